This design comes from an exercise in tuning for small area, a short achievable clock period and few clock cycles on the open sky130 flow, not from production work.
The RTL was checked by simulation tests, not by an equivalence proof against the original design.
Order is by start time. A run may have started before the one above it ended, and the first run may already hold edits.
The series may have gaps, and a smaller design here may also do less where the tests do not look.
Power figures rest on the tool's default switching activity, not on a simulated workload.

==> design.v <==
module anchor_cvt_in (
    input  wire [31:0] x,         
    input  wire [15:0] rec,       
    output reg  [47:0] q,         
    output reg         nv,        
    output reg         loss       
);
    localparam [47:0] NAN_MARK  = 48'h8000_0000_0000;
    localparam [47:0] NINF_MARK = 48'h8000_0000_0001;
    localparam [47:0] PINF_MARK = 48'h7FFF_FFFF_FFFF;
    wire        sgn  = x[31];
    wire [7:0]  ex   = x[30:23];
    wire [22:0] fr   = x[22:0];
    wire [7:0]  rexp = rec[15:8];
    wire        bad  = rec[7] | (rexp == 8'hFF);      
    wire [7:0]  tcode = (rexp == 8'd0) ? 8'd1 : rexp;
    wire [7:0]  eeff = (ex == 8'd0) ? 8'd1 : ex;
    wire [23:0] sig  = {(ex != 8'd0), fr};
    wire [7:0]  dsh  = tcode - eeff;
    wire [62:0] full = {sig, 39'd0};                   
    wire [8:0]  rsh  = {1'b0, dsh} + 9'd24;            
    wire [62:0] shr  = full >> rsh;
    wire [38:0] m    = shr[38:0];
    wire [62:0] lost_mask = ~({63{1'b1}} << rsh);
    wire        lost = |(full & lost_mask);
    always @* begin
        q    = 48'd0;
        nv   = 1'b0;
        loss = 1'b0;
        if (bad) begin
            q  = NAN_MARK;
            nv = 1'b1;
        end else if (ex == 8'hFF && fr != 23'd0) begin
            q  = NAN_MARK;
            nv = ~fr[22];                               
        end else if (ex == 8'hFF) begin
            q  = sgn ? NINF_MARK : PINF_MARK;
        end else if (ex == 8'd0 && fr == 23'd0) begin
            q  = 48'd0;
        end else if (ex > tcode) begin
            q  = NAN_MARK;                              
            nv = 1'b1;
        end else begin
            q    = sgn ? -{9'd0, m} : {9'd0, m};
            loss = lost;
        end
    end
endmodule
module anchor_cvt_out (
    input  wire [47:0] q,         
    input  wire [15:0] rec,       
    input  wire [2:0]  rnd,       
    output reg  [31:0] y,         
    output reg         nv,
    output reg         of,
    output reg         uf,
    output reg         nx
);
    localparam [47:0] NAN_MARK  = 48'h8000_0000_0000;
    localparam [47:0] NINF_MARK = 48'h8000_0000_0001;
    localparam [47:0] PINF_MARK = 48'h7FFF_FFFF_FFFF;
    localparam [2:0] RNE = 3'd0, RTZ = 3'd1, RU = 3'd2, RD = 3'd3, RNA = 3'd4;
    function round_up;
        input [2:0] mode;
        input       neg, lsb, g, s;
        begin
            case (mode)
                RNE:     round_up = g & (s | lsb);
                RU:      round_up = ~neg & (g | s);
                RD:      round_up = neg & (g | s);
                RNA:     round_up = g;
                default: round_up = 1'b0;
            endcase
        end
    endfunction
    wire [7:0]  rexp  = rec[15:8];
    wire        bad   = rec[7] | (rexp == 8'hFF);
    wire        binv  = rec[5] & rec[4];              
    wire [7:0]  tcode = (rexp == 8'd0) ? 8'd1 : rexp;
    wire        sgn = q[47];
    wire [46:0] mag = sgn ? (~q[46:0] + 47'd1) : q[46:0];
    reg [5:0] p;
    integer i;
    always @* begin
        p = 6'd0;
        for (i = 0; i < 47; i = i + 1)
            if (mag[i]) p = i[5:0];
    end
    wire signed [10:0] ebias = $signed({5'd0, p}) + $signed({3'd0, tcode}) - 11'sd38;
    wire [6:0]  sub_sa = 7'd39 - {1'b0, tcode[5:0]};
    wire [6:0]  sa     = (tcode >= 8'd39) ? {1'b0, p} :
                         (({1'b0, p} > sub_sa) ? {1'b0, p} : sub_sa);
    wire [71:0] wide   = {mag, 25'd0};
    wire [71:0] sh     = wide >> sa;
    wire [23:0] m      = sh[25:2];
    wire        g      = sh[1];
    wire [71:0] lmask  = ~({72{1'b1}} << sa);
    wire        s      = sh[0] | (|(wide & lmask));
    wire        inexact = g | s;
    wire        normal = (ebias >= 11'sd1);
    wire        ovf0   = (ebias >= 11'sd255);
    wire [30:0] base   = normal ? {ebias[7:0], m[22:0]} : {8'd0, m[22:0]};
    wire        up     = round_up(rnd, sgn, m[0], g, s);
    wire [30:0] rsum   = base + {30'd0, up};
    wire        ovf    = ovf0 | (rsum[30:23] == 8'hFF);
    always @* begin
        y  = 32'd0;
        nv = binv;
        of = 1'b0;
        uf = 1'b0;
        nx = 1'b0;
        if (bad) begin
            y  = 32'h7FC0_0000;
            nv = 1'b1;
        end else if (q == NAN_MARK) begin
            y  = 32'h7FC0_0000;
        end else if (q == PINF_MARK) begin
            y  = 32'h7F80_0000;
        end else if (q == NINF_MARK) begin
            y  = 32'hFF80_0000;
        end else if (q == 48'd0) begin
            y  = 32'h0000_0000;
        end else if (ovf) begin
            of = 1'b1;
            nx = 1'b1;
            case (rnd)
                RTZ:     y = {sgn, 31'h7F7F_FFFF};
                RU:      y = sgn ? 32'hFF7F_FFFF : 32'h7F80_0000;
                RD:      y = sgn ? 32'hFF80_0000 : 32'h7F7F_FFFF;
                default: y = {sgn, 31'h7F80_0000};
            endcase
        end else begin
            y  = {sgn, rsum};
            nx = inexact;
        end
    end
endmodule
module kn4_anchor_sum (
    input  wire        clk,
    input  wire        rst,           
    input  wire        in_valid,
    output wire        in_ready,
    input  wire [31:0] in_data,       
    input  wire        in_last,       
    input  wire [15:0] in_rec,        
    input  wire [2:0]  in_rnd,        
    output reg         out_valid,
    input  wire        out_ready,
    output reg  [31:0] out_data,      
    output reg  [3:0]  out_flags,     
    output reg  [8:0]  out_loss,      
    output reg  [47:0] out_sum,       
    output reg  [15:0] out_rec        
);
    localparam [47:0] NAN_MARK  = 48'h8000_0000_0000;
    localparam [47:0] NINF_MARK = 48'h8000_0000_0001;
    localparam [47:0] PINF_MARK = 48'h7FFF_FFFF_FFFF;
    reg        busy;        
    reg        fin;         
    reg [15:0] rec_r;
    reg [2:0]  rnd_r;
    reg [47:0] acc;
    reg        nv_r, nx_r;
    reg [8:0]  loss_r;
    reg [7:0]  cexp_r;      
    reg [2:0]  cflg_r;      
    wire out_free = ~out_valid | out_ready;
    assign in_ready = ~fin & out_free;
    wire take = in_valid & in_ready;
    wire [15:0] rec_c = busy ? rec_r : in_rec;
    wire [47:0] qin;
    wire        qin_nv, qin_loss;
    anchor_cvt_in u_in (
        .x(in_data), .rec(rec_c), .q(qin), .nv(qin_nv), .loss(qin_loss)
    );
    wire [47:0] acc_c = busy ? acc : 48'd0;
    reg  [47:0] aadd;
    always @* begin
        if (acc_c == NAN_MARK || qin == NAN_MARK)
            aadd = NAN_MARK;
        else if ((acc_c == PINF_MARK && qin == NINF_MARK) ||
                 (acc_c == NINF_MARK && qin == PINF_MARK))
            aadd = NAN_MARK;
        else if (acc_c == PINF_MARK || acc_c == NINF_MARK)
            aadd = acc_c;
        else if (qin == PINF_MARK || qin == NINF_MARK)
            aadd = qin;
        else
            aadd = acc_c + qin;
    end
    wire [7:0] x_exp  = in_data[30:23];
    wire       x_nan  = (x_exp == 8'hFF) & (in_data[22:0] != 23'd0);
    wire       x_inf  = (x_exp == 8'hFF) & (in_data[22:0] == 23'd0);
    wire       x_zero = (in_data[30:0] == 31'd0);
    wire [7:0] x_code = (x_nan | x_inf | x_zero) ? 8'd0 :
                        (x_exp == 8'd0) ? 8'd1 : x_exp;
    wire [7:0] cexp_c = busy ? cexp_r : 8'd0;
    wire [2:0] cflg_c = busy ? cflg_r : 3'd0;
    wire [31:0] y;
    wire        y_nv, y_of, y_uf, y_nx;
    anchor_cvt_out u_out (
        .q(acc), .rec(rec_r), .rnd(rnd_r),
        .y(y), .nv(y_nv), .of(y_of), .uf(y_uf), .nx(y_nx)
    );
    always @(posedge clk) begin
        if (rst) begin
            busy      <= 1'b0;
            fin       <= 1'b0;
            out_valid <= 1'b0;
        end else begin
            if (out_valid && out_ready)
                out_valid <= 1'b0;
            if (take) begin
                if (!busy) begin
                    rec_r <= in_rec;
                    rnd_r <= in_rnd;
                end
                acc    <= aadd;
                nv_r   <= (busy & nv_r) | qin_nv;
                nx_r   <= (busy & nx_r) | qin_loss;
                loss_r <= (busy ? loss_r : 9'd0) + {8'd0, qin_loss};
                cexp_r <= (x_code > cexp_c) ? x_code : cexp_c;
                cflg_r <= cflg_c | {x_nan, x_inf & ~in_data[31], x_inf & in_data[31]};
                busy   <= ~in_last;
                fin    <= in_last;
            end
            if (fin && out_free) begin
                fin       <= 1'b0;
                out_valid <= 1'b1;
                out_data  <= y;
                out_flags <= {nv_r | y_nv, y_of, y_uf, nx_r | y_nx};
                out_loss  <= loss_r;
                out_sum   <= acc;
                out_rec   <= {cexp_r, 1'b0, cflg_r, 4'd0};
            end
        end
    end
endmodule
==> run.sh <==
#!/bin/bash
# synth_recipe.tcl (not shown) runs the flow's synth.tcl, then flattens the netlist and writes it again
# the make line also repeats each setting of config.mk as NAME=value (left out here)
make -C /OpenROAD-flow-scripts/flow DESIGN_CONFIG=/design/flow/config.mk WORK_HOME=/design/flow/orfs CLKGATE_MAP_FILE= SYNTH_SCRIPT=/design/flow/synth_recipe.tcl finish
==> config.mk <==
export PLATFORM = sky130hd
export DESIGN_NAME = kn4_anchor_sum
export DESIGN_NICKNAME = kn4_anchor_sum
export VERILOG_FILES = /design/flow/design.v
export SDC_FILE = /design/flow/constraint.sdc
export NUM_CORES = 4
export LEC_CHECK = 0
export CAP_MARGIN = 20
export CORE_MARGIN = 2
export CORE_UTILIZATION = 40
export PLACE_DENSITY = 0.6
export SLEW_MARGIN = 20
==> constraint.sdc <==
create_clock -name core_clock -period 12.0 [get_ports {clk}]
set_input_delay 2.4000 -clock core_clock [delete_from_list [all_inputs] [get_ports {clk}]]
set_output_delay 2.4000 -clock core_clock [all_outputs]
set_load 0.01 [all_outputs]
==> reports/results.ini, run 1 <==
[run_status]
status = finished clean

[worst_setup_path]
endpoint_kind = register
worstRegToRegCells = 45
path_common_cell = a21oi_1
timing.rr.end = out_data[23]
r2r-start = acc[0]
cp_max_fo = 8
worstPathArrival_ns = 11.57
cp_slowest_stage_delay_ns = 0.54
cp.required_ns = 12.20
crit_type = in2reg
cp-start-kind = primary input
crit_slowest_cell = fa_2
rrSetupSlack_ns = 0.71

[synthesis]
avgSynthCellArea_um2 = 7.87
synth.area.top_cells = edfxtp_1 24%, nand2_1 5.2%, mux2i_1 5.0%, ha_1 5.0%, a21oi_1 4.5%
synth.top_cell.area_share_pct = 23.9
ys_top_cells_by_count = 324 x nand2_1, 245 x nor2_1, 210 x a21oi_1, 190 x o21ai_0, 187 x edfxtp_1
synth-seq-area-share_pct = 24.2
synth_top_area_cell = edfxtp_1
yosysUniqueCellTypes = 108
yosysWarnings = 3
netlist_area_mm2 = 0.0235
synth.most_common_cell = nand2_1
async_flop_share_pct = 0
synth_edf_count = 187
yosys_most_used_dff = edfxtp_1
ys_ff_latch = 190
synth_cells = 2985

[route]
drc = 0
drt_iter0_drc = 2230
ant_nets = 0
dr.pass1.iters = 6
wirelength_um = 95400
wire_per_inst_um = 23.8
vias_per_cell = 6.31
via_count = 25300

[placement]
post-dp-hpwl_um = 75400
place_area_mm2 = 0.0273
portBuffers = 155
gp_congestion = 0.996
pre_cts_slack_ns = 0.0693
placed_cells = 3971

[sta]
whs_ns = 0.464
slew_headroom_pct = 27.6
skew_ns = 0.0148
rsz0062_at_grt = yes
setup_slack_ns = 0.624
fin_tns_setup_ns = 0
setup_violations = 0
fmax_ghz = 0.0879
finalCritPeriodShare_pct = 94.8
worst_pin_slew_ns = 1.09
finalHoldViolCount = 0
drv_slew = 0
min_period_ns = 11.38

[layout]
nets = 3380
syn_to_final_growth_pct = 19.2
post-route-util_pct = 48.3
final_area_mm2 = 0.0280
final_cells = 4006
drive_gt1_share_pct = 14.5

[power]
power.total_mw = 3.34
leakage_nw = 10.7
p_int_mw = 1.82
seqPwrFrac_pct = 24.2
p_sw_mw = 1.53
combinationalPowerShare_pct = 57.3
p_sw_share_pct = 45.6
pwr-share-clk_pct = 18.4
power_density_mw_per_mm2 = 119
irDropWorstVdd_uv = 111

[floorplanning]
row_count = 88
dieArea_mm2 = 0.0607
die_h_um = 246
io_pins = 167
core-area_mm2 = 0.0579
start_util_pct = 40.6
die_x_um = 246

[global_routing]
grt_pass1_vias = 24300
grtUsageTotal_pct = 30.9
antenna_found_initial = 1
grt_first_pass_wirelength_um = 145000
grt_max_degree = 66
overflow = 0

[worst_hold_path]
min_to = out_rec[8]
min_path_cells = 0
min_path_type = reg2reg
hold_start = cexp_r[0]

[cts]
cts_max_path_buffers = 2
clkTransAtPathRegs_ns = 0.09
htreeDepth = 4
clk_latency_ns = 0.49
cts_made_buffers = 17
cts_root_buf = clkbuf_16
clkSinkCount = 190
cts_tree = done

[job]
maxCapViolCount = 0

## flip-flops by register name (all words and copies together), names as in the netlist
register / flops
nx_r: 1
out_rec: 11
out_sum: 48
rnd_r: 3
fin: 1
out_flags: 3
nv_r: 1
rec_r: 11
busy: 1
out_loss: 9
cflg_r: 3
cexp_r: 8
acc: 48
loss_r: 9
out_data: 32
out_valid: 1
## cell type report
cell class	instances	area, um2
Antenna cell	1	2.50
Inverter	82	308
Sequential cell	190	5680
Timing Repair Buffer	433	3710
Tap cell	765	957
Clock inverter	15	211
Multi-Input combinational cell	2503	16700
Clock buffer	17	425
Fill cell	5822	29900
## metal layers
metal / GRT usage (%) / part of all wire, % / routed length [um] / vias to the layer above
met5: 0 / 0 / 0 / -
met4: 16.5 / 5.7 / 5450 / 0
met3: 3.58 / 5.4 / 5140 / 229
met2: 53.0 / 48 / 46100 / 1019
met1: 38.0 / 41 / 38700 / 12300
li1: - / - / - / 11800
## power groups by stage
stage / clock network, mW / logic [mW] / registers (mW)
global placement: 0 / 1.85 / 0.824
CTS: 0.632 / 1.88 / 0.810
floorplan: 0 / 1.20 / 0.805
global route: 0.657 / 2.06 / 0.814
detailed placement: 0 / 1.87 / 0.825
finish: 0.616 / 1.92 / 0.811
## cell usage in the layout (no fill, tap or decap), types with 42 or more instances in the layout
master             n
nand2_1          323
buf_4            272
nor2_1           240
a21oi_1          207
o21ai_0          189
edfxtp_1         187
clkdlybuf4s50_1  155
mux2i_1          117
xnor2_1          103
nand3_1          102
ha_1              94
nor3_1            88
inv_1             80
and2_1            70
a211oi_1          69
nand4_1           56
xor2_1            51
o22ai_1           42
## logic make-up after synthesis
logic type / Yosys count / share of synthesized area (%)
mux: 170 / 8.02
compound gates: 925 / 26.5
simple gates: 1143 / 24.6
xor+xnor: 159 / 5.96
other cells: 1 / 0.0160
fa+ha+maj: 100 / 5.39
flops: 190 / 24.2
buf+inv: 297 / 5.34
## repair_timing
| action | 4_1_cts | 5_1_grt |
|---|---|---|
| hold buffers | 0 | 0 |
| setup endpoints to repair | 0 | 26 |
| setup buffers | 0 | 2 |
| gates resized for setup | 0 | 12 |
## worst max-delay path by stage
stage	startpoint	end	slack, ns	cells past startpoint
finish	in_rec[11]	acc[46]	0.62	43
global route	in_rec[11]	acc[46]	-0.009	44
CTS	in_rec[11]	acc[46]	0.59	42
detailed placement	in_rec[11]	acc[46]	0.07	42
global placement	in_rec[11]	acc[46]	0.25	42
floorplan	in_data[23]	acc[46]	0.79	41
## critical path, delay by kind of cell
kind                     cells  cell delay [ns]
AO/OA/AOI/OAI               18             3.35
XOR/XNOR                     2             0.29
adder cells (fa/ha/maj)      4             1.23
buffers and inverters        5             0.92
multiplexers                 2             0.78
AND/OR/NAND/NOR             12             2.59
Testbench counts, summed over its fixed seeds: cycles 19,350.
==> run 2, diff against run 1 <==
==> design.v (replaced) <==
module anchor_cvt_in (
    input  wire [31:0] x,         
    input  wire [7:0]  tcode,     
    input  wire        bad,       
    output wire [38:0] m,         
    output wire        nan,       
    output wire        pinf,      
    output wire        ninf,      
    output wire        nv,        
    output wire        loss,      
    output wire [7:0]  code,      
    output wire        xnan       
);
    wire        sgn  = x[31];
    wire [7:0]  ex   = x[30:23];
    wire [22:0] fr   = x[22:0];
    wire        ex_max  = (ex == 8'hFF);
    wire        ex_zero = (ex == 8'd0);
    wire        fr_zero = (fr == 23'd0);
    wire        is_nan  = ex_max & ~fr_zero;
    wire        is_inf  = ex_max & fr_zero;
    wire        is_zero = ex_zero & fr_zero;
    wire        fin_nz  = ~ex_max & ~is_zero;
    wire [7:0]  eeff = ex_zero ? 8'd1 : ex;
    wire [23:0] sig  = {~ex_zero, fr};
    wire [8:0]  dsh9 = {1'b0, tcode} - {1'b0, eeff};
    wire        uncov = dsh9[8];
    wire [7:0]  dsh  = dsh9[7:0];
    wire        big  = (dsh >= 8'd39);
    wire [38:0] sh = {sig, 15'd0} >> dsh[5:0];
    assign m = big ? 39'd0 : sh;
    reg [4:0] tz;
    integer i;
    always @* begin
        tz = 5'd23;
        for (i = 22; i >= 0; i = i - 1)
            if (sig[i]) tz = i[4:0];
    end
    wire        lost = (dsh > ({3'd0, tz} + 8'd15));
    assign nan  = bad | is_nan | (fin_nz & uncov);
    assign pinf = is_inf & ~sgn;
    assign ninf = is_inf & sgn;
    assign nv   = bad | (is_nan & ~fr[22]) | (fin_nz & uncov);
    assign loss = ~bad & fin_nz & ~uncov & lost;
    assign code = fin_nz ? eeff : 8'd0;
    assign xnan = is_nan;
endmodule
module anchor_cvt_out (
    input  wire        clk,
    input  wire [47:0] q,         
    input  wire [7:0]  tcode,     
    input  wire [2:0]  rnd,       
    output reg  [31:0] y,         
    output wire        zero,      
    output wire        of,
    output wire        nx
);
    localparam [2:0] RNE = 3'd0, RTZ = 3'd1, RU = 3'd2, RD = 3'd3, RNA = 3'd4;
    wire        sgn1 = q[47];
    wire [46:0] mag1 = sgn1 ? (~q[46:0] + 47'd1) : q[46:0];
    reg [5:0] p;
    integer i;
    always @* begin
        p = 6'd0;
        for (i = 0; i < 47; i = i + 1)
            if (mag1[i]) p = i[5:0];
    end
    wire signed [9:0] ebias = $signed({4'd0, p}) + $signed({2'd0, tcode}) - 10'sd38;
    wire [6:0]  sub_sa = 7'd39 - {1'b0, tcode[5:0]};
    wire [5:0]  sa1    = (tcode >= 8'd39) ? p :
                         (({1'b0, p} > sub_sa) ? p : sub_sa[5:0]);
    reg [46:0] mag;
    reg [5:0]  sa;
    reg [7:0]  eb;
    reg        normal, ovf0, sgn, zr;
    always @(posedge clk) begin
        mag    <= mag1;
        sa     <= sa1;
        eb     <= ebias[7:0];
        normal <= (ebias >= 10'sd1);
        ovf0   <= (ebias >= 10'sd255);
        sgn    <= sgn1;
        zr     <= (q == 48'd0);
    end
    wire [71:0] wide  = {mag, 25'd0};
    wire [71:0] sh    = wide >> sa;
    wire [23:0] m     = sh[25:2];
    wire        g     = sh[1];
    wire [71:0] lmask = ~({72{1'b1}} << sa);
    wire        s     = sh[0] | (|(wide & lmask));
    reg up;
    always @* begin
        case (rnd)
            RNE:     up = g & (s | m[0]);
            RU:      up = ~sgn & (g | s);
            RD:      up = sgn & (g | s);
            RNA:     up = g;
            default: up = 1'b0;
        endcase
    end
    wire [30:0] base = normal ? {eb, m[22:0]} : {8'd0, m[22:0]};
    wire [30:0] rsum = base + {30'd0, up};
    wire        ovf  = ovf0 | (rsum[30:23] == 8'hFF);
    always @* begin
        if (ovf) begin
            case (rnd)
                RTZ:     y = {sgn, 31'h7F7F_FFFF};
                RU:      y = sgn ? 32'hFF7F_FFFF : 32'h7F80_0000;
                RD:      y = sgn ? 32'hFF80_0000 : 32'h7F7F_FFFF;
                default: y = {sgn, 31'h7F80_0000};
            endcase
        end else begin
            y = {sgn, rsum};
        end
    end
    assign zero = zr;
    assign of   = ovf;
    assign nx   = ovf | g | s;
endmodule
module kn4_anchor_sum (
    input  wire        clk,
    input  wire        rst,           
    input  wire        in_valid,
    output reg         in_ready,
    input  wire [31:0] in_data,       
    input  wire        in_last,       
    input  wire [15:0] in_rec,        
    input  wire [2:0]  in_rnd,        
    output reg         out_valid,
    input  wire        out_ready,
    output reg  [31:0] out_data,      
    output reg  [3:0]  out_flags,     
    output reg  [8:0]  out_loss,      
    output reg  [47:0] out_sum,       
    output reg  [15:0] out_rec        
);
    localparam [47:0] NAN_MARK  = 48'h8000_0000_0000;
    localparam [47:0] NINF_MARK = 48'h8000_0000_0001;
    localparam [47:0] PINF_MARK = 48'h7FFF_FFFF_FFFF;
    wire take = in_valid & in_ready;
    reg  first_n;                   
    reg  a_done;                    
    reg  o_occ;                     
    reg  o_cvt;                     
    wire o_free   = ~o_occ | (out_valid & out_ready);
    wire xfer     = a_done & o_free;
    wire stall    = a_done & ~o_free;
    wire [7:0] rexp = in_rec[15:8];
    reg  [7:0] e_tcode;
    reg        e_bad, e_binv;
    reg  [2:0] e_rnd;
    always @(posedge clk)
        if (take & first_n) begin
            e_tcode <= (rexp == 8'd0) ? 8'd1 : rexp;
            e_bad   <= in_rec[7] | (rexp == 8'hFF);
            e_binv  <= in_rec[5] & in_rec[4];
            e_rnd   <= in_rnd;
        end
    reg        i_valid, i_last, i_first;
    reg [31:0] i_x;
    always @(posedge clk) begin
        if (rst)
            i_valid <= 1'b0;
        else if (~stall)
            i_valid <= take;
        if (~stall) begin
            i_x     <= in_data;
            i_last  <= in_last;
            i_first <= first_n;
        end
    end
    wire [38:0] c_m;
    wire        c_nan, c_pinf, c_ninf, c_nv, c_loss, c_xnan;
    wire [7:0]  c_code;
    anchor_cvt_in u_in (
        .x(i_x), .tcode(e_tcode), .bad(e_bad),
        .m(c_m), .nan(c_nan), .pinf(c_pinf), .ninf(c_ninf),
        .nv(c_nv), .loss(c_loss), .code(c_code), .xnan(c_xnan)
    );
    reg        d_valid, d_last, d_first;
    reg [38:0] d_m;
    reg        d_sgn, d_nan, d_pinf, d_ninf, d_nv, d_loss, d_xnan;
    reg [7:0]  d_code;
    reg [7:0]  d_tcode;             
    reg [2:0]  d_rnd;
    always @(posedge clk) begin
        if (rst)
            d_valid <= 1'b0;
        else if (~stall)
            d_valid <= i_valid;
        if (~stall) begin
            d_last  <= i_last;
            d_first <= i_first;
            d_m     <= c_m;
            d_sgn   <= i_x[31];
            d_nan   <= c_nan;
            d_pinf  <= c_pinf;
            d_ninf  <= c_ninf;
            d_nv    <= c_nv | (i_first & e_binv);
            d_loss  <= c_loss;
            d_xnan  <= c_xnan;
            d_code  <= c_code;
            if (i_valid & i_first) begin
                d_tcode <= e_tcode;
                d_rnd   <= e_rnd;
            end
        end
    end
    reg [47:0] a_num;
    reg        a_nan, a_pinf, a_ninf, a_nv, a_nx, a_xnan;
    reg [8:0]  a_loss;
    reg [7:0]  a_cexp;
    reg [7:0]  a_tcode;
    reg [2:0]  a_rnd;
    wire [47:0] a_base = d_first ? 48'd0 : a_num;
    wire [47:0] addend = {{9{d_sgn}}, d_m ^ {39{d_sgn}}};
    wire [47:0] a_sum  = a_base + addend + {47'd0, d_sgn};
    wire [7:0]  cexp_b = d_first ? 8'd0 : a_cexp;
    always @(posedge clk) begin
        if (rst)
            a_done <= 1'b0;
        else if (~stall)
            a_done <= d_valid & d_last;
        if (~stall & d_valid) begin
            a_num  <= a_sum;
            a_nan  <= (~d_first & a_nan)  | d_nan;
            a_pinf <= (~d_first & a_pinf) | d_pinf;
            a_ninf <= (~d_first & a_ninf) | d_ninf;
            a_nv   <= (~d_first & a_nv)   | d_nv;
            a_nx   <= (~d_first & a_nx)   | d_loss;
            a_xnan <= (~d_first & a_xnan) | d_xnan;
            a_loss <= (d_first ? 9'd0 : a_loss) + {8'd0, d_loss};
            a_cexp <= (d_code > cexp_b) ? d_code : cexp_b;
            if (d_first) begin
                a_tcode <= d_tcode;
                a_rnd   <= d_rnd;
            end
        end
    end
    wire a_isnan  = a_nan | (a_pinf & a_ninf);
    wire a_ispinf = ~a_isnan & a_pinf;
    wire a_isninf = ~a_isnan & a_ninf;
    wire a_spec   = a_nan | a_pinf | a_ninf;
    wire [31:0] y;
    wire        y_zero, y_of, y_nx;
    reg  [2:0]  o_rnd;
    reg         o_spec, o_nan, o_pinf;
    reg         o_nv, o_nx;
    anchor_cvt_out u_out (
        .clk(clk), .q(a_num), .tcode(a_tcode), .rnd(o_rnd),
        .y(y), .zero(y_zero), .of(y_of), .nx(y_nx)
    );
    wire        y_fin = ~o_spec & ~y_zero;
    always @(posedge clk) begin
        if (rst) begin
            o_occ     <= 1'b0;
            o_cvt     <= 1'b0;
            out_valid <= 1'b0;
            first_n   <= 1'b1;
            in_ready  <= 1'b1;
        end else begin
            if (take)
                first_n <= in_last;
            o_occ <= xfer | (o_occ & ~(out_valid & out_ready));
            o_cvt <= xfer;
            if (out_valid & out_ready)
                out_valid <= 1'b0;
            if (o_cvt)
                out_valid <= 1'b1;
            in_ready <= ~((stall | (d_valid & d_last)) &
                          (xfer | (o_occ & ~(out_valid & out_ready))));
        end
        if (xfer) begin
            out_sum  <= a_isnan  ? NAN_MARK :
                        a_ispinf ? PINF_MARK :
                        a_isninf ? NINF_MARK : a_num;
            out_loss <= a_loss;
            out_rec  <= {a_cexp, 1'b0, a_xnan, a_pinf, a_ninf, 4'd0};
            o_rnd    <= a_rnd;
            o_spec   <= a_spec;
            o_nan    <= a_isnan;
            o_pinf   <= a_ispinf;
            o_nv     <= a_nv;
            o_nx     <= a_nx;
        end
        if (o_cvt) begin
            out_data  <= o_spec ? (o_nan ? 32'h7FC0_0000 :
                                   o_pinf ? 32'h7F80_0000 : 32'hFF80_0000) :
                         y_zero ? 32'h0000_0000 : y;
            out_flags <= {o_nv, y_fin & y_of, 1'b0, o_nx | (y_fin & y_nx)};
        end
    end
endmodule
==> run 2 against run 1 <==
Utilization fell by 1.8 points. Synthesized area is 4.8% higher. Maximum frequency up 73%. Sequential power up 95%. Combinational power decreased by 52%. Die area rose by 4.7%. Synthesized cell count shrank 22%. Still clean. Critical path depth decreased by 18.
==> reports/results.ini, run 2 <==
[sta]
drv_slew = 0  ; unchanged
min_period_ns = 6.57  ; -4.80 ns
fmax_ghz = 0.152  ; +73%
slew_headroom_pct = 31.0  ; +3.4 points
finalHoldViolCount = 0  ; unchanged
fin_tns_setup_ns = 0  ; unchanged
setup_slack_ns = 5.43  ; +4.80 ns
skew_ns = 0.0379  ; +0.0230 ns
rsz0062_at_grt = no
setup_violations = 0  ; unchanged
worst_pin_slew_ns = 1.03  ; -0.0597 ns
finalCritPeriodShare_pct = 54.8  ; -40 points

[route]
drc = 0  ; unchanged
wire_per_inst_um = 20.0  ; -16%
dr.pass1.iters = 6  ; unchanged
wirelength_um = 64800  ; -32%
via_count = 18500  ; -27%
ant_nets = 0  ; unchanged
drt_iter0_drc = 1239  ; -44%
vias_per_cell = 5.70  ; -9.7%

[global_routing]
overflow = 0  ; unchanged
grt_pass1_vias = 17900  ; -26%
grt_max_degree = 83  ; +26%
grtUsageTotal_pct = 20.0  ; -11 points
grt_first_pass_wirelength_um = 100000  ; -31%
antenna_found_initial = 0  ; -1

[layout]
fillers = 5636  ; -3.2%
nets = 2571  ; -24%
final_common_cell = edfxtp_1
antenna_cells = 0  ; -1
final_cells = 3243  ; -19%
drive_gt1_share_pct = 10.7  ; -3.8 points
reg.largest.list = a_num x48, out_sum x48, u_out.mag x47
layout_common_cells = 307 x edfxtp_1, 175 x nand2_1, 171 x nor2_1
syn_to_final_growth_pct = 14.6

[worst_setup_path]
crit_family = simple AND/OR/NAND/NOR gates
cp_max_fo = 14  ; +6
crit_slowest_cell = edfxtp_1
cp_slowest_stage_delay_ns = 0.62  ; +0.08 ns
rrSetupSlack_ns = 5.43  ; +4.72 ns
critPathBufInv = 3  ; -2
worstPathArrival_ns = 7.06  ; -4.51 ns
crit_type = reg2reg
endpoint_kind = register
cp.required_ns = 12.49  ; +0.29 ns
cp-start-kind = register

[synthesis]
yosysUniqueCellTypes = 102  ; -5.6%
avgSynthCellArea_um2 = 10.6  ; +35%
yosysWarnings = 3  ; unchanged
synth_top_area_cell = edfxtp_1
synth.area.top_cells = edfxtp_1 37%, mux4_2 7.7%, dfxtp_1 5.9%, ha_1 4.4%, xor2_1 3.3%
synth.top_cell.area_share_pct = 37.5  ; +14 points
async_flop_share_pct = 0  ; unchanged
ys_ff_latch = 380  ; +100%
synth_cells = 2323  ; -22%
yosys_most_used_dff = edfxtp_1
synth-seq-area-share_pct = 43.4  ; +19 points
netlist_area_mm2 = 0.0246  ; +4.8%
synth_edf_count = 307  ; +64%
synth.most_common_cell = edfxtp_1
ys_top_cells_by_count = 307 x edfxtp_1, 176 x nand2_1, 172 x nor2_1, 136 x a21oi_1

[floorplanning]
die_h_um = 252  ; +2.3%
core-area_mm2 = 0.0606  ; +4.6%
die_x_um = 252  ; +2.3%
row_count = 90  ; +2.3%
io_pins = 167  ; unchanged
start_util_pct = 40.6  ; +0.067 points
dieArea_mm2 = 0.0635  ; +4.7%

[cts]
clkTransAtPathRegs_ns = 0.06  ; -0.03 ns
cts_setup_buffers = 0  ; unchanged
cts_hold_buf = 0  ; unchanged
clk_latency_ns = 0.60  ; +0.11 ns
cts_made_buffers = 44  ; +27
cts_tree = done
cts_max_path_buffers = 3  ; +1
cts_resized = 0  ; unchanged
clkSinkCount = 380  ; +100%
cts_root_buf = clkbuf_16
htreeDepth = 2  ; -2

[run_status]
status = finished clean

[placement]
post-dp-hpwl_um = 48700  ; -35%
portBuffers = 155  ; unchanged
placed_cells = 3161  ; -20%
gp_congestion = 0.959  ; -3.7%
pre_cts_slack_ns = 5.52  ; +5.45 ns

[power]
power_density_mw_per_mm2 = 136  ; +14%
irDropWorstVdd_uv = 101  ; -8.9%
leakage_nw = 10.6  ; -0.59%

[job]
maxCapViolCount = 0  ; unchanged

[worst_hold_path]
min_path_type = reg2reg

run 2: changes by cell type after synthesis, sizes merged, moves of 44 or more:
cell,delta
a21oi,-69
and2,-58
clkbuf,-62
dfxtp,+70
edfxtp,+120
mux2i,-57
mux4,+74
nand2,-149
nand3,-55
nor2,-73
nor2b,+47
nor3,-44
o21ai,-100
run 2: layer usage:
| layer | GRT usage [%] | wire [um] | vias up | part of all wire, % |
|---|---|---|---|---|
| li1 | - | - | 8874 | - |
| met1 | 26.6 | 28100 | 8949 | 43 |
| met3 | 2.73 | 3360 | 100 | 5.2 |
| met5 | 0 | 0 | - | 0 |
| met4 | 6.53 | 1910 | 0 | 2.9 |
| met2 | 33.8 | 31500 | 556 | 49 |
run 2: metrics by stage:
step / hold WS (ns) / area (um2) / power (mW) / utilization, %
detailed placement: 0.406 / 26800 / 2.53 / 44.2
CTS: 0.415 / 28200 / 3.86 / 46.6
floorplan: 0.346 / 24600 / 2.29 / -
finish: 0.416 / 28200 / 3.83 / 46.6
global route: 0.420 / 28200 / 4.00 / 46.6
global placement: 0.404 / 26800 / 2.52 / 44.2
run 2: area by class of cell:
class                           count  area [um2]  area share (%)
Sequential cell                   380       10700            37.9
Tap cell                          782         978            3.47
Inverter                          101         379            1.34
Clock inverter                     23         240           0.852
Multi-Input combinational cell   1719       13000            46.0
Clock buffer                       59        1210            4.28
Timing Repair Buffer              179        1730            6.14
run 2: worst paths after layout:
kind         startpoint          to  depth (start not counted)
max reg2reg   a_num[12]  u_out.ovf0                         25
min reg2reg  d_tcode[4]  a_tcode[4]                          0
max           a_num[12]  u_out.ovf0                         25
min          d_tcode[4]  a_tcode[4]                          0
run 2: logic make-up after synthesis:
family / Yosys count / share of synthesized area [%]
AND/OR/NAND/NOR: 700 / 14.4
AO/OA/AOI/OAI: 569 / 15.5
flip-flops: 380 / 43.4
buffers and inverters: 229 / 4.06
XOR/XNOR: 177 / 6.30
multiplexers: 176 / 11.6
adder cells (fa/ha/maj): 91 / 4.71
other: 1 / 0.0152
run 2: where the power goes:
| part | total [mW] | internal [mW] | switching (mW) |
|---|---|---|---|
| logic | 0.927 | 0.400 | 0.527 |
| registers | 1.58 | 1.50 | 0.0809 |
| clock network | 1.32 | 0.762 | 0.558 |
run 2: worst reg2reg max path, cell delays in order (launching register included):
cell and delay (ns):
edfxtp_1 0.62, nor4_2 0.51, nand3_1 0.36, nor4_1 0.51
nand2_1 0.31, o31a_1 0.32, xnor2_1 0.19, inv_1 0.14
or4_1 0.53, a21o_1 0.17, nand2_1 0.09, o21ai_1 0.14
a21oi_1 0.18, ha_1 0.20, inv_1 0.06, fa_1 0.40
inv_1 0.08, a21oi_1 0.06, nor2_1 0.10, nor2_1 0.07
xnor2_1 0.17, or3_1 0.40, xnor2_1 0.17, nor3_1 0.32
o21ai_0 0.13, o32ai_1 0.23
Testbench counts for the RTL of run 2, summed over its fixed seeds: cycles 18,210.
==> run 3, diff against run 2 <==
--- a/design.v
+++ b/design.v
@@ -1,6 +1,6 @@
 module anchor_cvt_in (
     input  wire [31:0] x,         
-    input  wire [7:0]  tcode,     
+    input  wire [8:0]  dsh9,      
     input  wire        bad,       
     output wire [38:0] m,         
     output wire        nan,       
@@ -23,20 +23,20 @@
     wire        fin_nz  = ~ex_max & ~is_zero;
     wire [7:0]  eeff = ex_zero ? 8'd1 : ex;
     wire [23:0] sig  = {~ex_zero, fr};
-    wire [8:0]  dsh9 = {1'b0, tcode} - {1'b0, eeff};
     wire        uncov = dsh9[8];
     wire [7:0]  dsh  = dsh9[7:0];
     wire        big  = (dsh >= 8'd39);
     wire [38:0] sh = {sig, 15'd0} >> dsh[5:0];
     assign m = big ? 39'd0 : sh;
-    reg [4:0] tz;
+    reg  [63:0] sigrev;
     integer i;
-    always @* begin
-        tz = 5'd23;
-        for (i = 22; i >= 0; i = i - 1)
-            if (sig[i]) tz = i[4:0];
-    end
-    wire        lost = (dsh > ({3'd0, tz} + 8'd15));
+    always @*
+        for (i = 0; i < 64; i = i + 1)
+            sigrev[i] = (i >= 40) ? sig[63 - i] : 1'b0;
+    wire [5:0]  tzr;
+    anchor_lzc64 u_tz (.x(sigrev), .p(tzr));
+    wire [5:0]  tz   = 6'd63 - tzr;
+    wire        lost = (dsh > ({2'd0, tz} + 8'd15));
     assign nan  = bad | is_nan | (fin_nz & uncov);
     assign pinf = is_inf & ~sgn;
     assign ninf = is_inf & sgn;
@@ -57,37 +57,44 @@
 );
     localparam [2:0] RNE = 3'd0, RTZ = 3'd1, RU = 3'd2, RD = 3'd3, RNA = 3'd4;
     wire        sgn1 = q[47];
-    wire [46:0] mag1 = sgn1 ? (~q[46:0] + 47'd1) : q[46:0];
-    reg [5:0] p;
+    wire [46:0] x1   = q[46:0] ^ {47{sgn1}};
+    wire [46:0] mag1 = x1 + {46'd0, sgn1};
+    wire [5:0]  p;                  
+    wire [5:0]  tzr;                
+    reg  [63:0] qrev;
     integer i;
-    always @* begin
-        p = 6'd0;
-        for (i = 0; i < 47; i = i + 1)
-            if (mag1[i]) p = i[5:0];
-    end
-    wire signed [9:0] ebias = $signed({4'd0, p}) + $signed({2'd0, tcode}) - 10'sd38;
-    wire [6:0]  sub_sa = 7'd39 - {1'b0, tcode[5:0]};
-    wire [5:0]  sa1    = (tcode >= 8'd39) ? p :
-                         (({1'b0, p} > sub_sa) ? p : sub_sa[5:0]);
+    always @*
+        for (i = 0; i < 64; i = i + 1)
+            qrev[i] = (i >= 17) ? q[63 - i] : 1'b0;
+    anchor_lzc64 u_p  (.x({17'd0, x1}), .p(p));
+    anchor_lzc64 u_tz (.x(qrev), .p(tzr));
+    wire [5:0]  tz1 = 6'd63 - tzr;              
+    wire [8:0]  nlim  = 9'd39  - {1'b0, tcode};    
+    wire [9:0]  olim  = 10'd293 - {2'd0, tcode};   
+    wire        nrm1  = nlim[8] | ({3'd0, p} >= nlim);
+    wire        ovf1  = (olim[9:6] == 4'd0) & ({4'd0, p} >= olim);
+    wire [5:0]  sub   = nlim[8] ? 6'd0 : nlim[5:0];
+    wire [5:0]  sa1   = nrm1 ? p : sub;
+    wire [7:0]  eb1   = {2'd0, p} + tcode - 8'd38;
+    wire [6:0]  tz25  = {1'b0, tz1} + 7'd25;
+    wire        st1   = (tz25 <= {1'b0, p}) | (tz25 <= {1'b0, sub});
     reg [46:0] mag;
     reg [5:0]  sa;
     reg [7:0]  eb;
-    reg        normal, ovf0, sgn, zr;
+    reg        normal, ovf0, sgn, zr, s;
     always @(posedge clk) begin
         mag    <= mag1;
         sa     <= sa1;
-        eb     <= ebias[7:0];
-        normal <= (ebias >= 10'sd1);
-        ovf0   <= (ebias >= 10'sd255);
+        eb     <= eb1;
+        normal <= nrm1;
+        ovf0   <= ovf1;
         sgn    <= sgn1;
         zr     <= (q == 48'd0);
+        s      <= st1;
     end
-    wire [71:0] wide  = {mag, 25'd0};
-    wire [71:0] sh    = wide >> sa;
-    wire [23:0] m     = sh[25:2];
-    wire        g     = sh[1];
-    wire [71:0] lmask = ~({72{1'b1}} << sa);
-    wire        s     = sh[0] | (|(wide & lmask));
+    wire [71:0] sh = {mag, 25'd0} >> sa;
+    wire [24:0] m  = sh[26:2];
+    wire        g  = sh[1];
     reg up;
     always @* begin
         case (rnd)
@@ -98,9 +105,11 @@
             default: up = 1'b0;
         endcase
     end
-    wire [30:0] base = normal ? {eb, m[22:0]} : {8'd0, m[22:0]};
-    wire [30:0] rsum = base + {30'd0, up};
-    wire        ovf  = ovf0 | (rsum[30:23] == 8'hFF);
+    wire [30:0] base  = normal ? {eb, m[22:0]} : {7'd0, m[23:0]};
+    wire [30:0] base1 = base + 31'd1;
+    wire [7:0]  ebp1  = eb + 8'd1;
+    wire [30:0] rsum  = m[24] ? {ebp1, 23'd0} : (up ? base1 : base);
+    wire        ovf   = ovf0 | (rsum[30:23] == 8'hFF);
     always @* begin
         if (ovf) begin
             case (rnd)
@@ -117,6 +126,42 @@
     assign of   = ovf;
     assign nx   = ovf | g | s;
 endmodule
+module anchor_lzc64 (
+    input  wire [63:0] x,
+    output wire [5:0]  p
+);
+    reg [31:0] v1, p1;
+    reg [15:0] v2; reg [31:0] p2;
+    reg [7:0]  v3; reg [23:0] p3;
+    reg [3:0]  v4; reg [15:0] p4;
+    reg [1:0]  v5; reg [9:0]  p5;
+    reg [5:0]  p6;
+    integer i;
+    always @* begin
+        for (i = 0; i < 32; i = i + 1) begin
+            v1[i] = x[2*i+1] | x[2*i];
+            p1[i] = x[2*i+1];
+        end
+        for (i = 0; i < 16; i = i + 1) begin
+            v2[i] = v1[2*i+1] | v1[2*i];
+            p2[2*i +: 2] = v1[2*i+1] ? {1'b1, p1[2*i+1]} : {1'b0, p1[2*i]};
+        end
+        for (i = 0; i < 8; i = i + 1) begin
+            v3[i] = v2[2*i+1] | v2[2*i];
+            p3[3*i +: 3] = v2[2*i+1] ? {1'b1, p2[2*(2*i+1) +: 2]} : {1'b0, p2[2*(2*i) +: 2]};
+        end
+        for (i = 0; i < 4; i = i + 1) begin
+            v4[i] = v3[2*i+1] | v3[2*i];
+            p4[4*i +: 4] = v3[2*i+1] ? {1'b1, p3[3*(2*i+1) +: 3]} : {1'b0, p3[3*(2*i) +: 3]};
+        end
+        for (i = 0; i < 2; i = i + 1) begin
+            v5[i] = v4[2*i+1] | v4[2*i];
+            p5[5*i +: 5] = v4[2*i+1] ? {1'b1, p4[4*(2*i+1) +: 4]} : {1'b0, p4[4*(2*i) +: 4]};
+        end
+        p6 = v5[1] ? {1'b1, p5[9:5]} : {1'b0, p5[4:0]};
+    end
+    assign p = p6;
+endmodule
 module kn4_anchor_sum (
     input  wire        clk,
     input  wire        rst,           
@@ -142,9 +187,9 @@
     reg  a_done;                    
     reg  o_occ;                     
     reg  o_cvt;                     
-    wire o_free   = ~o_occ | (out_valid & out_ready);
-    wire xfer     = a_done & o_free;
-    wire stall    = a_done & ~o_free;
+    reg  stall;                     
+    wire xfer     = a_done & ~o_occ;
+    wire o_deliv  = out_valid & out_ready;
     wire [7:0] rexp = in_rec[15:8];
     reg  [7:0] e_tcode;
     reg        e_bad, e_binv;
@@ -156,8 +201,11 @@
             e_binv  <= in_rec[5] & in_rec[4];
             e_rnd   <= in_rnd;
         end
+    wire [7:0] tc_now   = first_n ? ((rexp == 8'd0) ? 8'd1 : rexp) : e_tcode;
+    wire [7:0] eeff_now = (in_data[30:23] == 8'd0) ? 8'd1 : in_data[30:23];
     reg        i_valid, i_last, i_first;
     reg [31:0] i_x;
+    reg [8:0]  i_dsh;
     always @(posedge clk) begin
         if (rst)
             i_valid <= 1'b0;
@@ -167,22 +215,21 @@
             i_x     <= in_data;
             i_last  <= in_last;
             i_first <= first_n;
+            i_dsh   <= {1'b0, tc_now} - {1'b0, eeff_now};
         end
     end
     wire [38:0] c_m;
     wire        c_nan, c_pinf, c_ninf, c_nv, c_loss, c_xnan;
     wire [7:0]  c_code;
     anchor_cvt_in u_in (
-        .x(i_x), .tcode(e_tcode), .bad(e_bad),
+        .x(i_x), .dsh9(i_dsh), .bad(e_bad),
         .m(c_m), .nan(c_nan), .pinf(c_pinf), .ninf(c_ninf),
         .nv(c_nv), .loss(c_loss), .code(c_code), .xnan(c_xnan)
     );
     reg        d_valid, d_last, d_first;
-    reg [38:0] d_m;
+    reg [38:0] d_m;                 
     reg        d_sgn, d_nan, d_pinf, d_ninf, d_nv, d_loss, d_xnan;
     reg [7:0]  d_code;
-    reg [7:0]  d_tcode;             
-    reg [2:0]  d_rnd;
     always @(posedge clk) begin
         if (rst)
             d_valid <= 1'b0;
@@ -191,7 +238,7 @@
         if (~stall) begin
             d_last  <= i_last;
             d_first <= i_first;
-            d_m     <= c_m;
+            d_m     <= c_m ^ {39{i_x[31]}};
             d_sgn   <= i_x[31];
             d_nan   <= c_nan;
             d_pinf  <= c_pinf;
@@ -200,10 +247,6 @@
             d_loss  <= c_loss;
             d_xnan  <= c_xnan;
             d_code  <= c_code;
-            if (i_valid & i_first) begin
-                d_tcode <= e_tcode;
-                d_rnd   <= e_rnd;
-            end
         end
     end
     reg [47:0] a_num;
@@ -213,7 +256,7 @@
     reg [7:0]  a_tcode;
     reg [2:0]  a_rnd;
     wire [47:0] a_base = d_first ? 48'd0 : a_num;
-    wire [47:0] addend = {{9{d_sgn}}, d_m ^ {39{d_sgn}}};
+    wire [47:0] addend = {{9{d_sgn}}, d_m};
     wire [47:0] a_sum  = a_base + addend + {47'd0, d_sgn};
     wire [7:0]  cexp_b = d_first ? 8'd0 : a_cexp;
     always @(posedge clk) begin
@@ -232,8 +275,8 @@
             a_loss <= (d_first ? 9'd0 : a_loss) + {8'd0, d_loss};
             a_cexp <= (d_code > cexp_b) ? d_code : cexp_b;
             if (d_first) begin
-                a_tcode <= d_tcode;
-                a_rnd   <= d_rnd;
+                a_tcode <= e_tcode;
+                a_rnd   <= e_rnd;
             end
         end
     end
@@ -251,24 +294,29 @@
         .y(y), .zero(y_zero), .of(y_of), .nx(y_nx)
     );
     wire        y_fin = ~o_spec & ~y_zero;
+    wire a_done_n = stall | (d_valid & d_last);
+    wire o_occ_n  = xfer | (o_occ & ~o_deliv);
     always @(posedge clk) begin
         if (rst) begin
             o_occ     <= 1'b0;
             o_cvt     <= 1'b0;
             out_valid <= 1'b0;
             first_n   <= 1'b1;
+            stall     <= 1'b0;
             in_ready  <= 1'b1;
         end else begin
             if (take)
                 first_n <= in_last;
-            o_occ <= xfer | (o_occ & ~(out_valid & out_ready));
+            o_occ <= o_occ_n;
             o_cvt <= xfer;
-            if (out_valid & out_ready)
+            if (o_deliv)
                 out_valid <= 1'b0;
             if (o_cvt)
                 out_valid <= 1'b1;
-            in_ready <= ~((stall | (d_valid & d_last)) &
-                          (xfer | (o_occ & ~(out_valid & out_ready))));
+            stall <= a_done_n & o_occ_n;
+            in_ready <= ~(a_done_n & o_occ_n) &
+                        ~((take ? in_last : first_n) &
+                          (stall ? i_valid & i_first : take & first_n));
         end
         if (xfer) begin
             out_sum  <= a_isnan  ? NAN_MARK :
==> flow/run.sh (new file) <==
#!/bin/bash
set -euo pipefail
bash standard.sh SETUP_SLACK_MARGIN=6.9 finish > standard.log 2>&1
==> standard.sh (new file) <==
#!/bin/bash
# synth_recipe.tcl (not shown) runs the flow's synth.tcl, then flattens the netlist and writes it again
# the make line also repeats each setting of config.mk as NAME=value (left out here)
make -C /OpenROAD-flow-scripts/flow DESIGN_CONFIG=/design/flow/config.mk WORK_HOME=/design/flow/orfs CLKGATE_MAP_FILE= SYNTH_SCRIPT=/design/flow/synth_recipe.tcl "${@:-finish}"
removed: run.sh
==> run 3 against run 2 <==
Still clean on timing, DRC and antenna. Synthesized area up 7.9%. Sequential power up 4%. Register-to-register slack better by 1.7 ns. Non-clock buffer count up 21. Via count up 12%. Utilization down 0.10 points. Critical path type unchanged. Largest power group unchanged.
==> reports/results.ini, run 3 <==
[synthesis]
netlist_area_mm2 = 0.0266  ; +7.9%
synth.area.top_cells = edfxtp_1 34%, dfxtp_1 5.7%, ha_1 5.5%, mux4_2 5.3%, xnor2_1 4.1%
synth_cells = 2648  ; +14%
yosys_most_used_dff = edfxtp_1
avgSynthCellArea_um2 = 10.0  ; -5.3%
synth.most_common_cell = edfxtp_1
synth.top_cell.area_share_pct = 34.5  ; -3.0 points
synth_edf_count = 305  ; -0.65%
synth_top_area_cell = edfxtp_1
async_flop_share_pct = 0  ; unchanged
ys_top_cells_by_count = 305 x edfxtp_1, 242 x nand2_1, 241 x nor2_1, 149 x a21oi_1, 125 x xnor2_1
ys_ff_latch = 380  ; unchanged
yosysWarnings = 4  ; +1
synth-seq-area-share_pct = 40.1  ; -3.3 points
yosysUniqueCellTypes = 96  ; -5.9%

[worst_hold_path]
hold_start = e_rnd[2]
min_to = a_rnd[2]
min_path_cells = 0  ; unchanged
min_path_type = reg2reg

[worst_setup_path]
crit_type = reg2reg
worstPathArrival_ns = 5.24  ; -1.82 ns
cp-start-kind = register
cp_max_fo = 30  ; +16
rrSetupSlack_ns = 7.08  ; +1.65 ns
r2r-start = u_out.sa[2]
endpoint_kind = register
cp.required_ns = 12.32  ; -0.17 ns
timing.rr.end = out_data[1]
worstRegToRegCells = 15  ; -40%

[route]
wire_per_inst_um = 20.2  ; +1.2%
dr.pass1.iters = 5  ; -1
ant_nets = 0  ; unchanged
maxUsedRoutingLayer = met4
routed-wl-met3_um = 3050  ; -9.2%
met2_wirelength_um = 36200  ; +15%
wl_met1_um = 31600  ; +12%
drt_iter0_drc = 1802  ; +45%
vias_per_cell = 5.68  ; -0.26%
via_count = 20600  ; +12%
drc = 0  ; unchanged
wirelength_um = 73400  ; +13%

[run_status]
status = finished clean

[sta]
whs_ns = 0.417  ; +0.00135 ns
finalCritPeriodShare_pct = 41.0  ; -14 points
rsz0062_at_grt = no
drv_slew = 0  ; unchanged
min_period_ns = 4.92  ; -1.65 ns
fmax_ghz = 0.203  ; +34%
setup_violations = 0  ; unchanged
finalHoldViolCount = 0  ; unchanged
worst_pin_slew_ns = 0.940  ; -0.0861 ns
skew_ns = 0.0544  ; +0.0165 ns
fin_tns_setup_ns = 0  ; unchanged
slew_headroom_pct = 36.9  ; +5.9 points

[global_routing]
overflow = 0  ; unchanged
antenna_found_initial = 0  ; unchanged
grt_max_degree = 91  ; +9.6%
grt_pass1_vias = 20000  ; +11%
grt_first_pass_wirelength_um = 114000  ; +13%
grtUsageTotal_pct = 21.0  ; +0.98 points

[layout]
drive_gt1_share_pct = 11.1  ; +0.41 points
nets = 2906  ; +13%
final_area_mm2 = 0.0305  ; +8.3%
syn_to_final_growth_pct = 15.0
post-route-util_pct = 46.5  ; -0.10 points
final_common_cell = edfxtp_1
layout_common_cells = 305 x edfxtp_1, 242 x nand2_1, 236 x nor2_1
reg.largest.list = a_num x48, out_sum x48, u_out.mag x47
antenna_cells = 0  ; unchanged

[placement]
post-dp-hpwl_um = 54600  ; +12%
portBuffers = 155  ; unchanged
place_area_mm2 = 0.0286  ; +6.9%
gp_congestion = 0.932  ; -2.8%

[floorplanning]
die_x_um = 262  ; +3.8%
start_util_pct = 40.4  ; -0.22 points
die_h_um = 262  ; +3.8%
core-area_mm2 = 0.0657  ; +8.5%
io_pins = 167  ; unchanged
dieArea_mm2 = 0.0685  ; +7.8%
row_count = 94  ; +4.4%

[power]
power.total_mw = 4.10  ; +7.1%
irDropWorstVdd_uv = 112  ; +11%
power_density_mw_per_mm2 = 134  ; -1.1%
leakage_nw = 11.5  ; +8.2%

[cts]
cts_made_buffers = 44  ; unchanged
cts_root_buf = clkbuf_16
clk_latency_ns = 0.60  ; about the same
htreeDepth = 2  ; unchanged
cts_max_path_buffers = 3  ; unchanged
cts_tree = done
clkSinkCount = 380  ; unchanged
clkTransAtPathRegs_ns = 0.06  ; about the same

[job]
maxCapViolCount = 0  ; unchanged

[run 3: logic make-up (layout without fill, tap and decap cells)]
group / count (synthesis) / in the layout / synth area share [%]
compound gates: 610 / 610 / 15.2
xor+xnor: 201 / 201 / 6.63
fa+ha+maj: 120 / 120 / 5.77
buf+inv: 265 / 376 / 4.52
flops: 380 / 380 / 40.1
mux: 211 / 211 / 12.2
other cells: 1 / 6 / 0.0141
simple gates: 860 / 862 / 15.5
[run 3: how the worst max path moves through the flow]
stage                            from             to  slack [ns]  cells after the start
after detailed placement  u_out.sa[0]    out_data[7]        5.81                     14
after floorplan             a_num[47]  u_out.mag[44]        6.98                     21
final                     u_out.sa[2]    out_data[1]        7.08                     15
after global placement    u_out.sa[0]    out_data[8]        5.99                     14
after global routing      u_out.sa[0]    out_data[7]        6.90                     15
after CTS                 u_out.sa[2]    out_data[7]        6.90                     15
[run 3: timing repair]
| action | in CTS | in global routing |
|---|---|---|
| pin swaps | 3 | 3 |
| endpoints found under the setup margin | 46 | 47 |
| gates resized for setup | 20 | 38 |
| setup buffers | 3 | 11 |
| hold buffers | 0 | 0 |
| gates cloned | 2 | 3 |
[run 3: routing by layer]
| layer | vias up | GRT usage [%] |
|---|---|---|
| met2 | 582 | 36.2 |
| li1 | 9935 | - |
| met4 | 0 | 7.80 |
| met3 | 126 | 2.31 |
| met5 | - | 0 |
| met1 | 9988 | 27.2 |
[run 3: cell type report]
class | instances | area [um2]
multi-input cells | 2010 | 14800
clock buffers | 60 | 1250
well taps | 864 | 1080
clock inverters | 22 | 302
fillers | 6043 | 35200
inverters | 94 | 368
repair buffers | 200 | 2030
flip-flops and latches | 380 | 10700
[run 3: power by group]
part | total, mW | internal (mW) | leakage (nW) | switching [mW]
Clock | 1.40 | 0.833 | 0.752 | 0.571
Sequential | 1.64 | 1.53 | 3.56 | 0.106
Combinational | 1.06 | 0.457 | 7.19 | 0.599
Total | 4.10 | 2.82 | 11.5 | 1.28
[run 3: metrics by stage]
stage	instances	setup WS (ns)
after global routing	3630	6.90
after floorplan	2653	6.98
after CTS	3616	6.90
after global placement	3529	5.99
final	3630	7.08
after detailed placement	3529	5.81
[run 3: critical path, stage by stage, from the launching register on]
cell and delay, ns:
dfxtp_1 0.33, buf_6 0.31, and2b_1 0.29, a2bb2oi_2 0.17, a21oi_1 0.10, a311o_1 0.34, a221o_1 0.42, or3_4 0.46
nor4_4 0.40, nand2_2 0.13, o311a_1 0.40, a211o_1 0.29, o41ai_4 0.38, buf_4 0.25, or3_4 0.22, o21ai_0 0.12
Testbench counts for the RTL of run 3, summed over its fixed seeds: cycles 18,211.
==> run 4, diff against run 3 <==
--- a/design.v
+++ b/design.v
@@ -58,7 +58,6 @@
     localparam [2:0] RNE = 3'd0, RTZ = 3'd1, RU = 3'd2, RD = 3'd3, RNA = 3'd4;
     wire        sgn1 = q[47];
     wire [46:0] x1   = q[46:0] ^ {47{sgn1}};
-    wire [46:0] mag1 = x1 + {46'd0, sgn1};
     wire [5:0]  p;                  
     wire [5:0]  tzr;                
     reg  [63:0] qrev;
@@ -69,6 +68,11 @@
     anchor_lzc64 u_p  (.x({17'd0, x1}), .p(p));
     anchor_lzc64 u_tz (.x(qrev), .p(tzr));
     wire [5:0]  tz1 = 6'd63 - tzr;              
+    reg  [46:0] above;
+    always @*
+        for (i = 0; i < 47; i = i + 1)
+            above[i] = (tz1 < i);
+    wire [46:0] mag1 = q[46:0] ^ (above & {47{sgn1}});
     wire [8:0]  nlim  = 9'd39  - {1'b0, tcode};    
     wire [9:0]  olim  = 10'd293 - {2'd0, tcode};   
     wire        nrm1  = nlim[8] | ({3'd0, p} >= nlim);
@@ -106,9 +110,7 @@
         endcase
     end
     wire [30:0] base  = normal ? {eb, m[22:0]} : {7'd0, m[23:0]};
-    wire [30:0] base1 = base + 31'd1;
-    wire [7:0]  ebp1  = eb + 8'd1;
-    wire [30:0] rsum  = m[24] ? {ebp1, 23'd0} : (up ? base1 : base);
+    wire [30:0] rsum  = base + {7'd0, m[24], 22'd0, up};
     wire        ovf   = ovf0 | (rsum[30:23] == 8'hFF);
     always @* begin
         if (ovf) begin
@@ -324,13 +326,13 @@
                         a_isninf ? NINF_MARK : a_num;
             out_loss <= a_loss;
             out_rec  <= {a_cexp, 1'b0, a_xnan, a_pinf, a_ninf, 4'd0};
-            o_rnd    <= a_rnd;
-            o_spec   <= a_spec;
-            o_nan    <= a_isnan;
-            o_pinf   <= a_ispinf;
-            o_nv     <= a_nv;
-            o_nx     <= a_nx;
         end
+        o_rnd  <= a_rnd;
+        o_spec <= a_spec;
+        o_nan  <= a_isnan;
+        o_pinf <= a_ispinf;
+        o_nv   <= a_nv;
+        o_nx   <= a_nx;
         if (o_cvt) begin
             out_data  <= o_spec ? (o_nan ? 32'h7FC0_0000 :
                                    o_pinf ? 32'h7F80_0000 : 32'hFF80_0000) :
==> flow/run.sh (replaced) <==
#!/bin/bash
set -euo pipefail
bash standard.sh SETUP_SLACK_MARGIN=6.9 \
  "BUFFER_PORTS_ARGS=-buffer_cell sky130_fd_sc_hd__buf_1" finish > standard.log 2>&1
==> run 4 against run 3 <==
Clock skew shrank 0.020 ns. Sequential power is essentially flat. Wire length rose by 3.1%. Register-to-register slack got worse by 0.06 ns. Still clean on timing, DRC and antenna. Final cell count shrank 2.6%. Largest power group unchanged. Critical path type unchanged. Worst hold slack got worse by 0.074 ns. Total power shrank 1.8%. Highest routed layer is now met5. First-iteration DRC count decreased by 8.2%. Sequential share of layout area is 1.6 points higher.
==> reports/results.ini, run 4 <==
[cts]
cts_max_path_buffers = 3  ; unchanged
cts_tree = done
clkTransAtPathRegs_ns = 0.06  ; about the same
cts_hold_buf = 0  ; unchanged
cts_root_buf = clkbuf_16
htreeDepth = 2  ; unchanged
clk_latency_ns = 0.60  ; about the same
clkSinkCount = 380  ; unchanged
cts_made_buffers = 44  ; unchanged

[worst_setup_path]
cp_max_fo = 16  ; -47%
worstRegToRegCells = 17  ; +2
timing.rr.end = out_data[17]
path_common_cell = mux2i_1
cp-start-kind = register
crit_slowest_cell = mux4_2
rrSetupSlack_ns = 7.02  ; -0.06 ns
crit_chain = bufbuf_16 > mux4_2 > mux2i_1 > mux2i_1 > a21oi_1 > o22ai_1 > mux2_2 > ha_1 > o2111a_2 > a41oi_2 > or3_4 > a2111oi_4 > buf_4 > a21oi_4 > buf_12 > nand3b_4 > o21ai_2
endpoint_kind = register
cp.required_ns = 12.45  ; +0.13 ns
worstPathArrival_ns = 5.43  ; +0.19 ns
cp_slowest_stage_delay_ns = 0.56  ; +0.10 ns
r2r-start = u_out.sa[0]
crit_type = reg2reg

[route]
vias_per_cell = 5.72  ; +0.61%
via_count = 20200  ; -2.0%
ant_nets = 0  ; unchanged
wire_per_inst_um = 21.4  ; +5.9%
dr.pass1.iters = 6  ; +1
wirelength_um = 75700  ; +3.1%
drt_iter0_drc = 1654  ; -8.2%
drc = 0  ; unchanged

[synthesis]
avgSynthCellArea_um2 = 10.0  ; about the same
ys_ff_latch = 380  ; unchanged
yosysUniqueCellTypes = 90  ; -6.3%
synth_top_area_cell = edfxtp_1
yosys_most_used_dff = edfxtp_1
netlist_area_mm2 = 0.0255  ; -4.0%
yosysWarnings = 4  ; unchanged
synth_edf_count = 297  ; -2.6%
synth.most_common_cell = edfxtp_1
synth.top_cell.area_share_pct = 35.0  ; +0.50 points
async_flop_share_pct = 0  ; unchanged
ys_top_cells_by_count = 297 x edfxtp_1, 226 x nand2_1, 217 x nor2_1, 162 x a21oi_1, 116 x ha_1
synth-seq-area-share_pct = 41.5  ; +1.4 points
synth.area.top_cells = edfxtp_1 35%, dfxtp_1 6.5%, ha_1 5.7%, mux4_2 5.5%, xnor2_1 3.4%
synth_cells = 2543  ; -4.0%

[global_routing]
antenna_found_initial = 2  ; +2
grt_max_degree = 94  ; +3.3%
grt_pass1_vias = 19700  ; -1.6%
grt_first_pass_wirelength_um = 115000  ; +1.5%
overflow = 0  ; unchanged
grtUsageTotal_pct = 22.3  ; +1.3 points

[floorplanning]
die_x_um = 256  ; -2.0%
row_count = 92  ; -2.1%
start_util_pct = 40.4  ; about the same
core-area_mm2 = 0.0631  ; -4.1%
dieArea_mm2 = 0.0658  ; -3.9%
io_pins = 167  ; unchanged
die_h_um = 256  ; -2.0%

[sta]
min_period_ns = 4.98  ; +0.0594 ns
drv_slew = 0  ; unchanged
fin_tns_setup_ns = 0  ; unchanged
slew_headroom_pct = 32.5  ; -4.4 points
setup_violations = 0  ; unchanged
whs_ns = 0.343  ; -0.0741 ns
worst_pin_slew_ns = 1.01  ; +0.0714 ns
skew_ns = 0.0342  ; -0.0202 ns
rsz0062_at_grt = no
finalHoldViolCount = 0  ; unchanged
fmax_ghz = 0.201  ; -1.2%
finalCritPeriodShare_pct = 41.5  ; +0.49 points

[placement]
post-dp-hpwl_um = 56000  ; +2.5%
portBuffers = 155  ; unchanged
placed_cells = 3415  ; -3.2%
place_area_mm2 = 0.0267  ; -6.8%
gp_congestion = 0.940  ; +0.85%

[worst_hold_path]
min_path_type = reg2reg
min_to = o_rnd[2]
min_path_cells = 0  ; unchanged
hold_start = a_rnd[2]

[layout]
drive_gt1_share_pct = 12.7  ; +1.6 points
fillers = 6067  ; +0.40%
seqCellArea_mm2 = 0.0106  ; -0.74%
reg.largest.list = a_num x48, out_sum x48, u_out.mag x47
antenna_cells = 0  ; unchanged
multi_input_comb_area_mm2 = 0.0142  ; -4.0%
nets = 2832  ; -2.5%
final_common_cell = edfxtp_1
layout_common_cells = 297 x edfxtp_1, 225 x nand2_1, 211 x nor2_1
post-route-util_pct = 45.9  ; -0.51 points
final_cells = 3536  ; -2.6%
final_area_mm2 = 0.0290  ; -5.1%
syn_to_final_growth_pct = 13.7

[job]
maxCapViolCount = 0  ; unchanged

[power]
power_density_mw_per_mm2 = 139  ; +3.5%
irDropWorstVdd_uv = 117  ; +4.7%
leakage_nw = 11.0  ; -4.6%

[run_status]
status = finished clean

-- run 4: kinds of logic after synthesis --
family,count (synthesis),share of synthesized area (%)
AND/OR/NAND/NOR,798,15.1
AO/OA/AOI/OAI,610,15.8
flip-flops,380,41.5
buffers and inverters,264,4.37
multiplexers,187,10.9
XOR/XNOR,183,6.29
adder cells (fa/ha/maj),120,6.01
other,1,0.0147
-- run 4: how the worst max path moves through the flow --
stage,startpoint,depth (start not counted),endpoint
6_report,u_out.sa[0],17,out_data[17]
5_1_grt,a_num[11],20,u_out.sa[3]
4_1_cts,d_first,15,a_num[45]
3_5_place_dp,u_out.sa[0],19,out_data[3]
3_3_place_gp,u_out.sa[0],19,out_data[4]
2_1_floorplan,u_out.sa[0],21,out_data[22]
-- run 4: critical path, delay by kind of cell, from the launching register on --
kind / cells / cell delay [ns]
fa+ha+maj: 1 / 0.36
compound gates: 7 / 1.36
buf+inv: 3 / 0.71
simple gates: 2 / 0.63
flops: 1 / 0.41
mux: 4 / 1.36
-- run 4: metrics by stage --
stage                     setup WS, ns  total power [mW]
after floorplan                   7.03              2.36
after global placement            5.60              2.62
after detailed placement          5.48              2.63
after CTS                         6.81              4.03
after global routing              6.83              4.21
final                             7.02              4.03
-- run 4: what timing repair did --
| action | in CTS | in global routing |
|---|---|---|
| cloned | 5 | 3 |
| endpoints found under the setup margin | 42 | 45 |
| pin swaps | 4 | 8 |
| setup buffers | 13 | 20 |
| gates resized for setup | 39 | 46 |
-- run 4: cell type report --
cell class                      instances  share of cell area (%)
Multi-Input combinational cell       1909                    49.2
Inverter                              106                    1.46
Clock inverter                         23                   0.889
Timing Repair Buffer                  215                    4.06
Tap cell                              846                    3.65
Sequential cell                       380                    36.5
Clock buffer                           57                    4.25
-- run 4: where the power goes --
| group | internal, mW | leakage, nW | total, mW | switching [mW] |
|---|---|---|---|---|
| Combinational | 0.427 | 6.66 | 1.04 | 0.610 |
| Clock | 0.797 | 0.716 | 1.36 | 0.559 |
| Sequential | 1.53 | 3.59 | 1.64 | 0.107 |
| Total | 2.75 | 11.0 | 4.03 | 1.28 |
-- run 4: per-layer routing --
| layer | GRT usage [%] | wire, um | share of wire (%) | vias to the layer above |
|---|---|---|---|---|
| met2 | 38.5 | 36800 | 49 | 643 |
| met3 | 3.00 | 3880 | 5.1 | 134 |
| met4 | 7.74 | 2680 | 3.5 | 2 |
| met1 | 28.7 | 32300 | 43 | 9849 |
| li1 | - | - | - | 9592 |
| met5 | 0 | 13 | 0.017 | - |
Testbench counts for the RTL of run 4, summed over its fixed seeds: cycles 18,211.
==> run 5, diff against run 4 <==
--- a/design.v
+++ b/design.v
@@ -49,6 +49,7 @@
     input  wire        clk,
     input  wire [47:0] q,         
     input  wire [7:0]  tcode,     
+    input  wire [46:0] q2,        
     input  wire [2:0]  rnd,       
     output reg  [31:0] y,         
     output wire        zero,      
@@ -58,60 +59,60 @@
     localparam [2:0] RNE = 3'd0, RTZ = 3'd1, RU = 3'd2, RD = 3'd3, RNA = 3'd4;
     wire        sgn1 = q[47];
     wire [46:0] x1   = q[46:0] ^ {47{sgn1}};
-    wire [5:0]  p;                  
+    wire [5:0]  pp;
     wire [5:0]  tzr;                
     reg  [63:0] qrev;
     integer i;
     always @*
         for (i = 0; i < 64; i = i + 1)
             qrev[i] = (i >= 17) ? q[63 - i] : 1'b0;
-    anchor_lzc64 u_p  (.x({17'd0, x1}), .p(p));
+    anchor_lzc64 u_p  (.x({16'd0, x1, sgn1}), .p(pp));
     anchor_lzc64 u_tz (.x(qrev), .p(tzr));
     wire [5:0]  tz1 = 6'd63 - tzr;              
-    reg  [46:0] above;
-    always @*
-        for (i = 0; i < 47; i = i + 1)
-            above[i] = (tz1 < i);
-    wire [46:0] mag1 = q[46:0] ^ (above & {47{sgn1}});
-    wire [8:0]  nlim  = 9'd39  - {1'b0, tcode};    
-    wire [9:0]  olim  = 10'd293 - {2'd0, tcode};   
-    wire        nrm1  = nlim[8] | ({3'd0, p} >= nlim);
-    wire        ovf1  = (olim[9:6] == 4'd0) & ({4'd0, p} >= olim);
+    wire [8:0]  nlim  = 9'd40  - {1'b0, tcode};    
+    wire [9:0]  olim  = 10'd294 - {2'd0, tcode};   
+    wire        nrm1  = nlim[8] | ({3'd0, pp} >= nlim);
+    wire        ovf1  = (olim[9:6] == 4'd0) & ({4'd0, pp} >= olim);
     wire [5:0]  sub   = nlim[8] ? 6'd0 : nlim[5:0];
-    wire [5:0]  sa1   = nrm1 ? p : sub;
-    wire [7:0]  eb1   = {2'd0, p} + tcode - 8'd38;
-    wire [6:0]  tz25  = {1'b0, tz1} + 7'd25;
-    wire        st1   = (tz25 <= {1'b0, p}) | (tz25 <= {1'b0, sub});
-    reg [46:0] mag;
+    wire [5:0]  sa1   = nrm1 ? pp : sub;           
+    wire [7:0]  eb1   = {2'd0, pp} + tcode - 8'd39;
+    wire [6:0]  tz26  = {1'b0, tz1} + 7'd26;
+    wire        st1   = (tz26 <= {1'b0, pp}) | (tz26 <= {1'b0, sub});
     reg [5:0]  sa;
     reg [7:0]  eb;
-    reg        normal, ovf0, sgn, zr, s;
+    reg        normal, ovf0, sgn, zr, s, top;
     always @(posedge clk) begin
-        mag    <= mag1;
         sa     <= sa1;
         eb     <= eb1;
+        top    <= nrm1 & (eb1 == 8'hFE);    
         normal <= nrm1;
         ovf0   <= ovf1;
         sgn    <= sgn1;
         zr     <= (q == 48'd0);
         s      <= st1;
     end
-    wire [71:0] sh = {mag, 25'd0} >> sa;
-    wire [24:0] m  = sh[26:2];
-    wire        g  = sh[1];
+    wire [72:0] sh = {q2, 26'd0} >> sa;
+    wire [24:0] w  = sh[25:1] ^ {25{sgn}};
+    wire [23:0] mx = w[24:1];
+    wire        gx = w[0];
+    wire        fz = sgn & ~s;
+    wire        g  = gx ^ fz;
+    wire        fix = fz & gx;             
     reg up;
     always @* begin
         case (rnd)
-            RNE:     up = g & (s | m[0]);
+            RNE:     up = g & (s | mx[0]);
             RU:      up = ~sgn & (g | s);
             RD:      up = sgn & (g | s);
             RNA:     up = g;
             default: up = 1'b0;
         endcase
     end
-    wire [30:0] base  = normal ? {eb, m[22:0]} : {7'd0, m[23:0]};
-    wire [30:0] rsum  = base + {7'd0, m[24], 22'd0, up};
-    wire        ovf   = ovf0 | (rsum[30:23] == 8'hFF);
+    wire [30:0] base  = normal ? {eb, mx[22:0]} : {7'd0, mx};
+    wire [30:0] base1 = base + 31'd1;
+    wire        inc   = fix | up;
+    wire [30:0] rsum  = inc ? base1 : base;
+    wire        ovf   = ovf0 | (top & inc & (&mx[22:0]));
     always @* begin
         if (ovf) begin
             case (rnd)
@@ -292,7 +293,7 @@
     reg         o_spec, o_nan, o_pinf;
     reg         o_nv, o_nx;
     anchor_cvt_out u_out (
-        .clk(clk), .q(a_num), .tcode(a_tcode), .rnd(o_rnd),
+        .clk(clk), .q(a_num), .tcode(a_tcode), .q2(out_sum[46:0]), .rnd(o_rnd),
         .y(y), .zero(y_zero), .of(y_of), .nx(y_nx)
     );
     wire        y_fin = ~o_spec & ~y_zero;
--- a/config.mk
+++ b/config.mk
@@ -7,6 +7,6 @@
 export LEC_CHECK = 0
 export CAP_MARGIN = 20
 export CORE_MARGIN = 2
-export CORE_UTILIZATION = 40
+export CORE_UTILIZATION = 55
 export PLACE_DENSITY = 0.6
 export SLEW_MARGIN = 20
==> run 5 against run 4 <==
Largest cell class unchanged. Critical path type unchanged. Utilization is 15 points higher. Final area is 7.3% lower. Clock skew fell by 0.0070 ns.
==> reports/results.ini, run 5 <==
[route]
drt_iter0_drc = 1936  ; +17%
via_count = 19900  ; -1.7%
dr.pass1.iters = 6  ; unchanged
drc = 0  ; unchanged
wire_per_inst_um = 22.1  ; +3.1%
ant_nets = 0  ; unchanged
vias_per_cell = 6.31  ; +10%
wirelength_um = 69600  ; -8.1%

[cts]
clk_latency_ns = 0.58  ; -0.02 ns
cts_max_path_buffers = 3  ; unchanged
cts_made_buffers = 39  ; -11%
htreeDepth = 2  ; unchanged
clkTransAtPathRegs_ns = 0.06  ; about the same
clkSinkCount = 334  ; -12%
cts_tree = done
cts_hold_buf = 0  ; unchanged
cts_root_buf = clkbuf_16

[synthesis]
ys_top_cells_by_count = 297 x edfxtp_1, 198 x nor2_1, 195 x nand2_1, 147 x a21oi_1, 115 x ha_1
synth-compound-area-share_pct = 16.9  ; +1.1 points
yosysUniqueCellTypes = 102  ; +13%
yosys_most_used_dff = edfxtp_1
synth.most_common_cell = edfxtp_1
netlist_area_mm2 = 0.0244  ; -4.5%
synth_edf_count = 297  ; unchanged
muxShareOfSynthArea_pct = 11.3  ; +0.38 points
synth.area.top_cells = edfxtp_1 37%, ha_1 5.9%, mux4_2 5.8%, xnor2_1 3.6%, nor2_1 3.1%
yosysWarnings = 4  ; unchanged
synth_cells = 2440  ; -4.1%
synth_simple_gate_area_share_pct = 15.8  ; +0.76 points
async_flop_share_pct = 0  ; unchanged
synthXorXnorAreaFrac_pct = 5.61  ; -0.68 points
avgSynthCellArea_um2 = 9.98  ; -0.46%
ys_ff_latch = 334  ; -12%
synth_comb_area_leader = compound AO/OA/AOI/OAI gates
synth-seq-area-share_pct = 39.7  ; -1.8 points
synth.top_cell.area_share_pct = 36.6  ; +1.6 points
synth_top_area_cell = edfxtp_1
synthAdderAreaFrac_pct = 6.24  ; +0.23 points

[global_routing]
grtUsageTotal_pct = 29.8  ; +7.5 points
antenna_found_initial = 1  ; -1
grt_pass1_vias = 19100  ; -2.6%
overflow = 0  ; unchanged
grt_max_degree = 70  ; -26%
grt_first_pass_wirelength_um = 108000  ; -6.3%

[layout]
antenna_cells = 0  ; unchanged
nets = 2707  ; -4.4%
reg.largest.list = a_num x48, out_sum x48, d_m x39
syn_to_final_growth_pct = 10.3
layout_common_cells = 297 x edfxtp_1, 196 x nor2_1, 195 x nand2_1
drive_gt1_share_pct = 10.3  ; -2.4 points
final_common_cell = edfxtp_1

[placement]
portBuffers = 155  ; unchanged
gp_congestion = 0.992  ; +5.6%
post-dp-hpwl_um = 52000  ; -7.1%

[sta]
fmax_ghz = 0.204  ; +1.4%
min_period_ns = 4.91  ; -0.0666 ns
rsz0062_at_grt = yes
skew_ns = 0.0272  ; -0.00705 ns
finalCritPeriodShare_pct = 40.9  ; -0.56 points
finalHoldViolCount = 0  ; unchanged
fin_tns_setup_ns = 0  ; unchanged
drv_slew = 0  ; unchanged
worst_pin_slew_ns = 0.990  ; -0.0218 ns
setup_violations = 0  ; unchanged
slew_headroom_pct = 34.0  ; +1.5 points

[power]
pwr-share-clk_pct = 34.6  ; +0.9 points
irDropWorstVdd_uv = 129  ; +11%
p_sw_share_pct = 30.9  ; -0.73 points
power.total_mw = 3.52  ; -13%
leakage_nw = 10.1  ; -7.6%
combinationalPowerShare_pct = 24.7  ; -1.0 points
seqPwrFrac_pct = 40.7  ; about the same
p_int_mw = 2.43  ; -12%
power_density_mw_per_mm2 = 131  ; -5.7%
p_sw_mw = 1.09  ; -15%

[floorplanning]
start_util_pct = 55.4  ; +15 points
dieArea_mm2 = 0.0460  ; -30%
row_count = 77  ; -16%
die_x_um = 214  ; -16%
core-area_mm2 = 0.0439  ; -30%
io_pins = 167  ; unchanged
die_h_um = 214  ; -16%

[job]
maxCapViolCount = 0  ; unchanged

[worst_setup_path]
crit_type = reg2reg
cp_slowest_stage_delay_ns = 0.61  ; +0.05 ns
cp.required_ns = 12.37  ; -0.08 ns
cp-start-kind = register
crit_chain = or3_1 > or3_1 > nor2_4 > nand3_2 > or4b_4 > o22ai_2 > nor2_1 > ha_1 > nor2_1 > mux2_2 > ha_1 > nand3_1 > o21ai_0 > o221ai_1 > o21ai_0 > a41oi_1
critPathBufInv = 0  ; -3
endpoint_kind = register
crit_slowest_cell = or4b_4
crit_family = simple AND/OR/NAND/NOR gates
cp_max_fo = 9  ; -7
worstPathArrival_ns = 5.28  ; -0.15 ns

[run_status]
status = finished clean

[worst_hold_path]
min_path_type = reg2reg

[run 5: cell type report]
| cell class | count | area [um2] |
|---|---|---|
| well taps | 592 | 741 |
| clock inverters | 22 | 294 |
| flip-flops and latches | 334 | 9660 |
| fillers | 3715 | 17100 |
| multi-input cells | 1858 | 13700 |
| repair buffers | 198 | 1010 |
| clock buffers | 47 | 1020 |
| inverters | 101 | 387 |
[run 5: metal layers]
metal | part of all wire (%) | GRT usage, %
met4 | 3.9 | 11.8
met2 | 47 | 48.6
met3 | 6.8 | 4.52
met1 | 42 | 40.0
met5 | 0.019 | 0
[run 5: final timing paths]
path	from	slack, ns	endpoint	depth (start not counted)
hold / removal	a_rnd[1]	0.34	o_rnd[1]	0
setup reg to reg	a_num[6]	7.09	u_out.s	16
hold reg to reg	a_rnd[1]	0.34	o_rnd[1]	0
setup / recovery	a_num[6]	7.09	u_out.s	16
[run 5: timing repair]
action / CTS / global route
gates resized for setup: 14 / 21
cloned: 0 / 1
setup endpoints to repair: 39 / 38
setup buffers: 6 / 7
pin swaps: 1 / 0
[run 5: logic make-up (layout without fill, tap and decap cells)]
kind of cell               after synthesis  after routing
other                                    1              6
xor gates and xnor gates               156            156
buffers and inverters                  253            368
adders and majority gates              119            119
AOI/OAI and AO/OA                      612            612
and+or+nand+nor                        776            776
DFF                                    334            334
muxes                                  189            189
[run 5: power by group through the flow]
stage / registers (mW) / clock network, mW / logic [mW]
2_1_floorplan: 1.42 / 0 / 0.666
3_3_place_gp: 1.46 / 0 / 0.816
3_5_place_dp: 1.46 / 0 / 0.832
4_1_cts: 1.44 / 1.24 / 0.847
5_1_grt: 1.44 / 1.28 / 0.953
6_report: 1.43 / 1.22 / 0.868
[run 5: metrics by stage]
step	utilization (%)	cell area [um2]	hold WS, ns	setup slack (ns)	instances
after floorplan	-	24400	0.323	7.21	2445
after global placement	57.5	25200	0.328	6.08	3069
after detailed placement	57.5	25200	0.334	5.99	3069
after CTS	60.7	26700	0.348	6.93	3144
after global routing	61.1	26900	0.351	6.88	3152
final	61.1	26900	0.344	7.09	3152
Testbench counts for the RTL of run 5, summed over its fixed seeds: cycles 18,211.
==> run 6, diff against run 5 <==
--- a/config.mk
+++ b/config.mk
@@ -5,8 +5,11 @@
 export SDC_FILE = /design/flow/constraint.sdc
 export NUM_CORES = 4
 export LEC_CHECK = 0
+export ABC_AREA = 1
 export CAP_MARGIN = 20
 export CORE_MARGIN = 2
 export CORE_UTILIZATION = 55
+export CTS_CLUSTER_DIAMETER = 100
+export CTS_CLUSTER_SIZE = 20
 export PLACE_DENSITY = 0.6
 export SLEW_MARGIN = 20
==> run 6 against run 5 <==
Clock-buffer cell count fell by 12. Sequential power barely moved. Global-route usage rose by 1.6 points. Critical path depth fell by 8. Total power fell by 9.7%. Worst setup slack improved by 0.10 ns. Synthesized cell count rose by 29%. Utilization fell by 1.3 points. Worst hold slack improved by 0.0087 ns. Via count rose by 14%. Sequential share of layout area rose by 1.4 points. Critical endpoint is now d_m[13].
==> reports/results.ini, run 6 <==
[run_status]
status = finished clean

[sta]
worst_pin_slew_ns = 1.03  ; +0.0351 ns
drv_slew = 0  ; unchanged
rsz0062_at_grt = no
fin_tns_setup_ns = 0  ; unchanged
finalCritPeriodShare_pct = 40.1  ; -0.86 points
skew_ns = 0.0238  ; -0.00342 ns
slew_headroom_pct = 31.6  ; -2.4 points
finalHoldViolCount = 0  ; unchanged
min_period_ns = 4.81  ; -0.103 ns
whs_ns = 0.352  ; +0.00871 ns
setup_violations = 0  ; unchanged
fmax_ghz = 0.208  ; +2.1%

[power]
p_int_mw = 2.02  ; -17%
p_sw_share_pct = 36.4  ; +5.5 points
p_sw_mw = 1.16  ; +6.3%
power.total_mw = 3.18  ; -9.7%
leakage_nw = 11.1  ; +9.5%
seqPwrFrac_pct = 45.3  ; +4.6 points
combinationalPowerShare_pct = 30.2  ; +5.5 points
power_density_mw_per_mm2 = 123  ; -6.2%
pwr-share-clk_pct = 24.4  ; -10 points
irDropWorstVdd_uv = 141  ; +8.6%

[synthesis]
synth_comb_area_leader = simple AND/OR/NAND/NOR gates
async_flop_share_pct = 0  ; unchanged
ys_top_cells_by_count = 698 x nand2_1, 421 x nand3_1, 326 x inv_1, 297 x edfxtp_1, 280 x nor2_1
synth_cells = 3153  ; +29%
synthAdderAreaFrac_pct = 6.26  ; +0.026 points
synth_top_area_cell = edfxtp_1
yosys_most_used_dff = edfxtp_1
muxShareOfSynthArea_pct = 0.784  ; -11 points
yosysWarnings = 4  ; unchanged
synth_simple_gate_area_share_pct = 27.9  ; +12 points
synth.area.top_cells = edfxtp_1 37%, nand2_1 11%, nand3_1 8.7%, ha_1 5.9%, inv_1 5.0%
yosysUniqueCellTypes = 69  ; -32%
synth-compound-area-share_pct = 12.5  ; -4.4 points
avgSynthCellArea_um2 = 7.69  ; -23%
synth_edf_count = 297  ; unchanged
synth-seq-area-share_pct = 39.8  ; +0.17 points
synthXorXnorAreaFrac_pct = 4.51  ; -1.1 points
synth.top_cell.area_share_pct = 36.8  ; +0.15 points
ys_ff_latch = 334  ; unchanged
synth.most_common_cell = nand2_1
netlist_area_mm2 = 0.0242  ; -0.42%

[worst_setup_path]
endpoint_kind = register
rrSetupSlack_ns = 7.19  ; +0.10 ns
worstPathArrival_ns = 5.12  ; -0.16 ns
crit_type = reg2reg
cp.required_ns = 12.31  ; -0.06 ns
cp-start-kind = register
cp_max_fo = 32  ; +23

[route]
wire_per_inst_um = 19.1  ; -14%
drc = 0  ; unchanged
ant_nets = 0  ; unchanged
via_count = 22600  ; +14%
drt_iter0_drc = 2318  ; +20%
vias_per_cell = 5.89  ; -6.6%
wirelength_um = 73000  ; +5.0%
dr.pass1.iters = 7  ; +1

[global_routing]
overflow = 0  ; unchanged
grt_max_degree = 83  ; +19%
grtUsageTotal_pct = 31.4  ; +1.6 points
antenna_found_initial = 0  ; -1
grt_pass1_vias = 21200  ; +11%
grt_first_pass_wirelength_um = 115000  ; +6.4%

[cts]
cts_root_buf = clkbuf_16
clkTransAtPathRegs_ns = 0.08  ; +0.02 ns
clk_latency_ns = 0.58  ; about the same
cts_made_buffers = 22  ; -44%
cts_tree = done
htreeDepth = 1  ; -1
clkSinkCount = 334  ; unchanged
cts_max_path_buffers = 3  ; unchanged

[placement]
portBuffers = 155  ; unchanged
placed_cells = 3790  ; +23%
gp_congestion = 1.00  ; +0.84%
post-dp-hpwl_um = 57000  ; +9.6%

[layout]
final_common_cell = nand2_1
drive_gt1_share_pct = 4.80  ; -5.5 points
reg.largest.list = a_num x48, out_sum x48, d_m x39
syn_to_final_growth_pct = 6.69
layout_common_cells = 698 x nand2_1, 420 x nand3_1, 324 x inv_1
final_cells = 3833  ; +22%
nets = 3406  ; +26%

[floorplanning]
io_pins = 167  ; unchanged
row_count = 76  ; -1.3%
die_h_um = 214  ; -0.21%
dieArea_mm2 = 0.0458  ; -0.41%
core-area_mm2 = 0.0433  ; -1.5%
die_x_um = 214  ; -0.21%
start_util_pct = 56.0  ; +0.62 points

[job]
maxCapViolCount = 0  ; unchanged

[worst_hold_path]
min_path_type = reg2reg

run 6: kinds of logic (layout without fill, tap and decap cells):
kind of cell	count (synthesis)	count (layout)
buffers and inverters	478	567
multiplexers	19	19
AO/OA/AOI/OAI	525	525
AND/OR/NAND/NOR	1553	1553
XOR/XNOR	124	124
flip-flops	334	334
adder cells (fa/ha/maj)	119	119
other	1	7
run 6: metrics by stage:
stage	util [%]	cell area, um2	setup slack, ns
2_1_floorplan	-	24300	7.51
3_3_place_gp	58.0	25100	6.88
3_5_place_dp	58.0	25100	6.73
4_1_cts	59.7	25800	6.96
5_1_grt	59.8	25900	6.91
6_report	59.8	25900	7.19
run 6: per-layer routing:
metal / vias to the layer above / GRT usage, % / part of all wire (%)
met5: - / 0 / 0
met4: 0 / 11.3 / 4.1
met3: 162 / 5.48 / 8.0
met2: 992 / 50.8 / 45
met1: 10500 / 42.5 / 43
li1: 10900 / - / -
run 6: worst paths after layout:
path | end | startpoint | depth (start not counted)
max | d_m[13] | i_dsh[0] | 8
min reg2reg | o_rnd[0] | a_rnd[0] | 0
max reg2reg | d_m[13] | i_dsh[0] | 8
min | o_rnd[0] | a_rnd[0] | 0
run 6: cell type report:
class                      instances  area (um2)
antenna                            1        2.50
clock buffer                      35         599
clock inverter                     5        82.6
fill                            3923       17400
inverter                         347        1320
multi-input combinational       2346       12700
sequential                       334        9660
tap                              585         732
timing repair buffer             180         781
run 6: critical path, stage by stage (launching register included):
cell and delay, ns:
edfxtp_1 0.76, clkinv_1 0.44, o21ai_0 0.33, a211oi_2 0.63
nand2_1 0.39, nor2_1 0.83, inv_1 0.46, o32ai_1 0.56
xor2_1 0.11
run 6: power by group through the flow:
stage | registers [mW] | clock network [mW] | logic (mW)
after global placement | 1.46 | 0 | 0.923
after CTS | 1.44 | 0.789 | 0.943
after detailed placement | 1.46 | 0 | 0.936
final | 1.44 | 0.777 | 0.962
after global routing | 1.45 | 0.828 | 1.07
after floorplan | 1.42 | 0 | 0.727
run 6: what timing repair did:
item / 4_1_cts / 5_1_grt
setup buffers: 0 / 2
gates cloned: 0 / 0
gates resized for setup: 3 / 14
hold buffers: 0 / 0
endpoints found under the setup margin: 12 / 41
==> run 7, diff against run 6 <==
--- a/design.v
+++ b/design.v
@@ -229,55 +229,33 @@
         .m(c_m), .nan(c_nan), .pinf(c_pinf), .ninf(c_ninf),
         .nv(c_nv), .loss(c_loss), .code(c_code), .xnan(c_xnan)
     );
-    reg        d_valid, d_last, d_first;
-    reg [38:0] d_m;                 
-    reg        d_sgn, d_nan, d_pinf, d_ninf, d_nv, d_loss, d_xnan;
-    reg [7:0]  d_code;
-    always @(posedge clk) begin
-        if (rst)
-            d_valid <= 1'b0;
-        else if (~stall)
-            d_valid <= i_valid;
-        if (~stall) begin
-            d_last  <= i_last;
-            d_first <= i_first;
-            d_m     <= c_m ^ {39{i_x[31]}};
-            d_sgn   <= i_x[31];
-            d_nan   <= c_nan;
-            d_pinf  <= c_pinf;
-            d_ninf  <= c_ninf;
-            d_nv    <= c_nv | (i_first & e_binv);
-            d_loss  <= c_loss;
-            d_xnan  <= c_xnan;
-            d_code  <= c_code;
-        end
-    end
+    wire        c_sgn = i_x[31];
     reg [47:0] a_num;
     reg        a_nan, a_pinf, a_ninf, a_nv, a_nx, a_xnan;
     reg [8:0]  a_loss;
     reg [7:0]  a_cexp;
     reg [7:0]  a_tcode;
     reg [2:0]  a_rnd;
-    wire [47:0] a_base = d_first ? 48'd0 : a_num;
-    wire [47:0] addend = {{9{d_sgn}}, d_m};
-    wire [47:0] a_sum  = a_base + addend + {47'd0, d_sgn};
-    wire [7:0]  cexp_b = d_first ? 8'd0 : a_cexp;
+    wire [47:0] a_base = i_first ? 48'd0 : a_num;
+    wire [47:0] addend = {{9{c_sgn}}, c_m ^ {39{c_sgn}}};
+    wire [47:0] a_sum  = a_base + addend + {47'd0, c_sgn};
+    wire [7:0]  cexp_b = i_first ? 8'd0 : a_cexp;
     always @(posedge clk) begin
         if (rst)
             a_done <= 1'b0;
         else if (~stall)
-            a_done <= d_valid & d_last;
-        if (~stall & d_valid) begin
+            a_done <= i_valid & i_last;
+        if (~stall & i_valid) begin
             a_num  <= a_sum;
-            a_nan  <= (~d_first & a_nan)  | d_nan;
-            a_pinf <= (~d_first & a_pinf) | d_pinf;
-            a_ninf <= (~d_first & a_ninf) | d_ninf;
-            a_nv   <= (~d_first & a_nv)   | d_nv;
-            a_nx   <= (~d_first & a_nx)   | d_loss;
-            a_xnan <= (~d_first & a_xnan) | d_xnan;
-            a_loss <= (d_first ? 9'd0 : a_loss) + {8'd0, d_loss};
-            a_cexp <= (d_code > cexp_b) ? d_code : cexp_b;
-            if (d_first) begin
+            a_nan  <= (~i_first & a_nan)  | c_nan;
+            a_pinf <= (~i_first & a_pinf) | c_pinf;
+            a_ninf <= (~i_first & a_ninf) | c_ninf;
+            a_nv   <= (~i_first & a_nv)   | c_nv | (i_first & e_binv);
+            a_nx   <= (~i_first & a_nx)   | c_loss;
+            a_xnan <= (~i_first & a_xnan) | c_xnan;
+            a_loss <= (i_first ? 9'd0 : a_loss) + {8'd0, c_loss};
+            a_cexp <= (c_code > cexp_b) ? c_code : cexp_b;
+            if (i_first) begin
                 a_tcode <= e_tcode;
                 a_rnd   <= e_rnd;
             end
@@ -297,7 +275,7 @@
         .y(y), .zero(y_zero), .of(y_of), .nx(y_nx)
     );
     wire        y_fin = ~o_spec & ~y_zero;
-    wire a_done_n = stall | (d_valid & d_last);
+    wire a_done_n = stall | (i_valid & i_last);
     wire o_occ_n  = xfer | (o_occ & ~o_deliv);
     always @(posedge clk) begin
         if (rst) begin
@@ -317,9 +295,7 @@
             if (o_cvt)
                 out_valid <= 1'b1;
             stall <= a_done_n & o_occ_n;
-            in_ready <= ~(a_done_n & o_occ_n) &
-                        ~((take ? in_last : first_n) &
-                          (stall ? i_valid & i_first : take & first_n));
+            in_ready <= ~(a_done_n & o_occ_n);
         end
         if (xfer) begin
             out_sum  <= a_isnan  ? NAN_MARK :
==> run 7 against run 6 <==
Combinational power increased by 37%. Worst hold slack got worse by 0.0030 ns. Sequential share of layout area decreased by 5.0 points. Via count increased by 0.81%. Critical path type unchanged. Critical endpoint is now a_num[46].
==> reports/results.ini, run 7 <==
[cts]
clkSinkCount = 277  ; -17%
clkTransAtPathRegs_ns = 0.08  ; about the same
cts_max_path_buffers = 3  ; unchanged
cts_tree = done
cts_made_buffers = 19  ; -14%
cts_hold_buf = 0  ; unchanged
cts_root_buf = clkbuf_16
htreeDepth = 1  ; unchanged
clk_latency_ns = 0.55  ; -0.03 ns

[sta]
setup_violations = 0  ; unchanged
finalHoldViolCount = 0  ; unchanged
slew_headroom_pct = 27.5  ; -4.1 points
drv_slew = 0  ; unchanged
fin_tns_setup_ns = 0  ; unchanged
finalCritPeriodShare_pct = 40.4  ; +0.28 points
fmax_ghz = 0.206  ; -0.68%
worst_pin_slew_ns = 1.09  ; +0.0608 ns
skew_ns = 0.0307  ; +0.00695 ns
rsz0062_at_grt = yes
min_period_ns = 4.84  ; +0.0331 ns

[floorplanning]
start_util_pct = 55.9  ; -0.13 points
die_x_um = 208  ; -2.7%
dieArea_mm2 = 0.0433  ; -5.3%
row_count = 74  ; -2.6%
io_pins = 167  ; unchanged
core-area_mm2 = 0.0410  ; -5.2%
die_h_um = 208  ; -2.7%

[synthesis]
synth_simple_gate_area_share_pct = 30.2  ; +2.3 points
synth.area.top_cells = edfxtp_1 32%, nand2_1 12%, nand3_1 8.9%, inv_1 6.3%, ha_1 6.3%
synthXorXnorAreaFrac_pct = 4.31  ; -0.20 points
async_flop_share_pct = 0  ; unchanged
avgSynthCellArea_um2 = 7.12  ; -7.5%
synth-seq-area-share_pct = 34.7  ; -5.1 points
ys_top_cells_by_count = 719 x nand2_1, 406 x nand3_1, 386 x inv_1, 346 x nor2_1, 241 x edfxtp_1
muxShareOfSynthArea_pct = 0.960  ; +0.18 points
synth_edf_count = 241  ; -19%
synth_cells = 3223  ; +2.2%
synth_top_area_cell = edfxtp_1
yosysWarnings = 4  ; unchanged
synth.top_cell.area_share_pct = 31.6  ; -5.2 points
yosysUniqueCellTypes = 61  ; -12%
netlist_area_mm2 = 0.0229  ; -5.4%
synth.most_common_cell = nand2_1
ys_ff_latch = 277  ; -17%
yosys_most_used_dff = edfxtp_1
synthAdderAreaFrac_pct = 6.54  ; +0.27 points
synth_comb_area_leader = simple AND/OR/NAND/NOR gates
synth-compound-area-share_pct = 13.8  ; +1.3 points

[worst_setup_path]
rrSetupSlack_ns = 7.16  ; -0.03 ns
timing.rr.end = a_num[46]
worstPathArrival_ns = 5.17  ; +0.05 ns
cp-endpoint = a_num[46]
worstRegToRegCells = 23  ; +15
r2r-start = i_dsh[2]
cp-startpoint = i_dsh[2]
endpoint_kind = register
cp-start-kind = register
cp_max_fo = 28  ; -13%
cp.required_ns = 12.33  ; +0.02 ns
crit_type = reg2reg

[global_routing]
grtUsageTotal_pct = 32.7  ; +1.3 points
grt_first_pass_wirelength_um = 113000  ; -1.8%
grt_pass1_vias = 21100  ; -0.75%
overflow = 0  ; unchanged
antenna_found_initial = 0  ; unchanged
grt_max_degree = 72  ; -13%

[placement]
gp_congestion = 1.00  ; +0.41%
place_area_mm2 = 0.0237  ; -5.5%
post-dp-hpwl_um = 57400  ; +0.69%
portBuffers = 155  ; unchanged
placed_cells = 3809  ; +0.50%

[layout]
final_area_mm2 = 0.0246  ; -4.7%
final_common_cell = nand2_1
antenna_cells = 0  ; -1
layout_common_cells = 718 x nand2_1, 404 x nand3_1, 382 x inv_1
drive_gt1_share_pct = 5.25  ; +0.44 points
final_cells = 3867  ; +0.89%
syn_to_final_growth_pct = 7.44
fillers = 3862  ; -1.6%
nets = 3500  ; +2.8%
reg.largest.list = a_num x48, out_sum x48
post-route-util_pct = 60.1  ; +0.28 points

[route]
drt_iter0_drc = 2574  ; +11%
dr.pass1.iters = 9  ; +2
ant_nets = 0  ; unchanged
vias_per_cell = 5.89  ; about the same
via_count = 22800  ; +0.81%
wire_per_inst_um = 18.8  ; -1.1%
wirelength_um = 72800  ; -0.26%
drc = 0  ; unchanged

[power]
p_int_mw = 1.84  ; -8.8%
combinationalPowerShare_pct = 41.8  ; +12 points
irDropWorstVdd_uv = 152  ; +8.0%
p_sw_share_pct = 41.6  ; +5.2 points
pwr-share-clk_pct = 20.4  ; -4.0 points
seqPwrFrac_pct = 37.8  ; -7.5 points
p_sw_mw = 1.31  ; +13%
leakage_nw = 10.9  ; -2.2%
power_density_mw_per_mm2 = 128  ; +4.2%

[worst_hold_path]
hold_start = a_rnd[2]
min_path_type = reg2reg

[job]
maxCapViolCount = 0  ; unchanged

[run_status]
status = finished clean

==> run 7: logic make-up after synthesis <==
logic type                 after synthesis
AOI/OAI and AO/OA                      552
xor gates and xnor gates               112
muxes                                   22
adders and majority gates              118
buffers and inverters                  531
DFF                                    277
and+or+nand+nor                       1610
other                                    1
==> run 7: worst max-delay path, stage by stage, from the launching register on <==
cell and delay [ns]:
edfxtp_1 0.51, inv_6 0.24, nor3_1 0.07, o21ai_0 0.16, nand2_1 0.13, nor2_4 0.17
inv_2 0.15, nor2_4 0.21, inv_2 0.14, o22ai_1 0.24, xor2_1 0.14, ha_1 0.43
nand2_1 0.11, nor2_1 0.13, inv_1 0.06, nor3_1 0.20, inv_1 0.08, nor4_1 0.20
a21oi_1 0.18, o21ai_1 0.29, a21boi_2 0.14, o21bai_2 0.23, a21oi_1 0.13, xnor2_1 0.28
==> run 7: layer usage <==
metal	global-route usage [%]	up-vias	routed length (um)
li1	-	11100	-
met1	43.7	10600	30800
met2	54.6	956	34100
met3	3.82	160	4940
met4	12.7	0	3000
met5	0	-	0
==> run 7: power groups by stage <==
stage               Clock, mW  Combinational, mW  Sequential (mW)
finish                  0.644               1.32             1.19
global placement            0               1.22             1.23
CTS                     0.654               1.28             1.19
global route            0.686               1.46             1.20
detailed placement          0               1.24             1.23
floorplan                   0              0.947             1.19
==> run 7: layout make-up <==
type | instances | area [um2] | area share (%)
multi-input combinational | 2420 | 13000 | 52.6
sequential | 277 | 7960 | 32.3
inverter | 404 | 1540 | 6.24
timing repair buffer | 203 | 956 | 3.88
tap | 532 | 666 | 2.70
clock buffer | 25 | 498 | 2.02
clock inverter | 5 | 57.6 | 0.234
timing repair inverter | 1 | 7.51 | 0.0305
==> run 7: what timing repair did <==
action                     in CTS  in global routing
pin swaps                       0                  4
setup endpoints to repair      42                 22
setup buffers                   9                 18
gates resized for setup        15                 30
cloned                          1                  0
==> run 7: metrics by stage <==
step	total power [mW]	worst slack, ns	hold slack, ns
3_3_place_gp	2.44	5.70	0.325
4_1_cts	3.12	6.90	0.349
6_report	3.16	7.16	0.349
5_1_grt	3.35	6.76	0.362
2_1_floorplan	2.14	7.48	0.323
3_5_place_dp	2.46	5.57	0.327
==> run 7: worst min-delay path by stage <==
stage / to / depth (start not counted)
finish: o_rnd[2] / 0
global route: o_rnd[2] / 0
CTS: o_rnd[1] / 0
detailed placement: o_rnd[1] / 0
global placement: o_rnd[1] / 0
floorplan: o_rnd[0] / 0
Testbench counts for the RTL of run 7, summed over its fixed seeds: cycles 18,203.
==> run 8, diff against run 7 <==
--- a/design.v
+++ b/design.v
@@ -76,22 +76,24 @@
     wire [5:0]  sub   = nlim[8] ? 6'd0 : nlim[5:0];
     wire [5:0]  sa1   = nrm1 ? pp : sub;           
     wire [7:0]  eb1   = {2'd0, pp} + tcode - 8'd39;
-    wire [6:0]  tz26  = {1'b0, tz1} + 7'd26;
-    wire        st1   = (tz26 <= {1'b0, pp}) | (tz26 <= {1'b0, sub});
+    wire [9:0]  tlim  = 10'd293 - {2'd0, tcode};
+    wire        top1  = nrm1 & ({4'd0, pp} == tlim);
     reg [5:0]  sa;
     reg [7:0]  eb;
-    reg        normal, ovf0, sgn, zr, s, top;
+    reg [5:0]  tz;
+    reg        normal, ovf0, sgn, zr, top;
     always @(posedge clk) begin
         sa     <= sa1;
         eb     <= eb1;
-        top    <= nrm1 & (eb1 == 8'hFE);    
+        tz     <= tz1;
+        top    <= top1;
         normal <= nrm1;
         ovf0   <= ovf1;
         sgn    <= sgn1;
-        zr     <= (q == 48'd0);
-        s      <= st1;
+        zr     <= (pp == 6'd0) & ~sgn1;   
     end
     wire [72:0] sh = {q2, 26'd0} >> sa;
+    wire        s  = ({1'b0, tz} + 7'd26 <= {1'b0, sa});
     wire [24:0] w  = sh[25:1] ^ {25{sgn}};
     wire [23:0] mx = w[24:1];
     wire        gx = w[0];
==> run 8 against run 7 <==
First-iteration DRC count fell by 0.62%. Flip-flop and latch count rose by 5. Die area rose by 0.11%. Synthesized cell count fell by 0.22%. Final area fell by 0.11%. Combinational power fell by 5%. Wire length fell by 0.15%. Sequential share of layout area rose by 0.44 points. Total power fell by 2.0%. Global-route usage fell by 0.45 points. Synthesized area rose by 0.11%. Largest cell class unchanged. Largest power group unchanged. Highest routed layer unchanged.
==> reports/results.ini, run 8 <==
[job]
maxCapViolCount = 0  ; unchanged

[worst_setup_path]
cp_max_fo = 24  ; -14%
r2r-start = i_dsh[3]
cp-startpoint = i_dsh[3]
worstPathArrival_ns = 5.12  ; -0.05 ns
cp.required_ns = 12.26  ; -0.07 ns
endpoint_kind = register
crit_type = reg2reg
cp-start-kind = register
crit_chain = clkinv_2 > nor2_1 > nand2_1 > o221ai_1 > xor2_1 > fa_1 > nand3_1 > nand2_1 > a21oi_1 > o21ai_2 > a21oi_2 > inv_1 > a21oi_2 > o221ai_1 > a31oi_1 > xnor2_1
crit_slowest_cell = nor2_1
cp_slowest_stage_delay_ns = 0.57  ; +0.06 ns
worstRegToRegCells = 16  ; -30%

[cts]
cts_root_buf = clkbuf_16
clkSinkCount = 282  ; +1.8%
cts_max_path_buffers = 3  ; unchanged
cts_made_buffers = 18  ; -1
clkTransAtPathRegs_ns = 0.08  ; about the same
cts_tree = done
htreeDepth = 1  ; unchanged
clk_latency_ns = 0.52  ; -0.03 ns

[sta]
drv_slew = 0  ; unchanged
setup_violations = 0  ; unchanged
skew_ns = 0.0184  ; -0.0123 ns
rsz0062_at_grt = yes
min_period_ns = 4.86  ; +0.0146 ns
worst_pin_slew_ns = 1.05  ; -0.0343 ns
whs_ns = 0.361  ; +0.0121 ns
finalCritPeriodShare_pct = 40.5  ; +0.12 points
slew_headroom_pct = 29.8  ; +2.3 points
fmax_ghz = 0.206  ; -0.30%
finalHoldViolCount = 0  ; unchanged
fin_tns_setup_ns = 0  ; unchanged

[floorplanning]
row_count = 74  ; unchanged
core-area_mm2 = 0.0410  ; unchanged
io_pins = 167  ; unchanged
die_x_um = 208  ; about the same
start_util_pct = 56.0  ; +0.061 points
die_h_um = 208  ; about the same
dieArea_mm2 = 0.0434  ; +0.11%

[route]
via_count = 22800  ; +0.044%
drc = 0  ; unchanged
dr.pass1.iters = 7  ; -2
wirelength_um = 72700  ; -0.15%
drt_iter0_drc = 2558  ; -0.62%
wire_per_inst_um = 18.9  ; +0.16%
ant_nets = 0  ; unchanged
vias_per_cell = 5.91  ; +0.36%

[power]
seqPwrFrac_pct = 39.1  ; +1.3 points
p_sw_mw = 1.26  ; -3.7%
power_density_mw_per_mm2 = 126  ; -1.9%
leakage_nw = 10.9  ; +0.62%
p_int_mw = 1.83  ; -0.80%
combinationalPowerShare_pct = 40.7  ; -1.1 points
pwr-share-clk_pct = 20.3  ; about the same
irDropWorstVdd_uv = 120  ; -21%
p_sw_share_pct = 40.8  ; -0.73 points

[layout]
final_common_cell = nand2_1
drive_gt1_share_pct = 5.15  ; -0.10 points
reg.largest.list = a_num x48, out_sum x48
fillers = 3861  ; -0.026%
syn_to_final_growth_pct = 7.21
antenna_cells = 0  ; unchanged
layout_common_cells = 740 x nand2_1, 447 x nand3_1, 365 x inv_1
nets = 3481  ; -0.54%
final_cells = 3855  ; -0.31%

[placement]
placed_cells = 3799  ; -0.26%
portBuffers = 155  ; unchanged
gp_congestion = 1.02  ; +1.4%
post-dp-hpwl_um = 57200  ; -0.33%

[synthesis]
synth.top_cell.area_share_pct = 31.5  ; -0.034 points
synth_edf_count = 241  ; unchanged
netlist_area_mm2 = 0.0230  ; +0.11%
synth.area.top_cells = edfxtp_1 32%, nand2_1 12%, nand3_1 9.7%, ha_1 6.0%, inv_1 6.0%
avgSynthCellArea_um2 = 7.14  ; +0.33%
yosysUniqueCellTypes = 60  ; -1.6%
yosysWarnings = 4  ; unchanged
synth.most_common_cell = nand2_1
ys_ff_latch = 282  ; +1.8%
yosys_most_used_dff = edfxtp_1
synth_cells = 3216  ; -0.22%
async_flop_share_pct = 0  ; unchanged
synth-seq-area-share_pct = 35.1  ; +0.40 points
ys_top_cells_by_count = 742 x nand2_1, 447 x nand3_1, 369 x inv_1, 305 x nor2_1, 241 x edfxtp_1
synth_top_area_cell = edfxtp_1

[run_status]
status = finished clean

[worst_hold_path]
min_path_cells = 0  ; unchanged
hold_start = a_rnd[0]
min_path_type = reg2reg

[global_routing]
overflow = 0  ; unchanged
grt_pass1_vias = 20900  ; -0.71%
grt_max_degree = 72  ; unchanged
grtUsageTotal_pct = 32.3  ; -0.45 points
antenna_found_initial = 0  ; unchanged
grt_first_pass_wirelength_um = 112000  ; -0.71%

-- run 8: layout make-up --
type | count | area (um2) | share of cell area [%]
Multi-Input combinational cell | 2419 | 12900 | 52.5
Sequential cell | 282 | 8060 | 32.7
Inverter | 389 | 1490 | 6.04
Timing Repair Buffer | 200 | 931 | 3.78
Tap cell | 532 | 666 | 2.70
Clock buffer | 29 | 513 | 2.08
Clock inverter | 3 | 26.3 | 0.107
Timing Repair inverter | 1 | 5.00 | 0.0203
-- run 8: power by group through the flow --
stage                     clock network [mW]  registers [mW]  logic (mW)
after floorplan                            0            1.21       0.897
after global placement                     0            1.24        1.15
after detailed placement                   0            1.24        1.17
after CTS                              0.634            1.21        1.20
after global routing                   0.661            1.22        1.39
final                                  0.627            1.21        1.26
-- run 8: critical path: cells and delay by family (launching register included) --
family          cells  cell delay [ns]
compound gates      7             1.85
flops               1             0.51
fa+ha+maj           1             0.48
buf+inv             2             0.43
simple gates        4             0.95
xor+xnor            2             0.36
-- run 8: cell families after synthesis --
| family | synth area share [%] |
|---|---|
| adders and majority gates | 6.31 |
| and+or+nand+nor | 30.6 |
| muxes | 0.698 |
| AOI/OAI and AO/OA | 13.4 |
| DFF | 35.1 |
| other | 0.0163 |
| buffers and inverters | 9.34 |
| xor gates and xnor gates | 4.57 |
-- run 8: metrics by stage --
stage	instance area [um2]	setup slack (ns)	util (%)	total power [mW]
2_1_floorplan	23000	7.38	-	2.10
3_5_place_dp	23700	5.77	57.9	2.41
5_1_grt	24600	6.85	60.0	3.26
4_1_cts	24400	6.88	59.5	3.05
6_report	24600	7.14	60.0	3.09
3_3_place_gp	23700	5.89	57.9	2.39
-- run 8: what timing repair did --
item,4_1_cts,5_1_grt
gates cloned,0,2
setup buffers,7,15
gates resized for setup,23,30
pin swaps,2,5
setup endpoints to repair,81,60
hold buffers,0,0
-- run 8: per-layer routing --
| layer | track usage [%] | share of wire [%] | vias to the layer above |
|---|---|---|---|
| li1 | - | - | 11100 |
| met1 | 43.2 | 42 | 10600 |
| met2 | 54.6 | 47 | 936 |
| met3 | 2.97 | 6.5 | 161 |
| met4 | 11.5 | 4.2 | 0 |
| met5 | 0 | 0 | - |
-- run 8: final timing paths --
check	to	slack [ns]
worst max-delay path	a_num[42]	7.14
worst min-delay path	o_rnd[0]	0.36
worst max register to register	a_num[42]	7.14
worst min register to register	o_rnd[0]	0.36
Testbench counts for the RTL of run 8, summed over its fixed seeds: cycles 18,203.
==> run 9, diff against run 8 <==
--- a/design.v
+++ b/design.v
@@ -2,7 +2,7 @@
     input  wire [31:0] x,         
     input  wire [8:0]  dsh9,      
     input  wire        bad,       
-    output wire [38:0] m,         
+    output wire [38:0] mx,        
     output wire        nan,       
     output wire        pinf,      
     output wire        ninf,      
@@ -13,7 +13,8 @@
 );
     wire        sgn  = x[31];
     wire [7:0]  ex   = x[30:23];
-    wire [22:0] fr   = x[22:0];
+    wire [22:0] frx  = x[22:0];
+    wire [22:0] fr   = frx ^ {23{sgn}};
     wire        ex_max  = (ex == 8'hFF);
     wire        ex_zero = (ex == 8'd0);
     wire        fr_zero = (fr == 23'd0);
@@ -25,9 +26,8 @@
     wire [23:0] sig  = {~ex_zero, fr};
     wire        uncov = dsh9[8];
     wire [7:0]  dsh  = dsh9[7:0];
-    wire        big  = (dsh >= 8'd39);
-    wire [38:0] sh = {sig, 15'd0} >> dsh[5:0];
-    assign m = big ? 39'd0 : sh;
+    wire [39:0] shx = $signed({sgn, ~ex_zero ^ sgn, frx, {15{sgn}}}) >>> dsh[5:0];
+    assign mx = (dsh[7:6] != 2'd0) ? {39{sgn}} : shx[38:0];
     reg  [63:0] sigrev;
     integer i;
     always @*
@@ -217,18 +217,18 @@
         else if (~stall)
             i_valid <= take;
         if (~stall) begin
-            i_x     <= in_data;
+            i_x     <= {in_data[31:23], in_data[22:0] ^ {23{in_data[31]}}};
             i_last  <= in_last;
             i_first <= first_n;
             i_dsh   <= {1'b0, tc_now} - {1'b0, eeff_now};
         end
     end
-    wire [38:0] c_m;
+    wire [38:0] c_mx;                 
     wire        c_nan, c_pinf, c_ninf, c_nv, c_loss, c_xnan;
     wire [7:0]  c_code;
     anchor_cvt_in u_in (
         .x(i_x), .dsh9(i_dsh), .bad(e_bad),
-        .m(c_m), .nan(c_nan), .pinf(c_pinf), .ninf(c_ninf),
+        .mx(c_mx), .nan(c_nan), .pinf(c_pinf), .ninf(c_ninf),
         .nv(c_nv), .loss(c_loss), .code(c_code), .xnan(c_xnan)
     );
     wire        c_sgn = i_x[31];
@@ -239,7 +239,7 @@
     reg [7:0]  a_tcode;
     reg [2:0]  a_rnd;
     wire [47:0] a_base = i_first ? 48'd0 : a_num;
-    wire [47:0] addend = {{9{c_sgn}}, c_m ^ {39{c_sgn}}};
+    wire [47:0] addend = {{9{c_sgn}}, c_mx};
     wire [47:0] a_sum  = a_base + addend + {47'd0, c_sgn};
     wire [7:0]  cexp_b = i_first ? 8'd0 : a_cexp;
     always @(posedge clk) begin
==> run 9 against run 8 <==
Die area rose by 1.3%. Critical path type unchanged. First-iteration DRC count is 5.7% lower. Still clean. Maximum frequency is 0.13% higher. Highest routed layer unchanged. Flip-flop and latch count unchanged. Non-clock buffer count grew 3. Clock-buffer cell count decreased by 1. Synthesized cell count rose by 0.50%.
==> reports/results.ini, run 9 <==
[run_status]
status = finished clean

[route]
via_count = 22900  ; +0.71%
vias_per_cell = 5.92  ; +0.17%
wirelength_um = 74500  ; +2.5%
dr.pass1.iters = 6  ; -1
wire_per_inst_um = 19.2  ; +1.9%
ant_nets = 0  ; unchanged
drt_iter0_drc = 2411  ; -5.7%
drc = 0  ; unchanged

[layout]
layout_common_cells = 768 x nand2_1, 409 x nand3_1, 327 x inv_1
post-route-util_pct = 59.9  ; -0.13 points
final_common_cell = nand2_1
drive_gt1_share_pct = 7.01  ; +1.9 points
nets = 3496  ; +0.43%
final_area_mm2 = 0.0251  ; +1.8%
reg.largest.list = a_num x48, out_sum x48
fillers = 3857  ; -0.10%
antenna_cells = 0  ; unchanged
final_cells = 3876  ; +0.54%
syn_to_final_growth_pct = 7.69

[floorplanning]
start_util_pct = 55.6  ; -0.37 points
core-area_mm2 = 0.0419  ; +2.0%
die_h_um = 210  ; +0.67%
dieArea_mm2 = 0.0440  ; +1.3%
io_pins = 167  ; unchanged
die_x_um = 210  ; +0.67%
row_count = 75  ; +1.4%

[placement]
place_area_mm2 = 0.0241  ; +1.4%
portBuffers = 155  ; unchanged
post-dp-hpwl_um = 58100  ; +1.5%
gp_congestion = 1.02  ; +0.28%
placed_cells = 3819  ; +0.53%

[cts]
clk_latency_ns = 0.54  ; +0.02 ns
cts_max_path_buffers = 3  ; unchanged
clkSinkCount = 282  ; unchanged
cts_made_buffers = 19  ; +1
htreeDepth = 1  ; unchanged
cts_tree = done
clkTransAtPathRegs_ns = 0.09  ; about the same
cts_hold_buf = 0  ; unchanged
cts_root_buf = clkbuf_16

[worst_setup_path]
cp.required_ns = 12.30  ; +0.04 ns
crit_type = reg2reg
worstPathArrival_ns = 5.15  ; +0.03 ns
endpoint_kind = register
cp-start-kind = register
cp-startpoint = i_x[30]
cp_max_fo = 3  ; -88%
crit_slowest_cell = fa_1
path_common_cell = nand2_1
r2r-start = i_x[30]
cp_slowest_stage_delay_ns = 0.46  ; -0.11 ns

[synthesis]
synth.most_common_cell = nand2_1
yosysWarnings = 4  ; unchanged
async_flop_share_pct = 0  ; unchanged
avgSynthCellArea_um2 = 7.20  ; +0.87%
ys_ff_latch = 282  ; unchanged
synth_top_area_cell = edfxtp_1
yosysUniqueCellTypes = 64  ; +6.7%
netlist_area_mm2 = 0.0233  ; +1.4%
synth-seq-area-share_pct = 34.6  ; -0.47 points
synth.top_cell.area_share_pct = 31.1  ; -0.43 points
synth_edf_count = 241  ; unchanged
yosys_most_used_dff = edfxtp_1
synth_cells = 3232  ; +0.50%
synth.area.top_cells = edfxtp_1 31%, nand2_1 12%, nand3_1 8.8%, ha_1 6.0%, inv_1 5.4%
ys_top_cells_by_count = 771 x nand2_1, 409 x nand3_1, 332 x inv_1, 287 x nor2_1, 241 x edfxtp_1

[power]
power.total_mw = 3.43  ; +11%
p_sw_share_pct = 42.8  ; +2.0 points
pwr-share-clk_pct = 18.9  ; -1.4 points
power_density_mw_per_mm2 = 137  ; +8.8%
irDropWorstVdd_uv = 144  ; +20%
p_sw_mw = 1.47  ; +16%
combinationalPowerShare_pct = 45.1  ; +4.4 points
p_int_mw = 1.96  ; +7.1%
seqPwrFrac_pct = 36.0  ; -3.1 points
leakage_nw = 11.0  ; +0.57%

[global_routing]
grt_first_pass_wirelength_um = 116000  ; +3.5%
antenna_found_initial = 0  ; unchanged
grt_pass1_vias = 21700  ; +3.9%
overflow = 0  ; unchanged
grt_max_degree = 72  ; unchanged
grtUsageTotal_pct = 33.4  ; +1.1 points

[sta]
skew_ns = 0.0253  ; +0.00689 ns
slew_headroom_pct = 30.5  ; +0.69 points
finalHoldViolCount = 0  ; unchanged
setup_violations = 0  ; unchanged
fmax_ghz = 0.206  ; +0.13%
min_period_ns = 4.85  ; -0.00629 ns
drv_slew = 0  ; unchanged
worst_pin_slew_ns = 1.04  ; -0.0103 ns
rsz0062_at_grt = yes
fin_tns_setup_ns = 0  ; unchanged
finalCritPeriodShare_pct = 40.4  ; -0.052 points

[worst_hold_path]
min_path_type = reg2reg
hold_start = a_rnd[0]

[job]
maxCapViolCount = 0  ; unchanged

==> run 9: cell count changes after synthesis, sizes merged, moves of 7 or more <==
cell   before  now
nand2     761  799
inv       381  348
o21ai     184  217
nand3     450  431
xnor2      15   32
xor2      104   88
nor2      316  305
a21oi     216  224
a31oi      30   23
nand4      57   50
nor4       14    7
o22ai      11    4
==> run 9: cell families (layout without fill, tap and decap cells) <==
group / count (synthesis) / count (layout) / share of synthesized area, %
DFF: 282 / 282 / 34.6
xor gates and xnor gates: 120 / 120 / 4.58
muxes: 20 / 20 / 0.860
and+or+nand+nor: 1636 / 1636 / 31.0
other: 1 / 6 / 0.0161
buffers and inverters: 492 / 592 / 8.65
adders and majority gates: 115 / 115 / 6.31
AOI/OAI and AO/OA: 566 / 566 / 14.0
==> run 9: per-stage QoR <==
step                setup WS, ns  hold WS [ns]
global placement            5.94         0.331
floorplan                   7.16         0.323
global route                6.77         0.359
finish                      7.15         0.344
detailed placement          5.90         0.330
CTS                         6.90         0.349
==> run 9: per-layer routing <==
| metal | wire length [um] | track usage, % |
|---|---|---|
| met4 | 3070 | 13.7 |
| met5 | 0 | 0 |
| met3 | 4950 | 3.23 |
| met1 | 30700 | 43.4 |
| met2 | 35800 | 57.2 |
==> run 9: power groups by stage <==
stage | Clock [mW] | Combinational [mW] | Sequential (mW)
final | 0.647 | 1.55 | 1.24
after global routing | 0.685 | 1.71 | 1.24
after CTS | 0.653 | 1.46 | 1.24
after detailed placement | 0 | 1.44 | 1.27
after global placement | 0 | 1.41 | 1.26
after floorplan | 0 | 1.09 | 1.24
==> run 9: repair_timing <==
item | CTS | global route
hold endpoints to repair | 0 | 0
endpoints found under the setup margin | 35 | 68
setup buffers | 4 | 16
pin swaps | 0 | 9
gates cloned | 1 | 3
gates resized for setup | 25 | 53
==> run 9: cell type report <==
class / instances / area (um2) / share of cell area (%)
timing repair buffer: 203 / 983 / 3.92
clock inverter: 5 / 57.6 / 0.230
tap: 539 / 674 / 2.69
sequential: 282 / 8060 / 32.2
clock buffer: 28 / 509 / 2.03
timing repair inverter: 3 / 20.0 / 0.0799
inverter: 353 / 1340 / 5.36
multi-input combinational: 2463 / 13400 / 53.5
==> run 9: final timing paths <==
| path | end | slack, ns | depth (start not counted) |
|---|---|---|---|
| max reg2reg | a_num[46] | 7.15 | 25 |
| min reg2reg | o_rnd[0] | 0.34 | 0 |
| min | o_rnd[0] | 0.34 | 0 |
| max | a_num[46] | 7.15 | 25 |
==> run 9: critical path, delay by kind of cell (launching register included) <==
family	cells	cell delay (ns)
simple gates	10	1.14
fa+ha+maj	2	0.92
compound gates	9	1.64
buf+inv	2	0.26
xor+xnor	2	0.25
flops	1	0.38
Testbench counts for the RTL of run 9, summed over its fixed seeds: cycles 18,203.
==> run 10, diff against run 9 <==
==> design.v: back to that of run 7 <==
--- a/config.mk
+++ b/config.mk
@@ -8,8 +8,8 @@
 export ABC_AREA = 1
 export CAP_MARGIN = 20
 export CORE_MARGIN = 2
-export CORE_UTILIZATION = 55
+export CORE_UTILIZATION = 70
 export CTS_CLUSTER_DIAMETER = 100
 export CTS_CLUSTER_SIZE = 20
-export PLACE_DENSITY = 0.6
+export PLACE_DENSITY = 0.75
 export SLEW_MARGIN = 20
==> run 10 against run 9 <==
Wire length is 0.18% lower. Clock-buffer cell count shrank 4. Clock power down 9.7%. Final area is 2.8% lower. Critical path type unchanged. Worst hold slack improved by 0.010 ns. Synthesized area decreased by 1.5%. Highest routed layer unchanged. Utilization is 15 points higher. Total power shrank 8.9%. Still clean. Non-clock buffer count shrank 10. Sequential share of layout area grew 0.51 points. Clock skew fell by 0.0036 ns.
==> reports/results.ini, run 10 <==
[synthesis]
synth.most_common_cell = nand2_1
async_flop_share_pct = 0  ; unchanged
ys_ff_latch = 277  ; -1.8%
yosysWarnings = 4  ; unchanged
synth_cells = 3223  ; -0.28%
synth.area.top_cells = edfxtp_1 32%, nand2_1 12%, nand3_1 8.9%, inv_1 6.3%, ha_1 6.3%
ys_top_cells_by_count = 719 x nand2_1, 406 x nand3_1, 386 x inv_1, 346 x nor2_1, 241 x edfxtp_1
yosysUniqueCellTypes = 61  ; -4.7%
synth-seq-area-share_pct = 34.7  ; +0.075 points
netlist_area_mm2 = 0.0229  ; -1.5%
avgSynthCellArea_um2 = 7.12  ; -1.2%
yosys_most_used_dff = edfxtp_1
synth.top_cell.area_share_pct = 31.6  ; +0.46 points
synth_top_area_cell = edfxtp_1
synth_edf_count = 241  ; unchanged

[layout]
fillers = 2406  ; -38%
layout_common_cells = 718 x nand2_1, 405 x nand3_1, 382 x inv_1
multi_input_comb_area_mm2 = 0.0130  ; -3.4%
seqCellArea_mm2 = 0.00796  ; -1.3%
nets = 3488  ; -0.23%
drive_gt1_share_pct = 4.82  ; -2.2 points
reg.largest.list = a_num x48, out_sum x48
syn_to_final_growth_pct = 6.22
final_area_mm2 = 0.0244  ; -2.8%
final_common_cell = nand2_1

[floorplanning]
start_util_pct = 70.8  ; +15 points
io_pins = 167  ; unchanged
die_h_um = 185  ; -12%
core-area_mm2 = 0.0324  ; -23%
die_x_um = 185  ; -12%
dieArea_mm2 = 0.0342  ; -22%
row_count = 66  ; -12%

[route]
via_count = 24400  ; +6.4%
drt_iter0_drc = 4001  ; +66%
drc = 0  ; unchanged
dr.pass1.iters = 8  ; +2
wire_per_inst_um = 19.8  ; +2.8%
wirelength_um = 74400  ; -0.18%
vias_per_cell = 6.49  ; +9.6%
ant_nets = 0  ; unchanged

[cts]
clk_latency_ns = 0.53  ; about the same
cts_root_buf = clkbuf_16
cts_tree = done
clkSinkCount = 277  ; -1.8%
htreeDepth = 1  ; unchanged
cts_hold_buf = 0  ; unchanged
clkTransAtPathRegs_ns = 0.09  ; about the same
cts_max_path_buffers = 3  ; unchanged
cts_made_buffers = 17  ; -2

[worst_hold_path]
min_to = o_rnd[2]
min_path_type = reg2reg
min_path_cells = 0  ; unchanged
hold_start = a_rnd[2]

[sta]
whs_ns = 0.354  ; +0.0104 ns
drv_slew = 0  ; unchanged
skew_ns = 0.0217  ; -0.00358 ns
worst_pin_slew_ns = 1.10  ; +0.0621 ns
finalHoldViolCount = 0  ; unchanged
finalCritPeriodShare_pct = 42.4  ; +2.0 points
setup_violations = 0  ; unchanged
fmax_ghz = 0.197  ; -4.6%
fin_tns_setup_ns = 0  ; unchanged
slew_headroom_pct = 26.2  ; -4.3 points
min_period_ns = 5.09  ; +0.234 ns
rsz0062_at_grt = yes

[worst_setup_path]
cp-startpoint = i_x[3]
cp_max_fo = 5  ; +2
crit_slowest_cell = edfxtp_1
crit_family = simple AND/OR/NAND/NOR gates
critPathBufInv = 4  ; +2
rrSetupSlack_ns = 6.91  ; -0.23 ns
cp.required_ns = 12.27  ; -0.03 ns
worstPathArrival_ns = 5.35  ; +0.20 ns
worstRegToRegCells = 28  ; +12%
crit_type = reg2reg
cp-start-kind = register
r2r-start = i_x[3]
timing.rr.end = a_loss[8]
cp_slowest_stage_delay_ns = 0.47  ; about the same
endpoint_kind = register

[power]
irDropWorstVdd_uv = 144  ; about the same
leakage_nw = 10.8  ; -2.0%
power_density_mw_per_mm2 = 128  ; -6.3%

[placement]
gp_congestion = 1.04  ; +1.4%
post-dp-hpwl_um = 54800  ; -5.6%
place_area_mm2 = 0.0236  ; -2.0%
portBuffers = 155  ; unchanged

[global_routing]
grt_pass1_vias = 22200  ; +2.2%
overflow = 0  ; unchanged
grtUsageTotal_pct = 42.2  ; +8.8 points
grt_max_degree = 72  ; unchanged
antenna_found_initial = 0  ; unchanged
grt_first_pass_wirelength_um = 113000  ; -2.1%

[job]
maxCapViolCount = 0  ; unchanged

[run_status]
status = finished clean

## run 10: logic make-up (layout without fill, tap and decap cells)
group / after synthesis / after routing / synth area share (%)
fa+ha+maj: 118 / 118 / 6.54
other cells: 1 / 7 / 0.0164
xor+xnor: 112 / 112 / 4.31
buf+inv: 531 / 624 / 9.41
simple gates: 1610 / 1610 / 30.2
compound gates: 552 / 552 / 13.8
mux: 22 / 22 / 0.960
flops: 277 / 277 / 34.7
## run 10: worst max-delay path by stage
stage / end / slack (ns) / cells past startpoint
floorplan: a_loss[8] / 7.48 / 28
global placement: a_num[46] / 5.85 / 24
detailed placement: a_num[46] / 5.61 / 24
CTS: a_num[46] / 6.87 / 24
global route: a_loss[8] / 6.63 / 28
finish: a_loss[8] / 6.91 / 28
## run 10: what timing repair did
| action | CTS | global route |
|---|---|---|
| pin swaps | 0 | 6 |
| setup buffers | 9 | 12 |
| resized for setup | 13 | 30 |
| setup endpoints to repair | 45 | 18 |
| endpoints found under the hold margin | 0 | 0 |
| gates cloned | 1 | 0 |
## run 10: area by class of cell
class,instances,area share (%)
Timing Repair inverter,1,0.0308
Timing Repair Buffer,193,3.62
Clock inverter,2,0.0514
Tap cell,442,2.27
Inverter,404,6.30
Sequential cell,277,32.7
Antenna cell,1,0.0103
Clock buffer,24,1.87
Multi-Input combinational cell,2420,53.2
## run 10: per-layer routing
metal  vias to the layer above  wire length, um  GRT usage (%)
li1                      11000                -              -
met4                         0             5730           26.5
met2                      1909            33900           68.6
met5                         -                0              0
met3                       477             8020           6.21
met1                     11000            26700           52.9
## run 10: report_power, final
group | internal (mW) | switching [mW]
Combinational | 0.405 | 0.937
Clock | 0.267 | 0.317
Sequential | 1.14 | 0.0616
## run 10: per-stage QoR
| step | setup slack, ns | instances | total power, mW | util (%) |
|---|---|---|---|---|
| 3_3_place_gp | 5.85 | 3715 | 2.40 | 72.9 |
| 4_1_cts | 6.87 | 3751 | 3.03 | 74.7 |
| 5_1_grt | 6.63 | 3763 | 3.27 | 75.3 |
| 2_1_floorplan | 7.48 | 3228 | 2.14 | - |
| 6_report | 6.91 | 3764 | 3.12 | 75.3 |
| 3_5_place_dp | 5.61 | 3715 | 2.44 | 72.9 |
Testbench counts for the RTL of run 10, summed over its fixed seeds: cycles 18,203.
==> run 11, diff against run 10 <==
==> flow/run.sh (replaced) <==
#!/bin/bash
set -euo pipefail
bash standard.sh SETUP_SLACK_MARGIN=7.1 \
  "BUFFER_PORTS_ARGS=-buffer_cell sky130_fd_sc_hd__buf_1" finish > standard.log 2>&1
--- a/config.mk
+++ b/config.mk
@@ -8,8 +8,8 @@
 export ABC_AREA = 1
 export CAP_MARGIN = 20
 export CORE_MARGIN = 2
-export CORE_UTILIZATION = 70
+export CORE_UTILIZATION = 55
 export CTS_CLUSTER_DIAMETER = 100
 export CTS_CLUSTER_SIZE = 20
-export PLACE_DENSITY = 0.75
+export PLACE_DENSITY = 0.6
 export SLEW_MARGIN = 20
==> run 11 against run 10 <==
Still clean. Sequential share of layout area shrank 0.47 points. Utilization is 15 points lower. Non-clock buffer count increased by 15. Global-route usage decreased by 9.4 points. Maximum frequency grew 8.2%. Clock skew up 0.0069 ns. Combinational power about the same. Via count is 6.5% lower. Final cell count increased by 2.9%. Sequential power about the same. First-iteration DRC count decreased by 39%. Die area grew 27%. Largest cell class unchanged.
==> reports/results.ini, run 11 <==
[global_routing]
grt_pass1_vias = 21100  ; -4.9%
grt_max_degree = 72  ; unchanged
antenna_found_initial = 0  ; unchanged
overflow = 0  ; unchanged
grt_first_pass_wirelength_um = 113000  ; -0.65%
grtUsageTotal_pct = 32.7  ; -9.4 points

[synthesis]
muxShareOfSynthArea_pct = 0.960  ; unchanged
synth.top_cell.area_share_pct = 31.6  ; unchanged
synthAdderAreaFrac_pct = 6.54  ; unchanged
synth_top_area_cell = edfxtp_1
synth-seq-area-share_pct = 34.7  ; unchanged
synth.most_common_cell = nand2_1
synth-compound-area-share_pct = 13.8  ; unchanged
ys_top_cells_by_count = 719 x nand2_1, 406 x nand3_1, 386 x inv_1, 346 x nor2_1, 241 x edfxtp_1
synth_simple_gate_area_share_pct = 30.2  ; unchanged
avgSynthCellArea_um2 = 7.12  ; unchanged
synthXorXnorAreaFrac_pct = 4.31  ; unchanged
async_flop_share_pct = 0  ; unchanged
synth_comb_area_leader = simple AND/OR/NAND/NOR gates
yosys_most_used_dff = edfxtp_1
yosysUniqueCellTypes = 61  ; unchanged
netlist_area_mm2 = 0.0229  ; unchanged
yosysWarnings = 4  ; unchanged
synth.area.top_cells = edfxtp_1 32%, nand2_1 12%, nand3_1 8.9%, inv_1 6.3%, ha_1 6.3%
synth_cells = 3223  ; unchanged
ys_ff_latch = 277  ; unchanged
synth_edf_count = 241  ; unchanged

[sta]
min_period_ns = 4.70  ; -0.384 ns
fin_tns_setup_ns = 0  ; unchanged
worst_pin_slew_ns = 1.08  ; -0.0246 ns
setup_violations = 0  ; unchanged
fmax_ghz = 0.213  ; +8.2%
finalHoldViolCount = 0  ; unchanged
slew_headroom_pct = 27.8  ; +1.6 points
rsz0062_at_grt = yes
drv_slew = 0  ; unchanged
whs_ns = 0.348  ; -0.00586 ns
finalCritPeriodShare_pct = 39.2  ; -3.2 points
skew_ns = 0.0285  ; +0.00685 ns

[layout]
layout_common_cells = 717 x nand2_1, 403 x nand3_1, 381 x inv_1
post-route-util_pct = 60.3  ; -15 points
nets = 3505  ; +0.49%
fillers = 3860  ; +60%
antenna_cells = 0  ; -1
syn_to_final_growth_pct = 7.81
reg.largest.list = a_num x48, out_sum x48
final_cells = 3872  ; +2.9%
drive_gt1_share_pct = 5.69  ; +0.87 points
final_common_cell = nand2_1

[floorplanning]
die_x_um = 208  ; +13%
die_h_um = 208  ; +13%
start_util_pct = 55.9  ; -15 points
core-area_mm2 = 0.0410  ; +27%
dieArea_mm2 = 0.0433  ; +27%
io_pins = 167  ; unchanged
row_count = 74  ; +12%

[cts]
clkTransAtPathRegs_ns = 0.08  ; about the same
clkSinkCount = 277  ; unchanged
cts_root_buf = clkbuf_16
cts_tree = done
clk_latency_ns = 0.55  ; +0.02 ns
cts_max_path_buffers = 3  ; unchanged
cts_made_buffers = 19  ; +2
htreeDepth = 1  ; unchanged

[route]
dr.pass1.iters = 9  ; +1
ant_nets = 0  ; unchanged
drt_iter0_drc = 2449  ; -39%
vias_per_cell = 5.90  ; -9.1%
via_count = 22800  ; -6.5%
wire_per_inst_um = 18.8  ; -4.9%
wirelength_um = 72800  ; -2.2%
drc = 0  ; unchanged

[placement]
portBuffers = 155  ; unchanged
post-dp-hpwl_um = 57400  ; +4.7%
gp_congestion = 1.00  ; -3.0%
placed_cells = 3809  ; +2.5%

[worst_setup_path]
cp_max_fo = 4  ; -1
crit_type = reg2reg
cp.required_ns = 12.30  ; +0.03 ns
path_common_cell = inv_1
crit_slowest_cell = edfxtp_1
crit_family = simple AND/OR/NAND/NOR gates
worstPathArrival_ns = 5.00  ; -0.35 ns
cp-start-kind = register
cp_slowest_stage_delay_ns = 0.42  ; -0.05 ns
critPathBufInv = 4  ; unchanged
endpoint_kind = register

[power]
power_density_mw_per_mm2 = 128  ; -0.28%
leakage_nw = 10.9  ; +1.1%
irDropWorstVdd_uv = 152  ; +5.4%

[worst_hold_path]
min_path_type = reg2reg

[job]
maxCapViolCount = 0  ; unchanged

[run_status]
status = finished clean

## run 11: cell counts after synthesis
Identical to the previous run, type by type.
## run 11: final cells by class
type	instances	area, um2	share of cell area [%]
clock buffer	25	498	2.01
clock inverter	5	57.6	0.233
inverter	404	1540	6.21
sequential	277	7960	32.2
multi-input combinational	2420	13000	52.6
timing repair buffer	208	997	4.03
timing repair inverter	1	7.51	0.0304
tap	532	666	2.69
## run 11: final timing paths
kind | from | endpoint | slack [ns] | cells past startpoint
max | i_x[3] | a_loss[8] | 7.30 | 28
min | a_rnd[2] | o_rnd[2] | 0.35 | 0
max reg2reg | i_x[3] | a_loss[8] | 7.30 | 28
min reg2reg | a_rnd[2] | o_rnd[2] | 0.35 | 0
## run 11: cell families after synthesis
logic type               after synthesis
AND/OR/NAND/NOR                     1610
AO/OA/AOI/OAI                        552
buffers and inverters                531
flip-flops                           277
adder cells (fa/ha/maj)              118
XOR/XNOR                             112
multiplexers                          22
other                                  1
## run 11: where the power goes
group	total [mW]	internal (mW)	switching, mW
combinational	1.32	0.409	0.914
clock	0.644	0.302	0.342
sequential	1.19	1.14	0.0569
total	3.16	1.85	1.31
## run 11: timing repair
| item | in CTS | in global routing |
|---|---|---|
| setup buffers | 11 | 21 |
| resized for setup | 22 | 40 |
| hold endpoints to repair | 0 | 0 |
| endpoints found under the setup margin | 54 | 55 |
| cloned | 1 | 0 |
| hold buffers | 0 | 0 |
| pin swaps | 1 | 9 |
## run 11: per-layer routing
| layer | vias up | part of all wire, % | global-route usage, % | routed length, um |
|---|---|---|---|---|
| met5 | - | 0 | 0 | 0 |
| met4 | 0 | 4.6 | 13.6 | 3320 |
| met3 | 180 | 7.2 | 3.88 | 5220 |
| met2 | 1042 | 46 | 54.3 | 33700 |
| met1 | 10500 | 42 | 43.5 | 30500 |
| li1 | 11100 | - | - | - |
## run 11: through the flow
stage / setup slack, ns / total power [mW] / instance area (um2)
final: 7.30 / 3.16 / 24700
after global routing: 6.90 / 3.35 / 24700
after CTS: 7.07 / 3.12 / 24500
after detailed placement: 5.57 / 2.46 / 23700
after global placement: 5.70 / 2.44 / 23700
after floorplan: 7.48 / 2.14 / 23000
==> run 12, diff against run 11 <==
==> flow/run.sh (replaced) <==
#!/bin/bash
set -euo pipefail
bash standard.sh SETUP_SLACK_MARGIN=7.3 \
  "BUFFER_PORTS_ARGS=-buffer_cell sky130_fd_sc_hd__buf_1" finish > standard.log 2>&1
==> run 12 against run 11 <==
Total power rose by 0.77%. Highest routed layer unchanged. Final cell count rose by 0.34%. Worst hold slack better by 0.0014 ns.
==> reports/results.ini, run 12 <==
[run_status]
status = finished clean

[worst_setup_path]
endpoint_kind = register
crit_type = reg2reg
cp.required_ns = 12.30  ; about the same
critPathBufInv = 4  ; unchanged
crit_slowest_cell = edfxtp_1
cp_slowest_stage_delay_ns = 0.48  ; +0.06 ns
crit_family = simple AND/OR/NAND/NOR gates
cp_max_fo = 4  ; unchanged
cp-start-kind = register
worstPathArrival_ns = 4.85  ; -0.15 ns

[route]
via_count = 22900  ; +0.37%
ant_nets = 0  ; unchanged
dr.pass1.iters = 7  ; -2
wire_per_inst_um = 19.0  ; +0.91%
wirelength_um = 73700  ; +1.2%
vias_per_cell = 5.90  ; about the same
drc = 0  ; unchanged
drt_iter0_drc = 2508  ; +2.4%

[cts]
clk_latency_ns = 0.55  ; about the same
cts_made_buffers = 19  ; unchanged
clkSinkCount = 277  ; unchanged
cts_root_buf = clkbuf_16
cts_max_path_buffers = 3  ; unchanged
cts_hold_buf = 0  ; unchanged
cts_tree = done
htreeDepth = 1  ; unchanged
clkTransAtPathRegs_ns = 0.08  ; about the same

[floorplanning]
io_pins = 167  ; unchanged
core-area_mm2 = 0.0410  ; unchanged
die_h_um = 208  ; unchanged
dieArea_mm2 = 0.0433  ; unchanged
row_count = 74  ; unchanged
die_x_um = 208  ; unchanged
start_util_pct = 55.9  ; unchanged

[layout]
syn_to_final_growth_pct = 8.65
final_cells = 3885  ; +0.34%
fillers = 3839  ; -0.54%
drive_gt1_share_pct = 6.59  ; +0.90 points
final_common_cell = nand2_1
post-route-util_pct = 60.7  ; +0.47 points
reg.largest.list = a_num x48, out_sum x48
layout_common_cells = 716 x nand2_1, 402 x nand3_1, 379 x inv_1
nets = 3518  ; +0.37%
antenna_cells = 0  ; unchanged

[synthesis]
synth_cells = 3223  ; unchanged
ys_ff_latch = 277  ; unchanged
synth_simple_gate_area_share_pct = 30.2  ; unchanged
async_flop_share_pct = 0  ; unchanged
avgSynthCellArea_um2 = 7.12  ; unchanged
synthXorXnorAreaFrac_pct = 4.31  ; unchanged
yosysWarnings = 4  ; unchanged
yosys_most_used_dff = edfxtp_1
synth_top_area_cell = edfxtp_1
muxShareOfSynthArea_pct = 0.960  ; unchanged
netlist_area_mm2 = 0.0229  ; unchanged
synth-compound-area-share_pct = 13.8  ; unchanged
synth.area.top_cells = edfxtp_1 32%, nand2_1 12%, nand3_1 8.9%, inv_1 6.3%, ha_1 6.3%
synth.top_cell.area_share_pct = 31.6  ; unchanged
synth_comb_area_leader = simple AND/OR/NAND/NOR gates
synth_edf_count = 241  ; unchanged
synth-seq-area-share_pct = 34.7  ; unchanged
synth.most_common_cell = nand2_1
ys_top_cells_by_count = 719 x nand2_1, 406 x nand3_1, 386 x inv_1, 346 x nor2_1, 241 x edfxtp_1
synthAdderAreaFrac_pct = 6.54  ; unchanged
yosysUniqueCellTypes = 61  ; unchanged

[placement]
portBuffers = 155  ; unchanged
placed_cells = 3809  ; unchanged
gp_congestion = 1.00  ; unchanged
post-dp-hpwl_um = 57400  ; unchanged

[sta]
finalCritPeriodShare_pct = 37.9  ; -1.3 points
drv_slew = 0  ; unchanged
fin_tns_setup_ns = 0  ; unchanged
setup_violations = 0  ; unchanged
rsz0062_at_grt = yes
skew_ns = 0.0293  ; +0.000759 ns
min_period_ns = 4.55  ; -0.153 ns
whs_ns = 0.350  ; +0.00143 ns
finalHoldViolCount = 0  ; unchanged
slew_headroom_pct = 27.8  ; -0.063 points
fmax_ghz = 0.220  ; +3.4%
worst_pin_slew_ns = 1.08  ; +0.00374 ns

[global_routing]
grt_max_degree = 72  ; unchanged
overflow = 0  ; unchanged
grtUsageTotal_pct = 32.8  ; +0.14 points
grt_first_pass_wirelength_um = 113000  ; +0.47%
antenna_found_initial = 0  ; unchanged
grt_pass1_vias = 21200  ; +0.43%

[power]
irDropWorstVdd_uv = 153  ; +0.31%
power.total_mw = 3.18  ; +0.77%
leakage_nw = 11.0  ; +0.94%
p_int_mw = 1.86  ; +0.55%
seqPwrFrac_pct = 37.5  ; -0.2 points
pwr-share-clk_pct = 20.3  ; about the same
p_sw_mw = 1.33  ; +1.1%
power_density_mw_per_mm2 = 128  ; about the same
p_sw_share_pct = 41.7  ; +0.13 points
combinationalPowerShare_pct = 42.3  ; +0.4 points

[job]
maxCapViolCount = 0  ; unchanged

[worst_hold_path]
min_path_type = reg2reg

## run 12: area by class of cell
type	count	area (um2)	share of cell area (%)
Timing Repair inverter	2	11.3	0.0452
Multi-Input combinational cell	2420	13100	52.4
Clock inverter	5	57.6	0.231
Tap cell	532	666	2.67
Inverter	404	1540	6.20
Sequential cell	277	7960	31.9
Timing Repair Buffer	220	1110	4.47
Clock buffer	25	498	2.00
## run 12: stage by stage
step,setup slack (ns),area [um2]
CTS,7.30,24500
finish,7.45,24900
global placement,5.70,23700
global route,7.17,24900
floorplan,7.48,23000
detailed placement,5.57,23700
## run 12: power by group through the flow
stage                     Clock, mW  Sequential (mW)  Combinational [mW]
after global routing          0.685             1.20                1.49
after detailed placement          0             1.23                1.24
after CTS                     0.654             1.19                1.29
after global placement            0             1.23                1.22
final                         0.645             1.19                1.35
after floorplan                   0             1.19               0.947
## run 12: final timing paths
kind / cells past startpoint / end / slack [ns] / from
worst max register to register: 28 / a_loss[6] / 7.45 / i_x[0]
worst min register to register: 0 / o_rnd[2] / 0.35 / a_rnd[2]
worst min-delay path: 0 / o_rnd[2] / 0.35 / a_rnd[2]
worst max-delay path: 28 / a_loss[6] / 7.45 / i_x[0]
## run 12: worst reg2reg max path, delay by kind of cell (launching register included)
| family | cells | cell delay, ns |
|---|---|---|
| AO/OA/AOI/OAI | 4 | 0.50 |
| XOR/XNOR | 2 | 0.23 |
| adder cells (fa/ha/maj) | 4 | 0.89 |
| buffers and inverters | 4 | 0.41 |
| flip-flops | 1 | 0.48 |
| AND/OR/NAND/NOR | 14 | 1.85 |
## run 12: logic make-up after synthesis
family                   Yosys count
AO/OA/AOI/OAI                    552
buffers and inverters            531
AND/OR/NAND/NOR                 1610
other                              1
XOR/XNOR                         112
multiplexers                      22
adder cells (fa/ha/maj)          118
flip-flops                       277
## run 12: per-layer routing
metal	vias up	global-route usage, %	routed length, um
met5	-	0	0
met2	968	54.6	34300
met1	10700	43.8	30900
li1	11100	-	-
met3	186	3.82	5060
met4	0	13.5	3420
## run 12: what timing repair did
item | CTS | global route
pin swaps | 6 | 17
setup endpoints to repair | 59 | 72
setup buffers | 19 | 24
gates resized for setup | 28 | 68
gates cloned | 2 | 1
==> run 13, diff against run 12 <==
==> flow/run.sh (replaced) <==
#!/bin/bash
set -euo pipefail
bash standard.sh SETUP_SLACK_MARGIN=7.9 \
  "BUFFER_PORTS_ARGS=-buffer_cell sky130_fd_sc_hd__buf_1" finish > standard.log 2>&1
==> run 13 against run 12 <==
Still clean on timing, DRC and antenna. Via count rose by 4.9%. Synthesized cell count did not move. Total power rose by 8.5%. Combinational power rose by 22%. Sequential share of layout area fell by 3.2 points. Die area did not move. Worst setup slack improved by 0.031 ns. First-iteration DRC count rose by 14%. Critical path depth did not move. Non-clock buffer count rose by 124. Critical endpoint is now a_loss[8]. Largest cell class unchanged.
==> reports/results.ini, run 13 <==
[placement]
post-dp-hpwl_um = 56600  ; -1.4%
place_area_mm2 = 0.0238  ; +0.25%
gp_congestion = 1.00  ; -0.25%
portBuffers = 155  ; unchanged

[synthesis]
synth.top_cell.area_share_pct = 31.6  ; unchanged
synth.most_common_cell = nand2_1
ys_top_cells_by_count = 719 x nand2_1, 406 x nand3_1, 386 x inv_1, 346 x nor2_1, 241 x edfxtp_1
yosys_most_used_dff = edfxtp_1
yosysWarnings = 4  ; unchanged
synth.area.top_cells = edfxtp_1 32%, nand2_1 12%, nand3_1 8.9%, inv_1 6.3%, ha_1 6.3%
yosysUniqueCellTypes = 61  ; unchanged
netlist_area_mm2 = 0.0229  ; unchanged
avgSynthCellArea_um2 = 7.12  ; unchanged
async_flop_share_pct = 0  ; unchanged
ys_ff_latch = 277  ; unchanged
synth_top_area_cell = edfxtp_1
synth_edf_count = 241  ; unchanged
synth-seq-area-share_pct = 34.7  ; unchanged
synth_cells = 3223  ; unchanged

[worst_setup_path]
cp-start-kind = register
cp.required_ns = 12.28  ; -0.02 ns
crit_type = reg2reg
crit_slowest_cell = edfxtp_1
endpoint_kind = register
critPathBufInv = 4  ; unchanged
cp_max_fo = 3  ; -1
crit_family = simple AND/OR/NAND/NOR gates
path_common_cell = nand3_2
worstPathArrival_ns = 4.79  ; -0.06 ns
cp_slowest_stage_delay_ns = 0.42  ; -0.06 ns

[global_routing]
overflow = 0  ; unchanged
antenna_found_initial = 0  ; unchanged
grt_pass1_vias = 21600  ; +1.8%
grt_max_degree = 72  ; unchanged
grtUsageTotal_pct = 33.2  ; +0.34 points
grt_first_pass_wirelength_um = 115000  ; +1.3%

[floorplanning]
die_x_um = 208  ; unchanged
io_pins = 167  ; unchanged
die_h_um = 208  ; unchanged
row_count = 74  ; unchanged
core-area_mm2 = 0.0410  ; unchanged
start_util_pct = 55.9  ; unchanged
dieArea_mm2 = 0.0433  ; unchanged

[route]
wire_per_inst_um = 19.5  ; +2.9%
wirelength_um = 78300  ; +6.2%
via_count = 24000  ; +4.9%
drc = 0  ; unchanged
ant_nets = 0  ; unchanged
vias_per_cell = 6.00  ; +1.6%
dr.pass1.iters = 9  ; +2
drt_iter0_drc = 2857  ; +14%

[layout]
final_common_cell = nand2_1
layout_common_cells = 694 x nand2_1, 394 x nand3_1, 355 x inv_1
final_area_mm2 = 0.0277  ; +11%
reg.largest.list = a_num x48, out_sum x48
nets = 3642  ; +3.5%
syn_to_final_growth_pct = 20.9
post-route-util_pct = 67.6  ; +6.9 points
drive_gt1_share_pct = 18.1  ; +12 points

[power]
combinationalPowerShare_pct = 47.6  ; +5.3 points
power_density_mw_per_mm2 = 125  ; -2.5%
pwr-share-clk_pct = 17.7  ; -2.6 points
irDropWorstVdd_uv = 128  ; -16%
seqPwrFrac_pct = 34.6  ; -2.9 points
leakage_nw = 11.9  ; +8.1%
p_sw_share_pct = 41.7  ; +0.043 points
p_int_mw = 2.01  ; +8.5%
p_sw_mw = 1.44  ; +8.7%

[cts]
cts_max_path_buffers = 3  ; unchanged
htreeDepth = 1  ; unchanged
clk_latency_ns = 0.53  ; -0.02 ns
cts_made_buffers = 18  ; -1
cts_hold_buf = 0  ; unchanged
cts_tree = done
clkTransAtPathRegs_ns = 0.08  ; about the same
clkSinkCount = 277  ; unchanged
cts_root_buf = clkbuf_16

[worst_hold_path]
min_path_type = reg2reg

[sta]
worst_pin_slew_ns = 0.940  ; -0.142 ns
min_period_ns = 4.52  ; -0.0313 ns
fmax_ghz = 0.221  ; +0.69%
finalCritPeriodShare_pct = 37.7  ; -0.26 points
drv_slew = 0  ; unchanged
rsz0062_at_grt = yes
skew_ns = 0.0319  ; +0.00266 ns
finalHoldViolCount = 0  ; unchanged
setup_violations = 0  ; unchanged
slew_headroom_pct = 36.9  ; +9.2 points
fin_tns_setup_ns = 0  ; unchanged

[run_status]
status = finished clean

[job]
maxCapViolCount = 0  ; unchanged

-- run 13: cell counts after synthesis --
Identical to the previous run, type by type.
-- run 13: metal layers --
metal,track usage (%),vias up,part of all wire [%]
li1,-,11300,-
met1,44.2,11200,40
met2,55.7,1205,47
met3,3.22,241,7.3
met4,13.6,0,5.4
met5,0,-,0
-- run 13: final timing paths --
| path | start | endpoint | slack [ns] | cells past startpoint |
|---|---|---|---|---|
| worst max register to register | i_x[5] | a_loss[8] | 7.48 | 28 |
| worst max-delay path | i_x[5] | a_loss[8] | 7.48 | 28 |
| worst min-delay path | a_rnd[2] | o_rnd[2] | 0.35 | 0 |
| worst min register to register | a_rnd[2] | o_rnd[2] | 0.35 | 0 |
-- run 13: cell type report --
cell class                      count  area, um2
Antenna cell                        1       2.50
Clock buffer                       25        498
Fill cell                        3359      13300
Clock inverter                      3       30.0
Multi-Input combinational cell   2421      14700
Timing Repair inverter              2       11.3
Tap cell                          532        666
Sequential cell                   277       7960
Inverter                          404       1590
Timing Repair Buffer              344       2250
-- run 13: cell families (layout without fill, tap and decap cells) --
| family | Yosys count | count (layout) | share of synthesized area (%) |
|---|---|---|---|
| mux | 22 | 22 | 0.960 |
| simple gates | 1610 | 1611 | 30.2 |
| flops | 277 | 277 | 34.7 |
| buf+inv | 531 | 778 | 9.41 |
| compound gates | 552 | 552 | 13.8 |
| other cells | 1 | 7 | 0.0164 |
| fa+ha+maj | 118 | 118 | 6.54 |
| xor+xnor | 112 | 112 | 4.31 |
-- run 13: stage by stage --
stage                     cells  worst slack, ns  power (mW)  hold slack [ns]
final                      4009             7.48        3.46            0.346
after global placement     3809             6.31        2.44            0.325
after detailed placement   3809             6.23        2.46            0.331
after global routing       4008             7.19        3.64            0.364
after floorplan            3228             7.78        2.14            0.323
after CTS                  3918             7.65        3.18            0.347
-- run 13: power groups by stage --
| stage | clock network (mW) | logic (mW) | registers [mW] |
|---|---|---|---|
| after global routing | 0.655 | 1.78 | 1.20 |
| after global placement | 0 | 1.21 | 1.23 |
| after detailed placement | 0 | 1.23 | 1.23 |
| after CTS | 0.621 | 1.37 | 1.19 |
| final | 0.612 | 1.65 | 1.20 |
| after floorplan | 0 | 0.951 | 1.19 |
-- run 13: timing repair --
action | in CTS | in global routing
gates resized for setup | 178 | 378
setup endpoints to repair | 104 | 98
cloned | 3 | 4
pin swaps | 56 | 112
setup buffers | 78 | 86
==> run 14, diff against run 13 <==
==> flow/run.sh (replaced) <==
#!/bin/bash
set -euo pipefail
bash standard.sh SETUP_SLACK_MARGIN=7.6 \
  "BUFFER_PORTS_ARGS=-buffer_cell sky130_fd_sc_hd__buf_1" finish > standard.log 2>&1
==> run 14 against run 13 <==
Still clean on timing, DRC and antenna. Clock power shrank 3.4%. Clock skew shrank 0.015 ns. Critical path depth stayed put. Final cell count decreased by 2.0%. Critical path type unchanged. Largest cell class unchanged. Largest power group unchanged.
==> reports/results.ini, run 14 <==
[run_status]
status = finished clean

[worst_setup_path]
cp_max_fo = 3  ; unchanged
worstPathArrival_ns = 4.97  ; +0.18 ns
r2r-start = i_x[2]
timing.rr.end = a_loss[6]
cp_slowest_stage_delay_ns = 0.45  ; +0.03 ns
cp-start-kind = register
path_depth = 28  ; unchanged
crit_slowest_cell = edfxtp_1
cp-endpoint = a_loss[6]
endpoint_kind = register
cp.required_ns = 12.28  ; about the same
crit_family = simple AND/OR/NAND/NOR gates
rrSetupSlack_ns = 7.31  ; -0.17 ns
crit_type = reg2reg
worstRegToRegCells = 28  ; unchanged
cp-startpoint = i_x[2]
critPathBufInv = 5  ; +1

[power]
combinationalPowerShare_pct = 45.1  ; -2.5 points
pwr-share-clk_pct = 18.2  ; +0.5 points
seqPwrFrac_pct = 36.7  ; +2.1 points
power_density_mw_per_mm2 = 126  ; +1.3%
leakage_nw = 11.2  ; -5.3%
p_sw_mw = 1.36  ; -5.5%
p_int_mw = 1.89  ; -6.2%
p_sw_share_pct = 41.9  ; +0.19 points
irDropWorstVdd_uv = 127  ; -0.84%

[layout]
fillers = 3651  ; +8.7%
post-route-util_pct = 62.8  ; -4.8 points
syn_to_final_growth_pct = 12.4
multi_input_comb_area_mm2 = 0.0135  ; -7.9%
drive_gt1_share_pct = 10.2  ; -7.9 points
antenna_cells = 0  ; -1
nets = 3561  ; -2.2%
final_common_cell = nand2_1
layout_common_cells = 710 x nand2_1, 402 x nand3_1, 373 x inv_1
seqCellArea_mm2 = 0.00796  ; about the same
reg.largest.list = a_num x48, out_sum x48

[global_routing]
overflow = 0  ; unchanged
grtUsageTotal_pct = 33.4  ; +0.24 points
use_met3_pct = 3.41  ; +0.20 points
antenna_found_initial = 0  ; unchanged
grt_use_met1_pct = 44.3  ; +0.17 points
grt_first_pass_wirelength_um = 115000  ; +0.57%
grt.busiest_layer = met2
grt_pass1_vias = 21300  ; -1.2%
met2_usage_pct = 55.9  ; +0.27 points
grt_max_degree = 72  ; unchanged

[floorplanning]
core-area_mm2 = 0.0410  ; unchanged
io_pins = 167  ; unchanged
dieArea_mm2 = 0.0433  ; unchanged
die_h_um = 208  ; unchanged
start_util_pct = 55.9  ; unchanged
die_x_um = 208  ; unchanged
row_count = 74  ; unchanged

[worst_hold_path]
min_path_type = reg2reg

[synthesis]
synth-seq-area-share_pct = 34.7  ; unchanged
netlist_area_mm2 = 0.0229  ; unchanged
synth.most_common_cell = nand2_1
async_flop_share_pct = 0  ; unchanged
ys_top_cells_by_count = 719 x nand2_1, 406 x nand3_1, 386 x inv_1, 346 x nor2_1, 241 x edfxtp_1
synth_top_area_cell = edfxtp_1
avgSynthCellArea_um2 = 7.12  ; unchanged
synth.area.top_cells = edfxtp_1 32%, nand2_1 12%, nand3_1 8.9%, inv_1 6.3%, ha_1 6.3%
synth_edf_count = 241  ; unchanged
synth_cells = 3223  ; unchanged
yosysUniqueCellTypes = 61  ; unchanged
yosysWarnings = 4  ; unchanged
yosys_most_used_dff = edfxtp_1
ys_ff_latch = 277  ; unchanged
synth.top_cell.area_share_pct = 31.6  ; unchanged

[sta]
setup_violations = 0  ; unchanged
min_period_ns = 4.69  ; +0.173 ns
fmax_ghz = 0.213  ; -3.7%
finalHoldViolCount = 0  ; unchanged
skew_ns = 0.0165  ; -0.0154 ns
worst_pin_slew_ns = 1.10  ; +0.156 ns
rsz0062_at_grt = yes
finalCritPeriodShare_pct = 39.1  ; +1.4 points
slew_headroom_pct = 26.6  ; -10 points
fin_tns_setup_ns = 0  ; unchanged
drv_slew = 0  ; unchanged

[route]
wirelength_um = 76800  ; -1.9%
wire_per_inst_um = 19.5  ; about the same
vias_per_cell = 5.95  ; -0.79%
dr.pass1.iters = 7  ; -2
ant_nets = 0  ; unchanged
drc = 0  ; unchanged
drt_iter0_drc = 2929  ; +2.5%
via_count = 23400  ; -2.7%

[cts]
cts_max_path_buffers = 3  ; unchanged
cts_root_buf = clkbuf_16
htreeDepth = 1  ; unchanged
cts_made_buffers = 17  ; -1
cts_tree = done
clk_latency_ns = 0.53  ; about the same
cts_hold_buf = 0  ; unchanged
clkSinkCount = 277  ; unchanged
clkTransAtPathRegs_ns = 0.08  ; about the same

[placement]
gp_congestion = 1.00  ; about the same
post-dp-hpwl_um = 57300  ; +1.4%
portBuffers = 155  ; unchanged

[job]
maxCapViolCount = 0  ; unchanged

run 14: routing by layer:
layer	share of wire, %	wire length (um)
met3	7.1	5420
met2	46	35500
met4	5.7	4410
met5	0	0
met1	41	31400
run 14: logic make-up (layout without fill, tap and decap cells):
family,Yosys count,after routing,share of synthesized area [%]
xor+xnor,112,112,4.31
other cells,1,6,0.0164
simple gates,1610,1611,30.2
mux,22,22,0.960
fa+ha+maj,118,118,6.54
buf+inv,531,700,9.41
flops,277,277,34.7
compound gates,552,552,13.8
run 14: power groups by stage:
stage	clock [mW]	sequential [mW]	combinational [mW]
final	0.591	1.19	1.47
after global routing	0.630	1.20	1.60
after CTS	0.598	1.19	1.31
after detailed placement	0	1.23	1.24
after global placement	0	1.23	1.22
after floorplan	0	1.19	0.948
run 14: how the worst min path moves through the flow:
stage	startpoint	endpoint	slack, ns	cells past startpoint
after detailed placement	a_rnd[1]	o_rnd[1]	0.33	0
after floorplan	a_rnd[0]	o_rnd[0]	0.32	0
final	a_rnd[1]	o_rnd[1]	0.35	0
after global routing	a_rnd[2]	o_rnd[2]	0.36	0
after CTS	a_rnd[1]	o_rnd[1]	0.35	0
after global placement	a_rnd[2]	o_rnd[2]	0.33	0
run 14: layout make-up:
class                   instances  area share (%)
multi-input cells            2421            52.6
flip-flops and latches        277            30.9
inverters                     404            6.05
repair buffers                264            5.95
well taps                     532            2.58
clock buffers                  29            1.86
repair inverters                2          0.0437
clock inverters                 1          0.0340
run 14: repair_timing:
| action | in CTS | in global routing |
|---|---|---|
| resized for setup | 83 | 169 |
| gates cloned | 2 | 5 |
| endpoints found under the setup margin | 101 | 90 |
| setup buffers | 35 | 49 |
| pin swaps | 12 | 43 |
run 14: metrics by stage:
stage	setup WS (ns)	hold WS (ns)	instances	total power, mW	cell area [um2]
finish	7.31	0.352	3930	3.25	25800
global route	7.08	0.357	3930	3.43	25800
CTS	7.56	0.348	3875	3.10	24800
detailed placement	5.60	0.329	3808	2.47	23700
global placement	5.66	0.325	3808	2.45	23700
floorplan	7.57	0.323	3228	2.14	23000
run 14: worst register-to-register path, delay by kind of cell (launching register included):
family,cells,cell delay [ns]
simple gates,14,1.97
fa+ha+maj,3,0.75
compound gates,4,0.54
flops,1,0.45
buf+inv,5,0.43
xor+xnor,2,0.31
==> run 15, diff against run 14 <==
--- a/design.v
+++ b/design.v
@@ -76,22 +76,24 @@
     wire [5:0]  sub   = nlim[8] ? 6'd0 : nlim[5:0];
     wire [5:0]  sa1   = nrm1 ? pp : sub;           
     wire [7:0]  eb1   = {2'd0, pp} + tcode - 8'd39;
-    wire [6:0]  tz26  = {1'b0, tz1} + 7'd26;
-    wire        st1   = (tz26 <= {1'b0, pp}) | (tz26 <= {1'b0, sub});
+    wire [9:0]  tlim  = 10'd293 - {2'd0, tcode};
+    wire        top1  = nrm1 & ({4'd0, pp} == tlim);
     reg [5:0]  sa;
     reg [7:0]  eb;
-    reg        normal, ovf0, sgn, zr, s, top;
+    reg [5:0]  tz;
+    reg        normal, ovf0, sgn, zr, top;
     always @(posedge clk) begin
         sa     <= sa1;
         eb     <= eb1;
-        top    <= nrm1 & (eb1 == 8'hFE);    
+        tz     <= tz1;
+        top    <= top1;
         normal <= nrm1;
         ovf0   <= ovf1;
         sgn    <= sgn1;
-        zr     <= (q == 48'd0);
-        s      <= st1;
+        zr     <= (pp == 6'd0) & ~sgn1;   
     end
     wire [72:0] sh = {q2, 26'd0} >> sa;
+    wire        s  = ({1'b0, tz} + 7'd26 <= {1'b0, sa});
     wire [24:0] w  = sh[25:1] ^ {25{sgn}};
     wire [23:0] mx = w[24:1];
     wire        gx = w[0];
==> flow/run.sh (replaced) <==
#!/bin/bash
set -euo pipefail
bash standard.sh SETUP_SLACK_MARGIN=7.3 \
  "BUFFER_PORTS_ARGS=-buffer_cell sky130_fd_sc_hd__buf_1" finish > standard.log 2>&1
==> run 15 against run 14 <==
Global-route usage down 0.95 points. Total power is 3.6% lower. First-iteration DRC count down 10%. Utilization shrank 1.4 points. Combinational power is 12% lower. Worst setup slack better by 0.060 ns. Clock skew grew 0.0012 ns. Critical path depth down 9. Sequential power hardly changed. Sequential share of layout area increased by 1.1 points. Synthesized cell count shrank 0.22%. Clock-buffer cell count unchanged.
==> reports/results.ini, run 15 <==
[run_status]
status = finished clean

[worst_setup_path]
cp_slowest_stage_delay_ns = 0.47  ; +0.02 ns
cp.required_ns = 12.26  ; -0.02 ns
critPathBufInv = 3  ; -2
worstPathArrival_ns = 4.89  ; -0.08 ns
cp-start-kind = register
crit_family = compound AO/OA/AOI/OAI gates
crit_slowest_cell = fa_1
crit_chain = buf_4 > clkbuf_16 > o21ai_0 > o21ai_0 > o21ai_0 > nand4_1 > o221ai_2 > xor2_2 > fa_1 > nand3_1 > nand2_1 > a21oi_2 > o21ai_2 > a21oi_2 > inv_1 > a21oi_2 > o221ai_1 > a31oi_1 > xnor2_1
cp_max_fo = 5  ; +2
endpoint_kind = register
crit_type = reg2reg
rrSetupSlack_ns = 7.37  ; +0.06 ns

[route]
ant_nets = 0  ; unchanged
drc = 0  ; unchanged
drt_iter0_drc = 2622  ; -10%
vias_per_cell = 5.92  ; -0.47%
via_count = 23100  ; -1.4%
wirelength_um = 73900  ; -3.7%
dr.pass1.iters = 6  ; -1
wire_per_inst_um = 19.0  ; -2.8%

[layout]
layout_common_cells = 737 x nand2_1, 443 x nand3_1, 362 x inv_1
drive_gt1_share_pct = 7.32  ; -2.9 points
antenna_cells = 0  ; unchanged
final_common_cell = nand2_1
post-route-util_pct = 61.4  ; -1.4 points
seqCellArea_mm2 = 0.00806  ; +1.2%
multi_input_comb_area_mm2 = 0.0131  ; -3.1%
syn_to_final_growth_pct = 9.69
nets = 3520  ; -1.2%
reg.largest.list = a_num x48, out_sum x48
fillers = 3785  ; +3.7%
final_area_mm2 = 0.0252  ; -2.3%

[sta]
fin_tns_setup_ns = 0  ; unchanged
worst_pin_slew_ns = 1.07  ; -0.0276 ns
drv_slew = 0  ; unchanged
min_period_ns = 4.63  ; -0.0604 ns
setup_slack_ns = 7.37  ; +0.0604 ns
rsz0062_at_grt = yes
setup_violations = 0  ; unchanged
skew_ns = 0.0177  ; +0.00120 ns
finalHoldViolCount = 0  ; unchanged
fmax_ghz = 0.216  ; +1.3%
finalCritPeriodShare_pct = 38.6  ; -0.50 points
slew_headroom_pct = 28.7  ; +2.0 points

[global_routing]
grt_max_degree = 72  ; unchanged
overflow = 0  ; unchanged
grt_first_pass_wirelength_um = 113000  ; -2.3%
grtUsageTotal_pct = 32.5  ; -0.95 points
antenna_found_initial = 0  ; unchanged
grt_pass1_vias = 21100  ; -1.1%

[placement]
post-dp-hpwl_um = 57200  ; -0.25%
portBuffers = 155  ; unchanged
place_area_mm2 = 0.0237  ; about the same
gp_congestion = 1.02  ; +1.6%
pre_cts_slack_ns = 5.77  ; +0.170 ns

[synthesis]
yosysWarnings = 4  ; unchanged
ys_ff_latch = 282  ; +1.8%
avgSynthCellArea_um2 = 7.14  ; +0.33%
ys_top_cells_by_count = 742 x nand2_1, 447 x nand3_1, 369 x inv_1, 305 x nor2_1, 241 x edfxtp_1
synth.top_cell.area_share_pct = 31.5  ; -0.034 points
netlist_area_mm2 = 0.0230  ; +0.11%
synth_edf_count = 241  ; unchanged
synth_top_area_cell = edfxtp_1
synth-seq-area-share_pct = 35.1  ; +0.40 points
synth.most_common_cell = nand2_1
synth_cells = 3216  ; -0.22%
yosys_most_used_dff = edfxtp_1
yosysUniqueCellTypes = 60  ; -1.6%
async_flop_share_pct = 0  ; unchanged
synth.area.top_cells = edfxtp_1 32%, nand2_1 12%, nand3_1 9.7%, ha_1 6.0%, inv_1 6.0%

[floorplanning]
dieArea_mm2 = 0.0434  ; +0.11%
core-area_mm2 = 0.0410  ; unchanged
start_util_pct = 56.0  ; +0.061 points
row_count = 74  ; unchanged
die_h_um = 208  ; about the same
die_x_um = 208  ; about the same
io_pins = 167  ; unchanged

[worst_hold_path]
min_path_type = reg2reg

[power]
seqPwrFrac_pct = 38.5  ; +1.8 points
combinationalPowerShare_pct = 41.5  ; -3.6 points
leakage_nw = 11.2  ; -0.79%
p_int_mw = 1.85  ; -1.8%
irDropWorstVdd_uv = 124  ; -2.8%
power_density_mw_per_mm2 = 124  ; -1.4%
p_sw_share_pct = 40.8  ; -1.1 points
p_sw_mw = 1.28  ; -6.2%
pwr-share-clk_pct = 20.0  ; +1.8 points

[cts]
clkTransAtPathRegs_ns = 0.09  ; about the same
clkSinkCount = 282  ; +1.8%
cts_root_buf = clkbuf_16
cts_max_path_buffers = 3  ; unchanged
cts_tree = done
cts_hold_buf = 0  ; unchanged
htreeDepth = 1  ; unchanged
clk_latency_ns = 0.52  ; about the same
cts_made_buffers = 18  ; +1

[job]
maxCapViolCount = 0  ; unchanged

## run 15: changes by cell type after synthesis, moves of 9 or more
cell	before	now
nand2_1	719	742
a21oi_1	185	196
inv_1	386	369
o21ai_0	193	171
nor2_1	346	305
o31ai_1	3	15
nand4_1	45	57
clkbuf_1	54	63
xor2_1	90	103
nand3_1	406	447
o21a_1	22	13
o211ai_1	18	8
## run 15: area by class of cell
class / instances / share of cell area [%]
Multi-Input combinational cell: 2419 / 52.1
Timing Repair Buffer: 239 / 5.13
Inverter: 389 / 5.92
Sequential cell: 282 / 32.0
Tap cell: 532 / 2.64
Clock inverter: 3 / 0.104
Clock buffer: 29 / 2.04
Timing Repair inverter: 1 / 0.0298
## run 15: kinds of logic after synthesis
| family | count (synthesis) | synth area share [%] |
|---|---|---|
| AO/OA/AOI/OAI | 533 | 13.4 |
| XOR/XNOR | 119 | 4.57 |
| adder cells (fa/ha/maj) | 114 | 6.31 |
| buffers and inverters | 521 | 9.34 |
| flip-flops | 282 | 35.1 |
| multiplexers | 16 | 0.698 |
| other | 1 | 0.0163 |
| AND/OR/NAND/NOR | 1630 | 30.6 |
## run 15: routing by layer
layer	vias to the layer above	global-route usage (%)	part of all wire (%)
li1	11200	-	-
met4	0	11.9	4.1
met3	164	2.96	6.4
met2	972	55.1	48
met5	-	0	0
met1	10800	43.3	42
## run 15: worst paths after layout
kind                               start        end  cells past startpoint
worst max-delay path            i_dsh[0]  a_num[42]                     19
worst min-delay path            a_rnd[0]   o_rnd[0]                      0
worst max register to register  i_dsh[0]  a_num[42]                     19
worst min register to register  a_rnd[0]   o_rnd[0]                      0
## run 15: what timing repair did
action / CTS / global route
pin swaps: 22 / 30
setup buffers: 27 / 31
gates resized for setup: 61 / 53
endpoints found under the setup margin: 93 / 68
gates cloned: 0 / 5
## run 15: power groups by stage
| stage | clock [mW] | sequential (mW) | combinational [mW] |
|---|---|---|---|
| after floorplan | 0 | 1.21 | 0.897 |
| after CTS | 0.634 | 1.21 | 1.23 |
| after global routing | 0.661 | 1.21 | 1.43 |
| after detailed placement | 0 | 1.24 | 1.17 |
| after global placement | 0 | 1.24 | 1.15 |
| final | 0.625 | 1.21 | 1.30 |
## run 15: stage by stage
step                      hold WS (ns)  instances  power [mW]
after floorplan                  0.323       3221        2.10
after global placement           0.327       3799        2.39
after detailed placement         0.331       3799        2.41
after CTS                        0.362       3858        3.07
after global routing             0.364       3894        3.31
final                            0.357       3894        3.13
Testbench counts for the RTL of run 15, summed over its fixed seeds: cycles 18,203.
==> run 16, diff against run 15 <==
--- a/design.v
+++ b/design.v
@@ -2,7 +2,7 @@
     input  wire [31:0] x,         
     input  wire [8:0]  dsh9,      
     input  wire        bad,       
-    output wire [38:0] m,         
+    output wire [38:0] mx,        
     output wire        nan,       
     output wire        pinf,      
     output wire        ninf,      
@@ -13,7 +13,8 @@
 );
     wire        sgn  = x[31];
     wire [7:0]  ex   = x[30:23];
-    wire [22:0] fr   = x[22:0];
+    wire [22:0] frx  = x[22:0];
+    wire [22:0] fr   = frx ^ {23{sgn}};
     wire        ex_max  = (ex == 8'hFF);
     wire        ex_zero = (ex == 8'd0);
     wire        fr_zero = (fr == 23'd0);
@@ -25,9 +26,8 @@
     wire [23:0] sig  = {~ex_zero, fr};
     wire        uncov = dsh9[8];
     wire [7:0]  dsh  = dsh9[7:0];
-    wire        big  = (dsh >= 8'd39);
-    wire [38:0] sh = {sig, 15'd0} >> dsh[5:0];
-    assign m = big ? 39'd0 : sh;
+    wire [39:0] shx = $signed({sgn, ~ex_zero ^ sgn, frx, {15{sgn}}}) >>> dsh[5:0];
+    assign mx = (dsh[7:6] != 2'd0) ? {39{sgn}} : shx[38:0];
     reg  [63:0] sigrev;
     integer i;
     always @*
@@ -217,18 +217,18 @@
         else if (~stall)
             i_valid <= take;
         if (~stall) begin
-            i_x     <= in_data;
+            i_x     <= {in_data[31:23], in_data[22:0] ^ {23{in_data[31]}}};
             i_last  <= in_last;
             i_first <= first_n;
             i_dsh   <= {1'b0, tc_now} - {1'b0, eeff_now};
         end
     end
-    wire [38:0] c_m;
+    wire [38:0] c_mx;                 
     wire        c_nan, c_pinf, c_ninf, c_nv, c_loss, c_xnan;
     wire [7:0]  c_code;
     anchor_cvt_in u_in (
         .x(i_x), .dsh9(i_dsh), .bad(e_bad),
-        .m(c_m), .nan(c_nan), .pinf(c_pinf), .ninf(c_ninf),
+        .mx(c_mx), .nan(c_nan), .pinf(c_pinf), .ninf(c_ninf),
         .nv(c_nv), .loss(c_loss), .code(c_code), .xnan(c_xnan)
     );
     wire        c_sgn = i_x[31];
@@ -239,7 +239,7 @@
     reg [7:0]  a_tcode;
     reg [2:0]  a_rnd;
     wire [47:0] a_base = i_first ? 48'd0 : a_num;
-    wire [47:0] addend = {{9{c_sgn}}, c_m ^ {39{c_sgn}}};
+    wire [47:0] addend = {{9{c_sgn}}, c_mx};
     wire [47:0] a_sum  = a_base + addend + {47'd0, c_sgn};
     wire [7:0]  cexp_b = i_first ? 8'd0 : a_cexp;
     always @(posedge clk) begin
==> run 16 against run 15 <==
Clock skew increased by 0.020 ns. Final area grew 2.7%. Die area grew 1.3%. Total power up 13%. Largest cell class unchanged.
==> reports/results.ini, run 16 <==
[synthesis]
avgSynthCellArea_um2 = 7.20  ; +0.87%
synth_cells = 3232  ; +0.50%
ys_ff_latch = 282  ; unchanged
async_flop_share_pct = 0  ; unchanged
yosysWarnings = 4  ; unchanged
synth_top_area_cell = edfxtp_1
yosysUniqueCellTypes = 64  ; +6.7%
synth.most_common_cell = nand2_1
yosys_most_used_dff = edfxtp_1
netlist_area_mm2 = 0.0233  ; +1.4%
synth.top_cell.area_share_pct = 31.1  ; -0.43 points
ys_top_cells_by_count = 771 x nand2_1, 409 x nand3_1, 332 x inv_1, 287 x nor2_1, 241 x edfxtp_1
synth-seq-area-share_pct = 34.6  ; -0.47 points
synth_edf_count = 241  ; unchanged
synth.area.top_cells = edfxtp_1 31%, nand2_1 12%, nand3_1 8.8%, ha_1 6.0%, inv_1 5.4%

[job]
maxCapViolCount = 0  ; unchanged

[worst_setup_path]
path_common_cell = nor2_1
cp_max_fo = 6  ; +1
worstPathArrival_ns = 4.90  ; about the same
rrSetupSlack_ns = 7.40  ; +0.03 ns
crit_type = reg2reg
cp-startpoint = i_x[31]
timing.rr.end = a_loss[6]
r2r-start = i_x[31]
cp_slowest_stage_delay_ns = 0.47  ; about the same
cp-start-kind = register
endpoint_kind = register
crit_slowest_cell = edfxtp_1
cp.required_ns = 12.30  ; +0.04 ns
worstRegToRegCells = 28  ; +9

[power]
leakage_nw = 11.2  ; +0.77%
power.total_mw = 3.55  ; +13%
power_density_mw_per_mm2 = 137  ; +10%
irDropWorstVdd_uv = 132  ; +6.7%

[floorplanning]
start_util_pct = 55.6  ; -0.37 points
die_x_um = 210  ; +0.67%
core-area_mm2 = 0.0419  ; +2.0%
row_count = 75  ; +1.4%
io_pins = 167  ; unchanged
die_h_um = 210  ; +0.67%
dieArea_mm2 = 0.0440  ; +1.3%

[route]
via_count = 23400  ; +1.3%
wire_per_inst_um = 19.2  ; +0.98%
dr.pass1.iters = 8  ; +2
drt_iter0_drc = 2673  ; +1.9%
wirelength_um = 74800  ; +1.2%
vias_per_cell = 5.98  ; +1.1%
ant_nets = 0  ; unchanged
drc = 0  ; unchanged

[placement]
place_area_mm2 = 0.0241  ; +1.3%
pre_cts_slack_ns = 5.96  ; +0.192 ns
post-dp-hpwl_um = 57200  ; about the same
placed_cells = 3816  ; +0.45%
portBuffers = 155  ; unchanged
gp_congestion = 1.04  ; +2.4%

[sta]
finalHoldViolCount = 0  ; unchanged
skew_ns = 0.0374  ; +0.0196 ns
min_period_ns = 4.60  ; -0.0330 ns
setup_violations = 0  ; unchanged
slew_headroom_pct = 32.2  ; +3.5 points
finalCritPeriodShare_pct = 38.3  ; -0.28 points
fin_tns_setup_ns = 0  ; unchanged
whs_ns = 0.343  ; -0.0140 ns
setup_slack_ns = 7.40  ; +0.0330 ns
drv_slew = 0  ; unchanged
worst_pin_slew_ns = 1.02  ; -0.0530 ns
rsz0062_at_grt = yes
fmax_ghz = 0.217  ; +0.72%

[global_routing]
antenna_found_initial = 0  ; unchanged
grt_max_degree = 72  ; unchanged
grt_pass1_vias = 21600  ; +2.3%
grt_first_pass_wirelength_um = 114000  ; +1.4%
grtUsageTotal_pct = 32.9  ; +0.39 points
overflow = 0  ; unchanged
met2_usage_pct = 56.2  ; +1.0 points
use_met3_pct = 3.44  ; +0.48 points
grt.busiest_layer = met2
grt_use_met1_pct = 42.3  ; -1.0 points

[layout]
nets = 3522  ; +0.057%
fillers = 3795  ; +0.26%
seqCellArea_mm2 = 0.00806  ; unchanged
final_area_mm2 = 0.0259  ; +2.7%
antenna_cells = 0  ; unchanged
layout_common_cells = 759 x nand2_1, 408 x nand3_1, 321 x inv_1
drive_gt1_share_pct = 10.1  ; +2.8 points
post-route-util_pct = 61.8  ; +0.40 points
reg.largest.list = a_num x48, out_sum x48
final_cells = 3904  ; +0.26%
final_common_cell = nand2_1
multi_input_comb_area_mm2 = 0.0139  ; +5.5%
syn_to_final_growth_pct = 11.1

[cts]
cts_root_buf = clkbuf_16
cts_made_buffers = 20  ; +2
cts_tree = done
htreeDepth = 1  ; unchanged
clkSinkCount = 282  ; unchanged
clkTransAtPathRegs_ns = 0.09  ; about the same
cts_max_path_buffers = 3  ; unchanged
clk_latency_ns = 0.55  ; +0.03 ns
cts_hold_buf = 0  ; unchanged

[worst_hold_path]
min_path_cells = 0  ; unchanged
min_path_type = reg2reg
hold_start = a_rnd[0]
min_to = o_rnd[0]

[run_status]
status = finished clean

-- run 16: critical path, delay by kind of cell, from the launching register on --
kind | cells | cell delay (ns)
buf+inv | 5 | 0.58
flops | 1 | 0.47
compound gates | 6 | 0.94
xor+xnor | 2 | 0.35
fa+ha+maj | 3 | 0.74
simple gates | 12 | 1.29
-- run 16: worst max-delay path by stage --
stage / end / slack (ns)
3_3_place_gp: a_num[47] / 6.01
4_1_cts: a_loss[8] / 7.22
2_1_floorplan: a_loss[8] / 7.30
5_1_grt: a_loss[6] / 7.05
3_5_place_dp: a_num[47] / 5.96
6_report: a_loss[6] / 7.40
-- run 16: cell type report --
| class | instances | share of cell area, % |
|---|---|---|
| flip-flops and latches | 282 | 31.2 |
| multi-input cells | 2464 | 53.6 |
| clock buffers | 29 | 2.07 |
| inverters | 353 | 5.22 |
| repair buffers | 227 | 4.92 |
| well taps | 539 | 2.61 |
| clock inverters | 7 | 0.358 |
| repair inverters | 3 | 0.0774 |
-- run 16: power breakdown --
| group | leakage (nW) | switching [mW] | internal [mW] |
|---|---|---|---|
| Clock | 0.292 | 0.356 | 0.325 |
| Sequential | 2.63 | 0.0695 | 1.17 |
| Combinational | 8.32 | 1.10 | 0.523 |
-- run 16: routing by layer --
metal  part of all wire [%]  vias up  wire (um)
li1                       -    11200          -
met1                     41    10900      30800
met2                     47     1075      35000
met3                    6.9      209       5170
met4                    5.2        0       3870
met5                      0        -          0
-- run 16: cell families (layout without fill, tap and decap cells) --
group           count (synthesis)  count (layout)  share of synthesized area, %
other cells                     1               6                        0.0161
buf+inv                       492             619                          8.65
flops                         282             282                          34.6
compound gates                566             566                          14.0
xor+xnor                      120             120                          4.58
fa+ha+maj                     115             115                          6.31
mux                            20              20                         0.860
simple gates                 1636            1637                          31.0
-- run 16: timing repair --
action | 4_1_cts | 5_1_grt
pin swaps | 17 | 41
setup buffers | 21 | 23
endpoints found under the setup margin | 85 | 76
cloned | 5 | 3
gates resized for setup | 79 | 140
Testbench counts for the RTL of run 16, summed over its fixed seeds: cycles 18,203.

==> static timing again, ports no longer ideal <==
The flow's constraints put no driver on any port. The routed layouts listed below were extracted and timed again, unchanged, in two steps.
Step 1: set_driving_cell puts a clkbuf_16 on clk and a buf_2 on each other input, an assumption about the parent block.
Step 2 adds t to the input delays and takes it off the output delays; t is the mean of the earliest and latest rising clock arrival at the registers after step 1. Input paths then give back, and output paths get back, about the clock's delay inside the block.
Three values: no drivers, after step 1, after step 2; two values: the first two.
run | t, ns | setup slack, ns | worst setup path at the end | worst register clock-pin slew, ns
run 1 | 0.546 | 0.624 / 0.648 / 0.102 | input to register | 0.09 / 0.09
run 2 | 0.637 | 5.426 / 5.426 / 5.426 | register to register | 0.07 / 0.07
run 3 | 0.639 | 7.079 / 7.079 / 6.699 | input to register | 0.07 / 0.07
run 4 | 0.644 | 7.020 / 7.020 / 6.999 | input to register | 0.06 / 0.06
run 5 | 0.621 | 7.086 / 7.086 / 7.086 | register to register | 0.06 / 0.06
run 6 | 0.625 | 7.190 / 7.190 / 6.998 | input to register | 0.09 / 0.09
run 7 | 0.591 | 7.156 / 7.156 / 6.875 | input to register | 0.09 / 0.09
run 8 | 0.573 | 7.142 / 7.142 / 6.903 | input to register | 0.09 / 0.09
run 9 | 0.589 | 7.148 / 7.148 / 6.988 | input to register | 0.09 / 0.09
run 10 | 0.573 | 6.914 / 6.914 / 6.851 | input to register | 0.10 / 0.10
run 11 | 0.593 | 7.298 / 7.298 / 6.871 | input to register | 0.09 / 0.09
run 12 | 0.595 | 7.451 / 7.451 / 6.980 | input to register | 0.09 / 0.09
run 13 | 0.568 | 7.482 / 7.482 / 7.304 | input to register | 0.09 / 0.09
run 14 | 0.577 | 7.309 / 7.309 / 7.167 | input to register | 0.09 / 0.09
run 15 | 0.572 | 7.369 / 7.369 / 7.048 | input to register | 0.09 / 0.09
run 16 | 0.587 | 7.402 / 7.402 / 7.005 | input to register | 0.09 / 0.09
After both steps setup and hold are still met in every run listed. For run 1, which loses most, drivers alone change the setup slack by +0.024 ns; drivers and shift together by -0.522 ns.
